Source: an optimization exercise on an open RTL-to-GDS flow (aim: small area, a short achievable clock period and few clock cycles). Production flows keep margins and buffers that such runs may drop.
RTL that was checked went through simulation tests only; none was proved equivalent to the original.
Order is by start time. A run may have started before the one above it ended, and the first run may already hold edits.
Some runs may be left out. An edit can pass the tests and still lose a function that they never use.
For run 2, only the layout was checked, not whether the RTL still works.
No activity file was given, so power comes from the tool's default toggle rates.

<file path="flow/config.mk">
export PLATFORM = sky130hd
export DESIGN_NAME = awn_lane
export DESIGN_NICKNAME = awn_lane
export VERILOG_FILES = /design/flow/design.v
export SDC_FILE = /design/flow/constraint.sdc
export NUM_CORES = 4
export LEC_CHECK = 0
export CAP_MARGIN = 20
export CORE_MARGIN = 2
export CORE_UTILIZATION = 40
export SLEW_MARGIN = 20
</file>
<file path="flow/constraint.sdc">
create_clock -name core_clock -period 22.0 [get_ports {clk}]
set_input_delay 4.4000 -clock core_clock [delete_from_list [all_inputs] [get_ports {clk}]]
set_output_delay 4.4000 -clock core_clock [all_outputs]
set_load 0.01 [all_outputs]
</file>
<file path="flow/design.v">
module awn_lane (
    input  wire        clk,
    input  wire        rst,
    input  wire        start,
    output reg         done,
    output wire [9:0]  imem_addr,
    input  wire [31:0] imem_data,
    input  wire [63:0] in_bits,
    input  wire        wr_en,
    input  wire [1:0]  wr_sel,
    input  wire [3:0]  wr_addr,
    input  wire [31:0] wr_data,
    output wire [63:0] q_bits,
    output reg  [63:0] sig,
    output reg  [16:0] steps,
    output reg  [3:0]  cause
);
    localparam [63:0] CRC_POLY = 64'h42F0_E1EB_A9EA_3693;
    localparam [3:0] CAUSE_END     = 4'h1;
    localparam [3:0] CAUSE_STACK   = 4'h2;
    localparam [3:0] CAUSE_ILLEGAL = 4'h4;
    localparam [5:0] OP_LD   = 6'h01, OP_AND  = 6'h02, OP_OR   = 6'h03, OP_XOR  = 6'h04;
    localparam [5:0] OP_ST   = 6'h05, OP_SET  = 6'h06, OP_RST  = 6'h07, OP_NOT  = 6'h08;
    localparam [5:0] OP_PSH  = 6'h10, OP_POP  = 6'h11, OP_RDS  = 6'h12, OP_POPA = 6'h13;
    localparam [5:0] OP_POPO = 6'h14, OP_POPX = 6'h15;
    localparam [5:0] OP_CTU  = 6'h1A, OP_CTD  = 6'h1B, OP_CRS  = 6'h1C, OP_CLD  = 6'h1D;
    localparam [5:0] OP_EDG  = 6'h1E;
    localparam [5:0] OP_LW   = 6'h20, OP_SW   = 6'h21, OP_ADD  = 6'h22, OP_SUB  = 6'h23;
    localparam [5:0] OP_MUL  = 6'h24, OP_ANDW = 6'h25, OP_ORW  = 6'h26, OP_XORW = 6'h27;
    localparam [5:0] OP_MIN  = 6'h28, OP_MAX  = 6'h29, OP_SEL  = 6'h2A;
    localparam [5:0] OP_CEQ  = 6'h2B, OP_CNE  = 6'h2C, OP_CLT  = 6'h2D, OP_CLE  = 6'h2E;
    localparam [5:0] OP_CGT  = 6'h2F, OP_CGE  = 6'h30;
    localparam [5:0] OP_SHL  = 6'h31, OP_SHR  = 6'h32, OP_ASR  = 6'h33;
    localparam [5:0] OP_NEGW = 6'h34, OP_ABS  = 6'h35, OP_LDL  = 6'h36;
    localparam [5:0] OP_JMP  = 6'h38, OP_JC   = 6'h39, OP_JNC  = 6'h3A;
    localparam [5:0] OP_NOP  = 6'h3E, OP_END  = 6'h3F;
    localparam [2:0] BS_I = 3'd0, BS_Q = 3'd1, BS_M = 3'd2, BS_WB = 3'd3;
    localparam [2:0] BS_C = 3'd5, BS_S = 3'd6;
    localparam [2:0] WS_IW = 3'd0, WS_QW = 3'd1, WS_MW = 3'd2, WS_W = 3'd3;
    localparam [2:0] WS_K  = 3'd4, WS_CV = 3'd6, WS_IMM = 3'd7;
    reg  [63:0] q_r;               
    reg  [63:0] m_r;               
    reg  [31:0] w_r   [0:15];      
    reg  [31:0] k_r   [0:7];       
    reg  [31:0] cv_r  [0:7];       
    reg  [7:0]  in_u_r;            
    reg  [7:0]  in_d_r;            
    reg  [15:0] prev_r;            
    reg  [31:0] scan_no;           
    reg         first_r;           
    reg         running;
    reg         lit_pending;       
    reg  [10:0] pc;                
    reg         ba;
    reg  [31:0] wa;
    reg  [15:0] stk;
    reg  [4:0]  depth;
    reg         ov;
    reg         first_scan;        
    reg  [63:0] crc;
    reg  [16:0] nsteps;
    assign q_bits = q_r;
    integer i;
    function [63:0] crc_fold;
        input [63:0]  c;
        input [127:0] rec;
        integer b;
        reg fb;
        begin
            crc_fold = c;
            for (b = 127; b >= 0; b = b - 1) begin
                fb = crc_fold[63] ^ rec[b];
                crc_fold = {crc_fold[62:0], 1'b0} ^ (fb ? CRC_POLY : 64'd0);
            end
        end
    endfunction
    wire [31:0] ir     = imem_data;
    wire [5:0]  op     = ir[31:26];
    wire [2:0]  space  = ir[25:23];
    wire        ninv   = ir[22];
    wire [16:0] bidx   = ir[16:0];
    wire [15:0] widx   = ir[15:0];
    wire [11:0] objn   = ir[11:0];
    wire [15:0] target = ir[15:0];
    wire [4:0]  shamt  = ir[4:0];
    wire fmt_b_ok  = (ir[21:17] == 5'd0);
    wire fmt_w_ok  = (ir[22:16] == 7'd0);
    wire fmt_o_ok  = (ir[25:12] == 14'd0);
    wire fmt_j_ok  = (ir[25:16] == 10'd0);
    wire fmt_s_ok  = (ir[25:5]  == 21'd0);
    wire fmt_n_ok  = (ir[25:0]  == 26'd0);
    reg bit_rd_ok;
    always @(*) begin
        case (space)
            BS_I, BS_Q, BS_M: bit_rd_ok = (bidx < 17'd64);
            BS_WB:            bit_rd_ok = (bidx < 17'd512);
            BS_C:             bit_rd_ok = (bidx < 17'd8);
            BS_S:             bit_rd_ok = (bidx < 17'd12);
            default:          bit_rd_ok = 1'b0;
        endcase
    end
    reg bit_st_ok;
    always @(*) begin
        case (space)
            BS_Q, BS_M: bit_st_ok = (bidx < 17'd64);
            BS_WB:      bit_st_ok = (bidx < 17'd512);
            default:    bit_st_ok = 1'b0;
        endcase
    end
    reg word_rd_ok;
    always @(*) begin
        case (space)
            WS_IW, WS_QW, WS_MW: word_rd_ok = (widx < 16'd2);
            WS_W:                word_rd_ok = (widx < 16'd16);
            WS_K, WS_CV:         word_rd_ok = (widx < 16'd8);
            WS_IMM:              word_rd_ok = 1'b1;
            default:             word_rd_ok = 1'b0;
        endcase
    end
    reg word_st_ok;
    always @(*) begin
        case (space)
            WS_QW, WS_MW: word_st_ok = (widx < 16'd2);
            WS_W:         word_st_ok = (widx < 16'd16);
            default:      word_st_ok = 1'b0;
        endcase
    end
    reg legal;
    always @(*) begin
        case (op)
            OP_LD, OP_AND, OP_OR, OP_XOR:
                legal = fmt_b_ok && bit_rd_ok;
            OP_ST:
                legal = fmt_b_ok && bit_st_ok;
            OP_SET, OP_RST:
                legal = fmt_b_ok && !ninv && bit_st_ok;
            OP_NOT, OP_PSH, OP_POP, OP_RDS, OP_POPA, OP_POPO, OP_POPX,
            OP_NEGW, OP_ABS, OP_NOP, OP_END:
                legal = fmt_n_ok;
            OP_LDL:
                legal = fmt_n_ok && (pc != 11'd1023);
            OP_CTU, OP_CTD, OP_CRS, OP_CLD:
                legal = fmt_o_ok && (objn < 12'd8);
            OP_EDG:
                legal = fmt_o_ok && (objn < 12'd16);
            OP_SW:
                legal = fmt_w_ok && word_st_ok;
            OP_LW, OP_ADD, OP_SUB, OP_MUL, OP_ANDW, OP_ORW, OP_XORW,
            OP_MIN, OP_MAX, OP_SEL, OP_CEQ, OP_CNE, OP_CLT, OP_CLE, OP_CGT, OP_CGE:
                legal = fmt_w_ok && word_rd_ok;
            OP_SHL, OP_SHR, OP_ASR:
                legal = fmt_s_ok;
            OP_JMP, OP_JC, OP_JNC:
                legal = fmt_j_ok && (target > {5'd0, pc}) && (target < 16'd1024);
            default:
                legal = 1'b0;
        endcase
    end
    reg [7:0] cout;
    always @(*) begin
        for (i = 0; i < 8; i = i + 1)
            cout[i] = ($signed(cv_r[i]) >= $signed(k_r[i]));
    end
    reg [15:0] sysbits;
    always @(*) begin
        sysbits = 16'd0;
        sysbits[0] = 1'b1;         
        sysbits[1] = 1'b0;         
        sysbits[2] = first_scan;   
        sysbits[3] = ov;           
        sysbits[4] = 1'b0;         
    end
    wire [31:0] wb_word = w_r[bidx[8:5]];
    reg bit_raw;
    always @(*) begin
        case (space)
            BS_I:    bit_raw = in_bits[bidx[5:0]];
            BS_Q:    bit_raw = q_r[bidx[5:0]];
            BS_M:    bit_raw = m_r[bidx[5:0]];
            BS_WB:   bit_raw = wb_word[bidx[4:0]];
            BS_C:    bit_raw = cout[bidx[2:0]];
            BS_S:    bit_raw = sysbits[bidx[3:0]];
            default: bit_raw = 1'b0;
        endcase
    end
    wire bx = bit_raw ^ ninv;
    reg [31:0] wx;
    always @(*) begin
        case (space)
            WS_IW:   wx = widx[0] ? in_bits[63:32] : in_bits[31:0];
            WS_QW:   wx = widx[0] ? q_r[63:32]     : q_r[31:0];
            WS_MW:   wx = widx[0] ? m_r[63:32]     : m_r[31:0];
            WS_W:    wx = w_r[widx[3:0]];
            WS_K:    wx = k_r[widx[2:0]];
            WS_CV:   wx = cv_r[widx[2:0]];
            WS_IMM:  wx = {{16{widx[15]}}, widx};
            default: wx = 32'd0;
        endcase
    end
    wire [32:0] add_full = {wa[31], wa} + {wx[31], wx};
    wire [32:0] sub_full = {wa[31], wa} - {wx[31], wx};
    wire        add_ov   = add_full[32] ^ add_full[31];
    wire        sub_ov   = sub_full[32] ^ sub_full[31];
    wire signed [63:0] mul_full = $signed(wa) * $signed(wx);
    wire        mul_ov   = (mul_full[63:31] != {33{1'b0}}) && (mul_full[63:31] != {33{1'b1}});
    wire [31:0] neg_wa   = 32'd0 - wa;
    wire        neg_ov   = (wa == 32'h8000_0000);
    wire [31:0] abs_wa   = wa[31] ? neg_wa : wa;
    wire        lt       = $signed(wa) < $signed(wx);
    wire        eq       = (wa == wx);
    wire [2:0]  cn     = objn[2:0];
    wire [3:0]  en     = objn[3:0];
    wire [31:0] cv_cur = cv_r[cn];
    wire [31:0] cv_inc = (cv_cur == 32'h7FFF_FFFF) ? cv_cur : cv_cur + 32'd1;
    wire [31:0] cv_dec = (cv_cur == 32'h8000_0000) ? cv_cur : cv_cur - 32'd1;
    wire        edge_rising = (en < 4'd8);
    wire        edge_prev   = prev_r[en];
    wire        edge_out    = edge_rising ? (ba & ~edge_prev) : (edge_prev & ~ba);
    reg         n_ba;
    reg  [31:0] n_wa;
    reg  [15:0] n_stk;
    reg  [4:0]  n_depth;
    reg         n_ov;
    reg  [10:0] n_pc;
    reg         close;
    reg  [3:0]  close_cause;
    reg         fold;
    reg [127:0] rec;
    reg         n_lit;
    reg         bst_en;      
    reg         bst_val;
    reg         wst_en;      
    reg         cv_we;
    reg  [31:0] cv_wd;
    reg         inu_we, ind_we;
    reg         edg_we;
    reg  [31:0] cv_new;
    always @(*) begin
        n_ba        = ba;
        n_wa        = wa;
        n_stk       = stk;
        n_depth     = depth;
        n_ov        = ov;
        n_pc        = pc + 11'd1;
        close       = 1'b0;
        close_cause = CAUSE_END;
        fold        = 1'b0;
        rec         = 128'd0;
        n_lit       = 1'b0;
        bst_en      = 1'b0;
        bst_val     = 1'b0;
        wst_en      = 1'b0;
        cv_we       = 1'b0;
        cv_wd       = cv_cur;
        inu_we      = 1'b0;
        ind_we      = 1'b0;
        edg_we      = 1'b0;
        cv_new      = cv_cur;
        if (pc[10]) begin
            close       = 1'b1;
            close_cause = CAUSE_ILLEGAL;
        end else if (lit_pending) begin
            n_wa = ir;
        end else if (!legal) begin
            close       = 1'b1;
            close_cause = CAUSE_ILLEGAL;
        end else begin
            case (op)
                OP_LD:  n_ba = bx;
                OP_AND: n_ba = ba & bx;
                OP_OR:  n_ba = ba | bx;
                OP_XOR: n_ba = ba ^ bx;
                OP_ST, OP_SET, OP_RST: begin
                    if (op == OP_ST) begin
                        bst_en  = 1'b1;
                        bst_val = ba ^ ninv;
                    end else begin
                        bst_en  = ba;
                        bst_val = (op == OP_SET);
                    end
                    fold = 1'b1;
                    rec  = {4'h4, space, 40'd0, bidx, 63'd0, bst_en & bst_val};
                end
                OP_NOT: n_ba = ~ba;
                OP_PSH: begin
                    if (depth == 5'd16) begin
                        close       = 1'b1;
                        close_cause = CAUSE_STACK;
                    end else begin
                        n_stk   = {stk[14:0], ba};
                        n_depth = depth + 5'd1;
                    end
                end
                OP_POP, OP_RDS, OP_POPA, OP_POPO, OP_POPX: begin
                    if (depth == 5'd0) begin
                        close       = 1'b1;
                        close_cause = CAUSE_STACK;
                    end else begin
                        case (op)
                            OP_POP, OP_RDS: n_ba = stk[0];
                            OP_POPA:        n_ba = ba & stk[0];
                            OP_POPO:        n_ba = ba | stk[0];
                            default:        n_ba = ba ^ stk[0];
                        endcase
                        if (op != OP_RDS) begin
                            n_stk   = {1'b0, stk[15:1]};
                            n_depth = depth - 5'd1;
                        end
                    end
                end
                OP_CTU: begin
                    if (ba && !in_u_r[cn]) cv_new = cv_inc;
                    cv_we  = 1'b1;
                    cv_wd  = cv_new;
                    inu_we = 1'b1;
                    n_ba   = ($signed(cv_new) >= $signed(k_r[cn]));
                    fold   = 1'b1;
                    rec    = {4'h6, 2'd1, 46'd0, objn, 32'd0, cv_new};
                end
                OP_CTD: begin
                    if (ba && !in_d_r[cn]) cv_new = cv_dec;
                    cv_we  = 1'b1;
                    cv_wd  = cv_new;
                    ind_we = 1'b1;
                    n_ba   = ($signed(cv_new) >= $signed(k_r[cn]));
                    fold   = 1'b1;
                    rec    = {4'h6, 2'd1, 46'd0, objn, 32'd0, cv_new};
                end
                OP_CRS, OP_CLD: begin
                    if (ba) cv_new = (op == OP_CRS) ? 32'd0 : wa;
                    cv_we = 1'b1;
                    cv_wd = cv_new;
                    fold  = 1'b1;
                    rec   = {4'h6, 2'd1, 46'd0, objn, 32'd0, cv_new};
                end
                OP_EDG: begin
                    n_ba   = edge_out;
                    edg_we = 1'b1;
                    fold   = 1'b1;
                    rec    = {4'h6, 2'd2, 46'd0, objn, 63'd0, ba};
                end
                OP_LW:   n_wa = wx;
                OP_SW: begin
                    wst_en = 1'b1;
                    fold   = 1'b1;
                    rec    = {4'h5, space, 41'd0, widx, 32'd0, wa};
                end
                OP_ADD:  begin n_wa = add_full[31:0];  n_ov = add_ov; end
                OP_SUB:  begin n_wa = sub_full[31:0];  n_ov = sub_ov; end
                OP_MUL:  begin n_wa = mul_full[31:0];  n_ov = mul_ov; end
                OP_ANDW: n_wa = wa & wx;
                OP_ORW:  n_wa = wa | wx;
                OP_XORW: n_wa = wa ^ wx;
                OP_MIN:  n_wa = lt ? wa : wx;
                OP_MAX:  n_wa = lt ? wx : wa;
                OP_SEL:  if (!ba) n_wa = wx;
                OP_CEQ:  n_ba = eq;
                OP_CNE:  n_ba = !eq;
                OP_CLT:  n_ba = lt;
                OP_CLE:  n_ba = lt | eq;
                OP_CGT:  n_ba = !(lt | eq);
                OP_CGE:  n_ba = !lt;
                OP_SHL:  n_wa = wa << shamt;
                OP_SHR:  n_wa = wa >> shamt;
                OP_ASR:  n_wa = $unsigned($signed(wa) >>> shamt);
                OP_NEGW: begin n_wa = neg_wa; n_ov = neg_ov; end
                OP_ABS:  begin n_wa = abs_wa; n_ov = wa[31] & neg_ov; end
                OP_LDL:  n_lit = 1'b1;
                OP_JMP, OP_JC, OP_JNC: begin
                    if (op == OP_JMP || (op == OP_JC && ba) || (op == OP_JNC && !ba)) begin
                        n_pc = target[10:0];
                        fold = 1'b1;
                        rec  = {4'h7, 44'd0, target, 54'd0, pc[9:0]};
                    end
                end
                OP_END: begin
                    close       = 1'b1;
                    close_cause = CAUSE_END;
                end
                default: ;   
            endcase
        end
    end
    wire [16:0]  steps_now = nsteps + 17'd1;
    wire [127:0] close_rec = {4'hF, 16'd0, close_cause, 23'd0, steps_now, 32'd0, scan_no};
    wire [63:0]  crc_step  = fold ? crc_fold(crc, rec) : crc;
    wire [63:0]  crc_close = crc_fold(crc, close_rec);
    assign imem_addr = running ? n_pc[9:0] : 10'd0;
    always @(posedge clk) begin
        if (rst) begin
            running     <= 1'b0;
            done        <= 1'b0;
            lit_pending <= 1'b0;
            pc          <= 11'd0;
            ba          <= 1'b0;
            wa          <= 32'd0;
            stk         <= 16'd0;
            depth       <= 5'd0;
            ov          <= 1'b0;
            first_scan  <= 1'b0;
            first_r     <= 1'b1;
            crc         <= 64'd0;
            nsteps      <= 17'd0;
            scan_no     <= 32'd0;
            sig         <= 64'd0;
            steps       <= 17'd0;
            cause       <= 4'd0;
            q_r         <= 64'd0;
            m_r         <= 64'd0;
            in_u_r      <= 8'd0;
            in_d_r      <= 8'd0;
            prev_r      <= 16'd0;
            for (i = 0; i < 16; i = i + 1) w_r[i] <= 32'd0;
            for (i = 0; i < 8; i = i + 1) begin
                k_r[i]  <= 32'd0;
                cv_r[i] <= 32'd0;
            end
        end else if (!running) begin
            done <= 1'b0;
            if (wr_en) begin
                case (wr_sel)
                    2'd0: if (wr_addr[0]) m_r[63:32] <= wr_data; else m_r[31:0] <= wr_data;
                    2'd1: w_r[wr_addr]       <= wr_data;
                    2'd2: k_r[wr_addr[2:0]]  <= wr_data;
                    default: cv_r[wr_addr[2:0]] <= wr_data;
                endcase
            end
            if (start) begin
                running     <= 1'b1;
                lit_pending <= 1'b0;
                pc          <= 11'd0;
                ba          <= 1'b0;
                wa          <= 32'd0;
                stk         <= 16'd0;
                depth       <= 5'd0;
                ov          <= 1'b0;
                first_scan  <= first_r;
                first_r     <= 1'b0;
                crc         <= 64'hFFFF_FFFF_FFFF_FFFF;
                nsteps      <= 17'd0;
                scan_no     <= scan_no + 32'd1;
            end
        end else begin
            nsteps      <= steps_now;
            pc          <= n_pc;
            ba          <= n_ba;
            wa          <= n_wa;
            stk         <= n_stk;
            depth       <= n_depth;
            ov          <= n_ov;
            lit_pending <= n_lit;
            crc         <= crc_step;
            if (bst_en) begin
                case (space)
                    BS_Q:    q_r[bidx[5:0]] <= bst_val;
                    BS_M:    m_r[bidx[5:0]] <= bst_val;
                    default: w_r[bidx[8:5]][bidx[4:0]] <= bst_val;
                endcase
            end
            if (wst_en) begin
                case (space)
                    WS_QW:   if (widx[0]) q_r[63:32] <= wa; else q_r[31:0] <= wa;
                    WS_MW:   if (widx[0]) m_r[63:32] <= wa; else m_r[31:0] <= wa;
                    default: w_r[widx[3:0]] <= wa;
                endcase
            end
            if (cv_we)  cv_r[cn]    <= cv_wd;
            if (inu_we) in_u_r[cn]  <= ba;
            if (ind_we) in_d_r[cn]  <= ba;
            if (edg_we) prev_r[en]  <= ba;
            if (close) begin
                running <= 1'b0;
                done    <= 1'b1;
                sig     <= crc_close;
                steps   <= steps_now;
                cause   <= close_cause;
            end
        end
    end
endmodule
</file>
<file path="flow/run.sh">
#!/bin/bash
# synth_recipe.tcl (not shown) runs the flow's synth.tcl, then flattens the netlist and writes it again
# the make line also repeats each setting of config.mk as NAME=value (left out here)
make -C /OpenROAD-flow-scripts/flow DESIGN_CONFIG=/design/flow/config.mk WORK_HOME=/design/flow/orfs CLKGATE_MAP_FILE= SYNTH_SCRIPT=/design/flow/synth_recipe.tcl finish
</file>
==> impl_metrics.json, run 1 <==
{
  "area_growth_pct": 12.02,
  "yosysMostFrequentCell": "xnor2_1",
  "worst_pin_slew_ns": 1.319,
  "crit_arrival_ns": 21.96,
  "port_buffers": 296,
  "hold_violations": 0,
  "stdcell_count": 25347,
  "hold_start": "sig[22]",
  "cap_violations": 0,
  "cts_tree": "done",
  "fin_crit_ns": 21.15,
  "rsz0062_at_grt": "no",
  "post-route-util_pct": 45.03,
  "start_util_pct": 40.20,
  "dieArea_um2": 456700,
  "yosysTopAreaCellShare_pct": 17.03,
  "min_delay_path_depth": 2,
  "io_pins": 298,
  "synth_cells": 18750,
  "synth_cell_types": 104,
  "rr_startpoint": "crc[59]",
  "relSlewSlack_pct": 12.07,
  "grt_pass1_wl_mm": 1188,
  "reg2reg_slack_ns": 4.35,
  "slowest_delay_ns": 0.95,
  "routed_wl_mm": 861.1,
  "ant_nets": 0,
  "h-tree-depth": 4,
  "status": "timing/DRC/antenna clean",
  "skew_ns": 0.1423,
  "hold_class": "register to register",
  "drive_gt1_share_pct": 12.57,
  "layout.nets": 21078,
  "coreArea_um2": 449100,
  "grt_remaining_overflow": 0,
  "routabilityCongestion": 1.063,
  "final_area_um2": 202200,
  "synth_top_area_cell": "edfxtp_1",
  "synth.avg_cell_area_um2": 9.628,
  "synth_edf_count": 1024,
  "rows": 246,
  "hold_ws_ns": 0.4478,
  "grt_pass1_vias": 150522,
  "clockBufferDepth": 4,
  "path_clk_slew_ns": 0.07,
  "viasPerCell": 6.037,
  "async_reset_ff_share_pct": 0,
  "period_share_pct": 96.13,
  "syn_area_um2": 180500,
  "die_h_um": 675.8,
  "yosysSeqAreaShare_pct": 21.78,
  "synth_ff_type": "edfxtp_1",
  "clock-sinks": 1452,
  "setup_viol": 0,
  "final_max_slew_viol_count": 0,
  "crit_top_cell": "xnor2_1",
  "vias": 153025,
  "crit_type": "input pin to register",
  "max_freq_mhz": 47.28,
  "dr.pass1.iters": 12,
  "worstSetupStartpoint": "imem_data[13]",
  "wl_per_cell_um": 33.97,
  "placed_cells": 24978,
  "slowest_stage": "or4_1",
  "synthTopCellsByArea": "edfxtp_1 17%, xnor2_1 15%, fa_1 12%",
  "synth_seq_cells": 1452,
  "cp-end-kind": "register",
  "holdBufCountCts": 0,
  "post-route-drc-count": 0,
  "dr.first_iter.drc_count": 19926,
  "die_w_um": 675.8,
  "synthTopCellsByCount": "3181 x xnor2_1, 1803 x nand2_1, 1665 x nor2_1",
  "dp_hpwl_mm": 663.5,
  "worstPathRequired_ns": 22.82,
  "reg2reg_depth": 47,
  "critPathLaunchType": "input pin",
  "grt_usage_pct": 36.79,
  "crit_fanout": 8,
  "grt_max_degree": 228,
  "cts_root_buf": "clkbuf_16",
  "yosys_warnings": 1,
  "antenna_found_initial": 93,
  "postPlaceCellArea_um2": 196000,
  "clkLatencyLatePin_ns": 1.04,
  "numCtsBuffers": 184
}
==> registers in the layout (all words and copies together), names as in the netlist, 16 cells and up <==
| register | cells |
|---|---|
| q_r | 64 |
| nsteps | 17 |
| wa | 32 |
| sig | 64 |
| prev_r | 16 |
| crc | 64 |
| w_r | 512 |
| k_r | 256 |
| m_r | 64 |
| scan_no | 32 |
| steps | 17 |
| stk | 16 |
| cv_r | 256 |
==> per-layer routing <==
metal  share of wire, %  track usage (%)  vias up
met1                 38            46.05    76835
met2                 43            55.41     9571
li1                   -                -    64193
met3                 10            8.201     2362
met5              0.047                0        -
met4                9.2            27.95       64
==> stage by stage <==
step	setup WS, ns	setup TNS, ns
after floorplan	0.004983	0
after global placement	-0.5007	-0.5007
after detailed placement	-0.5094	-0.5094
after CTS	0.3710	0
after global routing	0.01552	0
final	0.8506	0
==> cell usage in the layout, fill, tap and decap left out, types with 291 or more instances in the layout <==
cell / n
mux4_2: 360
ha_1: 633
a21o_1: 457
dfxtp_1: 393
inv_1: 1135
edfxtp_1: 1024
buf_4: 1206
mux2i_1: 291
a21oi_1: 724
fa_1: 1085
xnor2_1: 3172
nand2_1: 1782
nor2_1: 1634
o21ai_0: 620
xor2_1: 837
xnor3_1: 305
==> kinds of logic (layout without fill, tap and decap cells) <==
group                      count (synthesis)  count (layout)  share of synthesized area (%)
and+or+nand+nor                         4789            4790                          11.56
xor gates and xnor gates                4740            4740                          28.14
AOI/OAI and AO/OA                       2998            2998                          10.80
buffers and inverters                   2392            3001                          5.138
adders and majority gates               1719            1719                          16.42
DFF                                     1452            1452                          21.78
muxes                                    659             659                          6.152
other                                      1              36                       0.002077
==> timing repair <==
item	4_1_cts	5_1_grt
resized for setup	0	11
setup buffers	0	5
endpoints found under the setup margin	0	1
==> final timing paths <==
kind,endpoint
max,crc[54]
min,sig[22]
max reg2reg,sig[39]
min reg2reg,sig[22]
==> worst max-delay path: cells and delay by family <==
kind                   cells  cell delay (ns)
XOR/XNOR                  38            12.82
AND/OR/NAND/NOR            3             1.98
AO/OA/AOI/OAI              4             1.28
buffers and inverters      6             1.44
==> cell type report <==
type	instances	area, um^2
antenna	35	87.58
clock buffer	223	4883
clock inverter	101	987.2
fill	43003	246800
inverter	1157	4365
multi-input combinational	14907	132600
sequential	1452	39360
tap	5952	7447
timing repair buffer	1520	12460
Testbench counts, summed over its fixed seeds: cycles 38,475.
Power of run 1 is not shown: default switching activity piles up to over one toggle a cycle in this logic, so the estimate is an artifact.
==> inputs of run 2 (changes only) <==
==> flow/design.v (replaced) <==
module awn_lane (
    input  wire        clk,
    input  wire        rst,
    input  wire        start,
    output reg         done,
    output wire [9:0]  imem_addr,
    input  wire [31:0] imem_data,
    input  wire [63:0] in_bits,
    input  wire        wr_en,
    input  wire [1:0]  wr_sel,
    input  wire [3:0]  wr_addr,
    input  wire [31:0] wr_data,
    output wire [63:0] q_bits,
    output wire [63:0] sig,
    output wire [16:0] steps,
    output reg  [3:0]  cause
);
    localparam [3:0] CAUSE_END     = 4'h1;
    localparam [3:0] CAUSE_STACK   = 4'h2;
    localparam [3:0] CAUSE_ILLEGAL = 4'h4;
    localparam [5:0] OP_LD   = 6'h01, OP_AND  = 6'h02, OP_OR   = 6'h03, OP_XOR  = 6'h04;
    localparam [5:0] OP_ST   = 6'h05, OP_SET  = 6'h06, OP_RST  = 6'h07, OP_NOT  = 6'h08;
    localparam [5:0] OP_PSH  = 6'h10, OP_POP  = 6'h11, OP_RDS  = 6'h12, OP_POPA = 6'h13;
    localparam [5:0] OP_POPO = 6'h14, OP_POPX = 6'h15;
    localparam [5:0] OP_CTU  = 6'h1A, OP_CTD  = 6'h1B, OP_CRS  = 6'h1C, OP_CLD  = 6'h1D;
    localparam [5:0] OP_EDG  = 6'h1E;
    localparam [5:0] OP_LW   = 6'h20, OP_SW   = 6'h21, OP_ADD  = 6'h22, OP_SUB  = 6'h23;
    localparam [5:0] OP_MUL  = 6'h24, OP_ANDW = 6'h25, OP_ORW  = 6'h26, OP_XORW = 6'h27;
    localparam [5:0] OP_MIN  = 6'h28, OP_MAX  = 6'h29, OP_SEL  = 6'h2A;
    localparam [5:0] OP_CEQ  = 6'h2B, OP_CNE  = 6'h2C, OP_CLT  = 6'h2D, OP_CLE  = 6'h2E;
    localparam [5:0] OP_CGT  = 6'h2F, OP_CGE  = 6'h30;
    localparam [5:0] OP_SHL  = 6'h31, OP_SHR  = 6'h32, OP_ASR  = 6'h33;
    localparam [5:0] OP_NEGW = 6'h34, OP_ABS  = 6'h35, OP_LDL  = 6'h36;
    localparam [5:0] OP_JMP  = 6'h38, OP_JC   = 6'h39, OP_JNC  = 6'h3A;
    localparam [5:0] OP_NOP  = 6'h3E, OP_END  = 6'h3F;
    reg  [63:0] q_r;
    reg  [63:0] m_r;
    reg  [31:0] w_r   [0:15];
    reg  [31:0] k_r   [0:7];
    reg  [31:0] cv_r  [0:7];
    reg  [7:0]  in_u_r;
    reg  [7:0]  in_d_r;
    reg  [15:0] prev_r;
    reg  [31:0] scan_no;
    reg         first_r;
    reg  [63:0] in_r;              
    reg         running;
    reg         ba;
    reg  [31:0] wa;
    reg  [15:0] stk;
    reg  [4:0]  depth;
    reg         ov;
    reg         first_scan;
    reg  [63:0] crc;
    reg  [10:0] nsteps;
    reg  [10:0] fa;                
    reg         fv;                
    reg  [10:0] pa;                
    reg         pv;
    reg  [31:0] ir;
    reg  [10:0] ir_pc;
    reg         ir_v;
    reg         ir_lit;            
    reg         ir_pred;           
    reg  [1:0]  mcnt;
    reg  [40:0] macc;
    reg  [23:0] mlo;
    assign q_bits    = q_r;
    assign sig       = crc;
    assign steps     = {6'd0, nsteps};
    assign imem_addr = fa[9:0];
    integer i;
    wire [5:0]  op     = ir[31:26];
    wire [2:0]  space  = ir[25:23];
    wire        ninv   = ir[22];
    wire [16:0] bidx   = ir[16:0];
    wire [15:0] widx   = ir[15:0];
    wire [11:0] objn   = ir[11:0];
    wire [15:0] target = ir[15:0];
    wire [4:0]  shamt  = ir[4:0];
    wire fmt_b_ok  = (ir[21:17] == 5'd0);
    wire fmt_w_ok  = (ir[22:16] == 7'd0);
    wire fmt_o_ok  = (ir[25:12] == 14'd0);
    wire fmt_j_ok  = (ir[25:16] == 10'd0);
    wire fmt_s_ok  = (ir[25:5]  == 21'd0);
    wire fmt_n_ok  = (ir[25:0]  == 26'd0);
    reg bit_rd_ok;
    always @(*) begin
        case (space)
            3'd0, 3'd1, 3'd2: bit_rd_ok = (bidx[16:6] == 11'd0);
            3'd3:             bit_rd_ok = (bidx[16:9] == 8'd0);
            3'd5:             bit_rd_ok = (bidx[16:3] == 14'd0);
            3'd6:             bit_rd_ok = (bidx < 17'd12);
            default:          bit_rd_ok = 1'b0;
        endcase
    end
    reg bit_st_ok;
    always @(*) begin
        case (space)
            3'd1, 3'd2: bit_st_ok = (bidx[16:6] == 11'd0);
            3'd3:       bit_st_ok = (bidx[16:9] == 8'd0);
            default:    bit_st_ok = 1'b0;
        endcase
    end
    reg word_rd_ok;
    always @(*) begin
        case (space)
            3'd0, 3'd1, 3'd2: word_rd_ok = (widx[15:1] == 15'd0);
            3'd3:             word_rd_ok = (widx[15:4] == 12'd0);
            3'd4, 3'd6:       word_rd_ok = (widx[15:3] == 13'd0);
            3'd7:             word_rd_ok = 1'b1;
            default:          word_rd_ok = 1'b0;
        endcase
    end
    reg word_st_ok;
    always @(*) begin
        case (space)
            3'd1, 3'd2: word_st_ok = (widx[15:1] == 15'd0);
            3'd3:       word_st_ok = (widx[15:4] == 12'd0);
            default:    word_st_ok = 1'b0;
        endcase
    end
    reg legal;
    always @(*) begin
        case (op)
            OP_LD, OP_AND, OP_OR, OP_XOR:
                legal = fmt_b_ok && bit_rd_ok;
            OP_ST:
                legal = fmt_b_ok && bit_st_ok;
            OP_SET, OP_RST:
                legal = fmt_b_ok && !ninv && bit_st_ok;
            OP_NOT, OP_PSH, OP_POP, OP_RDS, OP_POPA, OP_POPO, OP_POPX,
            OP_NEGW, OP_ABS, OP_NOP, OP_END:
                legal = fmt_n_ok;
            OP_LDL:
                legal = fmt_n_ok && (ir_pc[9:0] != 10'd1023);
            OP_CTU, OP_CTD, OP_CRS, OP_CLD:
                legal = fmt_o_ok && (objn[11:3] == 9'd0);
            OP_EDG:
                legal = fmt_o_ok && (objn[11:4] == 8'd0);
            OP_SW:
                legal = fmt_w_ok && word_st_ok;
            OP_LW, OP_ADD, OP_SUB, OP_MUL, OP_ANDW, OP_ORW, OP_XORW,
            OP_MIN, OP_MAX, OP_SEL, OP_CEQ, OP_CNE, OP_CLT, OP_CLE, OP_CGT, OP_CGE:
                legal = fmt_w_ok && word_rd_ok;
            OP_SHL, OP_SHR, OP_ASR:
                legal = fmt_s_ok;
            OP_JMP, OP_JC, OP_JNC:
                legal = fmt_j_ok && (target[15:10] == 6'd0) && (target[9:0] > ir_pc[9:0]);
            default:
                legal = 1'b0;
        endcase
    end
    wire        bitop = (op[5:3] == 3'd0);           
    wire [3:0]  wi    = bitop ? ir[8:5] : ir[3:0];   
    wire [31:0] cv_sel = cv_r[ir[2:0]];
    wire [31:0] k_sel  = k_r[ir[2:0]];
    reg [31:0] ow;
    always @(*) begin
        case (space)
            3'd0:    ow = wi[0] ? in_r[63:32] : in_r[31:0];
            3'd1:    ow = wi[0] ? q_r[63:32]  : q_r[31:0];
            3'd2:    ow = wi[0] ? m_r[63:32]  : m_r[31:0];
            3'd3:    ow = w_r[wi];
            3'd4:    ow = k_sel;
            3'd6:    ow = cv_sel;
            3'd7:    ow = {{16{ir[15]}}, ir[15:0]};
            default: ow = 32'd0;
        endcase
    end
    wire [31:0] wx = ow;
    wire        is_ctu = (op == OP_CTU);
    wire        is_ctd = (op == OP_CTD);
    wire        cnt_inc = ba & ~in_u_r[ir[2:0]] & (cv_sel != 32'h7FFF_FFFF);
    wire        cnt_dec = ba & ~in_d_r[ir[2:0]] & (cv_sel != 32'h8000_0000);
    wire [31:0] cv_pm  = cv_sel + {{31{is_ctd}}, 1'b1};
    reg  [31:0] cv_new;
    always @(*) begin
        cv_new = cv_sel;
        case (op)
            OP_CTU: if (cnt_inc) cv_new = cv_pm;
            OP_CTD: if (cnt_dec) cv_new = cv_pm;
            OP_CRS: if (ba) cv_new = 32'd0;
            OP_CLD: if (ba) cv_new = wa;
            default: ;
        endcase
    end
    wire cv_ge = ($signed(cv_new) >= $signed(k_sel));
    reg [15:0] sysbits;
    always @(*) begin
        sysbits = 16'd0;
        sysbits[0] = 1'b1;
        sysbits[2] = first_scan;
        sysbits[3] = ov;
    end
    reg bit_raw;
    always @(*) begin
        case (space)
            3'd0, 3'd1, 3'd2, 3'd3: bit_raw = ow[ir[4:0]];
            3'd5:    bit_raw = cv_ge;
            3'd6:    bit_raw = sysbits[ir[3:0]];
            default: bit_raw = 1'b0;
        endcase
    end
    wire bx = bit_raw ^ ninv;
    wire        is_neg  = (op == OP_NEGW) | (op == OP_ABS);
    wire        is_add  = (op == OP_ADD);
    wire        sub     = ~is_add & ~is_neg;
    wire [31:0] add_a   = is_neg ? ~wa : wa;
    wire [31:0] add_b   = is_neg ? 32'd0 : (sub ? ~wx : wx);
    wire [32:0] add_s   = {add_a[31], add_a} + {add_b[31], add_b} + {32'd0, sub | is_neg};
    wire [31:0] sum     = add_s[31:0];
    wire        add_ovf = (add_a[31] == add_b[31]) && (sum[31] != add_a[31]);
    wire        lt      = sum[31] ^ add_ovf;              
    wire        eq      = (wa == wx);
    wire        neg_ov  = (wa == 32'h8000_0000);
    wire [7:0]  mch     = (mcnt == 2'd0) ? wa[7:0] :
                          (mcnt == 2'd1) ? wa[15:8] :
                          (mcnt == 2'd2) ? wa[23:16] : wa[31:24];
    wire        mch_top = (mcnt == 2'd3) & wa[31];
    wire signed [40:0] mpart = $signed(wx) * $signed({mch_top, mch});
    wire signed [40:0] macc_in = (mcnt == 2'd0) ? 41'sd0 : {{8{macc[40]}}, macc[40:8]};
    wire signed [40:0] msum = macc_in + mpart;
    wire [31:0] mul_lo  = {msum[7:0], mlo};
    wire        mul_ov  = ~((msum[40:7] == {34{1'b0}}) | (msum[40:7] == {34{1'b1}}));
    wire ex      = running & ir_v;
    wire past    = ir_pc[10];
    wire norm    = ex & ~past & ~ir_lit & legal;      
    wire is_mul  = (op == OP_MUL);
    wire stall   = norm & is_mul & (mcnt != 2'd3);
    wire is_jmp  = (op == OP_JMP) | (op == OP_JC) | (op == OP_JNC);
    wire taken   = (op == OP_JMP) | ((op == OP_JC) & ba) | ((op == OP_JNC) & ~ba);
    reg         n_ba;
    reg  [31:0] n_wa;
    reg  [15:0] n_stk;
    reg  [4:0]  n_depth;
    reg         n_ov;
    reg         close;
    reg  [3:0]  close_cause;
    reg         fold;
    reg  [63:0] rw0;
    reg  [31:0] rw1;
    reg         redirect;
    reg         bst_en, bst_val, wst_en, cv_we, inu_we, ind_we, edg_we;
    always @(*) begin
        n_ba        = ba;
        n_wa        = wa;
        n_stk       = stk;
        n_depth     = depth;
        n_ov        = ov;
        close       = 1'b0;
        close_cause = CAUSE_END;
        fold        = 1'b0;
        rw0         = 64'd0;
        rw1         = 32'd0;
        redirect    = 1'b0;
        bst_en      = 1'b0;
        bst_val     = 1'b0;
        wst_en      = 1'b0;
        cv_we       = 1'b0;
        inu_we      = 1'b0;
        ind_we      = 1'b0;
        edg_we      = 1'b0;
        if (!ex) begin
        end else if (past) begin
            close       = 1'b1;
            close_cause = CAUSE_ILLEGAL;
        end else if (ir_lit) begin
            n_wa = ir;
        end else if (!legal) begin
            close       = 1'b1;
            close_cause = CAUSE_ILLEGAL;
        end else begin
            case (op)
                OP_LD:  n_ba = bx;
                OP_AND: n_ba = ba & bx;
                OP_OR:  n_ba = ba | bx;
                OP_XOR: n_ba = ba ^ bx;
                OP_ST, OP_SET, OP_RST: begin
                    if (op == OP_ST) begin
                        bst_en  = 1'b1;
                        bst_val = ba ^ ninv;
                    end else begin
                        bst_en  = ba;
                        bst_val = (op == OP_SET);
                    end
                    fold = 1'b1;
                    rw0  = {4'h4, space, 48'd0, bidx[8:0]};
                    rw1  = {31'd0, bst_en & bst_val};
                end
                OP_NOT: n_ba = ~ba;
                OP_PSH: begin
                    if (depth[4]) begin
                        close       = 1'b1;
                        close_cause = CAUSE_STACK;
                    end else begin
                        n_stk   = {stk[14:0], ba};
                        n_depth = depth + 5'd1;
                    end
                end
                OP_POP, OP_RDS, OP_POPA, OP_POPO, OP_POPX: begin
                    if (depth == 5'd0) begin
                        close       = 1'b1;
                        close_cause = CAUSE_STACK;
                    end else begin
                        case (op)
                            OP_POP, OP_RDS: n_ba = stk[0];
                            OP_POPA:        n_ba = ba & stk[0];
                            OP_POPO:        n_ba = ba | stk[0];
                            default:        n_ba = ba ^ stk[0];
                        endcase
                        if (op != OP_RDS) begin
                            n_stk   = {1'b0, stk[15:1]};
                            n_depth = depth - 5'd1;
                        end
                    end
                end
                OP_CTU, OP_CTD, OP_CRS, OP_CLD: begin
                    cv_we  = 1'b1;
                    inu_we = is_ctu;
                    ind_we = is_ctd;
                    if (is_ctu | is_ctd) n_ba = cv_ge;
                    fold   = 1'b1;
                    rw0    = {4'h6, 2'd1, 55'd0, objn[2:0]};
                    rw1    = cv_new;
                end
                OP_EDG: begin
                    n_ba   = (objn[3] == 1'b0) ? (ba & ~prev_r[objn[3:0]]) : (prev_r[objn[3:0]] & ~ba);
                    edg_we = 1'b1;
                    fold   = 1'b1;
                    rw0    = {4'h6, 2'd2, 54'd0, objn[3:0]};
                    rw1    = {31'd0, ba};
                end
                OP_LW:   n_wa = wx;
                OP_SW: begin
                    wst_en = 1'b1;
                    fold   = 1'b1;
                    rw0    = {4'h5, space, 53'd0, widx[3:0]};
                    rw1    = wa;
                end
                OP_ADD:  begin n_wa = sum; n_ov = add_ovf; end
                OP_SUB:  begin n_wa = sum; n_ov = add_ovf; end
                OP_MUL:  if (mcnt == 2'd3) begin n_wa = mul_lo; n_ov = mul_ov; end
                OP_ANDW: n_wa = wa & wx;
                OP_ORW:  n_wa = wa | wx;
                OP_XORW: n_wa = wa ^ wx;
                OP_MIN:  n_wa = lt ? wa : wx;
                OP_MAX:  n_wa = lt ? wx : wa;
                OP_SEL:  if (!ba) n_wa = wx;
                OP_CEQ:  n_ba = eq;
                OP_CNE:  n_ba = !eq;
                OP_CLT:  n_ba = lt;
                OP_CLE:  n_ba = lt | eq;
                OP_CGT:  n_ba = !(lt | eq);
                OP_CGE:  n_ba = !lt;
                OP_SHL:  n_wa = wa << shamt;
                OP_SHR:  n_wa = wa >> shamt;
                OP_ASR:  n_wa = $unsigned($signed(wa) >>> shamt);
                OP_NEGW: begin n_wa = sum; n_ov = neg_ov; end
                OP_ABS:  begin n_wa = wa[31] ? sum : wa; n_ov = neg_ov; end
                OP_JMP, OP_JC, OP_JNC: begin
                    if (taken) begin
                        redirect = ~ir_pred;
                        fold     = 1'b1;
                        rw0      = {4'h7, 50'd0, target[9:0]};
                        rw1      = {22'd0, ir_pc[9:0]};
                    end
                end
                OP_END: begin
                    close       = 1'b1;
                    close_cause = CAUSE_END;
                end
                default: ;
            endcase
        end
        if (close) begin
            fold = 1'b1;
            rw0  = {4'hF, 16'd0, close_cause, 29'd0, nsteps + 11'd1};
            rw1  = scan_no;
        end
    end
    wire [63:0] fold_u = crc ^ rw0;
    wire [31:0] fold_v = rw1;
    wire [63:0] fold_out;
    assign fold_out[0] = ^(fold_u & 64'hB3AD0999BB0E6640) ^ ^(fold_v & 32'h172963D5);
    assign fold_out[1] = ^(fold_u & 64'hD4F71AAACD12AAC1) ^ ^(fold_v & 32'h397BA47F);
    assign fold_out[2] = ^(fold_u & 64'hA9EE35559A255583) ^ ^(fold_v & 32'h72F748FE);
    assign fold_out[3] = ^(fold_u & 64'h53DC6AAB344AAB06) ^ ^(fold_v & 32'hE5EE91FC);
    assign fold_out[4] = ^(fold_u & 64'h1415DCCFD39B304D) ^ ^(fold_v & 32'hDCF4402D);
    assign fold_out[5] = ^(fold_u & 64'h282BB99FA736609B) ^ ^(fold_v & 32'hB9E8805A);
    assign fold_out[6] = ^(fold_u & 64'h5057733F4E6CC136) ^ ^(fold_v & 32'h73D100B4);
    assign fold_out[7] = ^(fold_u & 64'h1303EFE727D7E42D) ^ ^(fold_v & 32'hF08B62BD);
    assign fold_out[8] = ^(fold_u & 64'h2607DFCE4FAFC85A) ^ ^(fold_v & 32'hE116C57A);
    assign fold_out[9] = ^(fold_u & 64'hFFA2B6052451F6F5) ^ ^(fold_v & 32'hD504E921);
    assign fold_out[10] = ^(fold_u & 64'h4CE86593F3AD8BAA) ^ ^(fold_v & 32'hBD20B197);
    assign fold_out[11] = ^(fold_u & 64'h99D0CB27E75B1755) ^ ^(fold_v & 32'h7A41632E);
    assign fold_out[12] = ^(fold_u & 64'h800C9FD675B848EB) ^ ^(fold_v & 32'hE3ABA589);
    assign fold_out[13] = ^(fold_u & 64'hB3B43635507EF797) ^ ^(fold_v & 32'hD07E28C7);
    assign fold_out[14] = ^(fold_u & 64'h67686C6AA0FDEF2F) ^ ^(fold_v & 32'hA0FC518E);
    assign fold_out[15] = ^(fold_u & 64'hCED0D8D541FBDE5F) ^ ^(fold_v & 32'h41F8A31C);
    assign fold_out[16] = ^(fold_u & 64'h9DA1B1AA83F7BCBE) ^ ^(fold_v & 32'h83F14638);
    assign fold_out[17] = ^(fold_u & 64'h88EE6ACCBCE11F3D) ^ ^(fold_v & 32'h10CBEFA5);
    assign fold_out[18] = ^(fold_u & 64'h11DCD59979C23E7A) ^ ^(fold_v & 32'h2197DF4A);
    assign fold_out[19] = ^(fold_u & 64'h9014A2AB488A1AB4) ^ ^(fold_v & 32'h5406DD41);
    assign fold_out[20] = ^(fold_u & 64'h2029455691143569) ^ ^(fold_v & 32'hA80DBA82);
    assign fold_out[21] = ^(fold_u & 64'hF3FF833499260C92) ^ ^(fold_v & 32'h473216D1);
    assign fold_out[22] = ^(fold_u & 64'h54520FF089427F65) ^ ^(fold_v & 32'h994D4E77);
    assign fold_out[23] = ^(fold_u & 64'h1B091678A98A988A) ^ ^(fold_v & 32'h25B3FF3B);
    assign fold_out[24] = ^(fold_u & 64'h85BF2568E81B5755) ^ ^(fold_v & 32'h5C4E9DA3);
    assign fold_out[25] = ^(fold_u & 64'h0B7E4AD1D036AEAB) ^ ^(fold_v & 32'hB89D3B46);
    assign fold_out[26] = ^(fold_u & 64'h16FC95A3A06D5D56) ^ ^(fold_v & 32'h713A768C);
    assign fold_out[27] = ^(fold_u & 64'h9E5422DEFBD4DCED) ^ ^(fold_v & 32'hF55D8ECD);
    assign fold_out[28] = ^(fold_u & 64'h3CA845BDF7A9B9DA) ^ ^(fold_v & 32'hEABB1D9A);
    assign fold_out[29] = ^(fold_u & 64'hCAFD82E2545D15F5) ^ ^(fold_v & 32'hC25F58E1);
    assign fold_out[30] = ^(fold_u & 64'h95FB05C4A8BA2BEB) ^ ^(fold_v & 32'h84BEB1C2);
    assign fold_out[31] = ^(fold_u & 64'h985B0210EA7A3197) ^ ^(fold_v & 32'h1E540051);
    assign fold_out[32] = ^(fold_u & 64'h831B0DB86FFA056F) ^ ^(fold_v & 32'h2B816377);
    assign fold_out[33] = ^(fold_u & 64'hB59B12E964FA6C9F) ^ ^(fold_v & 32'h402BA53B);
    assign fold_out[34] = ^(fold_u & 64'h6B3625D2C9F4D93F) ^ ^(fold_v & 32'h80574A76);
    assign fold_out[35] = ^(fold_u & 64'h65C1423C28E7D43E) ^ ^(fold_v & 32'h1787F739);
    assign fold_out[36] = ^(fold_u & 64'hCB82847851CFA87C) ^ ^(fold_v & 32'h2F0FEE72);
    assign fold_out[37] = ^(fold_u & 64'h24A80169189136B8) ^ ^(fold_v & 32'h4936BF31);
    assign fold_out[38] = ^(fold_u & 64'hFAFD0B4B8A2C0B31) ^ ^(fold_v & 32'h85441DB7);
    assign fold_out[39] = ^(fold_u & 64'h46571F0EAF567023) ^ ^(fold_v & 32'h1DA158BB);
    assign fold_out[40] = ^(fold_u & 64'h3F033784E5A28607) ^ ^(fold_v & 32'h2C6BD2A3);
    assign fold_out[41] = ^(fold_u & 64'h7E066F09CB450C0F) ^ ^(fold_v & 32'h58D7A546);
    assign fold_out[42] = ^(fold_u & 64'hFC0CDE13968A181E) ^ ^(fold_v & 32'hB1AF4A8C);
    assign fold_out[43] = ^(fold_u & 64'hF819BC272D14303C) ^ ^(fold_v & 32'h635E9518);
    assign fold_out[44] = ^(fold_u & 64'hF033784E5A286078) ^ ^(fold_v & 32'hC6BD2A30);
    assign fold_out[45] = ^(fold_u & 64'h53CBF9050F5EA6B0) ^ ^(fold_v & 32'h9A5337B5);
    assign fold_out[46] = ^(fold_u & 64'h143AFB93A5B32B21) ^ ^(fold_v & 32'h238F0CBF);
    assign fold_out[47] = ^(fold_u & 64'h9BD8FEBEF0683003) ^ ^(fold_v & 32'h50377AAB);
    assign fold_out[48] = ^(fold_u & 64'h37B1FD7DE0D06007) ^ ^(fold_v & 32'hA06EF556);
    assign fold_out[49] = ^(fold_u & 64'h6F63FAFBC1A0C00E) ^ ^(fold_v & 32'h40DDEAAC);
    assign fold_out[50] = ^(fold_u & 64'hDEC7F5F78341801D) ^ ^(fold_v & 32'h81BBD558);
    assign fold_out[51] = ^(fold_u & 64'hBD8FEBEF0683003A) ^ ^(fold_v & 32'h0377AAB0);
    assign fold_out[52] = ^(fold_u & 64'hC8B2DE47B6086635) ^ ^(fold_v & 32'h11C636B5);
    assign fold_out[53] = ^(fold_u & 64'h22C8B516D71EAA2B) ^ ^(fold_v & 32'h34A50EBF);
    assign fold_out[54] = ^(fold_u & 64'hF63C63B415333217) ^ ^(fold_v & 32'h7E637EAB);
    assign fold_out[55] = ^(fold_u & 64'h5FD5CEF19168026F) ^ ^(fold_v & 32'hEBEF9E83);
    assign fold_out[56] = ^(fold_u & 64'hBFAB9DE322D004DF) ^ ^(fold_v & 32'hD7DF3D06);
    assign fold_out[57] = ^(fold_u & 64'hCCFA325FFEAE6FFE) ^ ^(fold_v & 32'hB89719D9);
    assign fold_out[58] = ^(fold_u & 64'h99F464BFFD5CDFFD) ^ ^(fold_v & 32'h712E33B2);
    assign fold_out[59] = ^(fold_u & 64'h33E8C97FFAB9BFFA) ^ ^(fold_v & 32'hE25C6764);
    assign fold_out[60] = ^(fold_u & 64'h67D192FFF5737FF4) ^ ^(fold_v & 32'hC4B8CEC8);
    assign fold_out[61] = ^(fold_u & 64'hCFA325FFEAE6FFE8) ^ ^(fold_v & 32'h89719D90);
    assign fold_out[62] = ^(fold_u & 64'h2CEB42666EC39990) ^ ^(fold_v & 32'h05CA58F5);
    assign fold_out[63] = ^(fold_u & 64'h59D684CCDD873320) ^ ^(fold_v & 32'h0B94B1EA);
    reg [31:0] bst_word;
    always @(*) begin
        bst_word = ow;
        bst_word[ir[4:0]] = bst_val;
    end
    wire [31:0] st_data = bst_en ? bst_word : wa;
    wire        st_any  = bst_en | wst_en;
    wire [5:0] d_op     = imem_data[31:26];
    wire       lit_next = norm & (op == OP_LDL);
    wire       d_jmp    = pv & (d_op == OP_JMP) & ~lit_next & ~stall & ~redirect & ~close;
    always @(posedge clk) begin
        in_r <= in_bits;
        if (rst) begin
            running     <= 1'b0;
            done        <= 1'b0;
            ba          <= 1'b0;
            wa          <= 32'd0;
            stk         <= 16'd0;
            depth       <= 5'd0;
            ov          <= 1'b0;
            first_scan  <= 1'b0;
            first_r     <= 1'b1;
            crc         <= 64'd0;
            nsteps      <= 11'd0;
            scan_no     <= 32'd0;
            cause       <= 4'd0;
            q_r         <= 64'd0;
            m_r         <= 64'd0;
            in_u_r      <= 8'd0;
            in_d_r      <= 8'd0;
            prev_r      <= 16'd0;
            for (i = 0; i < 16; i = i + 1) w_r[i] <= 32'd0;
            for (i = 0; i < 8; i = i + 1) begin
                k_r[i]  <= 32'd0;
                cv_r[i] <= 32'd0;
            end
            fa      <= 11'd0;
            fv      <= 1'b0;
            pa      <= 11'd0;
            pv      <= 1'b0;
            ir      <= 32'd0;
            ir_pc   <= 11'd0;
            ir_v    <= 1'b0;
            ir_lit  <= 1'b0;
            ir_pred <= 1'b0;
            mcnt    <= 2'd0;
            macc    <= 41'd0;
            mlo     <= 24'd0;
        end else if (!running) begin
            done <= 1'b0;
            if (wr_en) begin
                case (wr_sel)
                    2'd0: if (wr_addr[0]) m_r[63:32] <= wr_data; else m_r[31:0] <= wr_data;
                    2'd1: w_r[wr_addr]       <= wr_data;
                    2'd2: k_r[wr_addr[2:0]]  <= wr_data;
                    default: cv_r[wr_addr[2:0]] <= wr_data;
                endcase
            end
            if (start) begin
                running     <= 1'b1;
                ba          <= 1'b0;
                wa          <= 32'd0;
                stk         <= 16'd0;
                depth       <= 5'd0;
                ov          <= 1'b0;
                first_scan  <= first_r;
                first_r     <= 1'b0;
                crc         <= 64'hFFFF_FFFF_FFFF_FFFF;
                nsteps      <= 11'd0;
                scan_no     <= scan_no + 32'd1;
                fa          <= 11'd1;
                fv          <= 1'b1;
                pa          <= 11'd0;
                pv          <= 1'b1;
                ir_v        <= 1'b0;
                mcnt        <= 2'd0;
            end
        end else begin
            if (ex & ~stall) nsteps <= nsteps + 11'd1;
            ba    <= n_ba;
            wa    <= n_wa;
            stk   <= n_stk;
            depth <= n_depth;
            ov    <= n_ov;
            if (fold) crc <= fold_out;
            if (st_any) begin
                case (space)
                    3'd1:    if (wi[0]) q_r[63:32] <= st_data; else q_r[31:0] <= st_data;
                    3'd2:    if (wi[0]) m_r[63:32] <= st_data; else m_r[31:0] <= st_data;
                    default: w_r[wi] <= st_data;
                endcase
            end
            if (cv_we)  cv_r[ir[2:0]]  <= cv_new;
            if (inu_we) in_u_r[ir[2:0]] <= ba;
            if (ind_we) in_d_r[ir[2:0]] <= ba;
            if (edg_we) prev_r[ir[3:0]] <= ba;
            if (norm & is_mul) begin
                mcnt <= mcnt + 2'd1;
                macc <= msum;
                mlo  <= {msum[7:0], mlo[23:8]};
            end
            pa <= fa;
            pv <= fv;
            if (close) begin
                running <= 1'b0;
                done    <= 1'b1;
                cause   <= close_cause;
                fa      <= 11'd0;
                fv      <= 1'b0;
                pv      <= 1'b0;
                ir_v    <= 1'b0;
            end else if (stall) begin
                if (mcnt == 2'd0) begin
                    fa <= pa;
                    fv <= pv;
                end else if (mcnt == 2'd2) begin
                    fa <= fa + 11'd1;
                end
            end else if (redirect) begin
                fa     <= {1'b0, target[9:0]};
                fv     <= 1'b1;
                pv     <= 1'b0;
                ir_v   <= 1'b0;
            end else begin
                ir      <= imem_data;
                ir_pc   <= pa;
                ir_v    <= pv;
                ir_lit  <= lit_next;
                ir_pred <= d_jmp;
                if (d_jmp) begin
                    fa <= {1'b0, imem_data[9:0]};
                    fv <= 1'b1;
                    pv <= 1'b0;
                end else begin
                    fa <= fa + 11'd1;
                end
            end
        end
    end
endmodule
==> impl_metrics.json, run 2 <==
{
  "path_buf_inv": 3,
  "synthTopCellsByCount": "1445 x nor2_1, 1261 x nand2_1, 1024 x edfxtp_1",
  "relSlewSlack_pct": 12.76,
  "yosysMostFrequentCell": "nor2_1",
  "crit_type": "register to register",
  "dieArea_um2": 276500,
  "dp_slack_ns": 8.873,
  "ant_nets": 0,
  "setup_viol": 0,
  "coreArea_um2": 270800,
  "io_pins": 298,
  "slowest_stage": "and3_1",
  "yosysSeqAreaShare_pct": 37.88,
  "cp.depth": 40,
  "yosys.area_share.simple_pct": 15.40,
  "syn_area_um2": 108900,
  "fin_ws_ns": 8.380,
  "worstPathRequired_ns": 22.73,
  "synth-xor-area-share_pct": 13.20,
  "routed_wl_mm": 535.0,
  "globalRouteMet2Util_pct": 55.32,
  "grt_usage_pct": 37.64,
  "crit_top_cell": "a21oi_1",
  "fin_crit_ns": 13.62,
  "cts_tree": "done",
  "synth.avg_cell_area_um2": 9.784,
  "synth_edf_count": 1024,
  "final_area_um2": 123300,
  "reg2reg_depth": 40,
  "clockBufferDepth": 4,
  "cap_violations": 0,
  "final_max_slew_viol_count": 0,
  "hold_class": "register to register",
  "critPathLaunchType": "register",
  "regMostFlops": "w_r",
  "synth_adder_area_share_pct": 8.152,
  "layout_commonest_cell": "nor2_1",
  "power_density_nw_per_um2": 97.67,
  "r2r_end": "ov",
  "post-route-drc-count": 0,
  "die_w_um": 525.8,
  "numCtsBuffers": 185,
  "min_delay_path_depth": 2,
  "routabilityCongestion": 1.052,
  "worst_pin_slew_ns": 1.299,
  "grt_max_degree": 178,
  "slowest_delay_ns": 0.98,
  "grt_remaining_overflow": 0,
  "grt_pass1_wl_mm": 731.5,
  "rsz0062_at_grt": "no",
  "dr.pass1.iters": 8,
  "synth.area.mux_share_pct": 9.892,
  "die_h_um": 525.8,
  "clock-sinks": 1549,
  "clkLatencyLatePin_ns": 0.92,
  "start_util_pct": 40.22,
  "async_reset_ff_share_pct": 0,
  "largest_register_ffs": 512,
  "rows": 191,
  "reg2reg_slack_ns": 8.38,
  "crit_arrival_ns": 14.35,
  "antenna_found_initial": 43,
  "cts.repair.resized": 0,
  "reg_top3": "w_r (512), cv_r (256), k_r (256)",
  "synth_top_area_cell": "edfxtp_1",
  "synth_compound_area_share_pct": 10.83,
  "synth_cells": 11132,
  "skew_ns": 0.09861,
  "postCtsSetupBuffers": 0,
  "holdBufCountCts": 0,
  "synthTopCellsByArea": "edfxtp_1 28%, dfxtp_1 9.6%, xnor2_1 8.2%",
  "layout.nets": 11967,
  "vias": 93795,
  "h-tree-depth": 4,
  "leakagePower_nw": 46.37,
  "vdd_drop_max_mv": 0.06576,
  "status": "timing/DRC/antenna clean",
  "period_share_pct": 61.91,
  "port_buffers": 290,
  "yosysTopAreaCellShare_pct": 28.23,
  "dp_hpwl_mm": 393.5,
  "crit_fanout": 61,
  "viasPerCell": 6.246,
  "dr.first_iter.drc_count": 13185,
  "path_delay_family": "compound AO/OA/AOI/OAI gates",
  "postPlaceCellArea_um2": 117200,
  "synth_comb_area_leader": "simple AND/OR/NAND/NOR gates",
  "synth_ff_type": "edfxtp_1",
  "max_freq_mhz": 73.42,
  "wl_per_cell_um": 35.62,
  "hold_violations": 0,
  "holdPathEnd": "macc[22]",
  "worstSetupStartpoint": "ir[29]",
  "drive_gt1_share_pct": 11.68,
  "synth_seq_cells": 1549,
  "top_usage_layer": "met2",
  "layout_common_cells": "1428 x nor2_1, 1259 x nand2_1, 1024 x edfxtp_1",
  "yosys_warnings": 1,
  "tns_ns": 0,
  "gr-usage-met1_pct": 50.81,
  "path_clk_slew_ns": 0.06,
  "cts_root_buf": "clkbuf_16",
  "use_met3_pct": 9.682,
  "rr_startpoint": "ir[29]",
  "hold_start": "macc[22]",
  "cp-end-kind": "register",
  "grt_pass1_vias": 88918,
  "synth_cell_types": 125,
  "area_growth_pct": 13.23
}
## run 2: cell types whose count changed after synthesis, sizes merged, moves of 293 or more
cell and change:
xnor2 -2337, fa -814, inv -681, xor2 -589
nand2 -540, a21o -384, clkbuf -377, ha -357
o21ai -351, xnor3 -293
## run 2: logic make-up (layout without fill, tap and decap cells)
kind of cell | count (synthesis) | after routing
AO/OA/AOI/OAI | 1785 | 1785
XOR/XNOR | 1461 | 1461
adder cells (fa/ha/maj) | 547 | 547
buffers and inverters | 1272 | 1565
flip-flops | 1549 | 1549
multiplexers | 716 | 716
other | 1 | 24
AND/OR/NAND/NOR | 3801 | 3801
## run 2: worst register-to-register path, delay by kind of cell, from the launching register on
kind / cells / cell delay [ns]
AND/OR/NAND/NOR: 12 / 4.47
flip-flops: 1 / 0.30
buffers and inverters: 3 / 1.37
adder cells (fa/ha/maj): 2 / 1.06
AO/OA/AOI/OAI: 20 / 4.61
multiplexers: 3 / 1.69
## run 2: power breakdown
part	switching, W	leakage (nW)	internal, W
registers	0.0000764	14.8	0.00320
logic	0.00343	28.6	0.00220
clock network	0.00134	2.97	0.00181
total	0.00484	46.4	0.00720
## run 2: how the worst max path moves through the flow
stage	end
after floorplan	ov
after global routing	ov
final	ov
after CTS	ov
after detailed placement	ov
after global placement	ov
## run 2: layer usage
| layer | part of all wire [%] | up-vias |
|---|---|---|
| met1 | 40 | 47503 |
| li1 | - | 39053 |
| met3 | 11 | 1138 |
| met5 | 0.10 | - |
| met4 | 6.2 | 22 |
| met2 | 43 | 6079 |
## run 2: layout make-up
| cell class | instances | area, um^2 |
|---|---|---|
| tap | 3570 | 4467 |
| clock inverter | 87 | 938.4 |
| sequential | 1549 | 41290 |
| inverter | 462 | 1734 |
| clock buffer | 249 | 5122 |
| multi-input combinational | 8317 | 63180 |
| timing repair buffer | 767 | 6549 |
| fill | 25649 | 147400 |
| antenna | 17 | 42.54 |
## run 2: stage by stage
step	instances	power [W]	util, %	hold WS [ns]
6_report	15018	0.01205	45.55	0.4477
3_5_place_dp	14665	0.008789	43.28	0.4415
5_1_grt	15005	0.01233	45.53	0.4697
4_1_cts	15001	0.01193	45.51	0.4490
2_1_floorplan	11138	0.006940	-	0.4264
3_3_place_gp	14662	0.008773	43.24	0.4339
==> inputs of run 3 (changes only) <==
--- a/flow/design.v
+++ b/flow/design.v
@@ -46,2 +46,6 @@
     reg  [63:0] in_r;              
+    reg         hw_en;
+    reg  [1:0]  hw_sel;
+    reg  [3:0]  hw_addr;
+    reg  [31:0] hw_data;
     reg         running;
@@ -64,5 +68,24 @@
     reg         ir_pred;           
+    reg  [3:0]  ir_wi;             
+    reg  [5:0]  e_op;
+    reg  [2:0]  e_sp;
+    reg         e_n;
+    reg  [9:0]  e_lo;              
+    reg  [10:0] e_pc;
+    reg         e_v;
+    reg         e_lit;
+    reg         e_legal;
+    reg         e_pred;
+    reg  [3:0]  e_wi;
+    reg  [31:0] opw;               
+    reg         opb;               
+    reg  [31:0] opk;               
+    reg         e_sub, e_neg, e_ctu, e_ctd;
+    reg  [12:0] e_wc;              
     reg  [1:0]  mcnt;
-    reg  [40:0] macc;
+    reg  [41:0] macc_s;            
+    reg  [41:0] macc_c;
+    reg         mcy_r;             
     reg  [23:0] mlo;
+    reg         ovm;               
     assign q_bits    = q_r;
@@ -72,110 +95,54 @@
     integer i;
-    wire [5:0]  op     = ir[31:26];
-    wire [2:0]  space  = ir[25:23];
-    wire        ninv   = ir[22];
-    wire [16:0] bidx   = ir[16:0];
-    wire [15:0] widx   = ir[15:0];
-    wire [11:0] objn   = ir[11:0];
-    wire [15:0] target = ir[15:0];
-    wire [4:0]  shamt  = ir[4:0];
-    wire fmt_b_ok  = (ir[21:17] == 5'd0);
-    wire fmt_w_ok  = (ir[22:16] == 7'd0);
-    wire fmt_o_ok  = (ir[25:12] == 14'd0);
-    wire fmt_j_ok  = (ir[25:16] == 10'd0);
-    wire fmt_s_ok  = (ir[25:5]  == 21'd0);
-    wire fmt_n_ok  = (ir[25:0]  == 26'd0);
-    reg bit_rd_ok;
-    always @(*) begin
-        case (space)
-            3'd0, 3'd1, 3'd2: bit_rd_ok = (bidx[16:6] == 11'd0);
-            3'd3:             bit_rd_ok = (bidx[16:9] == 8'd0);
-            3'd5:             bit_rd_ok = (bidx[16:3] == 14'd0);
-            3'd6:             bit_rd_ok = (bidx < 17'd12);
-            default:          bit_rd_ok = 1'b0;
-        endcase
-    end
-    reg bit_st_ok;
-    always @(*) begin
-        case (space)
-            3'd1, 3'd2: bit_st_ok = (bidx[16:6] == 11'd0);
-            3'd3:       bit_st_ok = (bidx[16:9] == 8'd0);
-            default:    bit_st_ok = 1'b0;
-        endcase
-    end
-    reg word_rd_ok;
-    always @(*) begin
-        case (space)
-            3'd0, 3'd1, 3'd2: word_rd_ok = (widx[15:1] == 15'd0);
-            3'd3:             word_rd_ok = (widx[15:4] == 12'd0);
-            3'd4, 3'd6:       word_rd_ok = (widx[15:3] == 13'd0);
-            3'd7:             word_rd_ok = 1'b1;
-            default:          word_rd_ok = 1'b0;
-        endcase
-    end
-    reg word_st_ok;
-    always @(*) begin
-        case (space)
-            3'd1, 3'd2: word_st_ok = (widx[15:1] == 15'd0);
-            3'd3:       word_st_ok = (widx[15:4] == 12'd0);
-            default:    word_st_ok = 1'b0;
-        endcase
-    end
-    reg legal;
-    always @(*) begin
-        case (op)
-            OP_LD, OP_AND, OP_OR, OP_XOR:
-                legal = fmt_b_ok && bit_rd_ok;
-            OP_ST:
-                legal = fmt_b_ok && bit_st_ok;
-            OP_SET, OP_RST:
-                legal = fmt_b_ok && !ninv && bit_st_ok;
-            OP_NOT, OP_PSH, OP_POP, OP_RDS, OP_POPA, OP_POPO, OP_POPX,
-            OP_NEGW, OP_ABS, OP_NOP, OP_END:
-                legal = fmt_n_ok;
-            OP_LDL:
-                legal = fmt_n_ok && (ir_pc[9:0] != 10'd1023);
-            OP_CTU, OP_CTD, OP_CRS, OP_CLD:
-                legal = fmt_o_ok && (objn[11:3] == 9'd0);
-            OP_EDG:
-                legal = fmt_o_ok && (objn[11:4] == 8'd0);
-            OP_SW:
-                legal = fmt_w_ok && word_st_ok;
-            OP_LW, OP_ADD, OP_SUB, OP_MUL, OP_ANDW, OP_ORW, OP_XORW,
-            OP_MIN, OP_MAX, OP_SEL, OP_CEQ, OP_CNE, OP_CLT, OP_CLE, OP_CGT, OP_CGE:
-                legal = fmt_w_ok && word_rd_ok;
-            OP_SHL, OP_SHR, OP_ASR:
-                legal = fmt_s_ok;
-            OP_JMP, OP_JC, OP_JNC:
-                legal = fmt_j_ok && (target[15:10] == 6'd0) && (target[9:0] > ir_pc[9:0]);
-            default:
-                legal = 1'b0;
-        endcase
-    end
-    wire        bitop = (op[5:3] == 3'd0);           
-    wire [3:0]  wi    = bitop ? ir[8:5] : ir[3:0];   
-    wire [31:0] cv_sel = cv_r[ir[2:0]];
-    wire [31:0] k_sel  = k_r[ir[2:0]];
-    reg [31:0] ow;
+    function [47:0] ks_add;
+        input [47:0] a;
+        input [47:0] b;
+        input        cin;
+        reg   [47:0] g, p, p0;
+        integer d;
+        begin
+            p0 = a ^ b;
+            g  = a & b;
+            p  = p0;
+            g[0] = g[0] | (p[0] & cin);
+            for (d = 1; d < 48; d = d * 2) begin
+                g = g | (p & (g << d));
+                p = p & ((p << d) | ((48'd1 << d) - 48'd1));
+            end
+            ks_add = p0 ^ {g[46:0], cin};
+        end
+    endfunction
+    function [83:0] csa;
+        input [41:0] a;
+        input [41:0] b;
+        input [41:0] c;
+        begin
+            csa = {a ^ b ^ c, (((a & b) | (a & c) | (b & c)) << 1)};
+        end
+    endfunction
+    wire        ex     = running & e_v;
+    wire        e_past = e_pc[10];
+    wire        norm   = ex & ~e_past & ~e_lit & e_legal;
+    wire        is_mul = (e_op == OP_MUL);
+    wire        stall  = norm & is_mul & (mcnt != 2'd3);
+    wire        is_ctu = e_ctu;
+    wire        is_ctd = e_ctd;
+    wire [2:0]  e_cn   = e_lo[2:0];
+    wire [31:0] wx     = opw;
+    reg [15:0] sysbits;
     always @(*) begin
-        case (space)
-            3'd0:    ow = wi[0] ? in_r[63:32] : in_r[31:0];
-            3'd1:    ow = wi[0] ? q_r[63:32]  : q_r[31:0];
-            3'd2:    ow = wi[0] ? m_r[63:32]  : m_r[31:0];
-            3'd3:    ow = w_r[wi];
-            3'd4:    ow = k_sel;
-            3'd6:    ow = cv_sel;
-            3'd7:    ow = {{16{ir[15]}}, ir[15:0]};
-            default: ow = 32'd0;
-        endcase
+        sysbits = 16'd0;
+        sysbits[0] = 1'b1;
+        sysbits[2] = first_scan;
+        sysbits[3] = ov_now;
     end
-    wire [31:0] wx = ow;
-    wire        is_ctu = (op == OP_CTU);
-    wire        is_ctd = (op == OP_CTD);
-    wire        cnt_inc = ba & ~in_u_r[ir[2:0]] & (cv_sel != 32'h7FFF_FFFF);
-    wire        cnt_dec = ba & ~in_d_r[ir[2:0]] & (cv_sel != 32'h8000_0000);
-    wire [31:0] cv_pm  = cv_sel + {{31{is_ctd}}, 1'b1};
+    wire bx = (e_sp == 3'd6) ? (sysbits[e_lo[3:0]] ^ e_n) :
+              (e_sp == 3'd5) ? (cnt_ge ^ e_n) : opb;
+    wire        cnt_inc = ba & ~in_u_r[e_cn] & (opw != 32'h7FFF_FFFF);
+    wire        cnt_dec = ba & ~in_d_r[e_cn] & (opw != 32'h8000_0000);
+    wire [47:0] cv_pm48 = ks_add({16'd0, opw}, {16'd0, {31{is_ctd}}, 1'b1}, 1'b0);
+    wire [31:0] cv_pm   = cv_pm48[31:0];
     reg  [31:0] cv_new;
     always @(*) begin
-        cv_new = cv_sel;
-        case (op)
+        cv_new = opw;
+        case (e_op)
             OP_CTU: if (cnt_inc) cv_new = cv_pm;
@@ -187,27 +154,14 @@
     end
-    wire cv_ge = ($signed(cv_new) >= $signed(k_sel));
-    reg [15:0] sysbits;
-    always @(*) begin
-        sysbits = 16'd0;
-        sysbits[0] = 1'b1;
-        sysbits[2] = first_scan;
-        sysbits[3] = ov;
-    end
-    reg bit_raw;
-    always @(*) begin
-        case (space)
-            3'd0, 3'd1, 3'd2, 3'd3: bit_raw = ow[ir[4:0]];
-            3'd5:    bit_raw = cv_ge;
-            3'd6:    bit_raw = sysbits[ir[3:0]];
-            default: bit_raw = 1'b0;
-        endcase
-    end
-    wire bx = bit_raw ^ ninv;
-    wire        is_neg  = (op == OP_NEGW) | (op == OP_ABS);
-    wire        is_add  = (op == OP_ADD);
-    wire        sub     = ~is_add & ~is_neg;
+    wire [47:0] cnt_d   = ks_add({15'd0, opw[31], opw}, {15'd0, ~opk[31], ~opk}, 1'b1);
+    wire        cnt_ge0 = ~cnt_d[32];
+    wire        cnt_m1  = &((opw ^ opk) ~^ {opw[30:0] & ~opk[30:0], 1'b1});
+    wire        cnt_z   = (opw == opk);                
+    wire        cnt_ge  = is_ctu ? (cnt_ge0 | (cnt_inc & cnt_m1)) :
+                          is_ctd ? (cnt_ge0 & ~(cnt_dec & cnt_z)) : cnt_ge0;
+    wire        is_neg  = e_neg;
+    wire        sub     = e_sub;
     wire [31:0] add_a   = is_neg ? ~wa : wa;
     wire [31:0] add_b   = is_neg ? 32'd0 : (sub ? ~wx : wx);
-    wire [32:0] add_s   = {add_a[31], add_a} + {add_b[31], add_b} + {32'd0, sub | is_neg};
-    wire [31:0] sum     = add_s[31:0];
+    wire [47:0] sum48   = ks_add({16'd0, add_a}, {16'd0, add_b}, sub | is_neg);
+    wire [31:0] sum     = sum48[31:0];
     wire        add_ovf = (add_a[31] == add_b[31]) && (sum[31] != add_a[31]);
@@ -219,17 +173,62 @@
                           (mcnt == 2'd2) ? wa[23:16] : wa[31:24];
-    wire        mch_top = (mcnt == 2'd3) & wa[31];
-    wire signed [40:0] mpart = $signed(wx) * $signed({mch_top, mch});
-    wire signed [40:0] macc_in = (mcnt == 2'd0) ? 41'sd0 : {{8{macc[40]}}, macc[40:8]};
-    wire signed [40:0] msum = macc_in + mpart;
-    wire [31:0] mul_lo  = {msum[7:0], mlo};
-    wire        mul_ov  = ~((msum[40:7] == {34{1'b0}}) | (msum[40:7] == {34{1'b1}}));
-    wire ex      = running & ir_v;
-    wire past    = ir_pc[10];
-    wire norm    = ex & ~past & ~ir_lit & legal;      
-    wire is_mul  = (op == OP_MUL);
-    wire stall   = norm & is_mul & (mcnt != 2'd3);
-    wire is_jmp  = (op == OP_JMP) | (op == OP_JC) | (op == OP_JNC);
-    wire taken   = (op == OP_JMP) | ((op == OP_JC) & ba) | ((op == OP_JNC) & ~ba);
+    wire        mfirst  = (mcnt == 2'd0);
+    wire        mlast   = (mcnt == 2'd3);
+    wire [47:0] mlow48  = ks_add({40'd0, macc_s[7:0]}, {40'd0, macc_c[7:0]}, ~mfirst & mcy_r);
+    wire [8:0]  mlow    = mlow48[8:0];
+    wire [41:0] mx      = {10'd0, opw};
+    wire [41:0] ms_in   = mfirst ? 42'd0 : {8'd0, macc_s[41:8]};
+    wire [41:0] mc_in   = mfirst ? 42'd0 : {8'd0, macc_c[41:8]};
+    wire        cor_a   = mlast & opw[31];
+    wire        cor_b   = mlast & wa[31];
+    wire [41:0] mcor_a  = cor_a ? {~{2'b00, wa},  8'hFF} : 42'd0;    
+    wire [41:0] mcor_b  = cor_b ? {~{2'b00, opw}, 8'hFF} : 42'd0;    
+    wire [41:0] pp0 = mch[0] ? mx        : 42'd0;
+    wire [41:0] pp1 = mch[1] ? mx << 1   : 42'd0;
+    wire [41:0] pp2 = (mch[2] ? mx << 2 : 42'd0) | {40'd0, 1'b0, cor_a};
+    wire [41:0] pp3 = (mch[3] ? mx << 3 : 42'd0) | {41'd0, cor_b};
+    wire [41:0] pp4 = mch[4] ? mx << 4   : 42'd0;
+    wire [41:0] pp5 = mch[5] ? mx << 5   : 42'd0;
+    wire [41:0] pp6 = mch[6] ? mx << 6   : 42'd0;
+    wire [41:0] pp7 = mch[7] ? mx << 7   : 42'd0;
+    wire [83:0] t1a = csa(pp0, pp1, pp2);
+    wire [83:0] t1b = csa(pp3, pp4, pp5);
+    wire [83:0] t1c = csa(pp6, pp7, ms_in);
+    wire [83:0] t1d = csa(mc_in, mcor_a, mcor_b);
+    wire [83:0] t2a = csa(t1a[83:42], t1a[41:0], t1b[83:42]);
+    wire [83:0] t2b = csa(t1b[41:0], t1c[83:42], t1c[41:0]);
+    wire [83:0] t2c = csa(t1d[83:42], t1d[41:0], 42'd0);
+    wire [83:0] t3a = csa(t2a[83:42], t2a[41:0], t2b[83:42]);
+    wire [83:0] t3b = csa(t2b[41:0], t2c[83:42], t2c[41:0]);
+    wire [83:0] t4  = csa(t3a[83:42], t3a[41:0], t3b[83:42]);
+    wire [83:0] t5  = csa(t4[83:42], t4[41:0], t3b[41:0]);
+    wire [41:0] msum_s = t5[83:42];
+    wire [41:0] msum_c = t5[41:0];
+    wire [47:0] mtop48 = ks_add({40'd0, msum_s[7:0]}, {40'd0, msum_c[7:0]}, mlow[8]);
+    wire [7:0]  mtop   = mtop48[7:0];
+    wire [31:0] mul_lo = {mtop, mlow[7:0], mlo[23:8]};
+    wire [47:0] mhi48  = ks_add({6'd0, macc_s}, {6'd0, macc_c}, mcy_r);
+    wire        mul_ov = ~((mhi48[39:7] == {33{1'b0}}) | (mhi48[39:7] == {33{1'b1}}));
+    wire        ov_now = ovm ? mul_ov : ov;
+    localparam WC_LW = 0, WC_SUM = 1, WC_ABS = 2, WC_AND = 3, WC_OR = 4, WC_XOR = 5,
+               WC_MIN = 6, WC_MAX = 7, WC_SEL = 8, WC_SHL = 9, WC_SHR = 10, WC_ASR = 11,
+               WC_MUL = 12;
+    wire [12:0] wc = e_wc & {13{norm}};
+    wire [31:0] wa_alu =
+          ({32{wc[WC_LW]}}  & wx)
+        | ({32{wc[WC_SUM]}} & sum)
+        | ({32{wc[WC_ABS]}} & (wa[31] ? sum : wa))
+        | ({32{wc[WC_AND]}} & (wa & wx))
+        | ({32{wc[WC_OR]}}  & (wa | wx))
+        | ({32{wc[WC_XOR]}} & (wa ^ wx))
+        | ({32{wc[WC_MIN]}} & (lt ? wa : wx))
+        | ({32{wc[WC_MAX]}} & (lt ? wx : wa))
+        | ({32{wc[WC_SEL]}} & (ba ? wa : wx))
+        | ({32{wc[WC_SHL]}} & (wa << e_lo[4:0]))
+        | ({32{wc[WC_SHR]}} & (wa >> e_lo[4:0]))
+        | ({32{wc[WC_ASR]}} & $unsigned($signed(wa) >>> e_lo[4:0]))
+        | ({32{wc[WC_MUL] & mlast}} & mul_lo);
+    wire        wa_keep = ~(|wc) | (wc[WC_MUL] & ~mlast);
+    wire        wa_lit  = ex & ~e_past & e_lit;
+    wire [31:0] n_wa    = wa_lit ? opw : (wa_keep ? wa : wa_alu);
     reg         n_ba;
-    reg  [31:0] n_wa;
     reg  [15:0] n_stk;
@@ -242,10 +241,9 @@
     reg  [31:0] rw1;
-    reg         redirect;
     reg         bst_en, bst_val, wst_en, cv_we, inu_we, ind_we, edg_we;
+    reg         e_redirect;
     always @(*) begin
         n_ba        = ba;
-        n_wa        = wa;
         n_stk       = stk;
         n_depth     = depth;
-        n_ov        = ov;
+        n_ov        = ov_now;
         close       = 1'b0;
@@ -255,3 +253,2 @@
         rw1         = 32'd0;
-        redirect    = 1'b0;
         bst_en      = 1'b0;
@@ -263,9 +260,9 @@
         edg_we      = 1'b0;
+        e_redirect  = 1'b0;
         if (!ex) begin
-        end else if (past) begin
+        end else if (e_past) begin
             close       = 1'b1;
             close_cause = CAUSE_ILLEGAL;
-        end else if (ir_lit) begin
-            n_wa = ir;
-        end else if (!legal) begin
+        end else if (e_lit) begin
+        end else if (!e_legal) begin
             close       = 1'b1;
@@ -273,3 +270,3 @@
         end else begin
-            case (op)
+            case (e_op)
                 OP_LD:  n_ba = bx;
@@ -279,11 +276,11 @@
                 OP_ST, OP_SET, OP_RST: begin
-                    if (op == OP_ST) begin
+                    if (e_op == OP_ST) begin
                         bst_en  = 1'b1;
-                        bst_val = ba ^ ninv;
+                        bst_val = ba ^ e_n;
                     end else begin
                         bst_en  = ba;
-                        bst_val = (op == OP_SET);
+                        bst_val = (e_op == OP_SET);
                     end
                     fold = 1'b1;
-                    rw0  = {4'h4, space, 48'd0, bidx[8:0]};
+                    rw0  = {4'h4, e_sp, 48'd0, e_wi, e_lo[4:0]};
                     rw1  = {31'd0, bst_en & bst_val};
@@ -305,3 +302,3 @@
                     end else begin
-                        case (op)
+                        case (e_op)
                             OP_POP, OP_RDS: n_ba = stk[0];
@@ -311,3 +308,3 @@
                         endcase
-                        if (op != OP_RDS) begin
+                        if (e_op != OP_RDS) begin
                             n_stk   = {1'b0, stk[15:1]};
@@ -321,5 +318,5 @@
                     ind_we = is_ctd;
-                    if (is_ctu | is_ctd) n_ba = cv_ge;
+                    if (is_ctu | is_ctd) n_ba = cnt_ge;
                     fold   = 1'b1;
-                    rw0    = {4'h6, 2'd1, 55'd0, objn[2:0]};
+                    rw0    = {4'h6, 2'd1, 55'd0, e_cn};
                     rw1    = cv_new;
@@ -327,9 +324,8 @@
                 OP_EDG: begin
-                    n_ba   = (objn[3] == 1'b0) ? (ba & ~prev_r[objn[3:0]]) : (prev_r[objn[3:0]] & ~ba);
+                    n_ba   = (e_lo[3] == 1'b0) ? (ba & ~prev_r[e_lo[3:0]]) : (prev_r[e_lo[3:0]] & ~ba);
                     edg_we = 1'b1;
                     fold   = 1'b1;
-                    rw0    = {4'h6, 2'd2, 54'd0, objn[3:0]};
+                    rw0    = {4'h6, 2'd2, 54'd0, e_lo[3:0]};
                     rw1    = {31'd0, ba};
                 end
-                OP_LW:   n_wa = wx;
                 OP_SW: begin
@@ -337,14 +333,6 @@
                     fold   = 1'b1;
-                    rw0    = {4'h5, space, 53'd0, widx[3:0]};
+                    rw0    = {4'h5, e_sp, 53'd0, e_wi};
                     rw1    = wa;
                 end
-                OP_ADD:  begin n_wa = sum; n_ov = add_ovf; end
-                OP_SUB:  begin n_wa = sum; n_ov = add_ovf; end
-                OP_MUL:  if (mcnt == 2'd3) begin n_wa = mul_lo; n_ov = mul_ov; end
-                OP_ANDW: n_wa = wa & wx;
-                OP_ORW:  n_wa = wa | wx;
-                OP_XORW: n_wa = wa ^ wx;
-                OP_MIN:  n_wa = lt ? wa : wx;
-                OP_MAX:  n_wa = lt ? wx : wa;
-                OP_SEL:  if (!ba) n_wa = wx;
+                OP_ADD, OP_SUB: n_ov = add_ovf;
                 OP_CEQ:  n_ba = eq;
@@ -355,13 +343,9 @@
                 OP_CGE:  n_ba = !lt;
-                OP_SHL:  n_wa = wa << shamt;
-                OP_SHR:  n_wa = wa >> shamt;
-                OP_ASR:  n_wa = $unsigned($signed(wa) >>> shamt);
-                OP_NEGW: begin n_wa = sum; n_ov = neg_ov; end
-                OP_ABS:  begin n_wa = wa[31] ? sum : wa; n_ov = neg_ov; end
+                OP_NEGW, OP_ABS: n_ov = neg_ov;
                 OP_JMP, OP_JC, OP_JNC: begin
-                    if (taken) begin
-                        redirect = ~ir_pred;
-                        fold     = 1'b1;
-                        rw0      = {4'h7, 50'd0, target[9:0]};
-                        rw1      = {22'd0, ir_pc[9:0]};
+                    if ((e_op == OP_JMP) | ((e_op == OP_JC) & ba) | ((e_op == OP_JNC) & ~ba)) begin
+                        e_redirect = ~e_pred;
+                        fold = 1'b1;
+                        rw0  = {4'h7, 50'd0, e_lo};
+                        rw1  = {22'd0, e_pc[9:0]};
                     end
@@ -450,4 +434,4 @@
     always @(*) begin
-        bst_word = ow;
-        bst_word[ir[4:0]] = bst_val;
+        bst_word = opw;
+        bst_word[e_lo[4:0]] = bst_val;
     end
@@ -455,8 +439,159 @@
     wire        st_any  = bst_en | wst_en;
-    wire [5:0] d_op     = imem_data[31:26];
-    wire       lit_next = norm & (op == OP_LDL);
-    wire       d_jmp    = pv & (d_op == OP_JMP) & ~lit_next & ~stall & ~redirect & ~close;
+    wire [47:0] scan_inc = ks_add({16'd0, scan_no}, 48'd0, 1'b1);
+    wire [5:0]  op     = ir[31:26];
+    wire [2:0]  space  = ir[25:23];
+    wire        ninv   = ir[22];
+    wire [16:0] bidx   = ir[16:0];
+    wire [15:0] widx   = ir[15:0];
+    wire [11:0] objn   = ir[11:0];
+    wire [15:0] target = ir[15:0];
+    wire        r_past = ir_pc[10];
+    wire fmt_b_ok  = (ir[21:17] == 5'd0);
+    wire fmt_w_ok  = (ir[22:16] == 7'd0);
+    wire fmt_o_ok  = (ir[25:12] == 14'd0);
+    wire fmt_j_ok  = (ir[25:16] == 10'd0);
+    wire fmt_s_ok  = (ir[25:5]  == 21'd0);
+    wire fmt_n_ok  = (ir[25:0]  == 26'd0);
+    reg bit_rd_ok;
+    always @(*) begin
+        case (space)
+            3'd0, 3'd1, 3'd2: bit_rd_ok = (bidx[16:6] == 11'd0);
+            3'd3:             bit_rd_ok = (bidx[16:9] == 8'd0);
+            3'd5:             bit_rd_ok = (bidx[16:3] == 14'd0);
+            3'd6:             bit_rd_ok = (bidx < 17'd12);
+            default:          bit_rd_ok = 1'b0;
+        endcase
+    end
+    reg bit_st_ok;
+    always @(*) begin
+        case (space)
+            3'd1, 3'd2: bit_st_ok = (bidx[16:6] == 11'd0);
+            3'd3:       bit_st_ok = (bidx[16:9] == 8'd0);
+            default:    bit_st_ok = 1'b0;
+        endcase
+    end
+    reg word_rd_ok;
+    always @(*) begin
+        case (space)
+            3'd0, 3'd1, 3'd2: word_rd_ok = (widx[15:1] == 15'd0);
+            3'd3:             word_rd_ok = (widx[15:4] == 12'd0);
+            3'd4, 3'd6:       word_rd_ok = (widx[15:3] == 13'd0);
+            3'd7:             word_rd_ok = 1'b1;
+            default:          word_rd_ok = 1'b0;
+        endcase
+    end
+    reg word_st_ok;
+    always @(*) begin
+        case (space)
+            3'd1, 3'd2: word_st_ok = (widx[15:1] == 15'd0);
+            3'd3:       word_st_ok = (widx[15:4] == 12'd0);
+            default:    word_st_ok = 1'b0;
+        endcase
+    end
+    reg legal;
+    always @(*) begin
+        case (op)
+            OP_LD, OP_AND, OP_OR, OP_XOR:
+                legal = fmt_b_ok && bit_rd_ok;
+            OP_ST:
+                legal = fmt_b_ok && bit_st_ok;
+            OP_SET, OP_RST:
+                legal = fmt_b_ok && !ninv && bit_st_ok;
+            OP_NOT, OP_PSH, OP_POP, OP_RDS, OP_POPA, OP_POPO, OP_POPX,
+            OP_NEGW, OP_ABS, OP_NOP, OP_END:
+                legal = fmt_n_ok;
+            OP_LDL:
+                legal = fmt_n_ok && (ir_pc[9:0] != 10'd1023);
+            OP_CTU, OP_CTD, OP_CRS, OP_CLD:
+                legal = fmt_o_ok && (objn[11:3] == 9'd0);
+            OP_EDG:
+                legal = fmt_o_ok && (objn[11:4] == 8'd0);
+            OP_SW:
+                legal = fmt_w_ok && word_st_ok;
+            OP_LW, OP_ADD, OP_SUB, OP_MUL, OP_ANDW, OP_ORW, OP_XORW,
+            OP_MIN, OP_MAX, OP_SEL, OP_CEQ, OP_CNE, OP_CLT, OP_CLE, OP_CGT, OP_CGE:
+                legal = fmt_w_ok && word_rd_ok;
+            OP_SHL, OP_SHR, OP_ASR:
+                legal = fmt_s_ok;
+            OP_JMP, OP_JC, OP_JNC:
+                legal = fmt_j_ok && (target[15:10] == 6'd0) && (target[9:0] > ir_pc[9:0]);
+            default:
+                legal = 1'b0;
+        endcase
+    end
+    wire        fwd_st = st_any & (e_sp == space) &
+                         ((space == 3'd3) ? (e_wi == ir_wi) : (e_wi[0] == ir_wi[0]));
+    wire        fwd_cv = cv_we & (e_cn == ir[2:0]);
+    wire [31:0] cv_sel = fwd_cv ? cv_new : cv_r[ir[2:0]];
+    wire [31:0] k_sel  = k_r[ir[2:0]];
+    reg [31:0] ow_raw;
+    always @(*) begin
+        case (space)
+            3'd0:    ow_raw = ir_wi[0] ? in_r[63:32] : in_r[31:0];
+            3'd1:    ow_raw = ir_wi[0] ? q_r[63:32]  : q_r[31:0];
+            3'd2:    ow_raw = ir_wi[0] ? m_r[63:32]  : m_r[31:0];
+            3'd3:    ow_raw = w_r[ir_wi];
+            3'd4:    ow_raw = k_sel;
+            3'd5:    ow_raw = cv_sel;
+            3'd6:    ow_raw = cv_sel;
+            3'd7:    ow_raw = {{16{ir[15]}}, ir[15:0]};
+            default: ow_raw = 32'd0;
+        endcase
+    end
+    wire [31:0] ow = fwd_st ? st_data : ow_raw;
+    wire        r_cnt  = (op[5:3] == 3'b011);                  
+    wire        r_bit  = ow[ir[4:0]];
+    wire [31:0] r_opw  = ir_lit ? ir : (r_cnt ? cv_sel : ow);
+    reg [12:0] r_wc;
+    always @(*) begin
+        r_wc = 13'd0;
+        case (op)
+            OP_LW:                   r_wc[WC_LW]  = 1'b1;
+            OP_ADD, OP_SUB, OP_NEGW: r_wc[WC_SUM] = 1'b1;
+            OP_ABS:                  r_wc[WC_ABS] = 1'b1;
+            OP_ANDW:                 r_wc[WC_AND] = 1'b1;
+            OP_ORW:                  r_wc[WC_OR]  = 1'b1;
+            OP_XORW:                 r_wc[WC_XOR] = 1'b1;
+            OP_MIN:                  r_wc[WC_MIN] = 1'b1;
+            OP_MAX:                  r_wc[WC_MAX] = 1'b1;
+            OP_SEL:                  r_wc[WC_SEL] = 1'b1;
+            OP_SHL:                  r_wc[WC_SHL] = 1'b1;
+            OP_SHR:                  r_wc[WC_SHR] = 1'b1;
+            OP_ASR:                  r_wc[WC_ASR] = 1'b1;
+            OP_MUL:                  r_wc[WC_MUL] = 1'b1;
+            default: ;
+        endcase
+    end
+    wire r_ok       = running & ir_v & ~ir_lit & ~r_past & legal;
+    wire lit_next   = r_ok & (op == OP_LDL);
+    wire [5:0] d_op  = imem_data[31:26];
+    wire       d_jmp = pv & (d_op == OP_JMP) & ~lit_next & ~stall & ~e_redirect & ~close;
+    wire        hw_m  = hw_en & (hw_sel == 2'd0);
+    wire        hw_w  = hw_en & (hw_sel == 2'd1);
+    wire        hw_k  = hw_en & (hw_sel == 2'd2);
+    wire        hw_cv = hw_en & (hw_sel == 2'd3);
+    wire [31:0] wd_st = hw_en ? hw_data : st_data;
+    wire [31:0] wd_cv = hw_en ? hw_data : cv_new;
+    reg  [1:0]  q_we, m_we;
+    reg  [15:0] w_we;
+    reg  [7:0]  k_we, cv_wen;
+    always @(*) begin
+        for (i = 0; i < 2; i = i + 1) begin
+            q_we[i] = st_any & (e_sp == 3'd1) & (e_wi[0] == i);
+            m_we[i] = (st_any & (e_sp == 3'd2) & (e_wi[0] == i)) | (hw_m & (hw_addr[0] == i));
+        end
+        for (i = 0; i < 16; i = i + 1)
+            w_we[i] = (st_any & (e_sp == 3'd3) & (e_wi == i)) | (hw_w & (hw_addr == i));
+        for (i = 0; i < 8; i = i + 1) begin
+            k_we[i]   = hw_k & (hw_addr[2:0] == i);
+            cv_wen[i] = (cv_we & (e_cn == i)) | (hw_cv & (hw_addr[2:0] == i));
+        end
+    end
     always @(posedge clk) begin
         in_r <= in_bits;
+        hw_sel  <= wr_sel;
+        hw_addr <= wr_addr;
+        hw_data <= wr_data;
         if (rst) begin
+            hw_en       <= 1'b0;
             running     <= 1'b0;
@@ -493,15 +628,41 @@
             ir_pred <= 1'b0;
+            ir_wi   <= 4'd0;
+            e_op    <= 6'd0;
+            e_sp    <= 3'd0;
+            e_n     <= 1'b0;
+            e_lo    <= 10'd0;
+            e_pc    <= 11'd0;
+            e_v     <= 1'b0;
+            e_lit   <= 1'b0;
+            e_legal <= 1'b0;
+            e_pred  <= 1'b0;
+            e_wi    <= 4'd0;
+            opw     <= 32'd0;
+            opb     <= 1'b0;
+            opk     <= 32'd0;
+            e_sub   <= 1'b0;
+            e_neg   <= 1'b0;
+            e_ctu   <= 1'b0;
+            e_ctd   <= 1'b0;
+            e_wc    <= 13'd0;
             mcnt    <= 2'd0;
-            macc    <= 41'd0;
+            macc_s  <= 42'd0;
+            macc_c  <= 42'd0;
+            mcy_r   <= 1'b0;
             mlo     <= 24'd0;
-        end else if (!running) begin
+            ovm     <= 1'b0;
+        end else begin
+          hw_en <= wr_en & ~running;
+          for (i = 0; i < 2; i = i + 1) begin
+              if (q_we[i]) q_r[32*i +: 32] <= st_data;
+              if (m_we[i]) m_r[32*i +: 32] <= wd_st;
+          end
+          for (i = 0; i < 16; i = i + 1)
+              if (w_we[i]) w_r[i] <= wd_st;
+          for (i = 0; i < 8; i = i + 1) begin
+              if (k_we[i])  k_r[i]  <= hw_data;
+              if (cv_wen[i]) cv_r[i] <= wd_cv;
+          end
+          if (!running) begin
             done <= 1'b0;
-            if (wr_en) begin
-                case (wr_sel)
-                    2'd0: if (wr_addr[0]) m_r[63:32] <= wr_data; else m_r[31:0] <= wr_data;
-                    2'd1: w_r[wr_addr]       <= wr_data;
-                    2'd2: k_r[wr_addr[2:0]]  <= wr_data;
-                    default: cv_r[wr_addr[2:0]] <= wr_data;
-                endcase
-            end
             if (start) begin
@@ -513,2 +674,3 @@
                 ov          <= 1'b0;
+                ovm         <= 1'b0;
                 first_scan  <= first_r;
@@ -517,3 +679,3 @@
                 nsteps      <= 11'd0;
-                scan_no     <= scan_no + 32'd1;
+                scan_no     <= scan_inc[31:0];
                 fa          <= 11'd1;
@@ -523,5 +685,6 @@
                 ir_v        <= 1'b0;
+                e_v         <= 1'b0;
                 mcnt        <= 2'd0;
             end
-        end else begin
+          end else begin
             if (ex & ~stall) nsteps <= nsteps + 11'd1;
@@ -532,18 +695,13 @@
             ov    <= n_ov;
+            ovm   <= norm & is_mul & (mcnt == 2'd3);
             if (fold) crc <= fold_out;
-            if (st_any) begin
-                case (space)
-                    3'd1:    if (wi[0]) q_r[63:32] <= st_data; else q_r[31:0] <= st_data;
-                    3'd2:    if (wi[0]) m_r[63:32] <= st_data; else m_r[31:0] <= st_data;
-                    default: w_r[wi] <= st_data;
-                endcase
-            end
-            if (cv_we)  cv_r[ir[2:0]]  <= cv_new;
-            if (inu_we) in_u_r[ir[2:0]] <= ba;
-            if (ind_we) in_d_r[ir[2:0]] <= ba;
-            if (edg_we) prev_r[ir[3:0]] <= ba;
+            if (inu_we) in_u_r[e_cn] <= ba;
+            if (ind_we) in_d_r[e_cn] <= ba;
+            if (edg_we) prev_r[e_lo[3:0]] <= ba;
             if (norm & is_mul) begin
-                mcnt <= mcnt + 2'd1;
-                macc <= msum;
-                mlo  <= {msum[7:0], mlo[23:8]};
+                mcnt   <= mcnt + 2'd1;
+                macc_s <= msum_s;
+                macc_c <= msum_c;
+                mcy_r  <= ~mfirst & mlow[8];
+                mlo    <= {mlow[7:0], mlo[23:8]};
             end
@@ -559,6 +717,6 @@
                 ir_v    <= 1'b0;
+                e_v     <= 1'b0;
             end else if (stall) begin
                 if (mcnt == 2'd0) begin
-                    fa <= pa;
-                    fv <= pv;
+                    if (pv) fa <= pa;
                 end else if (mcnt == 2'd2) begin
@@ -566,21 +724,43 @@
                 end
-            end else if (redirect) begin
-                fa     <= {1'b0, target[9:0]};
-                fv     <= 1'b1;
-                pv     <= 1'b0;
-                ir_v   <= 1'b0;
             end else begin
+                e_op    <= op;
+                e_sp    <= space;
+                e_n     <= ninv;
+                e_lo    <= ir[9:0];
+                e_pc    <= ir_pc;
+                e_v     <= ir_v;
+                e_lit   <= ir_lit;
+                e_legal <= legal;
+                e_pred  <= ir_pred;
+                e_wi    <= ir_wi;
+                opw     <= r_opw;
+                opb     <= r_bit ^ ninv;
+                opk     <= k_sel;
+                e_neg   <= (op == OP_NEGW) | (op == OP_ABS);
+                e_sub   <= (op != OP_ADD) & (op != OP_NEGW) & (op != OP_ABS);
+                e_ctu   <= (op == OP_CTU);
+                e_ctd   <= (op == OP_CTD);
+                e_wc    <= r_wc;
                 ir      <= imem_data;
                 ir_pc   <= pa;
-                ir_v    <= pv;
                 ir_lit  <= lit_next;
                 ir_pred <= d_jmp;
-                if (d_jmp) begin
-                    fa <= {1'b0, imem_data[9:0]};
-                    fv <= 1'b1;
-                    pv <= 1'b0;
+                ir_wi   <= (d_op[5:3] == 3'd0) ? imem_data[8:5] : imem_data[3:0];
+                if (e_redirect) begin
+                    e_v  <= 1'b0;
+                    ir_v <= 1'b0;
+                    pv   <= 1'b0;
+                    fa   <= {1'b0, e_lo};
+                    fv   <= 1'b1;
+                end else if (d_jmp) begin
+                    ir_v <= pv;
+                    pv   <= 1'b0;
+                    fa   <= {1'b0, imem_data[9:0]};
+                    fv   <= 1'b1;
                 end else begin
-                    fa <= fa + 11'd1;
+                    ir_v <= pv;
+                    fa   <= fa + 11'd1;
                 end
             end
+          end
         end
==> flow/flow/run.sh (new file) <==
#!/bin/bash
# The standard layout (standard.sh: unchanged synthesis, floorplan, placement,
# CTS, routing), with one change: ORFS's timing repair aims at a setup margin of
# 16 ns on the 22 ns clock, i.e. it sizes and buffers the design for a ~6 ns
# cycle instead of stopping as soon as the 22 ns clock is met.
# The make output of every step goes to flow_make.log here; ORFS keeps each
# tool's own log under orfs/logs/.
set -uo pipefail
bash standard.sh SETUP_SLACK_MARGIN=16 finish > flow_make.log 2>&1
==> flow/standard.sh (new file) <==
#!/bin/bash
# synth_recipe.tcl (not shown) runs the flow's synth.tcl, then flattens the netlist and writes it again
# the make line also repeats each setting of config.mk as NAME=value (left out here)
make -C /OpenROAD-flow-scripts/flow DESIGN_CONFIG=/design/flow/config.mk WORK_HOME=/design/flow/orfs CLKGATE_MAP_FILE= SYNTH_SCRIPT=/design/flow/synth_recipe.tcl "${@:-finish}"
removed: flow/run.sh
==> impl_metrics.json, run 3 <==
{
  "final_max_slew_viol_count": 0,
  "die_w_um": 541.4,
  "numCtsBuffers": 203,
  "grt_max_degree": 183,
  "reg_top3": "w_r (512), cv_r (256), k_r (256)",
  "crit_type": "register to register",
  "antenna_found_initial": 39,
  "grt_usage_pct": 38.44,
  "p_int_w": 0.007152,
  "vias": 114317,
  "synth_cell_types": 122,
  "synth.avg_cell_area_um2": 8.061,
  "die_h_um": 541.4,
  "reg2reg_slack_ns": 15.81,
  "path_clk_slew_ns": 0.06,
  "relSlewSlack_pct": 9.528,
  "drive_gt1_share_pct": 13.05,
  "slowest_stage": "o31ai_4",
  "cts_tree": "done",
  "tns_ns": 0,
  "crit_top_cell": "mux4_2",
  "port_buffers": 290,
  "synth_top_area_cell": "dfxtp_1",
  "nFillCells": 28453,
  "cts_root_buf": "clkbuf_16",
  "crit_fanout": 23,
  "area_growth_pct": 16.99,
  "stdcell_count": 18306,
  "rows": 197,
  "clkLatencyLatePin_ns": 0.98,
  "dp_hpwl_mm": 410.1,
  "syn_area_um2": 115500,
  "comb_power_share_pct": 38.8,
  "grt_pass1_vias": 104837,
  "worst_pin_slew_ns": 1.354,
  "setup_viol": 0,
  "synth_ff_type": "dfxtp_1",
  "yosysTopAreaCellShare_pct": 30.38,
  "max_freq_mhz": 161.6,
  "regMostFlops": "w_r",
  "p_clk_share_pct": 32.6,
  "vdd_drop_max_mv": 0.07553,
  "routed_wl_mm": 587.7,
  "worstPathRequired_ns": 22.85,
  "yosysMostFrequentCell": "nand2_1",
  "min_delay_path_depth": 2,
  "hold_start": "cv_r[2][0]",
  "start_util_pct": 40.16,
  "path_buf_inv": 1,
  "synthTopCellsByArea": "dfxtp_1 30%, xnor2_1 8.0%, nand2_1 6.9%",
  "synth_seq_cells": 1753,
  "reg2reg_depth": 15,
  "period_share_pct": 28.12,
  "clock-sinks": 1753,
  "p_sw_w": 0.004343,
  "coreArea_um2": 287700,
  "async_reset_ff_share_pct": 0,
  "grt_pass1_wl_mm": 812.3,
  "layout_common_cells": "2105 x nand2_1, 1640 x nor2_1, 1597 x dfxtp_1",
  "viasPerCell": 6.245,
  "leakagePower_nw": 48.45,
  "wl_per_cell_um": 32.10,
  "largest_register_ffs": 512,
  "rr_startpoint": "e_lo[2]",
  "synthTopCellsByCount": "2116 x nand2_1, 1753 x dfxtp_1, 1666 x nor2_1",
  "power_density_nw_per_um2": 85.05,
  "status": "timing/DRC/antenna clean",
  "io_pins": 298,
  "routabilityCongestion": 1.102,
  "dr.pass1.iters": 9,
  "yosys_warnings": 4,
  "clockBufferDepth": 4,
  "path_delay_family": "compound AO/OA/AOI/OAI gates",
  "hold_violations": 0,
  "layout.nets": 15132,
  "fin_crit_ns": 6.187,
  "h-tree-depth": 4,
  "crit_chain": "mux4_2 > mux2_2 > a2111oi_2 > o21ai_2 > buf_4 > o31ai_4 > o21ai_0 > o211ai_1 > a31oi_1 > mux4_2 > a21oi_1 > a2111o_1 > o221ai_1 > xor2_1 > a211oi_1",
  "r2r_end": "opb",
  "yosysSeqAreaShare_pct": 30.38,
  "synth_edf_count": 0,
  "rsz0062_at_grt": "yes",
  "slowest_delay_ns": 0.71,
  "synth_cells": 14333,
  "crit_arrival_ns": 7.03,
  "grt_remaining_overflow": 0,
  "hold_class": "register to register",
  "dieArea_um2": 293100,
  "total_power_w": 0.01150,
  "dr.first_iter.drc_count": 17126,
  "swShare_pct": 37.78,
  "post-route-drc-count": 0,
  "holdBufCountCts": 0,
  "power.share.sequential_pct": 28.6,
  "critPathLaunchType": "register",
  "ant_nets": 0,
  "skew_ns": 0.1025,
  "placed_cells": 17714,
  "cp-end-kind": "register",
  "holdPathEnd": "cv_r[2][0]",
  "layout_commonest_cell": "nand2_1",
  "cap_violations": 0
}
[run 3: cell types whose count changed in the layout (fill, tap and decap cells not counted), sizes merged, moves of 197 or more]
cell | previous run | this run
a211oi | 165 | 724
a21oi | 616 | 1337
and2 | 302 | 50
buf | 477 | 674
dfxtp | 525 | 1753
edfxtp | 1024 | 0
mux4 | 283 | 58
nand2 | 1263 | 2118
nor2 | 1449 | 1667
[run 3: routing by layer]
layer | wire, um | up-vias | GRT usage (%)
met5 | 111 | - | 0.08220
met4 | 60650 | 22 | 31.78
met3 | 71730 | 2240 | 11.19
met2 | 239000 | 7653 | 55.34
met1 | 216200 | 54927 | 47.30
li1 | - | 49475 | -
[run 3: cell families after synthesis]
| family | count (synthesis) | synth area share, % |
|---|---|---|
| compound gates | 3682 | 20.85 |
| xor+xnor | 1512 | 12.67 |
| fa+ha+maj | 651 | 9.286 |
| buf+inv | 1625 | 5.397 |
| flops | 1753 | 30.38 |
| mux | 423 | 4.367 |
| other cells | 1 | 0.003246 |
| simple gates | 4686 | 17.05 |
[run 3: tightest hold or removal path: stages, from the launching register on]
cell	delay, ns
dfxtp_1	0.30
nand2_1	0.05
a21oi_1	0.05
[run 3: worst max path at each step]
| stage | startpoint | end | slack (ns) | cells past startpoint |
|---|---|---|---|---|
| after floorplan | imem_data[26] | fa[3] | 16.03 | 8 |
| after global placement | start | scan_no[29] | 13.95 | 10 |
| after detailed placement | start | scan_no[29] | 13.97 | 10 |
| after CTS | e_op[0] | crc[7] | 15.91 | 17 |
| after global routing | macc_c[2] | ba | 15.75 | 28 |
| final | e_lo[2] | opb | 15.81 | 15 |
[run 3: layout make-up]
type	instances	area [um^2]	share of cell area, %
sequential	1753	35450	26.23
tap	3781	4731	3.500
clock inverter	103	1495	1.106
clock buffer	268	5746	4.251
multi-input combinational	10962	76970	56.94
timing repair buffer	966	8994	6.654
antenna	16	40.04	0.02962
inverter	457	1742	1.289
[run 3: stage by stage]
step	util, %	instance area (um^2)	setup WS (ns)	hold slack [ns]
5_1_grt	46.98	135100	15.75	0.4608
3_5_place_dp	42.85	123300	13.97	0.4407
2_1_floorplan	-	115600	16.03	0.4264
4_1_cts	46.35	133300	15.91	0.4479
6_report	46.99	135200	15.81	0.4471
3_3_place_gp	42.83	123200	13.95	0.4346
[run 3: power by group through the flow]
| stage | logic, W | registers [W] | clock network, W |
|---|---|---|---|
| final | 0.00446 | 0.00329 | 0.00375 |
| after global routing | 0.00450 | 0.00329 | 0.00389 |
| after CTS | 0.00426 | 0.00329 | 0.00377 |
| after detailed placement | 0.00414 | 0.00336 | 0 |
| after global placement | 0.00416 | 0.00336 | 0 |
| after floorplan | 0.00273 | 0.00332 | 0 |
[run 3: repair_timing]
action | CTS | global route
cloned | 8 | 4
setup buffers | 106 | 87
pin swaps | 54 | 91
endpoints found under the setup margin | 816 | 429
gates resized for setup | 762 | 234
Testbench counts for the RTL of run 3, summed over its fixed seeds: cycles 41,311.
==> inputs of run 4 (changes only) <==
--- a/flow/design.v
+++ b/flow/design.v
@@ -45,3 +45,2 @@
     reg         first_r;
-    reg  [63:0] in_r;              
     reg         hw_en;
@@ -84,3 +83,3 @@
     reg  [12:0] e_wc;              
-    reg  [1:0]  mcnt;
+    reg  [2:0]  mcnt;
     reg  [41:0] macc_s;            
@@ -88,2 +87,3 @@
     reg         mcy_r;             
+    reg  [7:0]  mch_r;             
     reg  [23:0] mlo;
@@ -125,3 +125,3 @@
     wire        is_mul = (e_op == OP_MUL);
-    wire        stall  = norm & is_mul & (mcnt != 2'd3);
+    wire        stall  = norm & is_mul & ~mcnt[2];
     wire        is_ctu = e_ctu;
@@ -164,4 +164,4 @@
     wire [31:0] add_b   = is_neg ? 32'd0 : (sub ? ~wx : wx);
-    wire [47:0] sum48   = ks_add({16'd0, add_a}, {16'd0, add_b}, sub | is_neg);
-    wire [31:0] sum     = sum48[31:0];
+    wire [31:0] sum;
+    awn_add #(.W(32)) u_alu (.a(add_a), .b(add_b), .cin(sub | is_neg), .s(sum));
     wire        add_ovf = (add_a[31] == add_b[31]) && (sum[31] != add_a[31]);
@@ -170,7 +170,8 @@
     wire        neg_ov  = (wa == 32'h8000_0000);
-    wire [7:0]  mch     = (mcnt == 2'd0) ? wa[7:0] :
-                          (mcnt == 2'd1) ? wa[15:8] :
-                          (mcnt == 2'd2) ? wa[23:16] : wa[31:24];
-    wire        mfirst  = (mcnt == 2'd0);
-    wire        mlast   = (mcnt == 2'd3);
+    wire        mfirst  = (mcnt == 3'd0);
+    wire [7:0]  mch     = mfirst ? wa[7:0] : mch_r;
+    wire [7:0]  mch_nx  = (mcnt[1:0] == 2'd0) ? wa[15:8] :
+                          (mcnt[1:0] == 2'd1) ? wa[23:16] : wa[31:24];
+    wire        mlast   = (mcnt == 3'd3);          
+    wire        mdone   = mcnt[2];                 
     wire [47:0] mlow48  = ks_add({40'd0, macc_s[7:0]}, {40'd0, macc_c[7:0]}, ~mfirst & mcy_r);
@@ -205,5 +206,3 @@
     wire [41:0] msum_c = t5[41:0];
-    wire [47:0] mtop48 = ks_add({40'd0, msum_s[7:0]}, {40'd0, msum_c[7:0]}, mlow[8]);
-    wire [7:0]  mtop   = mtop48[7:0];
-    wire [31:0] mul_lo = {mtop, mlow[7:0], mlo[23:8]};
+    wire [31:0] mul_lo = {mlow[7:0], mlo};
     wire [47:0] mhi48  = ks_add({6'd0, macc_s}, {6'd0, macc_c}, mcy_r);
@@ -228,4 +227,4 @@
         | ({32{wc[WC_ASR]}} & $unsigned($signed(wa) >>> e_lo[4:0]))
-        | ({32{wc[WC_MUL] & mlast}} & mul_lo);
-    wire        wa_keep = ~(|wc) | (wc[WC_MUL] & ~mlast);
+        | ({32{wc[WC_MUL] & mdone}} & mul_lo);
+    wire        wa_keep = ~(|wc) | (wc[WC_MUL] & ~mdone);
     wire        wa_lit  = ex & ~e_past & e_lit;
@@ -529,3 +528,3 @@
         case (space)
-            3'd0:    ow_raw = ir_wi[0] ? in_r[63:32] : in_r[31:0];
+            3'd0:    ow_raw = ir_wi[0] ? in_bits[63:32] : in_bits[31:0];
             3'd1:    ow_raw = ir_wi[0] ? q_r[63:32]  : q_r[31:0];
@@ -590,3 +589,2 @@
     always @(posedge clk) begin
-        in_r <= in_bits;
         hw_sel  <= wr_sel;
@@ -647,3 +645,3 @@
             e_wc    <= 13'd0;
-            mcnt    <= 2'd0;
+            mcnt    <= 3'd0;
             macc_s  <= 42'd0;
@@ -651,2 +649,3 @@
             mcy_r   <= 1'b0;
+            mch_r   <= 8'd0;
             mlo     <= 24'd0;
@@ -686,3 +685,3 @@
                 e_v         <= 1'b0;
-                mcnt        <= 2'd0;
+                mcnt        <= 3'd0;
             end
@@ -695,3 +694,3 @@
             ov    <= n_ov;
-            ovm   <= norm & is_mul & (mcnt == 2'd3);
+            ovm   <= norm & is_mul & mdone;
             if (fold) crc <= fold_out;
@@ -700,4 +699,4 @@
             if (edg_we) prev_r[e_lo[3:0]] <= ba;
-            if (norm & is_mul) begin
-                mcnt   <= mcnt + 2'd1;
+            if (norm & is_mul & ~mdone) begin
+                mcnt   <= mcnt + 3'd1;
                 macc_s <= msum_s;
@@ -705,4 +704,6 @@
                 mcy_r  <= ~mfirst & mlow[8];
+                mch_r  <= mch_nx;
                 mlo    <= {mlow[7:0], mlo[23:8]};
             end
+            if (norm & is_mul & mdone) mcnt <= 3'd0;
             pa <= fa;
@@ -719,5 +720,5 @@
             end else if (stall) begin
-                if (mcnt == 2'd0) begin
+                if (mcnt == 3'd0) begin
                     if (pv) fa <= pa;
-                end else if (mcnt == 2'd2) begin
+                end else if (mcnt == 3'd3) begin
                     fa <= fa + 11'd1;
@@ -768 +769,21 @@
 endmodule
+module awn_add #(parameter W = 32) (
+    input  wire [W-1:0] a,
+    input  wire [W-1:0] b,
+    input  wire         cin,
+    output wire [W-1:0] s
+);
+    reg [W-1:0] g, p, p0;
+    integer d;
+    always @(*) begin
+        p0 = a ^ b;
+        g  = a & b;
+        p  = p0;
+        g[0] = g[0] | (p[0] & cin);
+        for (d = 1; d < W; d = d * 2) begin
+            g = g | (p & (g << d));
+            p = p & ((p << d) | ((1 << d) - 1));
+        end
+    end
+    assign s = p0 ^ {g[W-2:0], cin};
+endmodule
--- a/flow/config.mk
+++ b/flow/config.mk
@@ -7,3 +7,3 @@
 export LEC_CHECK = 0
-export CAP_MARGIN = 20
+export CAP_MARGIN = 30
 export CORE_MARGIN = 2
@@ -11 +11,2 @@
 export SLEW_MARGIN = 20
+export SYNTH_HIERARCHICAL = 1
==> impl_metrics.json, run 4 <==
{
  "status": "timing/DRC/antenna clean",
  "multi_input_area_um2": 77570,
  "vdd_drop_max_mv": 0.08634,
  "p_clk_share_pct": 32.8,
  "path_clk_slew_ns": 0.07,
  "leakagePower_nw": 47.71,
  "yosys_warnings": 11,
  "cts_tree": "done",
  "vias": 114450,
  "postPlaceCellArea_um2": 123800,
  "slowest_delay_ns": 0.73,
  "crit_fanout": 35,
  "clkLatencyLatePin_ns": 0.92,
  "synthTopCellsByCount": "2111 x nand2_1, 1706 x dfxtp_1, 1702 x nor2_1",
  "comb_power_share_pct": 37.2,
  "drive_gt1_share_pct": 11.76,
  "dr.first_iter.drc_count": 16146,
  "relSlewSlack_pct": 21.51,
  "grt_remaining_overflow": 0,
  "crit_type": "register to register",
  "async_reset_ff_share_pct": 0,
  "coreArea_um2": 288100,
  "synth_top_area_cell": "dfxtp_1",
  "synth_ff_type": "dfxtp_1",
  "total_power_w": 0.01061,
  "routed_wl_mm": 591.7,
  "crit_top_cell": "xnor2_1",
  "cp-end-kind": "register",
  "seq_area_um2": 34480,
  "rsz0062_at_grt": "yes",
  "yosysSeqAreaShare_pct": 29.47,
  "grt_max_degree": 193,
  "layout.nets": 15208,
  "ant_nets": 0,
  "numCtsBuffers": 199,
  "h-tree-depth": 4,
  "swShare_pct": 37.29,
  "layout_common_cells": "2102 x nand2_1, 1675 x nor2_1, 1562 x dfxtp_1",
  "dieArea_um2": 294000,
  "wl_per_cell_um": 32.19,
  "dp_hpwl_mm": 423.0,
  "yosysTopAreaCellShare_pct": 29.47,
  "viasPerCell": 6.226,
  "final_area_um2": 133500,
  "synth_cell_types": 129,
  "skew_ns": 0.08481,
  "syn_area_um2": 115900,
  "port_buffers": 290,
  "synth_edf_count": 0,
  "worst_pin_slew_ns": 1.177,
  "largest_register_ffs": 512,
  "hold_class": "register to register",
  "tns_ns": 0,
  "area_growth_pct": 15.17,
  "crit_arrival_ns": 6.91,
  "cap_violations": 0,
  "reg_top3": "w_r (512), cv_r (256), k_r (256)",
  "regMostFlops": "w_r",
  "grt_pass1_wl_mm": 823.2,
  "max_freq_mhz": 163.2,
  "critPathLaunchType": "register",
  "power.share.sequential_pct": 30.0,
  "clockBufferDepth": 4,
  "p_int_w": 0.006654,
  "synth.avg_cell_area_um2": 8.002,
  "power_density_nw_per_um2": 79.49,
  "final_max_slew_viol_count": 0,
  "io_pins": 298,
  "nFillCells": 28622,
  "yosysMostFrequentCell": "nand2_1",
  "period_share_pct": 27.86,
  "fin_crit_ns": 6.129,
  "p_sw_w": 0.003956,
  "worstPathRequired_ns": 22.79,
  "grt_pass1_vias": 104926,
  "crit_chain": "buf_4 > and2_1 > o21ai_1 > xor2_2 > buf_4 > xor2_1 > xnor2_1 > xor2_1 > xnor2_1 > xnor2_1 > xnor2_1 > xnor2_1 > xnor2_1 > xnor2_1 > a211oi_1",
  "slowest_stage": "and2_1",
  "post-route-drc-count": 0,
  "start_util_pct": 40.22,
  "setup_viol": 0,
  "cts_root_buf": "clkbuf_16",
  "layout_commonest_cell": "nand2_1",
  "die_w_um": 542.3,
  "synthTopCellsByArea": "dfxtp_1 29%, xnor2_1 8.0%, nand2_1 6.8%",
  "rows": 197,
  "hold_violations": 0,
  "routabilityCongestion": 1.067,
  "dr.pass1.iters": 8,
  "synth_seq_cells": 1706,
  "holdBufCountCts": 0,
  "die_h_um": 542.3,
  "grt_usage_pct": 38.81,
  "synth_cells": 14482,
  "antenna_found_initial": 37,
  "clock-sinks": 1706
}
==> run 4: changes by cell type after synthesis, sizes merged, moves of 20 or more <==
cell | previous run | this run
dfxtp | 1753 | 1706
clkbuf | 1002 | 1026
and3 | 43 | 63
and2 | 50 | 113
nor2b | 131 | 66
xor2 | 359 | 398
a22oi | 152 | 185
nor2 | 1667 | 1703
==> run 4: metal layers <==
metal / vias up / track usage, % / part of all wire (%)
met5: - / 0.1151 / 0.017
met4: 16 / 27.13 / 8.4
met3: 1879 / 11.07 / 12
met2: 7120 / 55.82 / 41
met1: 55321 / 49.76 / 39
li1: 50114 / - / -
==> run 4: layout make-up <==
class | count | area share (%)
diodes | 24 | 0.04500
clock buffers | 272 | 4.170
clock inverters | 80 | 0.7931
inverters | 448 | 1.264
multi-input cells | 11133 | 58.12
flip-flops and latches | 1706 | 25.84
well taps | 3781 | 3.544
repair buffers | 938 | 6.231
==> run 4: critical path, delay by kind of cell (launching register included) <==
kind / cells / cell delay, ns
buf+inv: 2 / 0.76
simple gates: 1 / 0.73
xor+xnor: 10 / 3.21
flops: 1 / 0.47
compound gates: 2 / 0.85
==> run 4: cells by family after synthesis <==
kind of cell | synth area share (%)
AOI/OAI and AO/OA | 21.55
xor gates and xnor gates | 12.61
adders and majority gates | 9.175
buffers and inverters | 5.480
DFF | 29.47
muxes | 4.327
other | 0.003236
and+or+nand+nor | 17.39
==> run 4: metrics by stage <==
stage	instances	setup slack, ns	util (%)	hold slack [ns]
6_report	18382	15.87	46.32	0.4426
3_5_place_dp	17889	13.96	42.97	0.4352
3_3_place_gp	17856	14.00	42.86	0.4300
2_1_floorplan	14488	15.92	-	0.4227
5_1_grt	18360	15.89	46.30	0.4603
4_1_cts	18302	16.00	45.83	0.4451
==> run 4: repair_timing <==
item	in CTS	in global routing
resized for setup	644	196
setup buffers	60	42
gates cloned	1	1
pin swaps	19	39
setup endpoints to repair	1091	560
==> run 4: worst paths after layout <==
path          startpoint          end  slack (ns)  cells after the start
max              running      crc[20]       15.87                     15
min          cv_r[1][29]  cv_r[1][29]        0.44                      2
max reg2reg      running      crc[20]       15.87                     15
min reg2reg  cv_r[1][29]  cv_r[1][29]        0.44                      2
==> run 4: power groups by stage <==
stage               combinational (W)  sequential, W  clock, W
floorplan                     0.00248        0.00323         0
detailed placement            0.00372        0.00326         0
global route                  0.00403        0.00319   0.00363
CTS                           0.00378        0.00318   0.00350
global placement              0.00374        0.00326         0
finish                        0.00394        0.00319   0.00348
Testbench counts for the RTL of run 4, summed over its fixed seeds: cycles 41,777.
==> inputs of run 5 (changes only) <==
--- a/flow/design.v
+++ b/flow/design.v
@@ -83,3 +83,3 @@
     reg  [12:0] e_wc;              
-    reg  [2:0]  mcnt;
+    reg  [1:0]  mcnt;
     reg  [41:0] macc_s;            
@@ -125,3 +125,3 @@
     wire        is_mul = (e_op == OP_MUL);
-    wire        stall  = norm & is_mul & ~mcnt[2];
+    wire        stall  = norm & is_mul & (mcnt != 2'd3);
     wire        is_ctu = e_ctu;
@@ -170,8 +170,7 @@
     wire        neg_ov  = (wa == 32'h8000_0000);
-    wire        mfirst  = (mcnt == 3'd0);
+    wire        mfirst  = (mcnt == 2'd0);
     wire [7:0]  mch     = mfirst ? wa[7:0] : mch_r;
-    wire [7:0]  mch_nx  = (mcnt[1:0] == 2'd0) ? wa[15:8] :
-                          (mcnt[1:0] == 2'd1) ? wa[23:16] : wa[31:24];
-    wire        mlast   = (mcnt == 3'd3);          
-    wire        mdone   = mcnt[2];                 
+    wire [7:0]  mch_nx  = (mcnt == 2'd0) ? wa[15:8] :
+                          (mcnt == 2'd1) ? wa[23:16] : wa[31:24];
+    wire        mlast   = (mcnt == 2'd3);
     wire [47:0] mlow48  = ks_add({40'd0, macc_s[7:0]}, {40'd0, macc_c[7:0]}, ~mfirst & mcy_r);
@@ -206,3 +205,5 @@
     wire [41:0] msum_c = t5[41:0];
-    wire [31:0] mul_lo = {mlow[7:0], mlo};
+    wire [47:0] mtop48 = ks_add({40'd0, msum_s[7:0]}, {40'd0, msum_c[7:0]}, mlow[8]);
+    wire [7:0]  mtop   = mtop48[7:0];
+    wire [31:0] mul_lo = {mtop, mlow[7:0], mlo[23:8]};
     wire [47:0] mhi48  = ks_add({6'd0, macc_s}, {6'd0, macc_c}, mcy_r);
@@ -227,4 +228,4 @@
         | ({32{wc[WC_ASR]}} & $unsigned($signed(wa) >>> e_lo[4:0]))
-        | ({32{wc[WC_MUL] & mdone}} & mul_lo);
-    wire        wa_keep = ~(|wc) | (wc[WC_MUL] & ~mdone);
+        | ({32{wc[WC_MUL] & mlast}} & mul_lo);
+    wire        wa_keep = ~(|wc) | (wc[WC_MUL] & ~mlast);
     wire        wa_lit  = ex & ~e_past & e_lit;
@@ -645,3 +646,3 @@
             e_wc    <= 13'd0;
-            mcnt    <= 3'd0;
+            mcnt    <= 2'd0;
             macc_s  <= 42'd0;
@@ -685,3 +686,3 @@
                 e_v         <= 1'b0;
-                mcnt        <= 3'd0;
+                mcnt        <= 2'd0;
             end
@@ -694,3 +695,3 @@
             ov    <= n_ov;
-            ovm   <= norm & is_mul & mdone;
+            ovm   <= norm & is_mul & (mcnt == 2'd3);
             if (fold) crc <= fold_out;
@@ -699,4 +700,4 @@
             if (edg_we) prev_r[e_lo[3:0]] <= ba;
-            if (norm & is_mul & ~mdone) begin
-                mcnt   <= mcnt + 3'd1;
+            if (norm & is_mul) begin
+                mcnt   <= mcnt + 2'd1;
                 macc_s <= msum_s;
@@ -707,3 +708,2 @@
             end
-            if (norm & is_mul & mdone) mcnt <= 3'd0;
             pa <= fa;
@@ -720,5 +720,5 @@
             end else if (stall) begin
-                if (mcnt == 3'd0) begin
+                if (mcnt == 2'd0) begin
                     if (pv) fa <= pa;
-                end else if (mcnt == 3'd3) begin
+                end else if (mcnt == 2'd2) begin
                     fa <= fa + 11'd1;
==> impl_metrics.json, run 5 <==
{
  "skew_ns": 0.09636,
  "clkLatencyLatePin_ns": 0.93,
  "cts_root_buf": "clkbuf_16",
  "crit_type": "register to register",
  "gr-usage-met1_pct": 52.82,
  "use_met3_pct": 12.53,
  "h-tree-depth": 4,
  "grt_pass1_vias": 104298,
  "min_delay_path_depth": 2,
  "grt_max_degree": 155,
  "holdBufCountCts": 0,
  "dp_slack_ns": 13.57,
  "clockBufferDepth": 4,
  "layout_commonest_cell": "nand2_1",
  "viasPerCell": 6.244,
  "final_max_slew_viol_count": 0,
  "clock-sinks": 1697,
  "slowest_delay_ns": 0.94,
  "path_clk_slew_ns": 0.06,
  "worstPathRequired_ns": 22.74,
  "cts_tree": "done",
  "cp-end-kind": "register",
  "yosysTopAreaCellShare_pct": 29.57,
  "layout_common_cells": "2057 x nand2_1, 1677 x nor2_1, 1578 x dfxtp_1",
  "hold_start": "first_r",
  "path_delay_family": "XOR/XNOR gates",
  "power_density_nw_per_um2": 86.14,
  "slowest_stage": "o311ai_0",
  "leakagePower_nw": 47.31,
  "crit_chain": "buf_4 > ha_1 > o311ai_0 > mux2i_1 > o221ai_1 > a22oi_2 > buf_4 > xnor2_4 > xnor3_1 > xnor2_1 > xnor2_2 > mux2i_1 > o22ai_1 > a21o_1 > a2111oi_2",
  "hold_class": "register to register",
  "setup_viol": 0,
  "relSlewSlack_pct": 10.95,
  "worst_pin_slew_ns": 1.336,
  "path_buf_inv": 2,
  "antenna_found_initial": 56,
  "routed_wl_mm": 615.0,
  "rows": 196,
  "synth.avg_cell_area_um2": 7.943,
  "fin_ws_ns": 15.82,
  "yosys_warnings": 11,
  "coreArea_um2": 285500,
  "dr.pass1.iters": 9,
  "reg_top3": "w_r (512), cv_r (256), k_r (256)",
  "start_util_pct": 40.24,
  "numCtsBuffers": 200,
  "r2r_end": "crc[29]",
  "regMostFlops": "w_r",
  "die_w_um": 539.9,
  "fin_crit_ns": 6.179,
  "crit_fanout": 15,
  "synth_cell_types": 128,
  "globalRouteMet2Util_pct": 57.24,
  "yosysMostFrequentCell": "nand2_1",
  "yosysSeqAreaShare_pct": 29.57,
  "synth_seq_cells": 1697,
  "max_freq_mhz": 161.8,
  "syn_area_um2": 114900,
  "port_buffers": 290,
  "wl_per_cell_um": 33.46,
  "reg2reg_depth": 15,
  "tns_ns": 0,
  "largest_register_ffs": 512,
  "synthTopCellsByArea": "dfxtp_1 30%, xnor2_1 8.3%, nand2_1 6.7%",
  "synthTopCellsByCount": "2065 x nand2_1, 1697 x dfxtp_1, 1697 x nor2_1",
  "dp_hpwl_mm": 439.2,
  "vias": 114790,
  "holdPathEnd": "first_r",
  "crit_arrival_ns": 6.91,
  "status": "timing/DRC/antenna clean",
  "layout.nets": 15226,
  "dieArea_um2": 291500,
  "grt_remaining_overflow": 0,
  "reg2reg_slack_ns": 15.82,
  "cap_violations": 0,
  "area_growth_pct": 15.42,
  "rsz0062_at_grt": "yes",
  "dr.first_iter.drc_count": 16748,
  "synth_top_area_cell": "dfxtp_1",
  "die_h_um": 539.9,
  "synth_edf_count": 0,
  "grt_usage_pct": 40.59,
  "drive_gt1_share_pct": 11.71,
  "vdd_drop_max_mv": 0.06452,
  "post-route-drc-count": 0,
  "ant_nets": 0,
  "period_share_pct": 28.09,
  "routabilityCongestion": 1.091,
  "hold_violations": 0,
  "post-route-util_pct": 46.45,
  "async_reset_ff_share_pct": 0,
  "top_usage_layer": "met2",
  "rr_startpoint": "opw[5]",
  "synth_ff_type": "dfxtp_1",
  "grt_pass1_wl_mm": 847.0,
  "io_pins": 298,
  "synth_cells": 14463,
  "critPathLaunchType": "register"
}
-- run 5: cell count changes in the layout (fill, tap and decap cells not counted), moves of 31 or more --
cell,before,now
and2_1,106,38
a32o_1,33,2
mux2i_1,278,233
nor2b_1,60,111
nand2_1,2102,2057
dlygate4sd2_1,62,93
nand3_1,178,211
a22oi_1,177,231
o21ai_0,437,470
-- run 5: tightest hold or removal path: stages, from the launching register on --
cell and delay (ns):
dfxtp_1 0.31, nand2_1 0.05, nand2_1 0.04
-- run 5: worst max-delay path by stage --
stage,start,to,slack (ns),cells after the start
after floorplan,in_bits[41],opb,15.98,9
after global placement,rst,w_r[2][12],13.43,6
after detailed placement,rst,w_r[2][9],13.57,7
after CTS,q_r[54],q_bits[54],16.00,1
after global routing,in_bits[10],opb,15.89,10
final,opw[5],crc[29],15.82,15
-- run 5: cell type report --
| class | count | area, um^2 |
|---|---|---|
| timing repair buffer | 961 | 8721 |
| clock inverter | 66 | 755.7 |
| antenna | 34 | 85.08 |
| sequential | 1697 | 34220 |
| tap | 3762 | 4707 |
| multi-input combinational | 11127 | 76630 |
| inverter | 450 | 1708 |
| clock buffer | 287 | 5767 |
| fill | 28540 | 152900 |
-- run 5: stage by stage --
stage	std cells	hold WS, ns	area [um^2]	power (W)
2_1_floorplan	14469	0.4227	114900	0.006095
3_3_place_gp	17844	0.4313	122700	0.007777
3_5_place_dp	17880	0.4365	123000	0.007733
4_1_cts	18285	0.4461	131300	0.01119
5_1_grt	18352	0.4537	132500	0.01162
6_report	18384	0.4458	132600	0.01142
-- run 5: layer usage --
layer | wire length, um | share of wire [%]
met5 | 604 | 0.098
met4 | 48280 | 7.8
met3 | 71180 | 12
met2 | 250000 | 41
met1 | 245000 | 40
-- run 5: logic make-up (layout without fill, tap and decap cells) --
group                    Yosys count  in the layout  share of synthesized area (%)
AND/OR/NAND/NOR                 4710           4710                          17.29
buffers and inverters           1645           1764                          5.547
flip-flops                      1697           1697                          29.57
adder cells (fa/ha/maj)          651            651                          9.332
XOR/XNOR                        1566           1566                          12.83
multiplexers                     372            372                          3.655
other                              1             41                       0.003264
AO/OA/AOI/OAI                   3821           3821                          21.77
-- run 5: where the power goes --
part	internal, W	total [W]	switching (W)
clock network	0.00197	0.00342	0.00145
registers	0.00311	0.00318	0.0000676
logic	0.00179	0.00482	0.00303
-- run 5: what timing repair did --
item / in CTS / in global routing
gates cloned: 8 / 3
gates resized for setup: 607 / 137
setup buffers: 44 / 41
pin swaps: 23 / 35
endpoints found under the setup margin: 1290 / 620
Testbench counts for the RTL of run 5, summed over its fixed seeds: cycles 41,311.
==> inputs of run 6 (changes only) <==
--- a/flow/design.v
+++ b/flow/design.v
@@ -83,3 +83,3 @@
     reg  [12:0] e_wc;              
-    reg  [1:0]  mcnt;
+    reg  [2:0]  mcnt;
     reg  [41:0] macc_s;            
@@ -125,3 +125,3 @@
     wire        is_mul = (e_op == OP_MUL);
-    wire        stall  = norm & is_mul & (mcnt != 2'd3);
+    wire        stall  = norm & is_mul & ~mcnt[2];
     wire        is_ctu = e_ctu;
@@ -170,7 +170,8 @@
     wire        neg_ov  = (wa == 32'h8000_0000);
-    wire        mfirst  = (mcnt == 2'd0);
+    wire        mfirst  = (mcnt == 3'd0);
     wire [7:0]  mch     = mfirst ? wa[7:0] : mch_r;
-    wire [7:0]  mch_nx  = (mcnt == 2'd0) ? wa[15:8] :
-                          (mcnt == 2'd1) ? wa[23:16] : wa[31:24];
-    wire        mlast   = (mcnt == 2'd3);
+    wire [7:0]  mch_nx  = (mcnt[1:0] == 2'd0) ? wa[15:8] :
+                          (mcnt[1:0] == 2'd1) ? wa[23:16] : wa[31:24];
+    wire        mlast   = (mcnt == 3'd3);          
+    wire        mdone   = mcnt[2];                 
     wire [47:0] mlow48  = ks_add({40'd0, macc_s[7:0]}, {40'd0, macc_c[7:0]}, ~mfirst & mcy_r);
@@ -205,5 +206,3 @@
     wire [41:0] msum_c = t5[41:0];
-    wire [47:0] mtop48 = ks_add({40'd0, msum_s[7:0]}, {40'd0, msum_c[7:0]}, mlow[8]);
-    wire [7:0]  mtop   = mtop48[7:0];
-    wire [31:0] mul_lo = {mtop, mlow[7:0], mlo[23:8]};
+    wire [31:0] mul_lo = {mlow[7:0], mlo};
     wire [47:0] mhi48  = ks_add({6'd0, macc_s}, {6'd0, macc_c}, mcy_r);
@@ -228,4 +227,4 @@
         | ({32{wc[WC_ASR]}} & $unsigned($signed(wa) >>> e_lo[4:0]))
-        | ({32{wc[WC_MUL] & mlast}} & mul_lo);
-    wire        wa_keep = ~(|wc) | (wc[WC_MUL] & ~mlast);
+        | ({32{wc[WC_MUL] & mdone}} & mul_lo);
+    wire        wa_keep = ~(|wc) | (wc[WC_MUL] & ~mdone);
     wire        wa_lit  = ex & ~e_past & e_lit;
@@ -365,4 +364,8 @@
     end
-    wire [63:0] fold_u = crc ^ rw0;
-    wire [31:0] fold_v = rw1;
+    reg         fr;                
+    reg  [63:0] fr_w0;
+    reg  [31:0] fr_w1;
+    reg         close_q;           
+    wire [63:0] fold_u = crc ^ fr_w0;
+    wire [31:0] fold_v = fr_w1;
     wire [63:0] fold_out;
@@ -597,2 +600,4 @@
             done        <= 1'b0;
+            fr          <= 1'b0;
+            close_q     <= 1'b0;
             ba          <= 1'b0;
@@ -646,3 +651,3 @@
             e_wc    <= 13'd0;
-            mcnt    <= 2'd0;
+            mcnt    <= 3'd0;
             macc_s  <= 42'd0;
@@ -655,2 +660,8 @@
           hw_en <= wr_en & ~running;
+          fr      <= fold;
+          fr_w0   <= rw0;
+          fr_w1   <= rw1;
+          close_q <= close;
+          done    <= close_q;
+          if (fr) crc <= fold_out;
           for (i = 0; i < 2; i = i + 1) begin
@@ -666,3 +677,2 @@
           if (!running) begin
-            done <= 1'b0;
             if (start) begin
@@ -686,3 +696,3 @@
                 e_v         <= 1'b0;
-                mcnt        <= 2'd0;
+                mcnt        <= 3'd0;
             end
@@ -695,4 +705,3 @@
             ov    <= n_ov;
-            ovm   <= norm & is_mul & (mcnt == 2'd3);
-            if (fold) crc <= fold_out;
+            ovm   <= norm & is_mul & mdone;
             if (inu_we) in_u_r[e_cn] <= ba;
@@ -700,4 +709,4 @@
             if (edg_we) prev_r[e_lo[3:0]] <= ba;
-            if (norm & is_mul) begin
-                mcnt   <= mcnt + 2'd1;
+            if (norm & is_mul & ~mdone) begin
+                mcnt   <= mcnt + 3'd1;
                 macc_s <= msum_s;
@@ -708,2 +717,3 @@
             end
+            if (norm & is_mul & mdone) mcnt <= 3'd0;
             pa <= fa;
@@ -712,3 +722,2 @@
                 running <= 1'b0;
-                done    <= 1'b1;
                 cause   <= close_cause;
@@ -720,5 +729,5 @@
             end else if (stall) begin
-                if (mcnt == 2'd0) begin
+                if (mcnt == 3'd0) begin
                     if (pv) fa <= pa;
-                end else if (mcnt == 2'd2) begin
+                end else if (mcnt == 3'd3) begin
                     fa <= fa + 11'd1;
==> impl_metrics.json, run 6 <==
{
  "layout_common_cells": "2050 x nand2_1, 1662 x nor2_1, 1583 x dfxtp_1",
  "synth_compound_area_share_pct": 21.55,
  "hold_class": "register to register",
  "dp_slack_ns": 12.70,
  "dp_hpwl_mm": 447.0,
  "path_delay_family": "compound AO/OA/AOI/OAI gates",
  "cap_violations": 0,
  "critPathLaunchType": "register",
  "cts_root_buf": "clkbuf_16",
  "worstPathRequired_ns": 22.77,
  "synth_top_area_cell": "dfxtp_1",
  "layout_commonest_cell": "nand2_1",
  "synth_ff_type": "dfxtp_1",
  "largest_register_ffs": 512,
  "ant_nets": 0,
  "synth_edf_count": 53,
  "fin_crit_ns": 6.121,
  "path_clk_slew_ns": 0.07,
  "crit_arrival_ns": 6.89,
  "rsz0062_at_grt": "yes",
  "die_w_um": 543.9,
  "holdBufCountCts": 0,
  "grt_usage_pct": 40.84,
  "skew_ns": 0.1413,
  "clock-sinks": 1761,
  "status": "timing/DRC/antenna clean",
  "antenna_found_initial": 41,
  "crit_chain": "buf_4 > buf_4 > ha_1 > a21oi_1 > nor4_1 > a211o_1 > or4_1 > a41oi_1 > nor2_1 > o21ai_0 > o211ai_1 > o21ai_0 > nor2_1 > o311ai_0 > a221oi_1",
  "clkLatencyLatePin_ns": 0.98,
  "die_h_um": 543.9,
  "synth.area.mux_share_pct": 4.087,
  "port_buffers": 290,
  "synthTopCellsByCount": "2055 x nand2_1, 1708 x dfxtp_1, 1676 x nor2_1",
  "routed_wl_mm": 622.9,
  "period_share_pct": 27.82,
  "slowest_delay_ns": 1.02,
  "reg_top3": "w_r (512), cv_r (256), k_r (256)",
  "worst_pin_slew_ns": 1.197,
  "tns_ns": 0,
  "final_max_slew_viol_count": 0,
  "post-route-drc-count": 0,
  "wl_per_cell_um": 33.46,
  "clockBufferDepth": 4,
  "fin_ws_ns": 15.88,
  "synth_adder_area_share_pct": 9.108,
  "setup_viol": 0,
  "power_density_nw_per_um2": 79.84,
  "grt_remaining_overflow": 0,
  "cp-end-kind": "register",
  "grt_pass1_vias": 107141,
  "rows": 198,
  "slowest_stage": "o311ai_0",
  "synth.avg_cell_area_um2": 7.985,
  "yosysSeqAreaShare_pct": 30.69,
  "yosys.area_share.simple_pct": 17.03,
  "yosysTopAreaCellShare_pct": 29.32,
  "vias": 116273,
  "coreArea_um2": 290600,
  "hold_violations": 0,
  "area_growth_pct": 15.28,
  "dr.pass1.iters": 14,
  "crit_fanout": 11,
  "grt_pass1_wl_mm": 859.5,
  "drive_gt1_share_pct": 11.18,
  "h-tree-depth": 4,
  "grt_max_degree": 138,
  "routabilityCongestion": 1.070,
  "start_util_pct": 40.13,
  "async_reset_ff_share_pct": 0,
  "relSlewSlack_pct": 19.21,
  "max_freq_mhz": 163.4,
  "path_buf_inv": 2,
  "synth_cell_types": 118,
  "dr.first_iter.drc_count": 15963,
  "leakagePower_nw": 47.22,
  "synth_comb_area_leader": "compound AO/OA/AOI/OAI gates",
  "syn_area_um2": 116600,
  "synthTopCellsByArea": "dfxtp_1 29%, xnor2_1 8.9%, nand2_1 6.6%",
  "cts_tree": "done",
  "viasPerCell": 6.246,
  "vdd_drop_max_mv": 0.07081,
  "numCtsBuffers": 204,
  "post-route-util_pct": 46.26,
  "yosysMostFrequentCell": "nand2_1",
  "layout.nets": 15308,
  "yosys_warnings": 11,
  "synth_cells": 14602,
  "synth_seq_cells": 1761,
  "dieArea_um2": 295800,
  "crit_type": "register to register",
  "hold_ws_ns": 0.4447,
  "synth-xor-area-share_pct": 11.92,
  "io_pins": 298,
  "regMostFlops": "w_r"
}
## run 6: cell types whose count changed after synthesis, moves of 25 or more
cell and change:
buf_2 +29, edfxtp_1 +53, and2_1 +78, xnor2_1 +97, mux2_2 +25, nand3_1 -51, nand4_1 -27, o21ai_0 +37
a211oi_1 +67, a22oi_1 -96, xor2_2 -25, nor2b_1 -48
## run 6: final cells by class
| class | instances | area, um^2 |
|---|---|---|
| Fill cell | 29140 | 156200 |
| Multi-Input combinational cell | 11150 | 75990 |
| Sequential cell | 1761 | 36100 |
| Timing Repair Buffer | 959 | 8745 |
| Clock buffer | 303 | 5962 |
| Tap cell | 3900 | 4880 |
| Inverter | 451 | 1697 |
| Clock inverter | 68 | 989.7 |
| Antenna cell | 23 | 57.56 |
## run 6: worst reg2reg max path, stage by stage, from the launching register on
cell and delay [ns]:
dfxtp_1 0.86, buf_4 0.50, buf_4 0.41, ha_1 0.37, a21oi_1 0.33, nor4_1 0.09
a211o_1 0.32, or4_1 0.58, a41oi_1 0.35, nor2_1 0.10, o21ai_0 0.16, o211ai_1 0.16
o21ai_0 0.38, nor2_1 0.17, o311ai_0 1.02, a221oi_1 0.19
## run 6: cell families after synthesis
logic type	after synthesis
AO/OA/AOI/OAI	3850
XOR/XNOR	1573
adder cells (fa/ha/maj)	643
buffers and inverters	1697
flip-flops	1761
multiplexers	403
other	1
AND/OR/NAND/NOR	4674
## run 6: layer usage
metal / GRT usage (%) / share of wire [%] / routed length [um]
met1: 48.60 / 37 / 228300
met2: 59.28 / 41 / 258300
met3: 12.20 / 11 / 67750
met4: 36.63 / 11 / 68200
met5: 0.08117 / 0.059 / 369
## run 6: through the flow
| step | power [W] | cell area, um^2 | std cells |
|---|---|---|---|
| final | 0.01073 | 134400 | 18615 |
| after global routing | 0.01092 | 134400 | 18593 |
| after CTS | 0.01058 | 133600 | 18556 |
| after detailed placement | 0.006995 | 125500 | 18146 |
| after global placement | 0.007001 | 124600 | 18074 |
| after floorplan | 0.005587 | 116600 | 14608 |
## run 6: repair_timing
item	in CTS	in global routing
cloned	1	1
hold endpoints to repair	0	0
setup buffers	38	6
setup endpoints to repair	906	314
pin swaps	19	28
gates resized for setup	624	116
## run 6: final timing paths
path                start  endpoint  slack (ns)  cells after the start
hold / removal    close_q      done        0.44                      1
setup reg to reg   opw[9]   opw[30]       15.88                     15
hold reg to reg   close_q      done        0.44                      1
setup / recovery   opw[9]   opw[30]       15.88                     15
## run 6: power breakdown
part | internal (W) | switching [W]
Sequential | 0.00324 | 0.0000863
Clock | 0.00208 | 0.00152
Combinational | 0.00139 | 0.00241
Testbench counts for the RTL of run 6, summed over its fixed seeds: cycles 41,969.
==> inputs of run 7 (changes only) <==
--- a/flow/config.mk
+++ b/flow/config.mk
@@ -12 +12,2 @@
 export SYNTH_HIERARCHICAL = 1
+export TNS_END_PERCENT = 30
==> impl_metrics.json, run 7 <==
{
  "crit_type": "register to register",
  "die_h_um": 543.9,
  "io_pins": 298,
  "path_clk_slew_ns": 0.07,
  "synth_cells": 14602,
  "clock-sinks": 1761,
  "cap_violations": 0,
  "leakagePower_nw": 47.99,
  "grt_remaining_overflow": 0,
  "worst_pin_slew_ns": 1.343,
  "status": "timing/DRC/antenna clean",
  "regMostFlops": "w_r",
  "cts_tree": "done",
  "critPathLaunchType": "register",
  "die_w_um": 543.9,
  "crit_arrival_ns": 6.93,
  "cp-end-kind": "register",
  "dp_hpwl_mm": 436.3,
  "synth_ff_type": "dfxtp_1",
  "layout_commonest_cell": "nand2_1",
  "layout_common_cells": "2050 x nand2_1, 1661 x nor2_1, 1598 x dfxtp_1",
  "vias": 116170,
  "max_freq_mhz": 164.2,
  "clockBufferDepth": 4,
  "setup_viol": 0,
  "async_reset_ff_share_pct": 0,
  "synth_top_area_cell": "dfxtp_1",
  "dieArea_um2": 295800,
  "rows": 198,
  "final_max_slew_viol_count": 0,
  "yosysTopAreaCellShare_pct": 29.32,
  "synth_seq_cells": 1761,
  "tns_ns": 0,
  "syn_area_um2": 116600,
  "largest_register_ffs": 512,
  "routabilityCongestion": 1.084,
  "routed_wl_mm": 613.7,
  "antenna_found_initial": 44,
  "drive_gt1_share_pct": 10.97,
  "synth.avg_cell_area_um2": 7.985,
  "wl_per_cell_um": 32.92,
  "period_share_pct": 27.68,
  "crit_fanout": 30,
  "dr.pass1.iters": 17,
  "stdcell_count": 18645,
  "placed_cells": 18123,
  "viasPerCell": 6.231,
  "vdd_drop_max_mv": 0.07669,
  "grt_usage_pct": 40.16,
  "skew_ns": 0.1092,
  "port_buffers": 290,
  "synthTopCellsByCount": "2055 x nand2_1, 1708 x dfxtp_1, 1676 x nor2_1",
  "synth_edf_count": 53,
  "worstPathRequired_ns": 22.84,
  "yosysSeqAreaShare_pct": 30.69,
  "grt_pass1_wl_mm": 848.2,
  "cts_root_buf": "clkbuf_16",
  "hold_violations": 0,
  "yosys_warnings": 11,
  "coreArea_um2": 290600,
  "fin_crit_ns": 6.091,
  "clkLatencyLatePin_ns": 0.96,
  "post-route-drc-count": 0,
  "numCtsBuffers": 203,
  "yosysMostFrequentCell": "nand2_1",
  "area_growth_pct": 15.28,
  "power_density_nw_per_um2": 79.52,
  "dr.first_iter.drc_count": 16309,
  "layout.nets": 15329,
  "reg_top3": "w_r (512), cv_r (256), k_r (256)",
  "synth_cell_types": 118,
  "h-tree-depth": 4,
  "grt_pass1_vias": 107223,
  "relSlewSlack_pct": 9.306,
  "rsz0062_at_grt": "yes",
  "synthTopCellsByArea": "dfxtp_1 29%, xnor2_1 8.9%, nand2_1 6.6%",
  "hold_class": "register to register",
  "start_util_pct": 40.13,
  "ant_nets": 0,
  "grt_max_degree": 220
}
-- run 7: cell types whose count changed in the layout (fill, tap and decap cells not counted), moves of 7 or more --
cell,change
dlymetal6s2s_1,+34
clkdlybuf4s15_2,-31
dfxtp_1,+15
dlygate4sd2_1,+40
dfxtp_4,-11
clkdlybuf4s15_1,-47
clkbuf_1,-10
buf_2,-14
clkbuf_2,+23
diode_2,+9
buf_4,+12
clkinv_2,+7
-- run 7: timing repair --
item                                   4_1_cts  5_1_grt
gates cloned                                 6        2
pin swaps                                    0       27
hold buffers                                 0        0
endpoints found under the hold margin        0        0
setup buffers                               14       65
setup endpoints to repair                  982      690
gates resized for setup                    320      250
-- run 7: layout make-up --
type / count / area, um^2
fill: 29149 / 156200
multi-input combinational: 11151 / 75960
sequential: 1761 / 36050
timing repair buffer: 980 / 8865
clock buffer: 290 / 5861
tap: 3900 / 4880
inverter: 451 / 1697
clock inverter: 80 / 1030
antenna: 32 / 80.08
-- run 7: cell families (layout without fill, tap and decap cells) --
group,after synthesis,after routing,share of synthesized area (%)
AND/OR/NAND/NOR,4674,4675,17.03
AO/OA/AOI/OAI,3850,3850,21.55
flip-flops,1761,1761,30.69
buffers and inverters,1697,1801,5.606
XOR/XNOR,1573,1573,11.92
adder cells (fa/ha/maj),643,643,9.108
multiplexers,403,403,4.087
other,1,39,0.003216
-- run 7: worst paths after layout --
check | start | endpoint | slack, ns | cells after the start
worst min-delay path | close_q | done | 0.43 | 1
worst max register to register | e_lo[1] | opb | 15.91 | 15
worst max-delay path | e_lo[1] | opb | 15.91 | 15
worst min register to register | close_q | done | 0.43 | 1
-- run 7: routing by layer --
layer	up-vias	part of all wire, %	global-route usage (%)
li1	50506	-	-
met1	55691	36	47.35
met2	7664	42	59.28
met3	2287	11	11.40
met4	22	11	35.98
met5	-	0.051	0.3571
-- run 7: worst max-delay path, stage by stage (launching register included) --
cell and delay, ns:
dfxtp_4 0.80, inv_1 0.14, ha_1 0.35, ha_1 0.80, nand2_1 0.59, o31a_1 0.43
a211oi_1 0.54, nor2_1 0.46, a21oi_4 0.43, nor2_2 0.10, nor4bb_4 0.28, o211ai_1 0.19
nor4_2 0.35, o31ai_2 0.10, xnor2_1 0.14, o31ai_2 0.22
-- run 7: where the power goes --
| part | switching (W) | leakage [nW] | internal, W |
|---|---|---|---|
| Sequential | 0.0000888 | 14.4 | 0.00324 |
| Combinational | 0.00237 | 30.2 | 0.00141 |
| Clock | 0.00152 | 3.37 | 0.00206 |
| Total | 0.00398 | 48.0 | 0.00671 |
-- run 7: stage by stage --
step	util (%)	total power, W	hold WS [ns]	setup WS (ns)	instance area, um^2
4_1_cts	45.71	0.01049	0.4391	15.73	132800
2_1_floorplan	-	0.005587	0.4138	15.86	116600
3_5_place_dp	43.11	0.006937	0.4307	12.64	125300
5_1_grt	46.23	0.01089	0.4592	15.76	134300
6_report	46.26	0.01069	0.4276	15.91	134400
3_3_place_gp	42.87	0.006937	0.4313	12.66	124600

==> static timing again, ports no longer ideal <==
The flow's constraints put no driver on any port. The routed layouts listed below were extracted and timed again, unchanged, in two steps. Step 1 assumes that a clkbuf_16 drives the clock port and a buf_2 every other input. Step 2 also shifts input and output timing later by t, the mid clock arrival at the registers, as if the neighbouring blocks saw the same clock. Three values: ideal ports, drivers, drivers and shift; two values: the first two.
run | shift t [ns] | slack for setup (ns) | worst register clock-pin slew, ns
run 1 | 1.099 | 0.851 / 0.947 / -0.152 | 0.07 / 0.07
run 2 | 0.970 | 8.380 / 8.380 / 8.380 | 0.08 / 0.08
run 3 | 1.036 | 15.813 / 15.813 / 15.026 | 0.08 / 0.08
run 4 | 0.985 | 15.871 / 15.871 / 14.986 | 0.07 / 0.07
run 5 | 0.990 | 15.821 / 15.821 / 14.929 | 0.07 / 0.07
run 6 | 1.022 | 15.879 / 15.879 / 14.972 | 0.07 / 0.07
run 7 | 1.018 | 15.909 / 15.801 / 14.871 | 0.07 / 0.07
Met with ideal ports but missed after step 2: setup timing in run 1. For run 7, which loses most, drivers alone change the setup slack by -0.108 ns; drivers and shift together by -1.038 ns.
